Source: an optimization exercise on an open RTL-to-GDS flow (aim: small area, a short achievable clock period and few clock cycles per item). Production flows keep margins and buffers that such runs may drop.
Function was checked by simulation only, so behaviour that the tests miss may differ from the original.
The runs stand in the order in which they began. Some may have run side by side, so a run need not build on the results above it, and the first need not be the original design.
Some runs may be left out. An edit can pass the tests and still lose a function that they never use.
Power figures rest on the tool's default switching activity, not on a simulated workload.

==> design/flow/config.mk <==
export PLATFORM = sky130hd
export DESIGN_NAME = bindery_alu
export DESIGN_NICKNAME = bindery_alu
export VERILOG_FILES = /design/flow/design.v
export SDC_FILE = /design/flow/constraint.sdc
export NUM_CORES = 8
export LEC_CHECK = 0
export CAP_MARGIN = 20
export CORE_MARGIN = 2
export CORE_UTILIZATION = 50
export SLEW_MARGIN = 20
==> design/flow/constraint.sdc <==
create_clock -name core_clock -period 30.0 [get_ports {clk}]
set_input_delay 6.0000 -clock core_clock [delete_from_list [all_inputs] [get_ports {clk}]]
set_output_delay 6.0000 -clock core_clock [all_outputs]
set_load 0.01 [all_outputs]
==> design/flow/design.v <==
module bindery_cut #(
    parameter W  = 8,
    parameter EN = 1
) (
    input  wire         clk,
    input  wire         rst,
    input  wire [W-1:0] d,
    output wire [W-1:0] q
);
    generate
        if (EN) begin : g_reg
            reg         vq;
            reg [W-2:0] dq;
            always @(posedge clk) begin
                if (rst) vq <= 1'b0;
                else     vq <= d[W-1];
                dq <= d[W-2:0];
            end
            assign q = {vq, dq};
        end else begin : g_wire
            assign q = d;
        end
    endgenerate
endmodule
module bindery_lzc56 (
    input  wire [55:0] x,
    output wire [5:0]  n,
    output wire        z
);
    wire [63:0] xp = {x, 8'hFF};
    reg [31:0] v1;
    reg [31:0] c1;
    reg [15:0] v2;
    reg [31:0] c2;    
    reg [7:0]  v3;
    reg [23:0] c3;    
    reg [3:0]  v4;
    reg [15:0] c4;    
    reg [1:0]  v5;
    reg [9:0]  c5;    
    reg [5:0]  c6;
    integer i;
    always @(*) begin
        for (i = 0; i < 32; i = i + 1) begin
            v1[i] = xp[2*i+1] | xp[2*i];
            c1[i] = !xp[2*i+1];
        end
        for (i = 0; i < 16; i = i + 1) begin
            v2[i] = v1[2*i+1] | v1[2*i];
            c2[2*i +: 2] = v1[2*i+1] ? {1'b0, c1[2*i+1]} : {1'b1, c1[2*i]};
        end
        for (i = 0; i < 8; i = i + 1) begin
            v3[i] = v2[2*i+1] | v2[2*i];
            c3[3*i +: 3] = v2[2*i+1] ? {1'b0, c2[2*(2*i+1) +: 2]} : {1'b1, c2[2*(2*i) +: 2]};
        end
        for (i = 0; i < 4; i = i + 1) begin
            v4[i] = v3[2*i+1] | v3[2*i];
            c4[4*i +: 4] = v3[2*i+1] ? {1'b0, c3[3*(2*i+1) +: 3]} : {1'b1, c3[3*(2*i) +: 3]};
        end
        for (i = 0; i < 2; i = i + 1) begin
            v5[i] = v4[2*i+1] | v4[2*i];
            c5[5*i +: 5] = v4[2*i+1] ? {1'b0, c4[4*(2*i+1) +: 4]} : {1'b1, c4[4*(2*i) +: 4]};
        end
        c6 = v5[1] ? {1'b0, c5[9:5]} : {1'b1, c5[4:0]};
    end
    assign n = c6;
    assign z = (x == 56'd0);
endmodule
module bindery_add64 (
    input  wire [63:0] x,
    input  wire [63:0] y,
    input  wire        ci,
    output wire [63:0] s
);
    wire [63:0] p0 = x ^ y;
    reg  [63:0] g, p;
    integer l, i;
    always @(*) begin
        g = x & y;
        p = p0;
        g[0] = g[0] | (p[0] & ci);
        for (l = 0; l < 6; l = l + 1)
            for (i = 0; i < 64; i = i + 1)
                if (((i + 1) % (2 << l)) == 0) begin
                    g[i] = g[i] | (p[i] & g[i - (1 << l)]);
                    p[i] = p[i] & p[i - (1 << l)];
                end
        for (l = 4; l >= 0; l = l - 1)
            for (i = 0; i < 64; i = i + 1)
                if (((i + 1) % (2 << l)) == (1 << l) && i >= (2 << l)) begin
                    g[i] = g[i] | (p[i] & g[i - (1 << l)]);
                    p[i] = p[i] & p[i - (1 << l)];
                end
    end
    assign s = p0 ^ {g[62:0], ci};
endmodule
module bindery_ge64 (
    input  wire [63:0] x,
    input  wire [63:0] y,
    output wire        ge
);
    reg [63:0] gt, eq;
    integer l, i;
    always @(*) begin
        gt = x & ~y;
        eq = ~(x ^ y);
        for (l = 0; l < 6; l = l + 1)
            for (i = 0; i < 64; i = i + (2 << l)) begin
                gt[i] = gt[i + (1 << l)] | (eq[i + (1 << l)] & gt[i]);
                eq[i] = eq[i + (1 << l)] & eq[i];
            end
    end
    assign ge = gt[0] | eq[0];
endmodule
module bindery_alu #(
    parameter R0 = 1,    
    parameter R1 = 1,    
    parameter R2 = 0,    
    parameter R3 = 1,    
    parameter R4 = 1,    
    parameter R5 = 0,    
    parameter R6 = 1     
) (
    input  wire        clk,
    input  wire        rst,
    input  wire        in_valid,
    input  wire [1:0]  cmd,        
    input  wire [2:0]  op,         
    input  wire [2:0]  ty,         
    input  wire [63:0] a,
    input  wire        a_nf,
    input  wire [63:0] b,
    input  wire        b_nf,
    output wire        out_valid,
    output wire [63:0] res,
    output wire        res_nf,
    output wire [1:0]  res_sub
);
    localparam W0 = 1 + 2 + 3 + 3 + 64 + 1 + 64 + 1;
    wire [W0-1:0] c0_d = {in_valid, cmd, op, ty, a, a_nf, b, b_nf};
    wire [W0-1:0] c0_q;
    bindery_cut #(.W(W0), .EN(R0)) u_c0 (.clk(clk), .rst(rst), .d(c0_d), .q(c0_q));
    wire        v0;
    wire [1:0]  i_cmd;
    wire [2:0]  i_op, i_ty;
    wire [63:0] i_a, i_b;
    wire        i_anf, i_bnf;
    assign {v0, i_cmd, i_op, i_ty, i_a, i_anf, i_b, i_bnf} = c0_q;
    wire t_i32 = (i_ty == 3'd0);
    wire t_i64 = (i_ty == 3'd1);
    wire t_f16 = (i_ty == 3'd2);
    wire t_b16 = (i_ty == 3'd3);
    wire t_f32 = (i_ty == 3'd4);
    wire t_f64 = (i_ty == 3'd5);
    wire is_int = t_i32 | t_i64;
    wire half   = t_f16 | t_b16;
    wire op_sum = (i_op == 3'd0);
    wire op_min = (i_op == 3'd1);
    wire minmax = (i_op == 3'd1) | (i_op == 3'd2);
    wire fsum   = !is_int & op_sum;
    wire leaf   = (i_cmd == 2'd0);
    wire two    = i_cmd[0];           
    wire fin    = i_cmd[1];
    wire fpm    = fsum & (!leaf | half);
    wire f16w   = leaf & t_f16;
    wire f16s   = f16w & op_sum;
    wire hkey   = half & (leaf | !op_sum) & !f16s;
    wire f32k   = t_f32 | (half & op_sum & !leaf);
    function [63:0] key_of;
        input [63:0] v;
        input        ki32, ki64, kf64, kf32, kh, kf16;
        reg   [10:0] e16;
        begin
            e16 = (v[14:10] == 5'd0)  ? 11'd113 :
                  (v[14:10] == 5'h1F) ? 11'd255 : {6'd0, v[14:10]} + 11'd112;
            key_of = ({64{ki32}} & {32'd0, ~v[31], v[30:0]})
                   | ({64{ki64}} & {~v[63], v[62:0]})
                   | ({64{kf64}} & {1'b0, v[62:0]})
                   | ({64{kf32}} & {4'd0, v[30:0], 29'd0})
                   | ({64{kh}}   & {4'd0, v[14:0], 45'd0})
                   | ({64{kf16}} & {1'b0, e16, v[9:0], 42'd0});
        end
    endfunction
    wire [63:0] ka = key_of(i_a, t_i32, t_i64, t_f64, f32k, hkey, f16s);
    wire        bz = fpm & !two;
    wire [63:0] kb = bz ? 64'd0 : key_of(i_b, t_i32, t_i64, t_f64, f32k, hkey, 1'b0);
    wire        ge;
    bindery_ge64 u_ge (.x(ka), .y(kb), .ge(ge));
    wire w64 = t_i64 | t_f64;
    wire sa  = w64 ? i_a[63] : (f32k | t_i32) ? i_a[31] : i_a[15];
    wire sb  = bz ? 1'b1 : w64 ? i_b[63] : (f32k | t_i32) ? i_b[31] : i_b[15];
    function [1:0] cls;        
        input [63:0] v;
        input        c16, cb, c32, c64;
        begin
            cls[1] = (c16 & (v[14:10] == 5'h1F)) | (cb & (v[14:7] == 8'hFF)) |
                     (c32 & (v[30:23] == 8'hFF)) | (c64 & (v[62:52] == 11'h7FF));
            cls[0] = (c16 & (v[9:0] != 0)) | (cb & (v[6:0] != 0)) |
                     (c32 & (v[22:0] != 0)) | (c64 & (v[51:0] != 0));
        end
    endfunction
    wire [1:0] ca_e = cls(i_a, t_f16, t_b16, t_f32, t_f64);
    wire [1:0] cb_e = cls(i_b, t_f16, t_b16, t_f32, t_f64);
    wire xemax = t_f64 ? (ka[62:52] == 11'h7FF) : (ka[59:52] == 8'hFF);
    wire yemax = t_f64 ? (kb[62:52] == 11'h7FF) : (kb[59:52] == 8'hFF);
    wire xfnz  = (ka[51:0] != 0);
    wire yfnz  = (kb[51:0] != 0);
    wire x_nan = xemax & xfnz,  y_nan = yemax & yfnz;
    wire x_inf = xemax & !xfnz, y_inf = yemax & !yfnz;
    wire sp_nan = x_nan | y_nan | (x_inf & y_inf & (sa != sb));
    wire sp_inf = x_inf | y_inf;
    wire sp_sgn = x_inf ? sa : sb;
    wire zsgn   = sa & sb;
    wire fp_le = (sa & !sb) | ((sa == sb) & (sa ? ge : !ge));
    wire le    = is_int ? !ge : fp_le;
    wire pick_b = two & (le != op_min);
    wire mm_nan = !is_int & !leaf & (ca_e[1] & ca_e[0] | two & cb_e[1] & cb_e[0]);
    wire xh = f16w ? (i_a[14:10] != 5'd0) : (ka[62:52] != 11'd0);
    wire yh = (kb[62:52] != 11'd0);
    wire [63:0] opa = fpm ? {8'd0, xh, ka[51:0], 3'd0} : i_a;
    wire [63:0] opb = fpm ? {8'd0, yh, kb[51:0], 3'd0} : i_b;
    wire swap  = fpm ? !ge : (minmax & pick_b);
    wire s_on  = fpm | (two & !minmax);       
    wire [63:0] big = swap ? opb : opa;
    wire [63:0] sml = !s_on ? 64'd0 : swap ? opa : opb;
    wire [10:0] ea = (ka[62:52] == 11'd0) ? 11'd1 : ka[62:52];
    wire [10:0] eb = (kb[62:52] == 11'd0) ? 11'd1 : kb[62:52];
    wire [11:0] dab = {1'b0, ea} - {1'b0, eb};
    wire [11:0] dba = {1'b0, eb} - {1'b0, ea};
    wire [10:0] be  = swap ? eb : ea;
    wire [10:0] dd  = dab[11] ? dba[10:0] : dab[10:0];
    wire [6:0]  dsh = !fpm ? 7'd0 : (dd[10:6] != 0) ? 7'd64 : {1'b0, dd[5:0]};
    wire bs      = swap ? sb : sa;
    wire eff_sub = fpm & (sa ^ sb);
    wire [1:0] fn = (!is_int | !two | op_sum | minmax) ? 2'd0 :
                    (i_op == 3'd3) ? 2'd1 : (i_op == 3'd4) ? 2'd2 : 2'd3;
    wire m64  = w64;
    wire m32  = m64 | t_i32 | t_f32 | (half & op_sum & !fin);
    wire nf16 = t_f16 & op_sum & fin;
    wire nfb  = t_b16 & op_sum & fin;
    wire nfx  = leaf ? (!is_int & ca_e[1]) : (i_anf | (two & i_bnf));
    wire fqn  = minmax & mm_nan;
    localparam WC = 16;
    wire [WC-1:0] ctl1 = {fpm, t_f64, m64, m32, nf16, nfb, fin, nfx, fqn,
                          t_f16, t_b16, t_f32, fin & !is_int, sp_nan, sp_inf, zsgn};
    localparam W1 = 1 + WC + 64 + 64 + 7 + 11 + 1 + 1 + 1 + 2;
    wire [W1-1:0] c1_q;
    bindery_cut #(.W(W1), .EN(R1)) u_c1 (.clk(clk), .rst(rst),
        .d({v0, ctl1, big, sml, dsh, be, bs, eff_sub, sp_sgn, fn}), .q(c1_q));
    wire        v1;
    wire [WC-1:0] ctl_1;
    wire [63:0] big1, sml1;
    wire [6:0]  dsh1;
    wire [10:0] be1;
    wire        bs1, esub1, spsg1;
    wire [1:0]  fn1;
    assign {v1, ctl_1, big1, sml1, dsh1, be1, bs1, esub1, spsg1, fn1} = c1_q;
    reg [55:0] al;
    reg        st;
    integer k;
    always @(*) begin
        al = sml1[55:0];
        st = 1'b0;
        if (dsh1[6]) begin
            st = |al;
            al = 56'd0;
        end
        for (k = 0; k < 6; k = k + 1) begin
            if (dsh1[k]) begin
                st = st | (|(al & ((56'd1 << (1 << k)) - 56'd1)));
                al = al >> (1 << k);
            end
        end
    end
    wire [63:0] sal = {sml1[63:56], al[55:1], al[0] | st};
    localparam W2 = 1 + WC + 64 + 64 + 11 + 1 + 1 + 1 + 2;
    wire [W2-1:0] c2_q;
    bindery_cut #(.W(W2), .EN(R2)) u_c2 (.clk(clk), .rst(rst),
        .d({v1, ctl_1, big1, sal, be1, bs1, esub1, spsg1, fn1}), .q(c2_q));
    wire        v2;
    wire [WC-1:0] ctl_2;
    wire [63:0] big2, sal2;
    wire [10:0] be2;
    wire        bs2, esub2, spsg2;
    wire [1:0]  fn2;
    assign {v2, ctl_2, big2, sal2, be2, bs2, esub2, spsg2, fn2} = c2_q;
    wire [63:0] sop = esub2 ? ~sal2 : sal2;
    wire [63:0] sum;
    bindery_add64 u_add (.x(big2), .y(sop), .ci(esub2), .s(sum));
    wire [63:0] pp  = big2 ^ sal2;
    wire [63:0] gg  = big2 & sal2;
    wire [63:0] ires = (fn2 == 2'd0) ? sum[63:0] :
                       (fn2 == 2'd1) ? gg : (fn2 == 2'd2) ? (pp | gg) : pp;
    localparam W3 = 1 + WC + 64 + 11 + 1 + 1;
    wire [W3-1:0] c3_q;
    bindery_cut #(.W(W3), .EN(R3)) u_c3 (.clk(clk), .rst(rst),
        .d({v2, ctl_2, ires, be2, bs2, spsg2}), .q(c3_q));
    wire        v3;
    wire [WC-1:0] ctl_3;
    wire [63:0] s3;
    wire [10:0] be3;
    wire        bs3, spsg3;
    assign {v3, ctl_3, s3, be3, bs3, spsg3} = c3_q;
    wire fpm3 = ctl_3[WC-1];
    wire [5:0] lz;
    wire       sz;
    bindery_lzc56 u_lzc (.x(s3[55:0]), .n(lz), .z(sz));
    wire        cy     = s3[56];
    wire        s_zero = !cy & sz;
    wire [10:0] bem1   = be3 - 11'd1;
    wire [5:0]  shl    = (!fpm3 | cy) ? 6'd0 :
                         ({5'd0, lz} < {1'b0, bem1}) ? lz : bem1[5:0];
    wire [63:0] nin    = (fpm3 & cy) ? {8'd0, s3[56:2], s3[1] | s3[0]} : s3;
    reg  [63:0] nrm;
    integer j;
    always @(*) begin
        nrm = nin;
        for (j = 0; j < 6; j = j + 1)
            if (shl[j]) nrm = {nrm[63:56], nrm[55:0] << (1 << j)};
    end
    wire [11:0] ex = cy ? {1'b0, be3} + 12'd1 : {1'b0, be3} - {6'd0, shl};
    localparam W4 = 1 + WC + 64 + 12 + 1 + 1 + 1;
    wire [W4-1:0] c4_q;
    bindery_cut #(.W(W4), .EN(R4)) u_c4 (.clk(clk), .rst(rst),
        .d({v3, ctl_3, nrm, ex, bs3, spsg3, s_zero}), .q(c4_q));
    wire        v4;
    wire [WC-1:0] ctl_4;
    wire [63:0] n4;
    wire [11:0] ex4;
    wire        bs4, spsg4, sz4;
    assign {v4, ctl_4, n4, ex4, bs4, spsg4, sz4} = c4_q;
    wire fpm4 = ctl_4[15], f64_4 = ctl_4[14];
    wire spn4 = ctl_4[2],  spi4 = ctl_4[1], zs4 = ctl_4[0];
    wire        g4   = f64_4 ? n4[2] : n4[31];
    wire        rs4  = f64_4 ? (n4[1] | n4[0]) : (|n4[30:0]);
    wire        lsb4 = f64_4 ? n4[3] : n4[32];
    wire        rup  = g4 & (rs4 | lsb4);
    wire [29:0] lo   = {1'b0, n4[31:3]} + {29'd0, rup};
    wire        c29  = f64_4 ? lo[29] : rup;
    wire [24:0] hi   = {1'b0, n4[55:32]} + {24'd0, c29};
    wire [52:0] mr   = {hi[23:0], f64_4 ? lo[28:0] : 29'd0};
    wire        mcy  = hi[24];
    wire        hid  = mr[52] | mcy;
    wire [12:0] efin = {1'b0, ex4} + {12'd0, mcy};
    wire [12:0] bef  = hid ? efin : 13'd0;
    wire        ovf  = f64_4 ? (bef >= 13'd2047) : (bef >= 13'd255);
    reg  [63:0] fval;
    always @(*) begin
        if (f64_4) begin
            if (spn4)      fval = 64'h7FF8_0000_0000_0000;
            else if (spi4) fval = {spsg4, 11'h7FF, 52'd0};
            else if (sz4)  fval = {zs4, 63'd0};
            else if (ovf)  fval = {bs4, 11'h7FF, 52'd0};
            else           fval = {bs4, bef[10:0], mr[51:0]};
        end else begin
            if (spn4)      fval = {32'd0, 32'h7FC0_0000};
            else if (spi4) fval = {32'd0, spsg4, 8'hFF, 23'd0};
            else if (sz4)  fval = {32'd0, zs4, 31'd0};
            else if (ovf)  fval = {32'd0, bs4, 8'hFF, 23'd0};
            else           fval = {32'd0, bs4, bef[7:0], mr[51:29]};
        end
    end
    wire [63:0] val = fpm4 ? fval : n4;
    localparam W5 = 1 + WC + 64;
    wire [W5-1:0] c5_q;
    bindery_cut #(.W(W5), .EN(R5)) u_c5 (.clk(clk), .rst(rst),
        .d({v4, ctl_4, val}), .q(c5_q));
    wire        v5;
    wire [WC-1:0] ctl_5;
    wire [63:0] v5x;
    assign {v5, ctl_5, v5x} = c5_q;
    wire m64_5 = ctl_5[13], m32_5 = ctl_5[12], nf16_5 = ctl_5[11], nfb_5 = ctl_5[10];
    wire fin_5 = ctl_5[9],  nfx_5 = ctl_5[8],  fqn_5 = ctl_5[7];
    wire tf16_5 = ctl_5[6], tb16_5 = ctl_5[5], tf32_5 = ctl_5[4], ffin_5 = ctl_5[3];
    wire f64_5 = ctl_5[14];
    wire [31:0] fv = v5x[31:0];
    wire        nb_rup  = fv[15] & ((fv[14:0] != 0) | fv[16]);
    wire [15:0] narrowb = fv[31:16] + {15'd0, nb_rup};
    wire [7:0]  fe  = fv[30:23];
    wire [23:0] fm  = {fe != 0, fv[22:0]};
    wire [7:0]  xs8 = 8'd113 - fe;
    wire [3:0]  xsh = (fe >= 8'd113) ? 4'd0 : (fe < 8'd101) ? 4'd13 : xs8[3:0];
    reg  [23:0] hm;
    reg         hst;
    integer q;
    always @(*) begin
        hm  = fm;
        hst = 1'b0;
        for (q = 0; q < 4; q = q + 1) begin
            if (xsh[q]) begin
                hst = hst | (|(hm & ((24'd1 << (1 << q)) - 24'd1)));
                hm  = hm >> (1 << q);
            end
        end
    end
    wire        h_g   = hm[12];
    wire        h_st  = hst | (|hm[11:0]);
    wire        h_rup = h_g & (h_st | hm[13]);
    wire [14:0] h_bd0 = (fe >= 8'd113) ? {fe[4:0] - 5'd16, hm[22:13]} : {5'd0, hm[22:13]};
    wire [14:0] h_bdy = h_bd0 + {14'd0, h_rup};
    wire [15:0] narrow16 = (fe == 8'hFF) ? ((fv[22:0] != 0) ? 16'h7E00 : {fv[31], 15'h7C00}) :
                           (fe > 8'd142) ? {fv[31], 15'h7C00} : {fv[31], h_bdy};
    reg [63:0] fy;
    always @(*) begin
        if (fqn_5)
            fy = tf16_5 ? 64'h7E00 : tb16_5 ? 64'h7FC0 : tf32_5 ? 64'h7FC0_0000 :
                 64'h7FF8_0000_0000_0000;
        else if (nf16_5)
            fy = {48'd0, narrow16};
        else if (nfb_5)
            fy = {48'd0, narrowb};
        else
            fy = {v5x[63:32] & {32{m64_5}}, v5x[31:16] & {16{m32_5}}, v5x[15:0]};
    end
    wire [1:0] fcl = cls(fy, tf16_5, tb16_5, tf32_5, f64_5);
    wire [1:0] fsub = !ffin_5 ? 2'b00 :
                      (fcl[1] & fcl[0]) ? 2'b01 : (fcl[1] & !nfx_5) ? 2'b10 : 2'b00;
    wire       fnf  = fin_5 ? 1'b0 : nfx_5;
    localparam W6 = 1 + 64 + 1 + 2;
    wire [W6-1:0] c6_q;
    bindery_cut #(.W(W6), .EN(R6)) u_c6 (.clk(clk), .rst(rst),
        .d({v5, fy, fnf, fsub}), .q(c6_q));
    assign {out_valid, res, res_nf, res_sub} = c6_q;
endmodule
==> design/flow/run.sh <==
#!/bin/bash
# synth_recipe.tcl (not shown) runs the flow's synth.tcl, then flattens the netlist and writes it again
# the make line also repeats each setting of config.mk as NAME=value (left out here)
make -C /OpenROAD-flow-scripts/flow DESIGN_CONFIG=/design/flow/config.mk WORK_HOME=/design/flow/orfs CLKGATE_MAP_FILE= SYNTH_SCRIPT=/design/flow/synth_recipe.tcl finish
==> out/qor.yml, run 1 <==
drt:
  routed_via_density: 6.42
  wl_mm: 162
  dr.first_iter.drc_count: 4314
  route.vias.total: 40600
  post_drt_wl_per_cell_um: 25.6
  drc: 0
  dr.pass1.iters: 10
  postRouteAntennaNets: 0
layout:
  area_growth_pct: 11.6
  fin_area_mm2: 0.0465
  fin_cells: 6319
  drive_gt1_share_pct: 7.95
  nNetsFinal: 5675
critical_path:
  cpMostUsedCell: "ha_1"
  slowest_stage: "a311o_1"
  cp-start-kind: "flip-flop"
  end_kind: "flip-flop"
  max_stage_delay_ns: 0.79
  worstSetupPathType: "flip-flop to flip-flop"
  critPathMaxFanout: 55
  worst-endpoint-arrival_ns: 13.29
  r2r_slack_ns: 17.23
  cp.required_ns: 30.52
floorplanning:
  initial_core_util_pct: 50.6
  design.die.area_mm2: 0.0858
  die_width_um: 293
  pin_count: 209
  row_count: 105
  core_mm2: 0.0824
  die_y_um: 293
placement:
  dpl_cell_area_mm2: 0.0445
  pre_cts_ws_ns: 17.54
  hpwl_mm: 126
  gp_congestion: 1.03
  dp_cells: 6206
  portBuffers: 208
synthesis:
  synth_cells: 5184
  synth_cell_types: 102
  yosysWarningCount: 9
  syn_avg_cell_area_um2: 8.05
  netlist_area_mm2: 0.0417
  syn_nets: 5662
  synth_edf_count: 0
  async_flop_share_pct: 0
  yosysSeqAreaShare_pct: 27.1
  yosys_register_bits: 565
  synth_flop_cell: "dfxtp_1"
power:
  max-vdd-ir-drop_uv: 42.9
  p_leak_nw: 19.8
  power_density_mw_per_mm2: 74.9
cts:
  ctsHoldBuffers: 0
  cts.sinks: 565
  post_cts.repair.setup_buffers: 0
  htreeDepth: 2
  cts_buffers: 58
  cts_buffer_depth: 3
  root_buffer: "clkbuf_16"
  cts_tree: "done"
  cts-resized-gates: 0
  clk_pin_slew_ns: 0.06
  clk_latency_ns: 0.65
sta:
  timing.hold.ws_ns: 0.324
  setup_viol: 0
  worst_pin_slew_ns: 1.22
  fmax_mhz: 78.3
  final.setup.tns_ns: 0
  slew_headroom_pct: 16.7
  setup_ws_ns: 17.23
  hold_viol_final: 0
  grt_setup_unrepaired: "false"
  fin_crit_ns: 12.77
  final_max_slew_viol_count: 0
  finalCritPeriodShare_pct: 42.6
  finalClockSkew_ns: 0.0297
grt:
  antenna_found_initial: 5
  grt_max_degree: 218
  grt_pass1_wl_mm: 240
  gr-total-overflow: 0
  grt_use_total_pct: 36.7
  grt_pass1_vias: 38200
hold_path:
  hold_path.class: "flip-flop to flip-flop"
run_status:
  outcome: "timing/DRC/antenna clean"
job:
  maxCapViolCount: 0
-- where the power goes --
part           total [mW]  switching, mW  internal, mW
combinational        1.62           1.00         0.613
sequential           1.12          0.213         0.903
clock               0.755          0.321         0.434
total                3.49           1.54          1.95
-- layout by cell type, fill, tap and decap left out, drive strengths merged, types with 37 or more instances in the layout --
cell type and instances:
mux4 97, a21o 58, clkbuf 75, mux2i 174
buf 70, a22oi 46, nand3 166, dfxtp 565
o21ai 267, xnor2 112, mux2 37, a211oi 134
and2 79, nor2 510, o22ai 73, a31oi 52
nand4 89, ha 302, nor2b 45, o211ai 41
a21oi 327, nand2 430, clkdlybuf4s50 208, nor4 109
or2 44, xor2 80, nor3 129, inv 391
-- stage by stage --
step / util [%] / total power [mW]
3_5_place_dp: 54.0 / 2.69
2_1_floorplan: - / 2.10
5_1_grt: 56.5 / 3.66
6_report: 56.5 / 3.49
3_3_place_gp: 54.0 / 2.70
4_1_cts: 56.5 / 3.45
-- sequential cells by signal, indices dropped and copies added, names as in the netlist --
name	count
u_c1.g_reg.dq	167
u_c0.g_reg.dq	138
u_c4.g_reg.dq	95
u_c3.g_reg.dq	93
u_c6.g_reg.dq	67
u_c0.g_reg.vq	1
u_c1.g_reg.vq	1
u_c3.g_reg.vq	1
u_c4.g_reg.vq	1
u_c6.g_reg.vq	1
-- layout make-up --
cell class                 count  area [um2]
fill                        7769       35800
multi-input combinational   3910       27800
sequential                   565       11300
timing repair buffer         278        2640
clock buffer                  75        1620
inverter                     384        1440
tap                         1070        1340
clock inverter                33         369
antenna                        4        10.0
-- per-layer routing --
metal / track usage [%] / vias to the layer above / share of wire [%]
li1: - / 18800 / -
met1: 45.9 / 19100 / 39
met2: 60.4 / 2156 / 46
met3: 5.66 / 498 / 8.1
met4: 21.0 / 0 / 6.8
met5: 0 / - / 0
-- critical path: cells and delay by family, from the launching register on --
family	cells	cell delay, ns
AO/OA/AOI/OAI	15	5.22
AND/OR/NAND/NOR	15	4.35
adder cells (fa/ha/maj)	6	1.65
buffers and inverters	2	0.59
multiplexers	1	0.32
flip-flops	1	0.31
XOR/XNOR	1	0.16
-- final timing paths --
kind,from,endpoint,depth (start not counted)
hold / removal,u_c1.g_reg.dq[14],u_c3.g_reg.dq[11],0
hold reg to reg,u_c1.g_reg.dq[14],u_c3.g_reg.dq[11],0
setup reg to reg,u_c4.g_reg.dq[93],u_c6.g_reg.dq[0],40
setup / recovery,u_c4.g_reg.dq[93],u_c6.g_reg.dq[0],40
-- cell usage after synthesis, types with 51 or more instances --
library cell  count  area (um2)
a211oi_1        133         998
a21o_1           58         435
a21oi_1         327        1640
a31oi_1          51         319
and2_1           79         494
buf_1            55         206
clkbuf_1        250         938
dfxtp_1         565       11300
ha_1            302        3780
inv_1           378        1420
mux2i_1         174        1740
mux4_2           97        2180
nand2_1         430        1610
nand3_1         165         826
nand4_1          86         538
nor2_1          509        1910
nor3_1          127         636
nor4_1          106         663
o21ai_0         258        1290
o22ai_1          72         450
xnor2_1         112         981
xor2_1           80         701
-- kinds of logic after synthesis --
group / count (synthesis) / synth area share [%]
AO/OA/AOI/OAI: 1324 / 21.0
AND/OR/NAND/NOR: 1748 / 20.1
adder cells (fa/ha/maj): 338 / 10.8
flip-flops: 565 / 27.1
XOR/XNOR: 192 / 4.03
multiplexers: 308 / 10.4
buffers and inverters: 709 / 6.50
Testbench counts, summed over its fixed seeds: cycles 24,040, items 24,000.
==> inputs of run 2 (changes only) <==
==> design/flow/design.v (replaced) <==
module bindery_cut #(
    parameter W = 8
) (
    input  wire         clk,
    input  wire         rst,
    input  wire [W-1:0] d,
    output reg  [W-1:0] q
);
    always @(posedge clk) begin
        q[W-2:0] <= d[W-2:0];
        if (rst) q[W-1] <= 1'b0;
        else     q[W-1] <= d[W-1];
    end
endmodule
module bindery_sadd #(
    parameter W = 12
) (
    input  wire [W-1:0] x,
    input  wire [W-1:0] y,
    input  wire         ci,
    output wire [W-1:0] s,
    output wire         co
);
    wire [W-1:0] p0 = x ^ y;
    reg  [W-1:0] g, p;
    integer l, i;
    always @(*) begin
        g = x & y;
        p = p0;
        g[0] = g[0] | (p[0] & ci);
        for (l = 0; (1 << l) < W; l = l + 1)
            for (i = 0; i < W; i = i + 1)
                if ((i >> l) & 1) begin
                    g[i] = g[i] | (p[i] & g[((i >> l) << l) - 1]);
                    p[i] = p[i] & p[((i >> l) << l) - 1];
                end
    end
    assign s  = p0 ^ {g[W-2:0], ci};
    assign co = g[W-1];
endmodule
module bindery_bkadd #(
    parameter W = 64
) (
    input  wire [W-1:0] x,
    input  wire [W-1:0] y,
    input  wire         ci,
    output wire [W-1:0] s
);
    wire [W-1:0] p0 = x ^ y;
    reg  [W-1:0] g, p;
    integer l, i;
    always @(*) begin
        g = x & y;
        p = p0;
        for (l = 0; l < 6; l = l + 1)
            for (i = 0; i < W; i = i + 1)
                if (((i + 1) % (2 << l)) == 0) begin
                    g[i] = g[i] | (p[i] & g[i - (1 << l)]);
                    p[i] = p[i] & p[i - (1 << l)];
                end
        for (l = 4; l >= 0; l = l - 1)
            for (i = 0; i < W; i = i + 1)
                if (((i + 1) % (2 << l)) == (1 << l) && i >= (2 << l)) begin
                    g[i] = g[i] | (p[i] & g[i - (1 << l)]);
                    p[i] = p[i] & p[i - (1 << l)];
                end
    end
    wire [W-1:0] c = {g[W-2:0] | (p[W-2:0] & {(W-1){ci}}), ci};
    assign s = p0 ^ c;
endmodule
module bindery_pand #(
    parameter W = 24
) (
    input  wire [W-1:0] x,
    output wire [W:0]   a
);
    reg [W-1:0] t;
    integer l, i;
    always @(*) begin
        t = x;
        for (l = 0; (1 << l) < W; l = l + 1)
            for (i = 0; i < W; i = i + 1)
                if ((i >> l) & 1)
                    t[i] = t[i] & t[((i >> l) << l) - 1];
    end
    assign a = {t, 1'b1};
endmodule
module bindery_ge64 (
    input  wire [63:0] x,
    input  wire [63:0] y,
    output wire        ge
);
    reg [63:0] gt, eq;
    integer l, i;
    always @(*) begin
        gt = x & ~y;
        eq = ~(x ^ y);
        for (l = 0; l < 6; l = l + 1)
            for (i = 0; i < 64; i = i + (2 << l)) begin
                gt[i] = gt[i + (1 << l)] | (eq[i + (1 << l)] & gt[i]);
                eq[i] = eq[i + (1 << l)] & eq[i];
            end
    end
    assign ge = gt[0] | eq[0];
endmodule
module bindery_lzc56 (
    input  wire [55:0] x,
    output wire [5:0]  n
);
    wire [63:0] xp = {x, 8'hFF};
    reg [31:0] v1;
    reg [31:0] c1;
    reg [15:0] v2;
    reg [31:0] c2;
    reg [7:0]  v3;
    reg [23:0] c3;
    reg [3:0]  v4;
    reg [15:0] c4;
    reg [1:0]  v5;
    reg [9:0]  c5;
    reg [5:0]  c6;
    integer i;
    always @(*) begin
        for (i = 0; i < 32; i = i + 1) begin
            v1[i] = xp[2*i+1] | xp[2*i];
            c1[i] = !xp[2*i+1];
        end
        for (i = 0; i < 16; i = i + 1) begin
            v2[i] = v1[2*i+1] | v1[2*i];
            c2[2*i +: 2] = v1[2*i+1] ? {1'b0, c1[2*i+1]} : {1'b1, c1[2*i]};
        end
        for (i = 0; i < 8; i = i + 1) begin
            v3[i] = v2[2*i+1] | v2[2*i];
            c3[3*i +: 3] = v2[2*i+1] ? {1'b0, c2[2*(2*i+1) +: 2]} : {1'b1, c2[2*(2*i) +: 2]};
        end
        for (i = 0; i < 4; i = i + 1) begin
            v4[i] = v3[2*i+1] | v3[2*i];
            c4[4*i +: 4] = v3[2*i+1] ? {1'b0, c3[3*(2*i+1) +: 3]} : {1'b1, c3[3*(2*i) +: 3]};
        end
        for (i = 0; i < 2; i = i + 1) begin
            v5[i] = v4[2*i+1] | v4[2*i];
            c5[5*i +: 5] = v4[2*i+1] ? {1'b0, c4[4*(2*i+1) +: 4]} : {1'b1, c4[4*(2*i) +: 4]};
        end
        c6 = v5[1] ? {1'b0, c5[9:5]} : {1'b1, c5[4:0]};
    end
    assign n = c6;
endmodule
module bindery_tzc56 (
    input  wire [55:0] x,
    output wire [5:0]  n
);
    wire [55:0] r;
    genvar k;
    generate
        for (k = 0; k < 56; k = k + 1) begin : g_rev
            assign r[k] = x[55 - k];
        end
    endgenerate
    bindery_lzc56 u_lzc (.x(r), .n(n));
endmodule
module bindery_alu (
    input  wire        clk,
    input  wire        rst,
    input  wire        in_valid,
    input  wire [1:0]  cmd,        
    input  wire [2:0]  op,         
    input  wire [2:0]  ty,         
    input  wire [63:0] a,
    input  wire        a_nf,
    input  wire [63:0] b,
    input  wire        b_nf,
    output wire        out_valid,
    output wire [63:0] res,
    output wire        res_nf,
    output wire [1:0]  res_sub
);
    localparam C_ZSGN = 0,  C_SPI = 1,  C_SPN = 2,  C_FFIN = 3, C_TF32 = 4,
               C_TB16 = 5,  C_TF16 = 6, C_FQN = 7,  C_NFX = 8,  C_FIN = 9,
               C_NFB = 10,  C_NF16 = 11, C_M32 = 12, C_M64 = 13, C_F64 = 14,
               C_FPM = 15, C_SPSG = 16, C_MMI = 17;
    localparam WC = 18;
    localparam W0 = 1 + 2 + 3 + 3 + 64 + 1 + 64 + 1;
    wire [W0-1:0] q0;
    bindery_cut #(.W(W0)) u_c0 (.clk(clk), .rst(rst),
        .d({in_valid, cmd, op, ty, a, a_nf, b, b_nf}), .q(q0));
    wire        v0;
    wire [1:0]  i_cmd;
    wire [2:0]  i_op, i_ty;
    wire [63:0] i_a, i_b;
    wire        i_anf, i_bnf;
    assign {v0, i_cmd, i_op, i_ty, i_a, i_anf, i_b, i_bnf} = q0;
    wire t_i32 = (i_ty == 3'd0);
    wire t_i64 = (i_ty == 3'd1);
    wire t_f16 = (i_ty == 3'd2);
    wire t_b16 = (i_ty == 3'd3);
    wire t_f32 = (i_ty == 3'd4);
    wire t_f64 = (i_ty == 3'd5);
    wire is_int = t_i32 | t_i64;
    wire half   = t_f16 | t_b16;
    wire op_sum = (i_op == 3'd0);
    wire op_min = (i_op == 3'd1);
    wire minmax = (i_op == 3'd1) | (i_op == 3'd2);
    wire fsum   = !is_int & op_sum;
    wire leaf   = (i_cmd == 2'd0);
    wire two    = i_cmd[0];           
    wire fin    = i_cmd[1];
    wire fpm    = fsum & (!leaf | half);
    wire f16s   = leaf & t_f16 & op_sum;
    wire hkey   = half & (leaf | !op_sum) & !f16s;
    wire f32k   = t_f32 | (half & op_sum & !leaf);
    function [63:0] key_of;
        input [63:0] v;
        input        ki32, ki64, kf64, kf32, kh, kf16;
        reg   [10:0] e16;
        begin
            e16 = (v[14:10] == 5'd0)  ? 11'd113 :
                  (v[14:10] == 5'h1F) ? 11'd255 : {6'd0, v[14:10]} + 11'd112;
            key_of = ({64{ki32}} & {32'd0, ~v[31], v[30:0]})
                   | ({64{ki64}} & {~v[63], v[62:0]})
                   | ({64{kf64}} & {1'b0, v[62:0]})
                   | ({64{kf32}} & {4'd0, v[30:0], 29'd0})
                   | ({64{kh}}   & {4'd0, v[14:0], 45'd0})
                   | ({64{kf16}} & {1'b0, e16, v[9:0], 42'd0});
        end
    endfunction
    wire [63:0] ka = key_of(i_a, t_i32, t_i64, t_f64, f32k, hkey, f16s);
    wire        bz = fpm & !two;
    wire [63:0] kb = bz ? 64'd0 : key_of(i_b, t_i32, t_i64, t_f64, f32k, hkey, 1'b0);
    wire        ge;
    bindery_ge64 u_ge (.x(ka), .y(kb), .ge(ge));
    wire w64 = t_i64 | t_f64;
    wire sa  = w64 ? i_a[63] : (f32k | t_i32) ? i_a[31] : i_a[15];
    wire sb  = bz ? 1'b1 : w64 ? i_b[63] : (f32k | t_i32) ? i_b[31] : i_b[15];
    function [1:0] cls;        
        input [63:0] v;
        input        c16, cb, c32, c64;
        begin
            cls[1] = (c16 & (v[14:10] == 5'h1F)) | (cb & (v[14:7] == 8'hFF)) |
                     (c32 & (v[30:23] == 8'hFF)) | (c64 & (v[62:52] == 11'h7FF));
            cls[0] = (c16 & (v[9:0] != 0)) | (cb & (v[6:0] != 0)) |
                     (c32 & (v[22:0] != 0)) | (c64 & (v[51:0] != 0));
        end
    endfunction
    wire [1:0] ca_e = cls(i_a, t_f16, t_b16, t_f32, t_f64);
    wire [1:0] cb_e = cls(i_b, t_f16, t_b16, t_f32, t_f64);
    wire xemax = t_f64 ? (ka[62:52] == 11'h7FF) : (ka[59:52] == 8'hFF);
    wire yemax = t_f64 ? (kb[62:52] == 11'h7FF) : (kb[59:52] == 8'hFF);
    wire xfnz  = (ka[51:0] != 0);
    wire yfnz  = (kb[51:0] != 0);
    wire x_nan = xemax & xfnz,  y_nan = yemax & yfnz;
    wire x_inf = xemax & !xfnz, y_inf = yemax & !yfnz;
    wire sp_nan = x_nan | y_nan | (x_inf & y_inf & (sa != sb));
    wire sp_inf = x_inf | y_inf;
    wire sp_sgn = x_inf ? sa : sb;
    wire zsgn   = sa & sb;
    wire fp_le  = (sa & !sb) | ((sa == sb) & (sa ? ge : !ge));
    wire le     = is_int ? !ge : fp_le;
    wire pick_b = two & (le != op_min);
    wire mm_nan = !is_int & !leaf & (ca_e[1] & ca_e[0] | two & cb_e[1] & cb_e[0]);
    wire mm_inf = pick_b ? (cb_e[1] & !cb_e[0]) : (ca_e[1] & !ca_e[0]);
    wire xh = f16s ? (i_a[14:10] != 5'd0) : (ka[62:52] != 11'd0);
    wire yh = (kb[62:52] != 11'd0);
    wire [63:0] opa = fpm ? {8'd0, xh, ka[51:0], 3'd0} : i_a;
    wire [63:0] opb = fpm ? {8'd0, yh, kb[51:0], 3'd0} : i_b;
    wire swap  = fpm ? !ge : (minmax & pick_b);
    wire s_on  = fpm | (two & !minmax);       
    wire [63:0] big = swap ? opb : opa;
    wire [63:0] sml = !s_on ? 64'd0 : swap ? opa : opb;
    wire [10:0] ea = {ka[62:53], ka[52] | (ka[62:52] == 11'd0)};
    wire [10:0] eb = {kb[62:53], kb[52] | (kb[62:52] == 11'd0)};
    wire [10:0] dab, dba;
    wire        cab, cba;
    bindery_sadd #(.W(11)) u_dab (.x(ea), .y(~eb), .ci(1'b1), .s(dab), .co(cab));
    bindery_sadd #(.W(11)) u_dba (.x(eb), .y(~ea), .ci(1'b1), .s(dba), .co(cba));
    wire [10:0] be  = swap ? eb : ea;
    wire [10:0] dd  = cab ? dab : dba;        
    wire [6:0]  dsh = !fpm ? 7'd0 : (dd[10:6] != 0) ? 7'd64 : {1'b0, dd[5:0]};
    wire bs      = swap ? sb : sa;
    wire eff_sub = fpm & (sa ^ sb);
    wire [1:0] fn = (!is_int | !two | op_sum | minmax) ? 2'd0 :
                    (i_op == 3'd3) ? 2'd1 : (i_op == 3'd4) ? 2'd2 : 2'd3;
    wire m64  = w64;
    wire m32  = m64 | t_i32 | t_f32 | (half & op_sum & !fin);
    wire nf16 = t_f16 & op_sum & fin;
    wire nfb  = t_b16 & op_sum & fin;
    wire nfx  = leaf ? (!is_int & ca_e[1]) : (i_anf | (two & i_bnf));
    wire fqn  = minmax & mm_nan;
    wire [WC-1:0] ctl1;
    assign ctl1[C_ZSGN] = zsgn;
    assign ctl1[C_SPI]  = sp_inf;
    assign ctl1[C_SPN]  = sp_nan;
    assign ctl1[C_FFIN] = fin & !is_int;
    assign ctl1[C_TF32] = t_f32;
    assign ctl1[C_TB16] = t_b16;
    assign ctl1[C_TF16] = t_f16;
    assign ctl1[C_FQN]  = fqn;
    assign ctl1[C_NFX]  = nfx;
    assign ctl1[C_FIN]  = fin;
    assign ctl1[C_NFB]  = nfb;
    assign ctl1[C_NF16] = nf16;
    assign ctl1[C_M32]  = m32;
    assign ctl1[C_M64]  = m64;
    assign ctl1[C_F64]  = t_f64;
    assign ctl1[C_FPM]  = fpm;
    assign ctl1[C_SPSG] = sp_sgn;
    assign ctl1[C_MMI]  = mm_inf;
    localparam W1 = 1 + WC + 64 + 64 + 7 + 11 + 1 + 1 + 2;
    wire [W1-1:0] q1;
    bindery_cut #(.W(W1)) u_c1 (.clk(clk), .rst(rst),
        .d({v0, ctl1, big, sml, dsh, be, bs, eff_sub, fn}), .q(q1));
    wire          v1;
    wire [WC-1:0] ctl_1;
    wire [63:0]   big1, sml1;
    wire [6:0]    dsh1;
    wire [10:0]   be1;
    wire          bs1, esub1;
    wire [1:0]    fn1;
    assign {v1, ctl_1, big1, sml1, dsh1, be1, bs1, esub1, fn1} = q1;
    reg [55:0] al;
    integer k;
    always @(*) begin
        al = dsh1[6] ? 56'd0 : sml1[55:0];
        for (k = 0; k < 6; k = k + 1)
            if (dsh1[k]) al = al >> (1 << k);
    end
    wire [5:0] tz;
    bindery_tzc56 u_tz (.x(sml1[55:0]), .n(tz));
    wire [5:0] tzd;
    wire       tzc;
    bindery_sadd #(.W(6)) u_tzc (.x(tz), .y(~dsh1[5:0]), .ci(1'b1), .s(tzd), .co(tzc));
    wire st = (sml1[55:0] != 56'd0) & (dsh1[6] | !tzc);      
    wire [63:0] sal = {sml1[63:56], al};
    wire        s0  = (big1[0] ^ al[0]) | st;
    wire        c1i = esub1 ? !(al[0] | st) : (big1[0] & al[0]);
    wire [62:0] sum_hi;
    bindery_bkadd #(.W(63)) u_add (.x(big1[63:1]), .y(esub1 ? ~sal[63:1] : sal[63:1]),
        .ci(c1i), .s(sum_hi));
    wire [63:0] pp = big1 ^ sal;
    wire [63:0] gg = big1 & sal;
    wire [63:0] ires = (fn1 == 2'd0) ? {sum_hi, s0} :
                       (fn1 == 2'd1) ? gg : (fn1 == 2'd2) ? (pp | gg) : pp;
    wire [10:0] bem1;
    wire        bco;
    bindery_sadd #(.W(11)) u_bem1 (.x(be1), .y(11'h7FF), .ci(1'b0), .s(bem1), .co(bco));
    wire        blim = (bem1[10:6] != 0) | (bem1[5:3] == 3'b111);
    localparam W2 = 1 + WC + 64 + 11 + 6 + 1 + 1;
    wire [W2-1:0] q2;
    bindery_cut #(.W(W2)) u_c2 (.clk(clk), .rst(rst),
        .d({v1, ctl_1, ires, be1, bem1[5:0], blim, bs1}), .q(q2));
    wire          v2;
    wire [WC-1:0] ctl_2;
    wire [63:0]   s2;
    wire [10:0]   be2;
    wire [5:0]    bm2;
    wire          blim2, bs2;
    assign {v2, ctl_2, s2, be2, bm2, blim2, bs2} = q2;
    wire fpm2 = ctl_2[C_FPM];
    wire [5:0] lz;
    bindery_lzc56 u_lzc (.x(s2[55:0]), .n(lz));
    wire        cy  = s2[56];
    wire        sz  = !cy & (s2[55:0] == 56'd0);
    wire [5:0]  lzd;
    wire        lzc;
    bindery_sadd #(.W(6)) u_lzcmp (.x(bm2), .y(~lz), .ci(1'b1), .s(lzd), .co(lzc));
    wire [5:0]  shl = (!fpm2 | cy) ? 6'd0 : (blim2 | lzc) ? lz : bm2;
    wire [63:0] nin = (fpm2 & cy) ? {8'd0, s2[56:2], s2[1] | s2[0]} : s2;
    reg  [55:0] nrm;
    integer j;
    always @(*) begin
        nrm = nin[55:0];
        for (j = 0; j < 6; j = j + 1)
            if (shl[j]) nrm = nrm << (1 << j);
    end
    wire [11:0] exs, exc;
    wire        exs_c, exc_c;
    bindery_sadd #(.W(12)) u_exs (.x({1'b0, be2}), .y(~{6'd0, shl}), .ci(1'b1), .s(exs), .co(exs_c));
    bindery_sadd #(.W(12)) u_exc (.x({1'b0, be2}), .y(12'd0), .ci(1'b1), .s(exc), .co(exc_c));
    wire [11:0] ex  = cy ? exc : exs;
    wire        fs  = ctl_2[C_SPI] ? ctl_2[C_SPSG] : sz ? ctl_2[C_ZSGN] : bs2;
    localparam W3 = 1 + WC + 64 + 12 + 1;
    wire [W3-1:0] q3;
    bindery_cut #(.W(W3)) u_c3 (.clk(clk), .rst(rst),
        .d({v2, ctl_2, nin[63:56], nrm, ex, fs}), .q(q3));
    wire          v3;
    wire [WC-1:0] ctl_3;
    wire [63:0]   n;
    wire [11:0]   ex3;
    wire          fs3;
    assign {v3, ctl_3, n, ex3, fs3} = q3;
    wire fpm3 = ctl_3[C_FPM], f64 = ctl_3[C_F64];
    wire spn  = ctl_3[C_SPN], spi = ctl_3[C_SPI];
    wire        st32 = |n[30:0];
    wire        r32  = n[31] & (st32 | n[32]);
    wire        g    = f64 ? n[2] : n[31];
    wire        rs   = f64 ? (n[1] | n[0]) : st32;
    wire        lsb  = f64 ? n[3] : n[32];
    wire        rup  = g & (rs | lsb);
    wire [52:0] t    = {n[55:32], n[31:3] | {29{!f64}}};
    wire [53:0] tall;
    bindery_pand #(.W(53)) u_inc (.x(t), .a(tall));
    wire [52:0] ti   = t ^ tall[52:0];
    wire [52:0] mr   = rup ? ti : t;
    wire        mcy  = rup & tall[53];
    wire [11:0] ex1;
    wire        ex1c;
    bindery_sadd #(.W(12)) u_ex1 (.x(ex3), .y(12'd0), .ci(1'b1), .s(ex1), .co(ex1c));
    wire        hid  = n[55] | mcy | mr[52];
    wire [11:0] efin = mcy ? ex1 : ex3;
    wire [11:0] bef  = hid ? efin : 12'd0;
    wire        ovf  = n[55] & (f64 ? ((ex3 >= 12'd2047) | (mcy & (ex3 == 12'd2046)))
                                    : ((ex3 >= 12'd255)  | (mcy & (ex3 == 12'd254))));
    wire        finf = spi | ovf;
    wire [63:0] pk64 = spn ? 64'h7FF8_0000_0000_0000 :
                       finf ? {fs3, 11'h7FF, 52'd0} : {fs3, bef[10:0], mr[51:0]};
    wire [31:0] pk32 = spn ? 32'h7FC0_0000 :
                       finf ? {fs3, 8'hFF, 23'd0} : {fs3, bef[7:0], mr[51:29]};
    wire [7:0]  ue  = n[55] ? ex3[7:0] : 8'd0;
    wire [30:0] u   = {ue, n[54:32]};
    wire        a15 = &u[14:0];
    wire        z15 = ~|u[14:0];
    wire        c16 = r32 & a15 & u[15];
    wire        l15 = u[15] ^ (r32 & a15);
    wire        lnz = !((z15 & !r32) | (a15 & r32));
    wire        binc = c16 | (l15 & (lnz | u[16]));
    wire [14:0] bsum;
    wire        bco2;
    bindery_sadd #(.W(15)) u_binc (.x(u[30:16]), .y(15'd0), .ci(binc), .s(bsum), .co(bco2));
    wire [15:0] nb  = spn ? 16'h7FC0 : finf ? {fs3, 15'h7F80} : {fs3, bsum};
    wire [23:0] um  = n[55:32];
    wire [7:0]  xs8 = 8'd113 - ue;
    wire [3:0]  xsh = (ue >= 8'd113) ? 4'd0 : (ue < 8'd101) ? 4'd13 : xs8[3:0];
    reg  [23:0] hm;
    reg         ho, ha;      
    integer q;
    always @(*) begin
        hm = um;
        ho = 1'b0;
        ha = 1'b1;
        for (q = 0; q < 4; q = q + 1) begin
            if (xsh[q]) begin
                ho = ho | (|(hm & ((24'd1 << (1 << q)) - 24'd1)));
                ha = ha & (&(hm | ~((24'd1 << (1 << q)) - 24'd1)));
                hm = hm >> (1 << q);
            end
        end
    end
    wire        hall = ha & (&hm[11:0]);
    wire        hzer = !ho & (~|hm[11:0]);
    wire        hcg  = r32 & hall;                
    wire        hgd  = hm[12] ^ hcg;
    wire        hck  = hcg & hm[12];              
    wire        hst  = !((hzer & !r32) | (hall & r32));
    wire        hinc = hck | (hgd & (hst | hm[13]));
    wire [14:0] hb0  = (ue >= 8'd113) ? {ue[4:0] - 5'd16, hm[22:13]} : {5'd0, hm[22:13]};
    wire [14:0] hsum;
    wire        hco;
    bindery_sadd #(.W(15)) u_hinc (.x(hb0), .y(15'd0), .ci(hinc), .s(hsum), .co(hco));
    wire [15:0] nh  = spn ? 16'h7E00 : (finf | (ue > 8'd142)) ? {fs3, 15'h7C00} : {fs3, hsum};
    wire fqn3 = ctl_3[C_FQN];
    wire tf16 = ctl_3[C_TF16], tb16 = ctl_3[C_TB16], tf32 = ctl_3[C_TF32];
    reg [63:0] fy;
    always @(*) begin
        if (fqn3)
            fy = tf16 ? 64'h7E00 : tb16 ? 64'h7FC0 : tf32 ? 64'h7FC0_0000 :
                 64'h7FF8_0000_0000_0000;
        else if (ctl_3[C_NF16])
            fy = {48'd0, nh};
        else if (ctl_3[C_NFB])
            fy = {48'd0, nb};
        else if (fpm3)
            fy = f64 ? pk64 : {32'd0, pk32};
        else
            fy = {n[63:32] & {32{ctl_3[C_M64]}}, n[31:16] & {16{ctl_3[C_M32]}}, n[15:0]};
    end
    wire is_nan = fpm3 ? spn : fqn3;
    wire is_inf = fpm3 ? (ctl_3[C_NF16] ? (nh[14:10] == 5'h1F) :
                          ctl_3[C_NFB]  ? (nb[14:7] == 8'hFF) : finf)
                       : ctl_3[C_MMI];
    wire [1:0] fsub = !ctl_3[C_FFIN] ? 2'b00 : is_nan ? 2'b01 :
                      (is_inf & !ctl_3[C_NFX]) ? 2'b10 : 2'b00;
    wire       fnf  = ctl_3[C_FIN] ? 1'b0 : ctl_3[C_NFX];
    localparam W4 = 1 + 64 + 1 + 2;
    wire [W4-1:0] q4;
    bindery_cut #(.W(W4)) u_c4 (.clk(clk), .rst(rst),
        .d({v3, fy, fnf, fsub}), .q(q4));
    assign {out_valid, res, res_nf, res_sub} = q4;
endmodule
==> run 2 against run 1 <==
Compared with the run above:
- critical path type unchanged
- combinational power fell by 15%
- first-iteration DRC count fell by 2.8%
- worst hold slack improved by 0.0012 ns
- utilization rose by 0.050 points
- cell count fell by 3.9%
- critical endpoint is now u_c1.q[58]
- sequential share of layout area rose by 0.83 points
- setup slack improved by 5.0 ns
- global-route usage fell by 0.94 points
- sequential power rose by 7%
- die area fell by 2.4%
- still clean
- flip-flop and latch count rose by 7
- largest cell class unchanged
- design area fell by 2.1%
==> out/qor.yml, run 2 <==
drt:
  wl_met3_mm: 11.2  # was 13.1 mm
  highest_layer: "met5"  # was met4
  postRouteAntennaNets: 0  # unchanged
  dr.pass1.iters: 8  # was 10
  wl_met2_mm: 70.1  # was 74.3 mm
  wl_met1_mm: 62.7  # was 63.5 mm
  route.vias.total: 38000  # was 40.6k
  routed_via_density: 6.26  # was 6.42
  dr.first_iter.drc_count: 4193  # was 4,314
  wl_mm: 154  # was 162 mm
  drc: 0  # unchanged
  post_drt_wl_per_cell_um: 25.4  # was 25.6 um
layout:
  fin_cells: 6072  # was 6,319
  registers.top_by_ff_count: "u_c1.q"  # was u_c1.g_reg.dq
  final_cell_mix: "dfxtp_1, nor2_1, a21oi_1"  # was dfxtp_1, nor2_1, nand2_1
  area_growth_pct: 11.9  # was 11.6%
  reg_top3: "u_c1.q: 169 flops, u_c0.q: 139 flops, u_c2.q: 102 flops"  # was u_c1.g_reg.dq: 167 flops, u_c0.g_reg.dq: 138 flops, u_c4.g_reg.dq: 95 flops
  fillCellCount: 7644  # was 7,769
  drive_gt1_share_pct: 9.76  # was 7.95%
  diodes: 0  # was 4
  fin_area_mm2: 0.0456  # was 0.0465 mm2
  final_common_cell: "dfxtp_1"  # unchanged
  nNetsFinal: 5431  # was 5,675
  largest_reg_flops: 169  # was 167
critical_path:
  max_stage_delay_ns: 0.89  # was 0.79 ns
  cpMostUsedCell: "buf_4"  # was ha_1
  end_kind: "flip-flop"  # unchanged
  slowest_stage: "buf_4"  # was a311o_1
  cp.buffers_inverters: 6  # was 2
  cpLargestDelayFamily: "buffers and inverters"  # was compound AO/OA/AOI/OAI gates
  path_cells: "inv_1 > nand2_1 > clkinv_1 > buf_4 > a221o_1 > a21oi_1 > inv_1 > ha_1 > nand4_1 > or2_2 > or3_1 > a221oi_1 > a211oi_1 > nor2_2 > a21boi_4 > buf_4 > buf_4 > mux2_2 > nor2_1"
  cp.required_ns: 30.57  # was 30.52 ns
  cp-start-kind: "flip-flop"  # unchanged
  worst-endpoint-arrival_ns: 8.29  # was 13.29 ns
  critPathMaxFanout: 85  # was 55
  worstSetupPathType: "flip-flop to flip-flop"  # unchanged
floorplanning:
  row_count: 104  # was 105
  design.die.area_mm2: 0.0837  # was 0.0858 mm2
  die_width_um: 289  # was 293 um
  pin_count: 209  # unchanged
  initial_core_util_pct: 50.6  # about the same
  die_y_um: 289  # was 293 um
  core_mm2: 0.0805  # was 0.0824 mm2
synthesis:
  synth_flop_cell: "dfxtp_1"  # unchanged
  syn_avg_cell_area_um2: 8.26  # was 8.05 um2
  netlist_area_mm2: 0.0407  # was 0.0417 mm2
  synth_area_leaders: "dfxtp_1, ha_1, mux2i_1"  # was dfxtp_1, ha_1, mux4_2
  synthTopCellsByCount: "dfxtp_1, nor2_1, a21oi_1"  # was dfxtp_1, nor2_1, nand2_1
  async_flop_share_pct: 0  # unchanged
  synth_cell_types: 105  # was 102
  synth_edf_count: 0  # unchanged
  synth_cells: 4931  # was 5,184
  yosysWarningCount: 14  # was 9
  yosys_register_bits: 572  # was 565
  yosysSeqAreaShare_pct: 28.1  # was 27.1%
  synth_most_common_cell: "dfxtp_1"  # unchanged
  synth_top_cell_by_area: "dfxtp_1"  # unchanged
  yosysTopAreaCellShare_pct: 28.1  # was 27.1%
  syn_nets: 5398  # was 5,662
sta:
  setup_ws_ns: 22.28  # was 17.23 ns
  finalCritPeriodShare_pct: 25.7  # was 42.6%
  finalClockSkew_ns: 0.0301  # was 0.0297 ns
  fin_crit_ns: 7.72  # was 12.77 ns
  final.setup.tns_ns: 0  # unchanged
  worst_pin_slew_ns: 1.08  # was 1.22 ns
  final_max_slew_viol_count: 0  # unchanged
  grt_setup_unrepaired: "false"  # unchanged
  hold_viol_final: 0  # unchanged
  setup_viol: 0  # unchanged
  slew_headroom_pct: 27.9  # was 16.7%
  fmax_mhz: 130  # was 78.3 MHz
hold_path:
  hold_path.class: "flip-flop to flip-flop"  # unchanged
cts:
  htreeDepth: 2  # unchanged
  ctsHoldBuffers: 0  # unchanged
  cts_tree: "done"  # unchanged
  clk_pin_slew_ns: 0.07  # was 0.06 ns
  cts.sinks: 572  # was 565
  cts_buffer_depth: 3  # unchanged
  post_cts.repair.setup_buffers: 0  # unchanged
  cts_buffers: 58  # unchanged
  clk_latency_ns: 0.64  # was 0.65 ns
  root_buffer: "clkbuf_16"  # unchanged
  cts-resized-gates: 0  # unchanged
placement:
  pre_cts_ws_ns: 22.51  # was 17.54 ns
  gp_congestion: 1.08  # was 1.03
  dp_cells: 5963  # was 6,206
  hpwl_mm: 121  # was 126 mm
  dpl_cell_area_mm2: 0.0435  # was 0.0445 mm2
  portBuffers: 208  # unchanged
grt:
  gr-total-overflow: 0  # unchanged
  grt_max_degree: 113  # was 218
  grt_use_total_pct: 35.8  # was 36.7%
  grt_pass1_vias: 35300  # was 38.2k
  antenna_found_initial: 3  # was 5
  grt_pass1_wl_mm: 226  # was 240 mm
power:
  power_density_mw_per_mm2: 73.4  # was 74.9 mW/mm2
  max-vdd-ir-drop_uv: 48.3  # was 42.9 uV
  p_leak_nw: 19.9  # was 19.8 nW
job:
  maxCapViolCount: 0  # unchanged
run_status:
  outcome: "timing/DRC/antenna clean"  # unchanged
run 2: cell types whose count changed after synthesis, sizes merged, moves of 51 or more:
cell and change:
mux2i +88, nand2 -54, a211oi -51, o21ai -80
nand3 -67, a21oi +68
run 2: worst paths after layout:
path	from	to	slack (ns)	cells after the start
worst max-delay path	u_c0.q[131]	u_c1.q[58]	22.28	19
worst min-delay path	u_c2.q[90]	u_c3.q[84]	0.33	0
worst max register to register	u_c0.q[131]	u_c1.q[58]	22.28	19
worst min register to register	u_c2.q[90]	u_c3.q[84]	0.33	0
run 2: metrics by stage:
step           hold WS (ns)  utilization (%)  power (mW)
2_1_floorplan         0.310                -        2.03
3_3_place_gp          0.310             54.0        2.55
4_1_cts               0.326             56.5        3.32
5_1_grt               0.333             56.6        3.51
3_5_place_dp          0.312             54.0        2.55
6_report              0.326             56.6        3.34
run 2: layout make-up:
type | count | area, um2 | share of cell area [%]
tap | 1060 | 1330 | 2.91
inverter | 344 | 1290 | 2.83
timing repair buffer | 268 | 2530 | 5.56
clock inverter | 25 | 309 | 0.678
clock buffer | 83 | 1740 | 3.82
sequential | 572 | 11500 | 25.2
multi-input combinational | 3720 | 26900 | 59.0
run 2: cells by family after synthesis:
group                      count (synthesis)  share of synthesized area (%)
AOI/OAI and AO/OA                       1239                           20.5
xor gates and xnor gates                 195                           4.19
adders and majority gates                327                           10.3
buffers and inverters                    639                           6.04
DFF                                      572                           28.1
muxes                                    416                           12.8
and+or+nand+nor                         1543                           18.1
run 2: where the power goes:
group / switching, mW / total [mW] / internal, mW / leakage (nW)
logic: 0.788 / 1.38 / 0.594 / 14.1
registers: 0.274 / 1.20 / 0.923 / 4.79
clock network: 0.315 / 0.764 / 0.449 / 1.00
run 2: metal layers:
metal | track usage, % | vias to the layer above
met5 | 0 | -
met4 | 19.9 | 2
met3 | 5.27 | 433
met2 | 58.5 | 1709
met1 | 45.3 | 18100
li1 | - | 17800
Testbench counts for the RTL of run 2, summed over its fixed seeds: cycles 24,040, items 24,000.
==> inputs of run 3 (changes only) <==
--- a/design/flow/design.v
+++ b/design/flow/design.v
@@ -103,11 +103,10 @@
     end
     assign ge = gt[0] | eq[0];
 endmodule
-module bindery_lzc56 (
-    input  wire [55:0] x,
+module bindery_lzc64 (
+    input  wire [63:0] x,
     output wire [5:0]  n
 );
-    wire [63:0] xp = {x, 8'hFF};
     reg [31:0] v1;
     reg [31:0] c1;
     reg [15:0] v2;
@@ -122,8 +121,8 @@
     integer i;
     always @(*) begin
         for (i = 0; i < 32; i = i + 1) begin
-            v1[i] = xp[2*i+1] | xp[2*i];
-            c1[i] = !xp[2*i+1];
+            v1[i] = x[2*i+1] | x[2*i];
+            c1[i] = !x[2*i+1];
         end
         for (i = 0; i < 16; i = i + 1) begin
             v2[i] = v1[2*i+1] | v1[2*i];
@@ -156,7 +155,7 @@
             assign r[k] = x[55 - k];
         end
     endgenerate
-    bindery_lzc56 u_lzc (.x(r), .n(n));
+    bindery_lzc64 u_lzc (.x({r, 8'hFF}), .n(n));
 endmodule
 module bindery_alu (
     input  wire        clk,
@@ -174,79 +173,75 @@
     output wire        res_nf,
     output wire [1:0]  res_sub
 );
-    localparam C_ZSGN = 0,  C_SPI = 1,  C_SPN = 2,  C_FFIN = 3, C_TF32 = 4,
-               C_TB16 = 5,  C_TF16 = 6, C_FQN = 7,  C_NFX = 8,  C_FIN = 9,
-               C_NFB = 10,  C_NF16 = 11, C_M32 = 12, C_M64 = 13, C_F64 = 14,
-               C_FPM = 15, C_SPSG = 16, C_MMI = 17;
-    localparam WC = 18;
-    localparam W0 = 1 + 2 + 3 + 3 + 64 + 1 + 64 + 1;
+    localparam C_ZSGN = 0,  C_INF = 1,  C_NAN = 2,  C_FFIN = 3, C_TF32 = 4,
+               C_TB16 = 5,  C_TF16 = 6, C_NFX = 7,  C_FIN = 8,  C_SFIN = 9,
+               C_M32 = 10,  C_M64 = 11, C_F64 = 12, C_FPM = 13;
+    localparam WC = 14;
+    localparam W0 = 1 + 14 + 64 + 1 + 64 + 1;
+    wire [13:0] dec = {ty == 3'd0, ty == 3'd1, ty == 3'd2, ty == 3'd3, ty == 3'd4, ty == 3'd5,
+                       op == 3'd0, op == 3'd1, op == 3'd2, op == 3'd3, op == 3'd4,
+                       cmd == 2'd0, cmd[0], cmd[1]};
     wire [W0-1:0] q0;
     bindery_cut #(.W(W0)) u_c0 (.clk(clk), .rst(rst),
-        .d({in_valid, cmd, op, ty, a, a_nf, b, b_nf}), .q(q0));
+        .d({in_valid, dec, a, a_nf, b, b_nf}), .q(q0));
     wire        v0;
-    wire [1:0]  i_cmd;
-    wire [2:0]  i_op, i_ty;
+    wire        t_i32, t_i64, t_f16, t_b16, t_f32, t_f64;
+    wire        op_sum, op_min, op_max, op_and, op_or;
+    wire        leaf, two, fin;
     wire [63:0] i_a, i_b;
     wire        i_anf, i_bnf;
-    assign {v0, i_cmd, i_op, i_ty, i_a, i_anf, i_b, i_bnf} = q0;
-    wire t_i32 = (i_ty == 3'd0);
-    wire t_i64 = (i_ty == 3'd1);
-    wire t_f16 = (i_ty == 3'd2);
-    wire t_b16 = (i_ty == 3'd3);
-    wire t_f32 = (i_ty == 3'd4);
-    wire t_f64 = (i_ty == 3'd5);
+    assign {v0, t_i32, t_i64, t_f16, t_b16, t_f32, t_f64, op_sum, op_min, op_max, op_and, op_or,
+            leaf, two, fin, i_a, i_anf, i_b, i_bnf} = q0;
     wire is_int = t_i32 | t_i64;
     wire half   = t_f16 | t_b16;
-    wire op_sum = (i_op == 3'd0);
-    wire op_min = (i_op == 3'd1);
-    wire minmax = (i_op == 3'd1) | (i_op == 3'd2);
+    wire minmax = op_min | op_max;
     wire fsum   = !is_int & op_sum;
-    wire leaf   = (i_cmd == 2'd0);
-    wire two    = i_cmd[0];           
-    wire fin    = i_cmd[1];
+    wire psum   = half & op_sum & !leaf;      
     wire fpm    = fsum & (!leaf | half);
-    wire f16s   = leaf & t_f16 & op_sum;
-    wire hkey   = half & (leaf | !op_sum) & !f16s;
-    wire f32k   = t_f32 | (half & op_sum & !leaf);
-    function [63:0] key_of;
+    wire bz     = fpm & !two;                 
+    wire l64 = t_f64;
+    wire l32 = t_f32 | psum;
+    wire lb  = t_b16 & !psum;
+    wire l16 = t_f16 & !psum;
+    function [63:0] fields;                   
         input [63:0] v;
-        input        ki32, ki64, kf64, kf32, kh, kf16;
         reg   [10:0] e16;
+        reg   [10:0] e;
+        reg   [51:0] f;
         begin
             e16 = (v[14:10] == 5'd0)  ? 11'd113 :
                   (v[14:10] == 5'h1F) ? 11'd255 : {6'd0, v[14:10]} + 11'd112;
-            key_of = ({64{ki32}} & {32'd0, ~v[31], v[30:0]})
-                   | ({64{ki64}} & {~v[63], v[62:0]})
-                   | ({64{kf64}} & {1'b0, v[62:0]})
-                   | ({64{kf32}} & {4'd0, v[30:0], 29'd0})
-                   | ({64{kh}}   & {4'd0, v[14:0], 45'd0})
-                   | ({64{kf16}} & {1'b0, e16, v[9:0], 42'd0});
+            e = ({11{l64}} & v[62:52]) | ({11{l32}} & {3'd0, v[30:23]}) |
+                ({11{lb}}  & {3'd0, v[14:7]}) | ({11{l16}} & e16);
+            f = ({52{l64}} & v[51:0]) | ({52{l32}} & {v[22:0], 29'd0}) |
+                ({52{lb}}  & {v[6:0], 45'd0}) | ({52{l16}} & {v[9:0], 42'd0});
+            fields = {e, f, l16 ? (v[14:10] != 5'd0) : (e != 11'd0)};
         end
     endfunction
-    wire [63:0] ka = key_of(i_a, t_i32, t_i64, t_f64, f32k, hkey, f16s);
-    wire        bz = fpm & !two;
-    wire [63:0] kb = bz ? 64'd0 : key_of(i_b, t_i32, t_i64, t_f64, f32k, hkey, 1'b0);
-    wire        ge;
-    bindery_ge64 u_ge (.x(ka), .y(kb), .ge(ge));
-    wire w64 = t_i64 | t_f64;
-    wire sa  = w64 ? i_a[63] : (f32k | t_i32) ? i_a[31] : i_a[15];
-    wire sb  = bz ? 1'b1 : w64 ? i_b[63] : (f32k | t_i32) ? i_b[31] : i_b[15];
-    function [1:0] cls;        
+    wire [63:0] fa = fields(i_a);
+    wire [63:0] fb = bz ? 64'd0 : fields(i_b);
+    wire [10:0] Ea = fa[63:53], Eb = fb[63:53];
+    wire [51:0] Fa = fa[52:1],  Fb = fb[52:1];
+    wire        hda = fa[0],    hdb = fb[0];
+    wire        w64 = t_i64 | t_f64;
+    wire        w32 = w64 | t_i32 | l32;
+    function [63:0] cmpkey;
         input [63:0] v;
-        input        c16, cb, c32, c64;
         begin
-            cls[1] = (c16 & (v[14:10] == 5'h1F)) | (cb & (v[14:7] == 8'hFF)) |
-                     (c32 & (v[30:23] == 8'hFF)) | (c64 & (v[62:52] == 11'h7FF));
-            cls[0] = (c16 & (v[9:0] != 0)) | (cb & (v[6:0] != 0)) |
-                     (c32 & (v[22:0] != 0)) | (c64 & (v[51:0] != 0));
+            cmpkey = {t_i64 & ~v[63], v[62:32] & {31{w64}},
+                      w64 ? v[31] : (t_i32 & ~v[31]),
+                      v[30:15] & {16{w32}}, v[14:0]};
         end
     endfunction
-    wire [1:0] ca_e = cls(i_a, t_f16, t_b16, t_f32, t_f64);
-    wire [1:0] cb_e = cls(i_b, t_f16, t_b16, t_f32, t_f64);
-    wire xemax = t_f64 ? (ka[62:52] == 11'h7FF) : (ka[59:52] == 8'hFF);
-    wire yemax = t_f64 ? (kb[62:52] == 11'h7FF) : (kb[59:52] == 8'hFF);
-    wire xfnz  = (ka[51:0] != 0);
-    wire yfnz  = (kb[51:0] != 0);
+    wire        ge0;
+    bindery_ge64 u_ge (.x(cmpkey(i_a)), .y(cmpkey(i_b)), .ge(ge0));
+    wire        ge = ge0 | bz;
+    wire sa  = w64 ? i_a[63] : (l32 | t_i32) ? i_a[31] : i_a[15];
+    wire sb  = bz ? 1'b1 : w64 ? i_b[63] : (l32 | t_i32) ? i_b[31] : i_b[15];
+    wire xemax = l64 ? (Ea == 11'h7FF) : (Ea[7:0] == 8'hFF);
+    wire yemax = l64 ? (Eb == 11'h7FF) : (Eb[7:0] == 8'hFF);
+    wire xfnz  = (Fa != 52'd0);
+    wire yfnz  = (Fb != 52'd0);
     wire x_nan = xemax & xfnz,  y_nan = yemax & yfnz;
     wire x_inf = xemax & !xfnz, y_inf = yemax & !yfnz;
     wire sp_nan = x_nan | y_nan | (x_inf & y_inf & (sa != sb));
@@ -256,18 +251,16 @@
     wire fp_le  = (sa & !sb) | ((sa == sb) & (sa ? ge : !ge));
     wire le     = is_int ? !ge : fp_le;
     wire pick_b = two & (le != op_min);
-    wire mm_nan = !is_int & !leaf & (ca_e[1] & ca_e[0] | two & cb_e[1] & cb_e[0]);
-    wire mm_inf = pick_b ? (cb_e[1] & !cb_e[0]) : (ca_e[1] & !ca_e[0]);
-    wire xh = f16s ? (i_a[14:10] != 5'd0) : (ka[62:52] != 11'd0);
-    wire yh = (kb[62:52] != 11'd0);
-    wire [63:0] opa = fpm ? {8'd0, xh, ka[51:0], 3'd0} : i_a;
-    wire [63:0] opb = fpm ? {8'd0, yh, kb[51:0], 3'd0} : i_b;
-    wire swap  = fpm ? !ge : (minmax & pick_b);
-    wire s_on  = fpm | (two & !minmax);       
+    wire mm_nan = !is_int & !leaf & (x_nan | two & y_nan);
+    wire mm_inf = pick_b ? y_inf : x_inf;
+    wire [63:0] opa = fpm ? {8'd0, hda, Fa, 3'd0} : i_a;
+    wire [63:0] opb = fpm ? {8'd0, hdb, Fb, 3'd0} : i_b;
+    wire swap  = fpm & !ge;
+    wire s_on  = fpm | two;                   
     wire [63:0] big = swap ? opb : opa;
     wire [63:0] sml = !s_on ? 64'd0 : swap ? opa : opb;
-    wire [10:0] ea = {ka[62:53], ka[52] | (ka[62:52] == 11'd0)};
-    wire [10:0] eb = {kb[62:53], kb[52] | (kb[62:52] == 11'd0)};
+    wire [10:0] ea = {Ea[10:1], Ea[0] | (Ea == 11'd0)};
+    wire [10:0] eb = {Eb[10:1], Eb[0] | (Eb == 11'd0)};
     wire [10:0] dab, dba;
     wire        cab, cba;
     bindery_sadd #(.W(11)) u_dab (.x(ea), .y(~eb), .ci(1'b1), .s(dab), .co(cab));
@@ -275,36 +268,30 @@
     wire [10:0] be  = swap ? eb : ea;
     wire [10:0] dd  = cab ? dab : dba;        
     wire [6:0]  dsh = !fpm ? 7'd0 : (dd[10:6] != 0) ? 7'd64 : {1'b0, dd[5:0]};
-    wire bs      = swap ? sb : sa;
+    wire bs      = sp_inf ? sp_sgn : swap ? sb : sa;
     wire eff_sub = fpm & (sa ^ sb);
-    wire [1:0] fn = (!is_int | !two | op_sum | minmax) ? 2'd0 :
-                    (i_op == 3'd3) ? 2'd1 : (i_op == 3'd4) ? 2'd2 : 2'd3;
+    wire [2:0] fn = (minmax & two) ? (pick_b ? 3'd5 : 3'd4) :
+                    (!is_int | !two | op_sum) ? 3'd0 :
+                    op_and ? 3'd1 : op_or ? 3'd2 : 3'd3;
     wire m64  = w64;
     wire m32  = m64 | t_i32 | t_f32 | (half & op_sum & !fin);
-    wire nf16 = t_f16 & op_sum & fin;
-    wire nfb  = t_b16 & op_sum & fin;
-    wire nfx  = leaf ? (!is_int & ca_e[1]) : (i_anf | (two & i_bnf));
-    wire fqn  = minmax & mm_nan;
+    wire nfx  = leaf ? (!is_int & xemax) : (i_anf | (two & i_bnf));
     wire [WC-1:0] ctl1;
     assign ctl1[C_ZSGN] = zsgn;
-    assign ctl1[C_SPI]  = sp_inf;
-    assign ctl1[C_SPN]  = sp_nan;
+    assign ctl1[C_INF]  = fpm ? sp_inf : mm_inf;
+    assign ctl1[C_NAN]  = fpm ? sp_nan : (minmax & mm_nan);
     assign ctl1[C_FFIN] = fin & !is_int;
     assign ctl1[C_TF32] = t_f32;
     assign ctl1[C_TB16] = t_b16;
     assign ctl1[C_TF16] = t_f16;
-    assign ctl1[C_FQN]  = fqn;
     assign ctl1[C_NFX]  = nfx;
     assign ctl1[C_FIN]  = fin;
-    assign ctl1[C_NFB]  = nfb;
-    assign ctl1[C_NF16] = nf16;
+    assign ctl1[C_SFIN] = op_sum & fin;
     assign ctl1[C_M32]  = m32;
     assign ctl1[C_M64]  = m64;
     assign ctl1[C_F64]  = t_f64;
     assign ctl1[C_FPM]  = fpm;
-    assign ctl1[C_SPSG] = sp_sgn;
-    assign ctl1[C_MMI]  = mm_inf;
-    localparam W1 = 1 + WC + 64 + 64 + 7 + 11 + 1 + 1 + 2;
+    localparam W1 = 1 + WC + 64 + 64 + 7 + 11 + 1 + 1 + 3;
     wire [W1-1:0] q1;
     bindery_cut #(.W(W1)) u_c1 (.clk(clk), .rst(rst),
         .d({v0, ctl1, big, sml, dsh, be, bs, eff_sub, fn}), .q(q1));
@@ -314,7 +301,7 @@
     wire [6:0]    dsh1;
     wire [10:0]   be1;
     wire          bs1, esub1;
-    wire [1:0]    fn1;
+    wire [2:0]    fn1;
     assign {v1, ctl_1, big1, sml1, dsh1, be1, bs1, esub1, fn1} = q1;
     reg [55:0] al;
     integer k;
@@ -337,50 +324,53 @@
         .ci(c1i), .s(sum_hi));
     wire [63:0] pp = big1 ^ sal;
     wire [63:0] gg = big1 & sal;
-    wire [63:0] ires = (fn1 == 2'd0) ? {sum_hi, s0} :
-                       (fn1 == 2'd1) ? gg : (fn1 == 2'd2) ? (pp | gg) : pp;
-    wire [10:0] bem1;
-    wire        bco;
-    bindery_sadd #(.W(11)) u_bem1 (.x(be1), .y(11'h7FF), .ci(1'b0), .s(bem1), .co(bco));
-    wire        blim = (bem1[10:6] != 0) | (bem1[5:3] == 3'b111);
-    localparam W2 = 1 + WC + 64 + 11 + 6 + 1 + 1;
+    reg  [63:0] ires;
+    always @(*) begin
+        case (fn1)
+            3'd1:    ires = gg;
+            3'd2:    ires = pp | gg;
+            3'd3:    ires = pp;
+            3'd4:    ires = big1;
+            3'd5:    ires = sal;
+            default: ires = {sum_hi, s0};
+        endcase
+    end
+    localparam W2 = 1 + WC + 64 + 11 + 1;
     wire [W2-1:0] q2;
     bindery_cut #(.W(W2)) u_c2 (.clk(clk), .rst(rst),
-        .d({v1, ctl_1, ires, be1, bem1[5:0], blim, bs1}), .q(q2));
+        .d({v1, ctl_1, ires, be1, bs1}), .q(q2));
     wire          v2;
     wire [WC-1:0] ctl_2;
     wire [63:0]   s2;
     wire [10:0]   be2;
-    wire [5:0]    bm2;
-    wire          blim2, bs2;
-    assign {v2, ctl_2, s2, be2, bm2, blim2, bs2} = q2;
+    wire          bs2;
+    assign {v2, ctl_2, s2, be2, bs2} = q2;
     wire fpm2 = ctl_2[C_FPM];
-    wire [5:0] lz;
-    bindery_lzc56 u_lzc (.x(s2[55:0]), .n(lz));
-    wire        cy  = s2[56];
-    wire        sz  = !cy & (s2[55:0] == 56'd0);
+    wire [5:0]  lz;
+    bindery_lzc64 u_lzc (.x({s2[56:0], 7'h7F}), .n(lz));
+    wire        sz  = (s2[56:0] == 57'd0);
     wire [5:0]  lzd;
     wire        lzc;
-    bindery_sadd #(.W(6)) u_lzcmp (.x(bm2), .y(~lz), .ci(1'b1), .s(lzd), .co(lzc));
-    wire [5:0]  shl = (!fpm2 | cy) ? 6'd0 : (blim2 | lzc) ? lz : bm2;
-    wire [63:0] nin = (fpm2 & cy) ? {8'd0, s2[56:2], s2[1] | s2[0]} : s2;
-    reg  [55:0] nrm;
+    bindery_sadd #(.W(6)) u_lzcmp (.x(be2[5:0]), .y(~lz), .ci(1'b1), .s(lzd), .co(lzc));
+    wire [5:0]  shl = !fpm2 ? 6'd1 : ((be2[10:6] != 0) | lzc) ? lz : be2[5:0];
+    reg  [56:0] nsh;
     integer j;
     always @(*) begin
-        nrm = nin[55:0];
+        nsh = s2[56:0];
         for (j = 0; j < 6; j = j + 1)
-            if (shl[j]) nrm = nrm << (1 << j);
+            if (shl[j]) nsh = nsh << (1 << j);
     end
-    wire [11:0] exs, exc;
-    wire        exs_c, exc_c;
-    bindery_sadd #(.W(12)) u_exs (.x({1'b0, be2}), .y(~{6'd0, shl}), .ci(1'b1), .s(exs), .co(exs_c));
-    bindery_sadd #(.W(12)) u_exc (.x({1'b0, be2}), .y(12'd0), .ci(1'b1), .s(exc), .co(exc_c));
-    wire [11:0] ex  = cy ? exc : exs;
-    wire        fs  = ctl_2[C_SPI] ? ctl_2[C_SPSG] : sz ? ctl_2[C_ZSGN] : bs2;
+    wire [55:0] nrm = {nsh[56:2], nsh[1] | nsh[0]};
+    wire [11:0] bep1, exl;
+    wire        bp_c, exl_c;
+    bindery_sadd #(.W(12)) u_bp1 (.x({1'b0, be2}), .y(12'd0), .ci(1'b1), .s(bep1), .co(bp_c));
+    bindery_sadd #(.W(12)) u_ex (.x(bep1), .y(~{6'd0, lz}), .ci(1'b1), .s(exl), .co(exl_c));
+    wire [11:0] exf = ((be2[10:6] != 0) | lzc) ? exl : 12'd1;
+    wire        fs  = (sz & !ctl_2[C_INF]) ? ctl_2[C_ZSGN] : bs2;
     localparam W3 = 1 + WC + 64 + 12 + 1;
     wire [W3-1:0] q3;
     bindery_cut #(.W(W3)) u_c3 (.clk(clk), .rst(rst),
-        .d({v2, ctl_2, nin[63:56], nrm, ex, fs}), .q(q3));
+        .d({v2, ctl_2, s2[63:56], nrm, exf, fs}), .q(q3));
     wire          v3;
     wire [WC-1:0] ctl_3;
     wire [63:0]   n;
@@ -388,7 +378,8 @@
     wire          fs3;
     assign {v3, ctl_3, n, ex3, fs3} = q3;
     wire fpm3 = ctl_3[C_FPM], f64 = ctl_3[C_F64];
-    wire spn  = ctl_3[C_SPN], spi = ctl_3[C_SPI];
+    wire spn  = ctl_3[C_NAN], spi = ctl_3[C_INF];
+    wire nf16 = ctl_3[C_TF16] & ctl_3[C_SFIN], nfb = ctl_3[C_TB16] & ctl_3[C_SFIN];
     wire        st32 = |n[30:0];
     wire        r32  = n[31] & (st32 | n[32]);
     wire        g    = f64 ? n[2] : n[31];
@@ -456,16 +447,16 @@
     wire        hco;
     bindery_sadd #(.W(15)) u_hinc (.x(hb0), .y(15'd0), .ci(hinc), .s(hsum), .co(hco));
     wire [15:0] nh  = spn ? 16'h7E00 : (finf | (ue > 8'd142)) ? {fs3, 15'h7C00} : {fs3, hsum};
-    wire fqn3 = ctl_3[C_FQN];
+    wire fqn3 = !fpm3 & ctl_3[C_NAN];
     wire tf16 = ctl_3[C_TF16], tb16 = ctl_3[C_TB16], tf32 = ctl_3[C_TF32];
     reg [63:0] fy;
     always @(*) begin
         if (fqn3)
             fy = tf16 ? 64'h7E00 : tb16 ? 64'h7FC0 : tf32 ? 64'h7FC0_0000 :
                  64'h7FF8_0000_0000_0000;
-        else if (ctl_3[C_NF16])
+        else if (nf16)
             fy = {48'd0, nh};
-        else if (ctl_3[C_NFB])
+        else if (nfb)
             fy = {48'd0, nb};
         else if (fpm3)
             fy = f64 ? pk64 : {32'd0, pk32};
@@ -473,9 +464,8 @@
             fy = {n[63:32] & {32{ctl_3[C_M64]}}, n[31:16] & {16{ctl_3[C_M32]}}, n[15:0]};
     end
     wire is_nan = fpm3 ? spn : fqn3;
-    wire is_inf = fpm3 ? (ctl_3[C_NF16] ? (nh[14:10] == 5'h1F) :
-                          ctl_3[C_NFB]  ? (nb[14:7] == 8'hFF) : finf)
-                       : ctl_3[C_MMI];
+    wire is_inf = fpm3 ? (nf16 ? (nh[14:10] == 5'h1F) : nfb ? (nb[14:7] == 8'hFF) : finf)
+                       : ctl_3[C_INF];
     wire [1:0] fsub = !ctl_3[C_FFIN] ? 2'b00 : is_nan ? 2'b01 :
                       (is_inf & !ctl_3[C_NFX]) ? 2'b10 : 2'b00;
     wire       fnf  = ctl_3[C_FIN] ? 1'b0 : ctl_3[C_NFX];
--- a/design/flow/config.mk
+++ b/design/flow/config.mk
@@ -7,5 +7,7 @@
 export LEC_CHECK = 0
 export CAP_MARGIN = 20
 export CORE_MARGIN = 2
-export CORE_UTILIZATION = 50
+export CORE_UTILIZATION = 65
+export CTS_CLUSTER_DIAMETER = 100
+export CTS_CLUSTER_SIZE = 30
 export SLEW_MARGIN = 20
==> run 3 against run 2 <==
Compared with the run above:
- global-route usage up 9.5 points
- highest routed layer unchanged
- register-to-register slack better by 0.68 ns
- via count up 13%
- sequential power down 6%
- still clean
- synthesized area up 3.5%
- clock-buffer cell count down 53
- critical endpoint is now out_valid
- clock skew up 0.018 ns
==> out/qor.yml, run 3 <==
synthesis:
  async_flop_share_pct: 0  # unchanged
  synth_cells: 5386  # was 4,931
  synth_cell_types: 100  # was 105
  synth_top_cell_by_area: "dfxtp_1"  # unchanged
  yosys_register_bits: 561  # was 572
  synthTopCellsByCount: "nand2_1, dfxtp_1, a21oi_1"  # was dfxtp_1, nor2_1, a21oi_1
  syn_avg_cell_area_um2: 7.83  # was 8.26 um2
  syn_nets: 5858  # was 5,398
  netlist_area_mm2: 0.0421  # was 0.0407 mm2
  yosysWarningCount: 14  # unchanged
  synth_most_common_cell: "nand2_1"  # was dfxtp_1
  synth_area_leaders: "dfxtp_1, ha_1, mux2i_1"  # unchanged
  synth_flop_cell: "dfxtp_1"  # unchanged
  yosysSeqAreaShare_pct: 26.6  # was 28.1%
  yosysTopAreaCellShare_pct: 26.6  # was 28.1%
  synth_edf_count: 0  # unchanged
floorplanning:
  design.die.area_mm2: 0.0669  # was 0.0837 mm2
  row_count: 93  # was 104
  die_width_um: 259  # was 289 um
  initial_core_util_pct: 65.6  # was 50.6%
  core_mm2: 0.0642  # was 0.0805 mm2
  die_y_um: 259  # was 289 um
  pin_count: 209  # unchanged
critical_path:
  critPathMaxFanout: 1  # was 85
  slowest_stage: "clkdlybuf4s50_1"  # was buf_4
  cpLargestDelayFamily: "buffers and inverters"  # unchanged
  path_cells: "clkdlybuf4s50_1"  # was inv_1 > nand2_1 > clkinv_1 > buf_4 > a221o_1 > a21oi_1 > inv_1 > ha_1 > nand4_1 > or2_2 > or3_1 > a221oi_1 > a211oi_1 > nor2_2 > a21boi_4 > buf_4 > buf_4 > mux2_2 > nor2_1
  worstSetupPathType: "flip-flop to output pin"  # was flip-flop to flip-flop
  cp.buffers_inverters: 1  # was 6
  cp-start-kind: "flip-flop"  # unchanged
  worst-endpoint-arrival_ns: 1.53  # was 8.29 ns
  cp.required_ns: 24.00  # was 30.57 ns
  max_stage_delay_ns: 0.54  # was 0.89 ns
  end_kind: "output pin"  # was flip-flop
power:
  p_switching_mw: 1.33  # was 1.38 mW
  combPwrFrac_pct: 46.3  # was 41.3%
  power_mw: 2.93  # was 3.34 mW
  internal-power_mw: 1.60  # was 1.97 mW
  p_leak_nw: 19.4  # was 19.9 nW
  max-vdd-ir-drop_uv: 62.1  # was 48.3 uV
  clockPowerShare_pct: 15.1  # was 22.9%
  sequentialPowerShare_pct: 38.6  # was 35.8%
  power_density_mw_per_mm2: 64.4  # was 73.4 mW/mm2
  swShare_pct: 45.4  # was 41.2%
cts:
  cts_buffer_depth: 3  # unchanged
  ctsHoldBuffers: 0  # unchanged
  cts-resized-gates: 0  # unchanged
  htreeDepth: 1  # was 2
  post_cts.repair.setup_buffers: 0  # unchanged
  cts_tree: "done"  # unchanged
  cts_buffers: 27  # was 58
  root_buffer: "clkbuf_16"  # unchanged
  clk_latency_ns: 0.64  # about the same
  clk_pin_slew_ns: 0.11  # was 0.07 ns
  cts.sinks: 561  # was 572
layout:
  final_cell_mix: "nand2_1, dfxtp_1, a21oi_1"  # was dfxtp_1, nor2_1, a21oi_1
  fin_area_mm2: 0.0454  # was 0.0456 mm2
  final_util_pct: 70.7  # was 56.6%
  nNetsFinal: 5805  # was 5,431
  registers.top_by_ff_count: "u_c1.q"  # unchanged
  final_common_cell: "nand2_1"  # was dfxtp_1
  reg_top3: "u_c1.q: 166 flops, u_c0.q: 145 flops"  # was u_c1.q: 169 flops, u_c0.q: 139 flops, u_c2.q: 102 flops
  area_growth_pct: 7.78  # was 11.9%
  multiInputGateArea_mm2: 0.0286  # was 0.0269 mm2
  fillCellCount: 5359  # was 7,644
  drive_gt1_share_pct: 5.44  # was 9.76%
  largest_reg_flops: 166  # was 169
  seqCellArea_mm2: 0.0112  # was 0.0115 mm2
sta:
  setup_ws_ns: 22.47  # was 22.28 ns
  worst_pin_slew_ns: 1.26  # was 1.08 ns
  finalClockSkew_ns: 0.0479  # was 0.0301 ns
  final.setup.tns_ns: 0  # unchanged
  setup_viol: 0  # unchanged
  final_max_slew_viol_count: 0  # unchanged
  hold_viol_final: 0  # unchanged
  slew_headroom_pct: 15.5  # was 27.9%
  grt_setup_unrepaired: "false"  # unchanged
  fmax_mhz: 133  # was 130 MHz
  finalCritPeriodShare_pct: 25.1  # was 25.7%
  fin_crit_ns: 7.53  # was 7.72 ns
hold_path:
  hold_path.class: "flip-flop to flip-flop"  # unchanged
drt:
  routed_via_density: 6.94  # was 6.26
  drc: 0  # unchanged
  wl_met2_mm: 69.0  # was 70.1 mm
  wl_met1_mm: 57.0  # was 62.7 mm
  wl_mm: 158  # was 154 mm
  highest_layer: "met5"  # unchanged
  dr.pass1.iters: 14  # was 8
  dr.first_iter.drc_count: 6934  # was 4,193
  wl_met3_mm: 18.2  # was 11.2 mm
  postRouteAntennaNets: 0  # unchanged
  post_drt_wl_per_cell_um: 25.5  # was 25.4 um
  route.vias.total: 43000  # was 38.0k
run_status:
  outcome: "timing/DRC/antenna clean"  # unchanged
grt:
  antenna_found_initial: 4  # was 3
  grt_pass1_wl_mm: 236  # was 226 mm
  grt_max_degree: 118  # was 113
  grt_use_total_pct: 45.3  # was 35.8%
  grt_pass1_vias: 38900  # was 35.3k
  gr-total-overflow: 0  # unchanged
placement:
  hpwl_mm: 119  # was 121 mm
  portBuffers: 208  # unchanged
  pre_cts_ws_ns: 23.13  # was 22.51 ns
  gp_congestion: 1.08  # about the same
  dpl_cell_area_mm2: 0.0445  # was 0.0435 mm2
job:
  maxCapViolCount: 0  # unchanged
run 3: cell type report:
type / count / area share, %
Antenna cell: 4 / 0.0220
Clock buffer: 30 / 1.53
Clock inverter: 12 / 0.421
Inverter: 255 / 2.11
Multi-Input combinational cell: 4199 / 62.9
Sequential cell: 561 / 24.8
Tap cell: 855 / 2.35
Timing Repair Buffer: 289 / 5.92
run 3: per-stage QoR:
| step | cells | hold slack [ns] |
|---|---|---|
| 2_1_floorplan | 5386 | 0.310 |
| 3_3_place_gp | 6159 | 0.310 |
| 3_5_place_dp | 6159 | 0.312 |
| 4_1_cts | 6201 | 0.332 |
| 5_1_grt | 6201 | 0.343 |
| 6_report | 6205 | 0.329 |
run 3: kinds of logic after synthesis:
family          synth area share [%]
simple gates                    20.3
compound gates                  23.3
buf+inv                         5.80
flops                           26.6
mux                             9.97
fa+ha+maj                       10.0
xor+xnor                        3.99
run 3: routing by layer:
metal / up-vias / global-route usage [%]
met5: - / 0
met4: 2 / 32.3
met3: 774 / 8.61
met2: 3165 / 71.0
met1: 19700 / 56.1
li1: 19400 / -
run 3: power groups by stage:
| stage | combinational [mW] | clock (mW) | sequential (mW) |
|---|---|---|---|
| detailed placement | 1.30 | 0 | 1.13 |
| finish | 1.36 | 0.441 | 1.13 |
| global placement | 1.28 | 0 | 1.13 |
| floorplan | 0.962 | 0 | 1.00 |
| global route | 1.46 | 0.468 | 1.13 |
| CTS | 1.31 | 0.443 | 1.11 |
run 3: worst paths after layout:
kind,from,end,slack [ns],cells past startpoint
max reg2reg,u_c1.q[16],u_c2.q[68],22.96,19
min reg2reg,u_c1.q[157],u_c2.q[82],0.33,0
max,u_c4.q[67],out_valid,22.47,1
min,u_c1.q[157],u_c2.q[82],0.33,0
Testbench counts for the RTL of run 3, summed over its fixed seeds: cycles 24,040, items 24,000.
==> inputs of run 4 (changes only) <==
==> design/flow/flow/run.sh (new file) <==
#!/bin/bash
# Layout of bindery_alu: the standard flow (standard.sh) from synthesis
# to the final layout, unchanged except that the ports are buffered with
# sky130_fd_sc_hd__buf_2 cells rather than the delay buffer buffer_ports
# picks on its own. Every step's full log stays under orfs/logs/; what
# make prints goes to standard.log.
set -euo pipefail
bash standard.sh "BUFFER_PORTS_ARGS=-buffer_cell sky130_fd_sc_hd__buf_2" finish > standard.log 2>&1
==> design/flow/standard.sh (new file) <==
#!/bin/bash
# synth_recipe.tcl (not shown) runs the flow's synth.tcl, then flattens the netlist and writes it again
# the make line also repeats each setting of config.mk as NAME=value (left out here)
make -C /OpenROAD-flow-scripts/flow DESIGN_CONFIG=/design/flow/config.mk WORK_HOME=/design/flow/orfs CLKGATE_MAP_FILE= SYNTH_SCRIPT=/design/flow/synth_recipe.tcl "${@:-finish}"
removed: design/flow/run.sh
==> run 4 against run 3 <==
Compared with the run above:
- clock-buffer cell count decreased by 2
- cell count about the same
- utilization shrank 1.8 points
- setup slack improved by 0.21 ns
- still clean on timing, DRC and antenna
- highest routed layer unchanged
- sequential power barely moved
- register-to-register slack lost 0.28 ns
- routed wire length rose by 3.4%
- first-iteration DRC count grew 10%
- fmax grew 2.9%
==> out/qor.yml, run 4 <==
placement:
  dpl_cell_area_mm2: 0.0435  # was 0.0445 mm2
  gp_congestion: 1.08  # about the same
  dp_cells: 6157  # was 6,159
  portBuffers: 208  # unchanged
  hpwl_mm: 122  # was 119 mm
hold_path:
  whs_path_depth: 0  # unchanged
  hold_path.class: "flip-flop to flip-flop"  # unchanged
  min_from: "u_c2.q[82]"  # was u_c1.q[157]
  min_to: "u_c3.q[83]"  # was u_c2.q[82]
layout:
  registers.top_by_ff_count: "u_c1.q"  # unchanged
  final_cell_mix: "nand2_1, dfxtp_1, a21oi_1"  # unchanged
  area_growth_pct: 4.99  # was 7.78%
  nNetsFinal: 5801  # was 5,805
  fin_area_mm2: 0.0443  # was 0.0454 mm2
  drive_gt1_share_pct: 9.18  # was 5.44%
  fin_cells: 6199  # was 6,205
  final_util_pct: 68.9  # was 70.7%
  reg_top3: "u_c1.q: 166 flops, u_c0.q: 145 flops"  # unchanged
  largest_reg_flops: 166  # unchanged
  final_common_cell: "nand2_1"  # unchanged
power:
  p_switching_mw: 1.34  # was 1.33 mW
  internal-power_mw: 1.55  # was 1.60 mW
  clockPowerShare_pct: 14.4  # was 15.1%
  p_leak_nw: 19.5  # was 19.4 nW
  swShare_pct: 46.4  # was 45.4%
  sequentialPowerShare_pct: 39.3  # was 38.6%
  power_density_mw_per_mm2: 65.3  # was 64.4 mW/mm2
  combPwrFrac_pct: 46.3  # about the same
  max-vdd-ir-drop_uv: 83.3  # was 62.1 uV
critical_path:
  worst-endpoint-arrival_ns: 7.77  # was 1.53 ns
  critPathMaxFanout: 53  # was 1
  r2r-start: "u_c1.q[17]"  # was u_c1.q[16]
  r2r_slack_ns: 22.68  # was 22.96 ns
  cp-start-kind: "flip-flop"  # unchanged
  end_kind: "flip-flop"  # was output pin
  worstSetupPathType: "flip-flop to flip-flop"  # was flip-flop to output pin
  reg2reg_depth: 22  # was 19
  rr_endpoint: "u_c2.q[68]"  # unchanged
  cp.required_ns: 30.46  # was 24.00 ns
synthesis:
  synth_cells: 5386  # unchanged
  syn_nets: 5858  # unchanged
  syn_avg_cell_area_um2: 7.83  # unchanged
  synth_edf_count: 0  # unchanged
  yosys_register_bits: 561  # unchanged
  synthTopCellsByCount: "nand2_1, dfxtp_1, a21oi_1"  # unchanged
  yosysTopAreaCellShare_pct: 26.6  # unchanged
  async_flop_share_pct: 0  # unchanged
  synth_flop_cell: "dfxtp_1"  # unchanged
  yosysSeqAreaShare_pct: 26.6  # unchanged
  yosysWarningCount: 14  # unchanged
  synth_area_leaders: "dfxtp_1, ha_1, mux2i_1"  # unchanged
  netlist_area_mm2: 0.0421  # unchanged
  synth_top_cell_by_area: "dfxtp_1"  # unchanged
  synth_most_common_cell: "nand2_1"  # unchanged
  synth_cell_types: 100  # unchanged
sta:
  finalCritPeriodShare_pct: 24.4  # was 25.1%
  finalClockSkew_ns: 0.0445  # was 0.0479 ns
  worst_pin_slew_ns: 1.16  # was 1.26 ns
  final.setup.tns_ns: 0  # unchanged
  grt_setup_unrepaired: "false"  # unchanged
  slew_headroom_pct: 22.4  # was 15.5%
  fin_crit_ns: 7.32  # was 7.53 ns
  fmax_mhz: 137  # was 133 MHz
  hold_viol_final: 0  # unchanged
  final_max_slew_viol_count: 0  # unchanged
  setup_viol: 0  # unchanged
cts:
  cts-resized-gates: 0  # unchanged
  cts_buffers: 25  # was 27
  cts_buffer_depth: 3  # unchanged
  root_buffer: "clkbuf_16"  # unchanged
  ctsHoldBuffers: 0  # unchanged
  clk_pin_slew_ns: 0.11  # about the same
  post_cts.repair.setup_buffers: 0  # unchanged
  cts.sinks: 561  # unchanged
  htreeDepth: 1  # unchanged
  clk_latency_ns: 0.64  # about the same
  cts_tree: "done"  # unchanged
drt:
  postRouteAntennaNets: 0  # unchanged
  route.vias.total: 43600  # was 43.0k
  drc: 0  # unchanged
  dr.first_iter.drc_count: 7632  # was 6,934
  wl_mm: 164  # was 158 mm
  routed_via_density: 7.04  # was 6.94
  post_drt_wl_per_cell_um: 26.4  # was 25.5 um
  dr.pass1.iters: 13  # was 14
grt:
  antenna_found_initial: 13  # was 4
  grt_pass1_wl_mm: 243  # was 236 mm
  gr-total-overflow: 0  # unchanged
  grt_use_total_pct: 46.8  # was 45.3%
  grt.busiest_layer: "met2"  # unchanged
  use_met1_pct: 57.0  # was 56.1%
  grt_max_degree: 104  # was 118
  grt_pass1_vias: 39600  # was 38.9k
  use_met3_pct: 10.2  # was 8.61%
  grtUsageMet2_pct: 73.7  # was 71.0%
job:
  maxCapViolCount: 0  # unchanged
floorplanning:
  design.die.area_mm2: 0.0669  # unchanged
  row_count: 93  # unchanged
  pin_count: 209  # unchanged
  core_mm2: 0.0642  # unchanged
  initial_core_util_pct: 65.6  # unchanged
  die_width_um: 259  # unchanged
  die_y_um: 259  # unchanged
run_status:
  outcome: "timing/DRC/antenna clean"  # unchanged
[run 4: cell count changes in the layout (fill, tap and decap cells not counted), sizes merged]
cell | previous run | this run
inv | 253 | 252
clkbuf | 30 | 28
buf | 81 | 287
clkinv | 13 | 12
clkdlybuf4s50 | 208 | 0
[run 4: area by class of cell]
class	instances	area, um2
multi-input combinational	4199	28600
fill	5419	20000
sequential	561	11200
timing repair buffer	287	1630
tap	855	1070
inverter	255	958
clock buffer	28	637
clock inverter	10	130
antenna	4	10.0
[run 4: layer usage]
metal / share of wire, % / up-vias / wire length (um)
met3: 12 / 832 / 19600
met4: 8.8 / 16 / 14400
met5: 0.062 / - / 101
met1: 35 / 20000 / 57900
li1: - / 19400 / -
met2: 44 / 3342 / 71500
[run 4: worst max-delay path, stage by stage, from the launching register on]
cell and delay [ns]:
dfxtp_2 0.33, buf_4 0.46, inv_1 0.42, buf_4 0.36
o211ai_1 0.11, nand3_1 0.14, o21ai_0 0.45, and2_1 0.22
o21ai_0 0.07, o22ai_1 0.63, xnor2_1 0.15, ha_1 0.22
a21o_1 0.16, a21o_1 0.19, a221oi_1 0.71, o221ai_1 0.41
a211oi_1 0.53, a21oi_1 0.18, nor3_2 0.62, o21ai_1 0.26
a21boi_1 0.23, xor2_1 0.17, a21oi_1 0.08
[run 4: worst max-delay path by stage]
| stage | endpoint | start | cells after the start |
|---|---|---|---|
| 2_1_floorplan | out_valid | u_c4.q[67] | 0 |
| 3_3_place_gp | u_c1.q[16] | u_c0.q[141] | 17 |
| 3_5_place_dp | u_c1.q[16] | u_c0.q[141] | 17 |
| 4_1_cts | u_c1.q[16] | u_c0.q[141] | 17 |
| 5_1_grt | u_c1.q[16] | u_c0.q[141] | 17 |
| 6_report | u_c2.q[68] | u_c1.q[17] | 22 |
[run 4: through the flow]
step                setup slack (ns)  hold slack [ns]  power (mW)
floorplan                      23.67            0.310        1.96
global placement               22.95            0.311        2.39
detailed placement             22.95            0.312        2.41
CTS                            22.91            0.327        2.82
global route                   22.43            0.332        3.02
finish                         22.68            0.323        2.89
[run 4: kinds of logic (layout without fill, tap and decap cells)]
| group | Yosys count | in the layout | share of synthesized area (%) |
|---|---|---|---|
| buffers and inverters | 626 | 580 | 5.80 |
| xor gates and xnor gates | 192 | 192 | 3.99 |
| adders and majority gates | 331 | 331 | 10.0 |
| muxes | 355 | 355 | 9.97 |
| other | 0 | 4 | 0 |
| AOI/OAI and AO/OA | 1514 | 1514 | 23.3 |
| and+or+nand+nor | 1807 | 1807 | 20.3 |
| DFF | 561 | 561 | 26.6 |
[run 4: power groups by stage]
| stage | logic [mW] | registers [mW] | clock network [mW] |
|---|---|---|---|
| after floorplan | 0.962 | 1.00 | 0 |
| after global placement | 1.26 | 1.13 | 0 |
| after detailed placement | 1.28 | 1.13 | 0 |
| after CTS | 1.29 | 1.11 | 0.418 |
| after global routing | 1.44 | 1.14 | 0.442 |
| final | 1.34 | 1.14 | 0.416 |
==> inputs of run 5 (changes only) <==
--- a/design/flow/design.v
+++ b/design/flow/design.v
@@ -320,10 +320,10 @@
     wire        s0  = (big1[0] ^ al[0]) | st;
     wire        c1i = esub1 ? !(al[0] | st) : (big1[0] & al[0]);
     wire [62:0] sum_hi;
-    bindery_bkadd #(.W(63)) u_add (.x(big1[63:1]), .y(esub1 ? ~sal[63:1] : sal[63:1]),
-        .ci(c1i), .s(sum_hi));
-    wire [63:0] pp = big1 ^ sal;
-    wire [63:0] gg = big1 & sal;
+    wire [63:0] ys = {esub1 ? ~sal[63:1] : sal[63:1], sal[0]};
+    bindery_bkadd #(.W(63)) u_add (.x(big1[63:1]), .y(ys[63:1]), .ci(c1i), .s(sum_hi));
+    wire [63:0] pp = big1 ^ ys;
+    wire [63:0] gg = big1 & ys;
     reg  [63:0] ires;
     always @(*) begin
         case (fn1)
==> design/flow/flow/run.sh (replaced) <==
#!/bin/bash
# Layout of bindery_alu: the standard flow (standard.sh) from synthesis
# to the final layout, with two changes to how it is made:
#  * the ports are buffered with sky130_fd_sc_hd__buf_2 cells rather than
#    the delay buffer buffer_ports picks on its own;
#  * repair_timing aims for 23.4 ns of setup slack, so it sizes the paths
#    between registers for the period the design can reach, not for 30 ns.
# The clock, its period and every constraint are the standard flow's, unchanged.
# Every step's full log stays under orfs/logs/; what make prints goes to
# standard.log.
set -euo pipefail
bash standard.sh "BUFFER_PORTS_ARGS=-buffer_cell sky130_fd_sc_hd__buf_2" \
    SETUP_SLACK_MARGIN=23.4 finish > standard.log 2>&1
--- a/design/flow/config.mk
+++ b/design/flow/config.mk
@@ -8,6 +8,6 @@
 export CAP_MARGIN = 20
 export CORE_MARGIN = 2
 export CORE_UTILIZATION = 65
-export CTS_CLUSTER_DIAMETER = 100
-export CTS_CLUSTER_SIZE = 30
+export CTS_CLUSTER_DIAMETER = 80
+export CTS_CLUSTER_SIZE = 20
 export SLEW_MARGIN = 20
==> run 5 against run 4 <==
Compared with the run above:
- highest routed layer unchanged
- global-route usage grew 2.3 points
- sequential power is essentially flat
- die area down 4.1%
- first-iteration DRC count shrank 2.1%
- largest cell class unchanged
- flip-flop and latch count did not move
- clock-buffer cell count increased by 15
- clock skew decreased by 0.016 ns
- synthesized area is 4.1% lower
==> out/qor.yml, run 5 <==
placement:
  dp_cells: 5972  # was 6,157
  portBuffers: 208  # unchanged
  dpl_cell_area_mm2: 0.0417  # was 0.0435 mm2
  gp_congestion: 1.07  # was 1.08
  hpwl_mm: 119  # was 122 mm
sta:
  timing.hold.ws_ns: 0.327  # was 0.323 ns
  final.setup.tns_ns: 0  # unchanged
  fmax_mhz: 142  # was 137 MHz
  fin_crit_ns: 7.05  # was 7.32 ns
  finalClockSkew_ns: 0.0281  # was 0.0445 ns
  finalCritPeriodShare_pct: 23.5  # was 24.4%
  slew_headroom_pct: 17.0  # was 22.4%
  final_max_slew_viol_count: 0  # unchanged
  worst_pin_slew_ns: 1.24  # was 1.16 ns
  hold_viol_final: 0  # unchanged
  grt_setup_unrepaired: "true"  # was false
  setup_viol: 0  # unchanged
synthesis:
  syn_nets: 5635  # was 5,858
  synth_most_common_cell: "nand2_1"  # unchanged
  async_flop_share_pct: 0  # unchanged
  synth_cell_types: 99  # was 100
  netlist_area_mm2: 0.0404  # was 0.0421 mm2
  synth_area_leaders: "dfxtp_1, ha_1, mux2i_1"  # unchanged
  synth_edf_count: 0  # unchanged
  syn_avg_cell_area_um2: 7.73  # was 7.83 um2
  synthTopCellsByCount: "nand2_1, dfxtp_1, nor2_1"  # was nand2_1, dfxtp_1, a21oi_1
  yosysSeqAreaShare_pct: 27.8  # was 26.6%
  synth_top_cell_by_area: "dfxtp_1"  # unchanged
  yosysTopAreaCellShare_pct: 27.8  # was 26.6%
  yosys_register_bits: 561  # unchanged
  synth_cells: 5225  # was 5,386
  yosysWarningCount: 14  # unchanged
  synth_flop_cell: "dfxtp_1"  # unchanged
cts:
  htreeDepth: 2  # was 1
  clk_pin_slew_ns: 0.08  # was 0.11 ns
  root_buffer: "clkbuf_16"  # unchanged
  cts.sinks: 561  # unchanged
  clk_latency_ns: 0.62  # was 0.64 ns
  cts_buffers: 40  # was 25
  cts_buffer_depth: 3  # unchanged
  cts_tree: "done"  # unchanged
  ctsHoldBuffers: 0  # unchanged
power:
  power_density_mw_per_mm2: 66.8  # was 65.3 mW/mm2
  max-vdd-ir-drop_uv: 65.0  # was 83.3 uV
  p_leak_nw: 18.6  # was 19.5 nW
floorplanning:
  core_mm2: 0.0616  # was 0.0642 mm2
  initial_core_util_pct: 65.6  # about the same
  pin_count: 209  # unchanged
  die_width_um: 253  # was 259 um
  die_y_um: 253  # was 259 um
  design.die.area_mm2: 0.0642  # was 0.0669 mm2
  row_count: 91  # was 93
layout:
  final_cell_mix: "nand2_1, dfxtp_1, nor2_1"  # was nand2_1, dfxtp_1, a21oi_1
  drive_gt1_share_pct: 11.3  # was 9.18%
  fin_area_mm2: 0.0434  # was 0.0443 mm2
  final_util_pct: 70.5  # was 68.9%
  reg_top3: "u_c1.q: 166 flops, u_c0.q: 145 flops"  # unchanged
  fin_cells: 6043  # was 6,199
  area_growth_pct: 7.47  # was 4.99%
  registers.top_by_ff_count: "u_c1.q"  # unchanged
  final_common_cell: "nand2_1"  # unchanged
  nNetsFinal: 5598  # was 5,801
  largest_reg_flops: 166  # unchanged
critical_path:
  cp.buffers_inverters: 1  # was 3
  cp-start-kind: "flip-flop"  # unchanged
  path_cells: "buf_6"  # was buf_4 > inv_1 > buf_4 > o211ai_1 > nand3_1 > o21ai_0 > and2_1 > o21ai_0 > o22ai_1 > xnor2_1 > ha_1 > a21o_1 > a21o_1 > a221oi_1 > o221ai_1 > a211oi_1 > a21oi_1 > nor3_2 > o21ai_1 > a21boi_1 > xor2_1 > a21oi_1
  max_stage_delay_ns: 0.33  # was 0.71 ns
  slowest_stage: "dfxtp_2"  # was a221oi_1
  critPathMaxFanout: 1  # was 53
  cp.depth: 1  # was 22
  cpLargestDelayFamily: "flip-flops"  # was compound AO/OA/AOI/OAI gates
  worstSetupPathType: "flip-flop to output pin"  # was flip-flop to flip-flop
  worst-endpoint-arrival_ns: 1.05  # was 7.77 ns
  reg2reg_depth: 26  # was 22
  cp.required_ns: 24.00  # was 30.46 ns
  end_kind: "output pin"  # was flip-flop
drt:
  route.vias.total: 42800  # was 43.6k
  dr.first_iter.drc_count: 7475  # was 7,632
  postRouteAntennaNets: 0  # unchanged
  dr.pass1.iters: 12  # was 13
  drc: 0  # unchanged
  routed_via_density: 7.09  # was 7.04
  post_drt_wl_per_cell_um: 27.2  # was 26.4 um
  wl_mm: 164  # about the same
grt:
  antenna_found_initial: 5  # was 13
  gr-total-overflow: 0  # unchanged
  grt_pass1_wl_mm: 240  # was 243 mm
  grt_pass1_vias: 39400  # was 39.6k
  grt_use_total_pct: 49.1  # was 46.8%
  grt_max_degree: 119  # was 104
hold_path:
  whs_path_depth: 0  # unchanged
  hold_path.class: "flip-flop to flip-flop"  # unchanged
job:
  maxCapViolCount: 0  # unchanged
run_status:
  outcome: "timing/DRC/antenna clean"  # unchanged
[run 5: cell types whose count changed in the layout (fill, tap and decap cells not counted), moves of 25 or more]
cell | before | now
and3_1 | 64 | 32
dfxtp_1 | 554 | 523
ha_1 | 319 | 257
a31oi_1 | 55 | 94
dfxtp_2 | 5 | 36
buf_6 | 0 | 34
nor2b_1 | 63 | 38
a21oi_1 | 408 | 374
buf_2 | 208 | 180
nor2_1 | 398 | 471
[run 5: cells by family (layout without fill, tap and decap cells)]
family	Yosys count	after routing	share of synthesized area, %
simple gates	1775	1775	20.3
compound gates	1458	1461	23.3
buf+inv	628	603	6.03
flops	561	561	27.8
mux	343	343	9.82
fa+ha+maj	269	269	8.55
xor+xnor	191	191	4.14
other cells	0	3	0
[run 5: final timing paths]
kind / from / end / slack [ns]
worst min-delay path: u_c1.q[15] / u_c2.q[11] / 0.33
worst min register to register: u_c1.q[15] / u_c2.q[11] / 0.33
worst max register to register: u_c3.q[1] / u_c4.q[1] / 23.56
worst max-delay path: u_c4.q[67] / out_valid / 22.95
[run 5: what timing repair did]
action | 4_1_cts | 5_1_grt
setup endpoints to repair | 80 | 172
pin swaps | 1 | 5
hold endpoints to repair | 0 | 0
setup buffers | 0 | 8
resized for setup | 30 | 80
cloned | 1 | 2
[run 5: stage by stage]
stage | setup WS [ns] | power [mW]
finish | 22.95 | 2.90
global route | 22.92 | 3.01
CTS | 22.94 | 2.79
detailed placement | 22.91 | 2.25
global placement | 23.07 | 2.23
floorplan | 23.67 | 1.83
[run 5: layout make-up]
cell class | instances | area, um2
clock buffers | 43 | 1030
fillers | 5016 | 18200
repair buffers | 283 | 1840
diodes | 3 | 7.51
clock inverters | 14 | 185
flip-flops and latches | 561 | 11300
inverters | 263 | 1000
multi-input cells | 4039 | 27000
well taps | 837 | 1050
[run 5: metal layers]
metal | part of all wire, % | up-vias | track usage (%)
met5 | 0.026 | - | 0.386
met4 | 11 | 8 | 41.2
met3 | 13 | 1003 | 12.7
met2 | 43 | 3517 | 75.5
met1 | 34 | 19500 | 57.2
li1 | - | 18800 | -
[run 5: where the power goes]
part	switching [mW]	internal, mW	total [mW]
sequential	0.237	0.876	1.11
combinational	0.772	0.468	1.24
clock	0.291	0.258	0.548
total	1.30	1.60	2.90
Testbench counts for the RTL of run 5, summed over its fixed seeds: cycles 24,040, items 24,000.
==> inputs of run 6 (changes only) <==
--- a/design/flow/design.v
+++ b/design/flow/design.v
@@ -173,25 +173,24 @@
     output wire        res_nf,
     output wire [1:0]  res_sub
 );
-    localparam C_ZSGN = 0,  C_INF = 1,  C_NAN = 2,  C_FFIN = 3, C_TF32 = 4,
-               C_TB16 = 5,  C_TF16 = 6, C_NFX = 7,  C_FIN = 8,  C_SFIN = 9,
-               C_M32 = 10,  C_M64 = 11, C_F64 = 12, C_FPM = 13;
-    localparam WC = 14;
-    localparam W0 = 1 + 14 + 64 + 1 + 64 + 1;
-    wire [13:0] dec = {ty == 3'd0, ty == 3'd1, ty == 3'd2, ty == 3'd3, ty == 3'd4, ty == 3'd5,
-                       op == 3'd0, op == 3'd1, op == 3'd2, op == 3'd3, op == 3'd4,
-                       cmd == 2'd0, cmd[0], cmd[1]};
+    localparam C_ZSGN = 0, C_INF = 1, C_NAN = 2, C_TY = 3, C_OPS = 6, C_FIN = 7,
+               C_NFX = 8,  C_FPM = 9;
+    localparam WC = 10;
+    localparam W0 = 1 + 2 + 3 + 3 + 64 + 1 + 64 + 1;
     wire [W0-1:0] q0;
     bindery_cut #(.W(W0)) u_c0 (.clk(clk), .rst(rst),
-        .d({in_valid, dec, a, a_nf, b, b_nf}), .q(q0));
+        .d({in_valid, cmd, op, ty, a, a_nf, b, b_nf}), .q(q0));
     wire        v0;
-    wire        t_i32, t_i64, t_f16, t_b16, t_f32, t_f64;
-    wire        op_sum, op_min, op_max, op_and, op_or;
-    wire        leaf, two, fin;
+    wire [1:0]  i_cmd;
+    wire [2:0]  i_op, i_ty;
     wire [63:0] i_a, i_b;
     wire        i_anf, i_bnf;
-    assign {v0, t_i32, t_i64, t_f16, t_b16, t_f32, t_f64, op_sum, op_min, op_max, op_and, op_or,
-            leaf, two, fin, i_a, i_anf, i_b, i_bnf} = q0;
+    assign {v0, i_cmd, i_op, i_ty, i_a, i_anf, i_b, i_bnf} = q0;
+    wire t_i32 = (i_ty == 3'd0), t_i64 = (i_ty == 3'd1), t_f16 = (i_ty == 3'd2);
+    wire t_b16 = (i_ty == 3'd3), t_f32 = (i_ty == 3'd4), t_f64 = (i_ty == 3'd5);
+    wire op_sum = (i_op == 3'd0), op_min = (i_op == 3'd1), op_max = (i_op == 3'd2);
+    wire op_and = (i_op == 3'd3), op_or  = (i_op == 3'd4);
+    wire leaf = (i_cmd == 2'd0), two = i_cmd[0], fin = i_cmd[1];
     wire is_int = t_i32 | t_i64;
     wire half   = t_f16 | t_b16;
     wire minmax = op_min | op_max;
@@ -273,23 +272,15 @@
     wire [2:0] fn = (minmax & two) ? (pick_b ? 3'd5 : 3'd4) :
                     (!is_int | !two | op_sum) ? 3'd0 :
                     op_and ? 3'd1 : op_or ? 3'd2 : 3'd3;
-    wire m64  = w64;
-    wire m32  = m64 | t_i32 | t_f32 | (half & op_sum & !fin);
     wire nfx  = leaf ? (!is_int & xemax) : (i_anf | (two & i_bnf));
     wire [WC-1:0] ctl1;
     assign ctl1[C_ZSGN] = zsgn;
     assign ctl1[C_INF]  = fpm ? sp_inf : mm_inf;
     assign ctl1[C_NAN]  = fpm ? sp_nan : (minmax & mm_nan);
-    assign ctl1[C_FFIN] = fin & !is_int;
-    assign ctl1[C_TF32] = t_f32;
-    assign ctl1[C_TB16] = t_b16;
-    assign ctl1[C_TF16] = t_f16;
-    assign ctl1[C_NFX]  = nfx;
+    assign ctl1[C_TY+2:C_TY] = i_ty;
+    assign ctl1[C_OPS]  = op_sum;
     assign ctl1[C_FIN]  = fin;
-    assign ctl1[C_SFIN] = op_sum & fin;
-    assign ctl1[C_M32]  = m32;
-    assign ctl1[C_M64]  = m64;
-    assign ctl1[C_F64]  = t_f64;
+    assign ctl1[C_NFX]  = nfx;
     assign ctl1[C_FPM]  = fpm;
     localparam W1 = 1 + WC + 64 + 64 + 7 + 11 + 1 + 1 + 3;
     wire [W1-1:0] q1;
@@ -377,9 +368,15 @@
     wire [11:0]   ex3;
     wire          fs3;
     assign {v3, ctl_3, n, ex3, fs3} = q3;
-    wire fpm3 = ctl_3[C_FPM], f64 = ctl_3[C_F64];
+    wire [2:0] ty3 = ctl_3[C_TY+2:C_TY];
+    wire tf16 = (ty3 == 3'd2), tb16 = (ty3 == 3'd3), tf32 = (ty3 == 3'd4), f64 = (ty3 == 3'd5);
+    wire int3 = (ty3[2:1] == 2'b00);
+    wire m64  = (ty3 == 3'd1) | f64;
+    wire m32  = m64 | (ty3 == 3'd0) | tf32 | ((tf16 | tb16) & ctl_3[C_OPS] & !ctl_3[C_FIN]);
+    wire fpm3 = ctl_3[C_FPM];
     wire spn  = ctl_3[C_NAN], spi = ctl_3[C_INF];
-    wire nf16 = ctl_3[C_TF16] & ctl_3[C_SFIN], nfb = ctl_3[C_TB16] & ctl_3[C_SFIN];
+    wire sfin = ctl_3[C_OPS] & ctl_3[C_FIN];
+    wire nf16 = tf16 & sfin, nfb = tb16 & sfin;
     wire        st32 = |n[30:0];
     wire        r32  = n[31] & (st32 | n[32]);
     wire        g    = f64 ? n[2] : n[31];
@@ -448,7 +445,6 @@
     bindery_sadd #(.W(15)) u_hinc (.x(hb0), .y(15'd0), .ci(hinc), .s(hsum), .co(hco));
     wire [15:0] nh  = spn ? 16'h7E00 : (finf | (ue > 8'd142)) ? {fs3, 15'h7C00} : {fs3, hsum};
     wire fqn3 = !fpm3 & ctl_3[C_NAN];
-    wire tf16 = ctl_3[C_TF16], tb16 = ctl_3[C_TB16], tf32 = ctl_3[C_TF32];
     reg [63:0] fy;
     always @(*) begin
         if (fqn3)
@@ -461,12 +457,12 @@
         else if (fpm3)
             fy = f64 ? pk64 : {32'd0, pk32};
         else
-            fy = {n[63:32] & {32{ctl_3[C_M64]}}, n[31:16] & {16{ctl_3[C_M32]}}, n[15:0]};
+            fy = {n[63:32] & {32{m64}}, n[31:16] & {16{m32}}, n[15:0]};
     end
     wire is_nan = fpm3 ? spn : fqn3;
     wire is_inf = fpm3 ? (nf16 ? (nh[14:10] == 5'h1F) : nfb ? (nb[14:7] == 8'hFF) : finf)
                        : ctl_3[C_INF];
-    wire [1:0] fsub = !ctl_3[C_FFIN] ? 2'b00 : is_nan ? 2'b01 :
+    wire [1:0] fsub = !(ctl_3[C_FIN] & !int3) ? 2'b00 : is_nan ? 2'b01 :
                       (is_inf & !ctl_3[C_NFX]) ? 2'b10 : 2'b00;
     wire       fnf  = ctl_3[C_FIN] ? 1'b0 : ctl_3[C_NFX];
     localparam W4 = 1 + 64 + 1 + 2;
==> design/flow/flow/run.sh (replaced) <==
#!/bin/bash
# Layout of bindery_alu: the standard flow (standard.sh) from synthesis
# to the final layout, with these changes to how it is made:
#  * the ports are buffered with sky130_fd_sc_hd__buf_2 cells rather than
#    the delay buffer buffer_ports picks on its own;
#  * repair_timing aims for 23.4 ns of setup slack, so it sizes the paths
#    between registers for the period the design can reach, not for 30 ns;
#  * clock tree synthesis clusters at most 20 sinks within 80 um and adds no
#    dummy loads.
# The clock, its period and every constraint are the standard flow's, unchanged.
# Every step's full log stays under orfs/logs/; what make prints goes to
# standard.log.
set -euo pipefail
bash standard.sh "BUFFER_PORTS_ARGS=-buffer_cell sky130_fd_sc_hd__buf_2" \
    SETUP_SLACK_MARGIN=23.4 \
    "CTS_ARGS=-sink_clustering_enable -repair_clock_nets -sink_clustering_size 20 -sink_clustering_max_diameter 80 -dont_use_dummy_load" \
    finish > standard.log 2>&1
==> run 6 against run 5 <==
Compared with the run above:
- still clean on timing, DRC and antenna
- utilization down 0.37 points
- clock power is 17% lower
- register-to-register slack got worse by 0.05 ns
- fmax up 0.38%
- synthesized area increased by 2.6%
- worst hold slack better by 0.0021 ns
- sequential power decreased by 4%
- first-iteration DRC count is 6.6% lower
- die area increased by 2.6%
- routed wire length is essentially flat
- global-route usage down 1.5 points
- clock skew is 0.037 ns higher
==> out/qor.yml, run 6 <==
run_status:
  outcome: "timing/DRC/antenna clean"  # unchanged
sta:
  grt_setup_unrepaired: "true"  # unchanged
  fin_crit_ns: 7.03  # was 7.05 ns
  fmax_mhz: 142  # about the same
  finalClockSkew_ns: 0.0655  # was 0.0281 ns
  finalCritPeriodShare_pct: 23.4  # was 23.5%
  final.setup.tns_ns: 0  # unchanged
  final_max_slew_viol_count: 0  # unchanged
  setup_viol: 0  # unchanged
  slew_headroom_pct: 15.0  # was 17.0%
  hold_viol_final: 0  # unchanged
  worst_pin_slew_ns: 1.26  # was 1.24 ns
layout:
  fillCellCount: 5287  # was 5,016
  largest_reg_flops: 162  # was 166
  diodes: 0  # was 3
  multiInputGateArea_mm2: 0.0282  # was 0.0270 mm2
  reg_top3: "u_c1.q: 162 flops, u_c0.q: 139 flops"  # was u_c1.q: 166 flops, u_c0.q: 145 flops
  final_common_cell: "nand2_1"  # unchanged
  seqCellArea_mm2: 0.0109  # was 0.0113 mm2
  drive_gt1_share_pct: 12.4  # was 11.3%
  nNetsFinal: 5651  # was 5,598
  registers.top_by_ff_count: "u_c1.q"  # unchanged
  area_growth_pct: 6.72  # was 7.47%
  final_cell_mix: "nand2_1, dfxtp_1, nor2_1"  # unchanged
placement:
  hpwl_mm: 120  # was 119 mm
  portBuffers: 208  # unchanged
  gp_congestion: 1.08  # was 1.07
power:
  power_density_mw_per_mm2: 61.4  # was 66.8 mW/mm2
  p_leak_nw: 18.3  # was 18.6 nW
  power_mw: 2.72  # was 2.90 mW
  max-vdd-ir-drop_uv: 59.2  # was 65.0 uV
floorplanning:
  row_count: 92  # was 91
  pin_count: 209  # unchanged
  core_mm2: 0.0631  # was 0.0616 mm2
  initial_core_util_pct: 65.7  # was 65.6%
  die_y_um: 257  # was 253 um
  die_width_um: 257  # was 253 um
  design.die.area_mm2: 0.0658  # was 0.0642 mm2
critical_path:
  slowest_stage: "dfxtp_1"  # was dfxtp_2
  path_cells: "buf_2"  # was buf_6
  cp.buffers_inverters: 1  # unchanged
  worst-endpoint-arrival_ns: 1.03  # was 1.05 ns
  end_kind: "output pin"  # unchanged
  cp-start-kind: "flip-flop"  # unchanged
  cpLargestDelayFamily: "flip-flops"  # unchanged
  worstSetupPathType: "flip-flop to output pin"  # unchanged
  max_stage_delay_ns: 0.32  # was 0.33 ns
  cp.required_ns: 24.00  # about the same
  critPathMaxFanout: 1  # unchanged
synthesis:
  synth_area_leaders: "dfxtp_1, ha_1, nand2_1"  # was dfxtp_1, ha_1, mux2i_1
  yosys_register_bits: 543  # was 561
  synth_cells: 5271  # was 5,225
  synth_flop_cell: "dfxtp_1"  # unchanged
  synthXorXnorAreaFrac_pct: 3.95  # was 4.14%
  yosysSeqAreaShare_pct: 26.2  # was 27.8%
  synthAdderAreaFrac_pct: 8.34  # was 8.55%
  synth_most_common_cell: "nand2_1"  # unchanged
  yosysWarningCount: 14  # unchanged
  synthTopCellsByCount: "nand2_1, dfxtp_1, nor2_1"  # unchanged
  synth_top_cell_by_area: "dfxtp_1"  # unchanged
  synth_mux_area_share_pct: 10.6  # was 9.82%
  synth_cell_types: 110  # was 99
  syn_avg_cell_area_um2: 7.86  # was 7.73 um2
  async_flop_share_pct: 0  # unchanged
  netlist_area_mm2: 0.0415  # was 0.0404 mm2
  synth_compound_area_share_pct: 24.1  # was 23.3%
  synth_edf_count: 0  # unchanged
  syn_nets: 5681  # was 5,635
  synth_comb_area_leader: "compound AO/OA/AOI/OAI gates"  # unchanged
  synth-simple-area-share_pct: 20.7  # was 20.3%
  yosysTopAreaCellShare_pct: 26.2  # was 27.8%
cts:
  clk_latency_ns: 0.59  # was 0.62 ns
  ctsHoldBuffers: 0  # unchanged
  htreeDepth: 2  # unchanged
  cts_tree: "done"  # unchanged
  root_buffer: "clkbuf_16"  # unchanged
  clk_pin_slew_ns: 0.08  # about the same
  cts.sinks: 543  # was 561
  cts_buffers: 36  # was 40
  cts_buffer_depth: 3  # unchanged
drt:
  postRouteAntennaNets: 0  # unchanged
  dr.first_iter.drc_count: 6985  # was 7,475
  post_drt_wl_per_cell_um: 27.0  # was 27.2 um
  route.vias.total: 43100  # was 42.8k
  routed_via_density: 7.07  # was 7.09
  wl_mm: 164  # about the same
  dr.pass1.iters: 13  # was 12
  drc: 0  # unchanged
grt:
  grt_max_degree: 102  # was 119
  gr-total-overflow: 0  # unchanged
  grt_pass1_wl_mm: 242  # was 240 mm
  grt_pass1_vias: 39400  # about the same
  grt_use_total_pct: 47.5  # was 49.1%
  antenna_found_initial: 2  # was 5
hold_path:
  hold_path.class: "flip-flop to flip-flop"  # unchanged
job:
  maxCapViolCount: 0  # unchanged
-- run 6: changes by cell type in the layout (fill, tap and decap cells not counted), sizes merged, moves of 33 or more --
cell | previous run | this run
nand3 | 174 | 121
a22oi | 95 | 131
mux2i | 231 | 173
nor2b | 38 | 73
mux4 | 35 | 94
nor2 | 478 | 445
-- run 6: final cells by class --
type	instances	share of cell area (%)
repair buffers	316	4.88
clock buffers	36	2.04
well taps	846	2.39
multi-input cells	4092	63.8
flip-flops and latches	543	24.7
inverters	252	2.15
-- run 6: path summary, 6_finish.rpt --
path         slack, ns          to  startpoint  cells past startpoint
min               0.33   u_c2.q[7]  u_c1.q[11]                      0
max reg2reg      23.51  u_c2.q[44]  u_c1.q[18]                     21
max              22.97     res[49]  u_c4.q[52]                      1
min reg2reg       0.33   u_c2.q[7]  u_c1.q[11]                      0
-- run 6: timing repair --
item	4_1_cts	5_1_grt
setup buffers	0	19
resized for setup	31	88
pin swaps	1	5
gates cloned	1	1
endpoints found under the setup margin	168	228
-- run 6: logic make-up after synthesis --
logic type / after synthesis
AO/OA/AOI/OAI: 1529
XOR/XNOR: 187
adder cells (fa/ha/maj): 269
buffers and inverters: 637
flip-flops: 543
multiplexers: 316
AND/OR/NAND/NOR: 1790
-- run 6: power by group --
group          internal (mW)  leakage (nW)  switching [mW]
clock network          0.213         0.444           0.241
logic                  0.468          13.3           0.725
registers              0.841          4.56           0.229
total                   1.52          18.3            1.19
-- run 6: through the flow --
| step | std cells | util [%] | hold WS, ns | worst slack, ns | cell area, um2 |
|---|---|---|---|---|---|
| 2_1_floorplan | 5271 | - | 0.310 | 23.67 | 41500 |
| 3_3_place_gp | 6028 | 67.7 | 0.310 | 22.92 | 42700 |
| 3_5_place_dp | 6028 | 67.7 | 0.312 | 22.99 | 42700 |
| 4_1_cts | 6065 | 69.3 | 0.329 | 22.95 | 43700 |
| 5_1_grt | 6085 | 70.1 | 0.335 | 22.94 | 44200 |
| 6_report | 6085 | 70.1 | 0.329 | 22.97 | 44200 |
-- run 6: layer usage --
layer / up-vias / track usage [%] / share of wire [%]
li1: 19100 / - / -
met1: 19800 / 57.9 / 35
met2: 3305 / 72.5 / 43
met3: 865 / 12.6 / 13
met4: 0 / 34.7 / 9.2
met5: - / 0 / 0
Testbench counts for the RTL of run 6, summed over its fixed seeds: cycles 24,040, items 24,000.
==> inputs of run 7 (changes only) <==
--- a/design/flow/design.v
+++ b/design/flow/design.v
@@ -44,7 +44,9 @@
     input  wire [W-1:0] x,
     input  wire [W-1:0] y,
     input  wire         ci,
-    output wire [W-1:0] s
+    output wire [W-1:0] s,
+    output wire         go,          
+    output wire [W:0]   cv           
 );
     wire [W-1:0] p0 = x ^ y;
     reg  [W-1:0] g, p;
@@ -66,7 +68,9 @@
                 end
     end
     wire [W-1:0] c = {g[W-2:0] | (p[W-2:0] & {(W-1){ci}}), ci};
-    assign s = p0 ^ c;
+    assign s  = p0 ^ c;
+    assign go = g[W-1];
+    assign cv = {g[W-1] | (p[W-1] & ci), c};
 endmodule
 module bindery_pand #(
     parameter W = 24
@@ -176,21 +180,22 @@
     localparam C_ZSGN = 0, C_INF = 1, C_NAN = 2, C_TY = 3, C_OPS = 6, C_FIN = 7,
                C_NFX = 8,  C_FPM = 9;
     localparam WC = 10;
-    localparam W0 = 1 + 2 + 3 + 3 + 64 + 1 + 64 + 1;
+    localparam W0 = 1 + 3 + 14 + 64 + 1 + 64 + 1;
+    wire [13:0] dec = {ty == 3'd0, ty == 3'd1, ty == 3'd2, ty == 3'd3, ty == 3'd4, ty == 3'd5,
+                       op == 3'd0, op == 3'd1, op == 3'd2, op == 3'd3, op == 3'd4,
+                       cmd == 2'd0, cmd[0], cmd[1]};
     wire [W0-1:0] q0;
     bindery_cut #(.W(W0)) u_c0 (.clk(clk), .rst(rst),
-        .d({in_valid, cmd, op, ty, a, a_nf, b, b_nf}), .q(q0));
+        .d({in_valid, ty, dec, a, a_nf, b, b_nf}), .q(q0));
     wire        v0;
-    wire [1:0]  i_cmd;
-    wire [2:0]  i_op, i_ty;
+    wire [2:0]  i_ty;
+    wire        t_i32, t_i64, t_f16, t_b16, t_f32, t_f64;
+    wire        op_sum, op_min, op_max, op_and, op_or;
+    wire        leaf, two, fin;
     wire [63:0] i_a, i_b;
     wire        i_anf, i_bnf;
-    assign {v0, i_cmd, i_op, i_ty, i_a, i_anf, i_b, i_bnf} = q0;
-    wire t_i32 = (i_ty == 3'd0), t_i64 = (i_ty == 3'd1), t_f16 = (i_ty == 3'd2);
-    wire t_b16 = (i_ty == 3'd3), t_f32 = (i_ty == 3'd4), t_f64 = (i_ty == 3'd5);
-    wire op_sum = (i_op == 3'd0), op_min = (i_op == 3'd1), op_max = (i_op == 3'd2);
-    wire op_and = (i_op == 3'd3), op_or  = (i_op == 3'd4);
-    wire leaf = (i_cmd == 2'd0), two = i_cmd[0], fin = i_cmd[1];
+    assign {v0, i_ty, t_i32, t_i64, t_f16, t_b16, t_f32, t_f64, op_sum, op_min, op_max, op_and, op_or,
+            leaf, two, fin, i_a, i_anf, i_b, i_bnf} = q0;
     wire is_int = t_i32 | t_i64;
     wire half   = t_f16 | t_b16;
     wire minmax = op_min | op_max;
@@ -223,18 +228,6 @@
     wire [51:0] Fa = fa[52:1],  Fb = fb[52:1];
     wire        hda = fa[0],    hdb = fb[0];
     wire        w64 = t_i64 | t_f64;
-    wire        w32 = w64 | t_i32 | l32;
-    function [63:0] cmpkey;
-        input [63:0] v;
-        begin
-            cmpkey = {t_i64 & ~v[63], v[62:32] & {31{w64}},
-                      w64 ? v[31] : (t_i32 & ~v[31]),
-                      v[30:15] & {16{w32}}, v[14:0]};
-        end
-    endfunction
-    wire        ge0;
-    bindery_ge64 u_ge (.x(cmpkey(i_a)), .y(cmpkey(i_b)), .ge(ge0));
-    wire        ge = ge0 | bz;
     wire sa  = w64 ? i_a[63] : (l32 | t_i32) ? i_a[31] : i_a[15];
     wire sb  = bz ? 1'b1 : w64 ? i_b[63] : (l32 | t_i32) ? i_b[31] : i_b[15];
     wire xemax = l64 ? (Ea == 11'h7FF) : (Ea[7:0] == 8'hFF);
@@ -247,35 +240,32 @@
     wire sp_inf = x_inf | y_inf;
     wire sp_sgn = x_inf ? sa : sb;
     wire zsgn   = sa & sb;
-    wire fp_le  = (sa & !sb) | ((sa == sb) & (sa ? ge : !ge));
-    wire le     = is_int ? !ge : fp_le;
-    wire pick_b = two & (le != op_min);
+    wire cmpm   = minmax & two;
     wire mm_nan = !is_int & !leaf & (x_nan | two & y_nan);
-    wire mm_inf = pick_b ? y_inf : x_inf;
-    wire [63:0] opa = fpm ? {8'd0, hda, Fa, 3'd0} : i_a;
-    wire [63:0] opb = fpm ? {8'd0, hdb, Fb, 3'd0} : i_b;
-    wire swap  = fpm & !ge;
-    wire s_on  = fpm | two;                   
-    wire [63:0] big = swap ? opb : opa;
-    wire [63:0] sml = !s_on ? 64'd0 : swap ? opa : opb;
     wire [10:0] ea = {Ea[10:1], Ea[0] | (Ea == 11'd0)};
     wire [10:0] eb = {Eb[10:1], Eb[0] | (Eb == 11'd0)};
     wire [10:0] dab, dba;
     wire        cab, cba;
     bindery_sadd #(.W(11)) u_dab (.x(ea), .y(~eb), .ci(1'b1), .s(dab), .co(cab));
     bindery_sadd #(.W(11)) u_dba (.x(eb), .y(~ea), .ci(1'b1), .s(dba), .co(cba));
-    wire [10:0] be  = swap ? eb : ea;
+    wire [63:0] opa = fpm ? {8'd0, hda, Fa, 3'd0} : i_a;
+    wire [63:0] opb = fpm ? {8'd0, hdb, Fb, 3'd0} : i_b;
+    wire swap  = fpm & !cab;
+    wire s_on  = fpm | two;                   
+    wire [63:0] big = swap ? opb : opa;
+    wire [63:0] sml = !s_on ? 64'd0 : swap ? opa : opb;
+    wire [10:0] be  = cab ? ea : eb;
     wire [10:0] dd  = cab ? dab : dba;        
     wire [6:0]  dsh = !fpm ? 7'd0 : (dd[10:6] != 0) ? 7'd64 : {1'b0, dd[5:0]};
     wire bs      = sp_inf ? sp_sgn : swap ? sb : sa;
-    wire eff_sub = fpm & (sa ^ sb);
-    wire [2:0] fn = (minmax & two) ? (pick_b ? 3'd5 : 3'd4) :
+    wire eff_sub = (fpm & (sa ^ sb)) | cmpm;
+    wire [2:0] fn = cmpm ? 3'd4 :
                     (!is_int | !two | op_sum) ? 3'd0 :
                     op_and ? 3'd1 : op_or ? 3'd2 : 3'd3;
     wire nfx  = leaf ? (!is_int & xemax) : (i_anf | (two & i_bnf));
     wire [WC-1:0] ctl1;
     assign ctl1[C_ZSGN] = zsgn;
-    assign ctl1[C_INF]  = fpm ? sp_inf : mm_inf;
+    assign ctl1[C_INF]  = fpm ? sp_inf : x_inf;      
     assign ctl1[C_NAN]  = fpm ? sp_nan : (minmax & mm_nan);
     assign ctl1[C_TY+2:C_TY] = i_ty;
     assign ctl1[C_OPS]  = op_sum;
@@ -285,7 +275,7 @@
     localparam W1 = 1 + WC + 64 + 64 + 7 + 11 + 1 + 1 + 3;
     wire [W1-1:0] q1;
     bindery_cut #(.W(W1)) u_c1 (.clk(clk), .rst(rst),
-        .d({v0, ctl1, big, sml, dsh, be, bs, eff_sub, fn}), .q(q1));
+        .d({v0, ctl1, big, sml, dsh, fpm ? be : {8'd0, y_inf, x_inf, op_min}, bs, eff_sub, fn}), .q(q1));
     wire          v1;
     wire [WC-1:0] ctl_1;
     wire [63:0]   big1, sml1;
@@ -309,10 +299,26 @@
     wire st = (sml1[55:0] != 56'd0) & (dsh1[6] | !tzc);      
     wire [63:0] sal = {sml1[63:56], al};
     wire        s0  = (big1[0] ^ al[0]) | st;
-    wire        c1i = esub1 ? !(al[0] | st) : (big1[0] & al[0]);
+    wire        fpm1 = ctl_1[C_FPM];
+    wire        c1i = !esub1 ? (big1[0] & al[0]) :
+                      fpm1 ? (!(al[0] | st) & gall) : (big1[0] | !al[0]);
     wire [62:0] sum_hi;
+    wire        gall;
     wire [63:0] ys = {esub1 ? ~sal[63:1] : sal[63:1], sal[0]};
-    bindery_bkadd #(.W(63)) u_add (.x(big1[63:1]), .y(ys[63:1]), .ci(c1i), .s(sum_hi));
+    wire [63:0] cv;              
+    bindery_bkadd #(.W(63)) u_add (.x(big1[63:1]), .y(ys[63:1]), .ci(c1i), .s(sum_hi), .go(gall),
+        .cv(cv));
+    wire        neg = esub1 & !gall;
+    wire [2:0]  ty1  = ctl_1[C_TY+2:C_TY];
+    wire        mge  = (ty1 == 3'd5) ? cv[62] :
+                       (ty1 == 3'd4) ? cv[30] :
+                       (ty1 == 3'd1) ? (cv[63] ^ big1[63] ^ sal[63]) :
+                       (ty1 == 3'd0) ? (cv[31] ^ big1[31] ^ sal[31]) : cv[14];
+    wire        m_sa = (ty1 == 3'd5) ? big1[63] : (ty1 == 3'd4) ? big1[31] : big1[15];
+    wire        m_sb = (ty1 == 3'd5) ? sal[63]  : (ty1 == 3'd4) ? sal[31]  : sal[15];
+    wire        m_int = (ty1[2:1] == 2'b00);
+    wire        m_le = m_int ? !mge : ((m_sa & !m_sb) | ((m_sa == m_sb) & (m_sa ? mge : !mge)));
+    wire        pick_b = (m_le != be1[0]);
     wire [63:0] pp = big1 ^ ys;
     wire [63:0] gg = big1 & ys;
     reg  [63:0] ires;
@@ -321,15 +327,18 @@
             3'd1:    ires = gg;
             3'd2:    ires = pp | gg;
             3'd3:    ires = pp;
-            3'd4:    ires = big1;
-            3'd5:    ires = sal;
-            default: ires = {sum_hi, s0};
+            3'd4:    ires = pick_b ? sal : big1;
+            default: ires = {sum_hi ^ {63{neg}}, s0};
         endcase
     end
+    wire [WC-1:0] ctl_2i;
+    assign ctl_2i[C_INF] = (fn1 == 3'd4) ? (pick_b ? be1[2] : be1[1]) : ctl_1[C_INF];
+    assign ctl_2i[C_ZSGN] = ctl_1[C_ZSGN];
+    assign ctl_2i[WC-1:C_NAN] = ctl_1[WC-1:C_NAN];
     localparam W2 = 1 + WC + 64 + 11 + 1;
     wire [W2-1:0] q2;
     bindery_cut #(.W(W2)) u_c2 (.clk(clk), .rst(rst),
-        .d({v1, ctl_1, ires, be1, bs1}), .q(q2));
+        .d({v1, ctl_2i, ires, be1, bs1 ^ neg}), .q(q2));
     wire          v2;
     wire [WC-1:0] ctl_2;
     wire [63:0]   s2;
==> design/flow/flow/run.sh (replaced) <==
#!/bin/bash
# Layout of bindery_alu: the standard flow (standard.sh) from synthesis
# to the final layout, with these changes to how it is made:
#  * buffer_ports buffers every port with sky130_fd_sc_hd__buf_1 rather than
#    the delay buffer it picks on its own (repair_timing then sizes the
#    output buffers up where the outputs need it);
#  * repair_timing aims for 23.4 ns of setup slack, so it sizes the paths
#    for the period the design can reach, not for 30 ns;
#  * clock tree synthesis clusters at most 20 sinks within 80 um and adds no
#    dummy loads.
# The clock, its period and every constraint are the standard flow's, unchanged.
# Every step's full log stays under orfs/logs/; what make prints goes to
# standard.log.
set -euo pipefail
bash standard.sh "BUFFER_PORTS_ARGS=-buffer_cell sky130_fd_sc_hd__buf_1" \
    SETUP_SLACK_MARGIN=23.4 \
    "CTS_ARGS=-sink_clustering_enable -repair_clock_nets -sink_clustering_size 20 -sink_clustering_max_diameter 80 -dont_use_dummy_load" \
    finish > standard.log 2>&1
--- a/design/flow/config.mk
+++ b/design/flow/config.mk
@@ -7,7 +7,5 @@
 export LEC_CHECK = 0
 export CAP_MARGIN = 20
 export CORE_MARGIN = 2
-export CORE_UTILIZATION = 65
-export CTS_CLUSTER_DIAMETER = 80
-export CTS_CLUSTER_SIZE = 20
+export CORE_UTILIZATION = 55
 export SLEW_MARGIN = 20
==> run 7 against run 6 <==
Compared with the run above:
- critical endpoint is now out_valid
- register-to-register slack worse by 0.04 ns
- power up 8.1%
- clock power rose by 4.4%
==> out/qor.yml, run 7 <==
synthesis:
  yosys_register_bits: 552  # was 543
  yosysSeqAreaShare_pct: 28.5  # was 26.2%
  syn_avg_cell_area_um2: 8.07  # was 7.86 um2
  synth_area_leaders: "dfxtp_1, mux2i_1, ha_1"  # was dfxtp_1, ha_1, nand2_1
  async_flop_share_pct: 0  # unchanged
  yosysTopAreaCellShare_pct: 28.5  # was 26.2%
  yosysWarningCount: 13  # was 14
  syn_nets: 5161  # was 5,681
  synth_cell_types: 91  # was 110
  netlist_area_mm2: 0.0388  # was 0.0415 mm2
  synth_edf_count: 0  # unchanged
  synth_top_cell_by_area: "dfxtp_1"  # unchanged
  synthTopCellsByCount: "dfxtp_1, nor2_1, nand2_1"  # was nand2_1, dfxtp_1, nor2_1
  synth_cells: 4812  # was 5,271
  synth_most_common_cell: "dfxtp_1"  # was nand2_1
  synth_flop_cell: "dfxtp_1"  # unchanged
sta:
  finalCritPeriodShare_pct: 23.5  # was 23.4%
  final.setup.tns_ns: 0  # unchanged
  setup_viol: 0  # unchanged
  worst_pin_slew_ns: 1.22  # was 1.26 ns
  slew_headroom_pct: 18.7  # was 15.0%
  grt_setup_unrepaired: "true"  # unchanged
  finalClockSkew_ns: 0.0992  # was 0.0655 ns
  timing.hold.ws_ns: 0.322  # was 0.329 ns
  fmax_mhz: 142  # about the same
  fin_crit_ns: 7.04  # was 7.03 ns
  final_max_slew_viol_count: 0  # unchanged
  setup_ws_ns: 22.96  # was 22.97 ns
  hold_viol_final: 0  # unchanged
grt:
  use_met1_pct: 50.8  # was 57.9%
  grtUsageMet2_pct: 66.6  # was 72.5%
  grt_max_degree: 111  # was 102
  use_met3_pct: 7.28  # was 12.6%
  grt_use_total_pct: 41.3  # was 47.5%
  antenna_found_initial: 5  # was 2
  grt_pass1_wl_mm: 230  # was 242 mm
  gr-total-overflow: 0  # unchanged
  grt_pass1_vias: 35400  # was 39.4k
  grt.busiest_layer: "met2"  # unchanged
layout:
  drive_gt1_share_pct: 11.7  # was 12.4%
  final_util_pct: 60.6  # was 70.1%
  final_cell_mix: "dfxtp_1, nand2_1, nor2_1"  # was nand2_1, dfxtp_1, nor2_1
  reg_top3: "u_c1.q: 162 flops, u_c0.q: 148 flops"  # was u_c1.q: 162 flops, u_c0.q: 139 flops
  area_growth_pct: 9.13  # was 6.72%
  final_common_cell: "dfxtp_1"  # was nand2_1
  fillCellCount: 6501  # was 5,287
  registers.top_by_ff_count: "u_c1.q"  # unchanged
  nNetsFinal: 5177  # was 5,651
  largest_reg_flops: 162  # unchanged
placement:
  portBuffers: 208  # unchanged
  gp_congestion: 1.03  # was 1.08
  pre_cts_ws_ns: 21.89  # was 22.99 ns
  hpwl_mm: 118  # was 120 mm
critical_path:
  cp-start-kind: "flip-flop"  # unchanged
  worst-endpoint-arrival_ns: 1.04  # was 1.03 ns
  end_kind: "output pin"  # unchanged
  cpLargestDelayFamily: "flip-flops"  # unchanged
  cp.buffers_inverters: 1  # unchanged
  worstSetupPathType: "flip-flop to output pin"  # unchanged
  cp.required_ns: 24.00  # about the same
  slowest_stage: "dfxtp_1"  # unchanged
  path_cells: "buf_2"  # unchanged
  max_stage_delay_ns: 0.30  # was 0.32 ns
  critPathMaxFanout: 1  # unchanged
hold_path:
  hold_path.class: "flip-flop to flip-flop"  # unchanged
drt:
  dr.pass1.iters: 13  # unchanged
  dr.first_iter.drc_count: 5505  # was 6,985
  routed_via_density: 6.62  # was 7.07
  post_drt_wl_per_cell_um: 27.3  # was 27.0 um
  route.vias.total: 38200  # was 43.1k
  postRouteAntennaNets: 0  # unchanged
  wl_mm: 157  # was 164 mm
  drc: 0  # unchanged
run_status:
  outcome: "timing/DRC/antenna clean"  # unchanged
power:
  power_density_mw_per_mm2: 69.3  # was 61.4 mW/mm2
  p_leak_nw: 17.8  # was 18.3 nW
  max-vdd-ir-drop_uv: 75.3  # was 59.2 uV
floorplanning:
  pin_count: 209  # unchanged
  row_count: 97  # was 92
  core_mm2: 0.0699  # was 0.0631 mm2
  initial_core_util_pct: 55.5  # was 65.7%
  die_y_um: 270  # was 257 um
  design.die.area_mm2: 0.0727  # was 0.0658 mm2
  die_width_um: 270  # was 257 um
job:
  maxCapViolCount: 0  # unchanged
cts:
  clk_pin_slew_ns: 0.09  # was 0.08 ns
  cts_tree: "done"  # unchanged
  cts.sinks: 552  # was 543
  cts_buffer_depth: 3  # unchanged
  htreeDepth: 2  # unchanged
  root_buffer: "clkbuf_16"  # unchanged
  ctsHoldBuffers: 0  # unchanged
  clk_latency_ns: 0.63  # was 0.59 ns
  cts_buffers: 38  # was 36
## run 7: cell types whose count changed in the layout (fill, tap and decap cells not counted), moves of 94 or more
cell and delta:
mux2i_1 +95, buf_1 +140, nand2_1 -94, o21ai_0 -108
buf_2 -133, a21oi_1 -135
## run 7: timing repair
item,CTS,global route
cloned,5,3
endpoints found under the hold margin,0,0
gates resized for setup,149,148
setup buffers,14,25
pin swaps,3,29
setup endpoints to repair,189,176
## run 7: stage by stage
| stage | power (mW) | instance area (um2) | cells |
|---|---|---|---|
| global placement | 2.36 | 39900 | 5681 |
| CTS | 2.86 | 41500 | 5738 |
| floorplan | 1.92 | 38800 | 4812 |
| global route | 3.08 | 42400 | 5766 |
| finish | 2.94 | 42400 | 5768 |
| detailed placement | 2.37 | 39900 | 5681 |
## run 7: metal layers
| layer | share of wire, % | wire [um] | vias up |
|---|---|---|---|
| met3 | 9.4 | 14900 | 583 |
| met2 | 45 | 71100 | 2306 |
| met4 | 8.0 | 12600 | 6 |
| li1 | - | - | 17300 |
| met1 | 37 | 58700 | 18000 |
| met5 | 0.022 | 34 | - |
## run 7: final cells by class
class                           instances  area (um2)  area share [%]
Antenna cell                            2        5.00          0.0118
Multi-Input combinational cell       3685       26100            61.7
Clock buffer                           38         951            2.24
Inverter                              242         931            2.20
Timing Repair inverter                  2        15.0          0.0354
Timing Repair Buffer                  307        2040            4.83
Tap cell                              940        1180            2.78
Sequential cell                       552       11100            26.2
## run 7: cell families (layout without fill, tap and decap cells)
family                   Yosys count  in the layout  share of synthesized area, %
other                              0              2                             0
XOR/XNOR                         266            266                          6.02
buffers and inverters            577            589                          5.82
adder cells (fa/ha/maj)          208            208                          6.94
AO/OA/AOI/OAI                   1235           1235                          20.9
flip-flops                       552            552                          28.5
AND/OR/NAND/NOR                 1538           1538                          18.1
multiplexers                     436            438                          13.7
## run 7: power breakdown
group,total [mW],leakage (nW),internal [mW],switching [mW]
Sequential,1.17,4.63,0.883,0.291
Combinational,1.29,12.7,0.541,0.746
Clock,0.474,0.468,0.224,0.250
## run 7: final timing paths
check | from | endpoint | slack (ns) | cells after the start
worst max-delay path | u_c4.q[67] | out_valid | 22.96 | 1
worst min-delay path | u_c1.q[151] | u_c2.q[76] | 0.32 | 0
worst max register to register | u_c1.q[16] | u_c2.q[32] | 23.47 | 28
worst min register to register | u_c1.q[151] | u_c2.q[76] | 0.32 | 0
Testbench counts for the RTL of run 7, summed over its fixed seeds: cycles 24,040, items 24,000.
==> inputs of run 8 (changes only) <==
--- a/design/flow/flow/run.sh
+++ b/design/flow/flow/run.sh
@@ -4,7 +4,7 @@
 #  * buffer_ports buffers every port with sky130_fd_sc_hd__buf_1 rather than
 #    the delay buffer it picks on its own (repair_timing then sizes the
 #    output buffers up where the outputs need it);
-#  * repair_timing aims for 23.4 ns of setup slack, so it sizes the paths
+#  * repair_timing aims for 23.15 ns of setup slack, so it sizes the paths
 #    for the period the design can reach, not for 30 ns;
 #  * clock tree synthesis clusters at most 20 sinks within 80 um and adds no
 #    dummy loads.
@@ -13,6 +13,6 @@
 # standard.log.
 set -euo pipefail
 bash standard.sh "BUFFER_PORTS_ARGS=-buffer_cell sky130_fd_sc_hd__buf_1" \
-    SETUP_SLACK_MARGIN=23.4 \
+    SETUP_SLACK_MARGIN=23.15 \
     "CTS_ARGS=-sink_clustering_enable -repair_clock_nets -sink_clustering_size 20 -sink_clustering_max_diameter 80 -dont_use_dummy_load" \
     finish > standard.log 2>&1
==> run 8 against run 7 <==
Compared with the run above:
- clock-buffer cell count rose by 1
- flip-flop and latch count unchanged
- synthesized cell count unchanged
- clock skew down 0.017 ns
- global-route usage increased by 0.15 points
- critical path depth stayed put
- first-iteration DRC count decreased by 3.9%
- combinational power is essentially flat
- sequential share of layout area rose by 0.26 points
- design area decreased by 0.99%
- via count shrank 0.15%
- largest cell class unchanged
==> out/qor.yml, run 8 <==
sta:
  final_max_slew_viol_count: 0  # unchanged
  setup_viol: 0  # unchanged
  hold_viol_final: 0  # unchanged
  grt_setup_unrepaired: "true"  # unchanged
  final.setup.tns_ns: 0  # unchanged
  worst_pin_slew_ns: 1.27  # was 1.22 ns
  slew_headroom_pct: 14.4  # was 18.7%
  finalClockSkew_ns: 0.0824  # was 0.0992 ns
  finalCritPeriodShare_pct: 23.5  # about the same
  fmax_mhz: 142  # about the same
  fin_crit_ns: 7.04  # about the same
  timing.hold.ws_ns: 0.327  # was 0.322 ns
grt:
  grt_pass1_vias: 35500  # was 35.4k
  grt_max_degree: 108  # was 111
  grt_use_total_pct: 41.5  # was 41.3%
  gr-total-overflow: 0  # unchanged
  antenna_found_initial: 10  # was 5
  grt_pass1_wl_mm: 230  # about the same
critical_path:
  cp.buffers_inverters: 1  # unchanged
  cp-startpoint: "u_c4.q[67]"  # unchanged
  cp.depth: 1  # unchanged
  slowest_stage: "dfxtp_1"  # unchanged
  max_stage_delay_ns: 0.30  # about the same
  r2r-start: "u_c1.q[16]"  # unchanged
  path_cells: "buf_2"  # unchanged
  worst-endpoint-arrival_ns: 1.04  # about the same
  worstSetupPathType: "flip-flop to output pin"  # unchanged
  cpLargestDelayFamily: "flip-flops"  # unchanged
  critPathCapture: "out_valid"  # unchanged
  critPathMaxFanout: 1  # unchanged
  r2r_slack_ns: 23.27  # was 23.47 ns
  reg2reg_depth: 24  # was 28
  cp-start-kind: "flip-flop"  # unchanged
  end_kind: "output pin"  # unchanged
  cp.required_ns: 24.00  # about the same
  rr_endpoint: "u_c2.q[52]"  # was u_c2.q[32]
drt:
  post_drt_wl_per_cell_um: 27.5  # was 27.3 um
  routed_via_density: 6.62  # about the same
  wl_mm: 158  # was 157 mm
  dr.first_iter.drc_count: 5289  # was 5,505
  drc: 0  # unchanged
  dr.pass1.iters: 10  # was 13
  postRouteAntennaNets: 0  # unchanged
  route.vias.total: 38100  # was 38.2k
synthesis:
  netlist_area_mm2: 0.0388  # unchanged
  yosysSeqAreaShare_pct: 28.5  # unchanged
  synth_flop_cell: "dfxtp_1"  # unchanged
  synth_cell_types: 91  # unchanged
  async_flop_share_pct: 0  # unchanged
  synth_most_common_cell: "dfxtp_1"  # unchanged
  synthTopCellsByCount: "dfxtp_1, nor2_1, nand2_1"  # unchanged
  syn_nets: 5161  # unchanged
  yosys_register_bits: 552  # unchanged
  synth_top_cell_by_area: "dfxtp_1"  # unchanged
  synth_cells: 4812  # unchanged
  yosysWarningCount: 13  # unchanged
  syn_avg_cell_area_um2: 8.07  # unchanged
  yosysTopAreaCellShare_pct: 28.5  # unchanged
  synth_area_leaders: "dfxtp_1, mux2i_1, ha_1"  # unchanged
  synth_edf_count: 0  # unchanged
placement:
  gp_congestion: 1.01  # was 1.03
  dpl_cell_area_mm2: 0.0400  # was 0.0399 mm2
  portBuffers: 208  # unchanged
  hpwl_mm: 119  # was 118 mm
layout:
  final_util_pct: 60.0  # was 60.6%
  area_growth_pct: 8.06  # was 9.13%
  registers.top_by_ff_count: "u_c1.q"  # unchanged
  drive_gt1_share_pct: 10.6  # was 11.7%
  fillCellCount: 6542  # was 6,501
  nNetsFinal: 5162  # was 5,177
  final_cell_mix: "dfxtp_1, nor2_1, nand2_1"  # was dfxtp_1, nand2_1, nor2_1
  fin_area_mm2: 0.0419  # was 0.0424 mm2
  reg_top3: "u_c1.q: 162 flops, u_c0.q: 148 flops"  # unchanged
  largest_reg_flops: 162  # unchanged
  final_common_cell: "dfxtp_1"  # unchanged
cts:
  ctsHoldBuffers: 0  # unchanged
  clk_pin_slew_ns: 0.07  # was 0.09 ns
  cts.sinks: 552  # unchanged
  htreeDepth: 2  # unchanged
  clk_latency_ns: 0.62  # was 0.63 ns
  cts_buffers: 39  # was 38
  root_buffer: "clkbuf_16"  # unchanged
  cts_buffer_depth: 3  # unchanged
  cts_tree: "done"  # unchanged
floorplanning:
  row_count: 97  # unchanged
  die_width_um: 270  # unchanged
  pin_count: 209  # unchanged
  design.die.area_mm2: 0.0727  # unchanged
  initial_core_util_pct: 55.5  # unchanged
  core_mm2: 0.0699  # unchanged
  die_y_um: 270  # unchanged
power:
  p_leak_nw: 17.7  # was 17.8 nW
  power_density_mw_per_mm2: 70.1  # was 69.3 mW/mm2
  max-vdd-ir-drop_uv: 66.3  # was 75.3 uV
hold_path:
  hold_path.class: "flip-flop to flip-flop"  # unchanged
job:
  maxCapViolCount: 0  # unchanged
run_status:
  outcome: "timing/DRC/antenna clean"  # unchanged
==> run 8: cell types whose count changed in the layout (fill, tap and decap cells not counted), sizes merged <==
cell | before | now
buf | 302 | 287
clkbuf | 41 | 40
mux2 | 93 | 92
nand3 | 93 | 94
nor2 | 509 | 510
==> run 8: cell type report <==
cell class	count	area (um2)	area share (%)
inverter	242	930	2.22
timing repair buffer	290	1870	4.46
antenna	2	5.00	0.0119
multi-input combinational	3686	25900	61.7
tap	940	1180	2.80
clock buffer	39	976	2.33
sequential	552	11100	26.5
timing repair inverter	2	15.0	0.0358
==> run 8: power by group <==
group | switching [mW] | internal (mW)
sequential | 0.295 | 0.883
clock | 0.250 | 0.230
combinational | 0.749 | 0.533
total | 1.29 | 1.65
==> run 8: worst min-delay path by stage <==
stage | start | end | slack [ns] | cells after the start
2_1_floorplan | u_c0.q[144] | u_c1.q[154] | 0.31 | 0
3_3_place_gp | u_c0.q[130] | u_c1.q[158] | 0.31 | 0
3_5_place_dp | u_c0.q[144] | u_c1.q[154] | 0.31 | 0
4_1_cts | u_c2.q[79] | u_c3.q[80] | 0.33 | 0
5_1_grt | u_c1.q[14] | u_c2.q[10] | 0.33 | 0
6_report | u_c2.q[84] | u_c3.q[85] | 0.33 | 0
==> run 8: cell families (layout without fill, tap and decap cells) <==
group / count (synthesis) / in the layout / synth area share [%]
AOI/OAI and AO/OA: 1235 / 1235 / 20.9
xor gates and xnor gates: 266 / 266 / 6.02
adders and majority gates: 208 / 208 / 6.94
buffers and inverters: 577 / 573 / 5.82
DFF: 552 / 552 / 28.5
muxes: 436 / 437 / 13.7
other: 0 / 2 / 0
and+or+nand+nor: 1538 / 1540 / 18.1
==> run 8: stage by stage <==
stage                     worst slack [ns]  power, mW  instances
after floorplan                      23.18       1.92       4812
after global placement               22.07       2.37       5683
after detailed placement             21.92       2.37       5683
after CTS                            22.93       2.87       5742
after global routing                 22.94       3.07       5751
final                                22.96       2.94       5753
==> run 8: what timing repair did <==
item / CTS / global route
pin swaps: 2 / 13
hold endpoints to repair: 0 / 0
cloned: 5 / 3
setup endpoints to repair: 182 / 178
gates resized for setup: 123 / 102
setup buffers: 15 / 6
==> run 8: metal layers <==
layer	GRT usage [%]	part of all wire (%)	vias to the layer above
met5	0	0.037	-
met4	27.5	8.0	10
met3	7.12	9.3	583
met2	67.3	45	2376
met1	50.7	37	17800
li1	-	-	17300
==> inputs of run 9 (changes only) <==
==> design/flow/flow/run.sh (replaced) <==
#!/bin/bash
# Layout of bindery_alu: the standard flow (standard.sh) from synthesis
# to the final layout, with these changes to how it is made:
#  * buffer_ports buffers every port with sky130_fd_sc_hd__buf_1 rather than
#    the delay buffer it picks on its own (repair_timing then sizes the
#    output buffers up where the outputs need it);
#  * repair_timing aims for 23.05 ns of setup slack, so it sizes the paths
#    for the period the design can reach, not for 30 ns;
#  * clock tree synthesis clusters at most 14 sinks within 60 um, drives
#    each cluster with a clkbuf_8 and adds no dummy loads.
# The clock, its period and every constraint are the standard flow's, unchanged.
# Every step's full log stays under orfs/logs/; what make prints goes to
# standard.log.
set -euo pipefail
bash standard.sh "BUFFER_PORTS_ARGS=-buffer_cell sky130_fd_sc_hd__buf_1" \
    SETUP_SLACK_MARGIN=23.05 \
    "CTS_ARGS=-sink_clustering_enable -repair_clock_nets -sink_clustering_size 14 -sink_clustering_max_diameter 60 -sink_clustering_buffer sky130_fd_sc_hd__clkbuf_8 -dont_use_dummy_load" \
    finish > standard.log 2>&1
==> run 9 against run 8 <==
Compared with the run above:
- worst hold slack improved by 0.0020 ns
- largest cell class unchanged
- register-to-register slack got worse by 0.04 ns
- clock-buffer cell count increased by 16
- largest power group unchanged
- clock skew decreased by 0.0096 ns
==> out/qor.yml, run 9 <==
run_status:
  outcome: "timing/DRC/antenna clean"  # unchanged
drt:
  dr.first_iter.drc_count: 5417  # was 5,289
  drc: 0  # unchanged
  wl_mm: 158  # about the same
  postRouteAntennaNets: 0  # unchanged
  route.vias.total: 38200  # was 38.1k
  post_drt_wl_per_cell_um: 27.4  # was 27.5 um
  dr.pass1.iters: 10  # unchanged
  routed_via_density: 6.62  # about the same
placement:
  hpwl_mm: 119  # unchanged
  gp_congestion: 1.01  # unchanged
  dpl_cell_area_mm2: 0.0400  # unchanged
  portBuffers: 208  # unchanged
floorplanning:
  initial_core_util_pct: 55.5  # unchanged
  row_count: 97  # unchanged
  design.die.area_mm2: 0.0727  # unchanged
  die_width_um: 270  # unchanged
  pin_count: 209  # unchanged
  core_mm2: 0.0699  # unchanged
  die_y_um: 270  # unchanged
synthesis:
  yosysWarningCount: 13  # unchanged
  synth_mux_area_share_pct: 13.7  # unchanged
  async_flop_share_pct: 0  # unchanged
  yosysTopAreaCellShare_pct: 28.5  # unchanged
  syn_nets: 5161  # unchanged
  synth_top_cell_by_area: "dfxtp_1"  # unchanged
  synth_flop_cell: "dfxtp_1"  # unchanged
  netlist_area_mm2: 0.0388  # unchanged
  yosysSeqAreaShare_pct: 28.5  # unchanged
  yosys_register_bits: 552  # unchanged
  syn_avg_cell_area_um2: 8.07  # unchanged
  synthAdderAreaFrac_pct: 6.94  # unchanged
  synth-simple-area-share_pct: 18.1  # unchanged
  synth_most_common_cell: "dfxtp_1"  # unchanged
  synth_comb_area_leader: "compound AO/OA/AOI/OAI gates"  # unchanged
  synthXorXnorAreaFrac_pct: 6.02  # unchanged
  synth_area_leaders: "dfxtp_1, mux2i_1, ha_1"  # unchanged
  synth_cell_types: 91  # unchanged
  synth_compound_area_share_pct: 20.9  # unchanged
  synth_edf_count: 0  # unchanged
  synth_cells: 4812  # unchanged
  synthTopCellsByCount: "dfxtp_1, nor2_1, nand2_1"  # unchanged
sta:
  finalClockSkew_ns: 0.0728  # was 0.0824 ns
  finalCritPeriodShare_pct: 23.4  # was 23.5%
  final.setup.tns_ns: 0  # unchanged
  fin_crit_ns: 7.02  # was 7.04 ns
  timing.hold.ws_ns: 0.329  # was 0.327 ns
  grt_setup_unrepaired: "true"  # unchanged
  fmax_mhz: 142  # about the same
  setup_viol: 0  # unchanged
  slew_headroom_pct: 15.8  # was 14.4%
  final_max_slew_viol_count: 0  # unchanged
  worst_pin_slew_ns: 1.25  # was 1.27 ns
  hold_viol_final: 0  # unchanged
grt:
  gr-total-overflow: 0  # unchanged
  antenna_found_initial: 6  # was 10
  grt_use_total_pct: 41.4  # was 41.5%
  grt_pass1_wl_mm: 230  # about the same
  grt_pass1_vias: 35500  # about the same
  grt_max_degree: 108  # unchanged
layout:
  fin_area_mm2: 0.0417  # was 0.0419 mm2
  reg_top3: "u_c1.q: 162 flops, u_c0.q: 148 flops"  # unchanged
  diodes: 0  # was 2
  nNetsFinal: 5178  # was 5,162
  drive_gt1_share_pct: 10.7  # was 10.6%
  area_growth_pct: 7.33  # was 8.06%
  final_common_cell: "dfxtp_1"  # unchanged
  registers.top_by_ff_count: "u_c1.q"  # unchanged
  final_cell_mix: "dfxtp_1, nor2_1, nand2_1"  # unchanged
  largest_reg_flops: 162  # unchanged
critical_path:
  slowest_stage: "dfxtp_1"  # unchanged
  critPathMaxFanout: 1  # unchanged
  path_cells: "buf_2"  # unchanged
  cp-startpoint: "u_c4.q[23]"  # was u_c4.q[67]
  r2r-start: "u_c1.q[16]"  # unchanged
  max_stage_delay_ns: 0.31  # was 0.30 ns
  cp-start-kind: "flip-flop"  # unchanged
  cp.buffers_inverters: 1  # unchanged
  end_kind: "output pin"  # unchanged
  cp.required_ns: 24.00  # about the same
  worstSetupPathType: "flip-flop to output pin"  # unchanged
  worst-endpoint-arrival_ns: 1.02  # was 1.04 ns
  cpLargestDelayFamily: "flip-flops"  # unchanged
cts:
  cts_buffers: 55  # was 39
  clk_pin_slew_ns: 0.08  # was 0.07 ns
  cts_tree: "done"  # unchanged
  htreeDepth: 2  # unchanged
  cts_buffer_depth: 3  # unchanged
  ctsHoldBuffers: 0  # unchanged
  clk_latency_ns: 0.59  # was 0.62 ns
  cts.sinks: 552  # unchanged
  root_buffer: "clkbuf_16"  # unchanged
hold_path:
  min_from: "u_c2.q[81]"  # was u_c2.q[84]
  hold_path.class: "flip-flop to flip-flop"  # unchanged
job:
  maxCapViolCount: 0  # unchanged
power:
  p_leak_nw: 17.6  # was 17.7 nW
  max-vdd-ir-drop_uv: 72.9  # was 66.3 uV
  power_density_mw_per_mm2: 69.1  # was 70.1 mW/mm2
-- run 9: cell count changes in the layout (fill, tap and decap cells not counted), moves of 2 or more --
cell and delta:
clkbuf_8 +50, buf_8 -2, buf_4 +4, mux2i_2 -2
diode_2 -2, buf_12 -3, mux2i_1 +2, clkbuf_16 -33
-- run 9: kinds of logic after synthesis --
kind of cell / after synthesis
xor gates and xnor gates: 266
DFF: 552
and+or+nand+nor: 1538
buffers and inverters: 577
muxes: 436
AOI/OAI and AO/OA: 1235
adders and majority gates: 208
-- run 9: area by class of cell --
cell class / instances / area, um2
multi-input cells: 3686 / 25800
repair buffers: 290 / 1820
inverters: 242 / 925
clock buffers: 55 / 813
well taps: 940 / 1180
repair inverters: 2 / 15.0
flip-flops and latches: 552 / 11100
fillers: 6618 / 28200
-- run 9: power breakdown --
part / leakage [nW] / switching, mW / internal, mW / total, mW
sequential: 4.63 / 0.294 / 0.883 / 1.18
combinational: 12.5 / 0.749 / 0.531 / 1.28
clock: 0.421 / 0.244 / 0.178 / 0.423
total: 17.6 / 1.29 / 1.59 / 2.88
-- run 9: stage by stage --
stage | power [mW] | instances | util, % | worst slack [ns]
final | 2.88 | 5767 | 59.6 | 22.98
after global routing | 3.02 | 5767 | 59.6 | 22.95
after CTS | 2.81 | 5752 | 58.9 | 22.95
after detailed placement | 2.37 | 5683 | 57.2 | 21.92
after global placement | 2.37 | 5683 | 57.2 | 22.07
after floorplan | 1.92 | 4812 | - | 23.18
-- run 9: timing repair --
| action | 4_1_cts | 5_1_grt |
|---|---|---|
| endpoints found under the setup margin | 164 | 209 |
| pin swaps | 2 | 10 |
| resized for setup | 108 | 96 |
| setup buffers | 11 | 10 |
| cloned | 3 | 5 |
-- run 9: per-layer routing --
metal	vias up	routed length, um	global-route usage (%)
li1	17300	-	-
met1	17900	59300	50.3
met2	2367	72100	67.4
met3	570	15000	8.10
met4	10	11800	26.2
met5	-	66	0
-- run 9: worst paths after layout --
kind	end	depth (start not counted)	slack (ns)
setup / recovery	res[20]	1	22.98
hold / removal	u_c3.q[82]	0	0.33
setup reg to reg	u_c2.q[32]	25	23.23
hold reg to reg	u_c3.q[82]	0	0.33

## re-timing with driven ports
In the flow no input, the clock included, has a driving cell. The finished layouts below were timed again as built, in two steps. Step 1: set_driving_cell puts a clkbuf_16 on clk and a buf_2 on each other input, an assumption about the parent block. Step 2 times the ports against the registers' clock, not the clock port: input delays grow and output delays shrink by t, the midpoint of the rising clock arrivals with the driver on. a / b / c = no drivers / after step 1 / after step 2; a / b = the first two.
run | shift t [ns] | setup slack, ns | hold slack, ns | worst setup path at the end | clock arrival spread, ns
run 1 | 0.708 | 17.235 / 17.235 / 17.235 | 0.324 / 0.324 / 0.324 | register to register | 0.031 / 0.031
run 2 | 0.696 | 22.281 / 22.281 / 22.281 | 0.326 / 0.326 / 0.326 | register to register | 0.038 / 0.038
run 3 | 0.683 | 22.472 / 22.401 / 22.956 | 0.329 / 0.329 / 0.329 | register to register | 0.059 / 0.059
run 4 | 0.683 | 22.684 / 22.684 / 22.684 | 0.323 / 0.323 / 0.323 | register to register | 0.048 / 0.048
run 5 | 0.672 | 22.946 / 22.877 / 23.454 | 0.327 / 0.327 / 0.327 | input to register | 0.028 / 0.028
run 6 | 0.622 | 22.972 / 22.905 / 23.507 | 0.329 / 0.329 / 0.329 | register to register | 0.073 / 0.074
run 7 | 0.655 | 22.956 / 22.886 / 23.402 | 0.322 / 0.322 / 0.322 | input to register | 0.102 / 0.102
run 8 | 0.650 | 22.960 / 22.889 / 23.273 | 0.327 / 0.327 / 0.327 | register to register | 0.086 / 0.087
run 9 | 0.631 | 22.979 / 22.906 / 23.228 | 0.329 / 0.329 / 0.329 | register to register | 0.088 / 0.089
After both steps setup and hold are still met in every run listed.
